What follows belongs to an exercise in optimizing a design on an open flow for small area, a short achievable clock period and few clock cycles per item; a production flow would make more cautious choices.
Only simulation tests tie the RTL to the original design; equivalence was not proved.
Runs are listed by start time; runs that overlapped did not see each other's results, and the first one shown may already differ from the original design.
Some runs may be left out. An edit can pass the tests and still lose a function that they never use.

==> design/flow/design.v <==
module sha256_lane (
    input  wire         clk,
    input  wire         rst_n,    
    input  wire         start,    
    input  wire         first,    
    input  wire [511:0] block,    
    output wire         ready,
    output reg          done,
    output wire [255:0] digest    
);
    localparam [1:0] S_IDLE = 2'd0, S_RUN = 2'd1, S_FINAL = 2'd2;
    localparam [255:0] IV = {32'h6a09e667, 32'hbb67ae85, 32'h3c6ef372, 32'ha54ff53a,
                             32'h510e527f, 32'h9b05688c, 32'h1f83d9ab, 32'h5be0cd19};
    reg [1:0]  state;
    reg [5:0]  round;
    reg [31:0] hv [0:7];    
    reg [31:0] a, b, c, d, e, f, g, h;
    reg [31:0] w [0:15];    
    localparam [2047:0] KTAB = {
        32'h428a2f98, 32'h71374491, 32'hb5c0fbcf, 32'he9b5dba5,
        32'h3956c25b, 32'h59f111f1, 32'h923f82a4, 32'hab1c5ed5,
        32'hd807aa98, 32'h12835b01, 32'h243185be, 32'h550c7dc3,
        32'h72be5d74, 32'h80deb1fe, 32'h9bdc06a7, 32'hc19bf174,
        32'he49b69c1, 32'hefbe4786, 32'h0fc19dc6, 32'h240ca1cc,
        32'h2de92c6f, 32'h4a7484aa, 32'h5cb0a9dc, 32'h76f988da,
        32'h983e5152, 32'ha831c66d, 32'hb00327c8, 32'hbf597fc7,
        32'hc6e00bf3, 32'hd5a79147, 32'h06ca6351, 32'h14292967,
        32'h27b70a85, 32'h2e1b2138, 32'h4d2c6dfc, 32'h53380d13,
        32'h650a7354, 32'h766a0abb, 32'h81c2c92e, 32'h92722c85,
        32'ha2bfe8a1, 32'ha81a664b, 32'hc24b8b70, 32'hc76c51a3,
        32'hd192e819, 32'hd6990624, 32'hf40e3585, 32'h106aa070,
        32'h19a4c116, 32'h1e376c08, 32'h2748774c, 32'h34b0bcb5,
        32'h391c0cb3, 32'h4ed8aa4a, 32'h5b9cca4f, 32'h682e6ff3,
        32'h748f82ee, 32'h78a5636f, 32'h84c87814, 32'h8cc70208,
        32'h90befffa, 32'ha4506ceb, 32'hbef9a3f7, 32'hc67178f2
    };
    wire [31:0] k_t = KTAB[2047 - 32*round -: 32];
    wire [31:0] big_s1 = {e[5:0], e[31:6]} ^ {e[10:0], e[31:11]} ^ {e[24:0], e[31:25]};
    wire [31:0] big_s0 = {a[1:0], a[31:2]} ^ {a[12:0], a[31:13]} ^ {a[21:0], a[31:22]};
    wire [31:0] ch     = (e & f) ^ (~e & g);
    wire [31:0] maj    = (a & b) ^ (a & c) ^ (b & c);
    wire [31:0] t1     = h + big_s1 + ch + k_t + w[0];
    wire [31:0] t2     = big_s0 + maj;
    wire [31:0] sml_s0 = {w[1][6:0], w[1][31:7]}   ^ {w[1][17:0], w[1][31:18]}  ^ (w[1] >> 3);
    wire [31:0] sml_s1 = {w[14][16:0], w[14][31:17]} ^ {w[14][18:0], w[14][31:19]} ^ (w[14] >> 10);
    wire [31:0] w_new  = sml_s1 + w[9] + sml_s0 + w[0];
    assign ready  = (state == S_IDLE);
    assign digest = {hv[0], hv[1], hv[2], hv[3], hv[4], hv[5], hv[6], hv[7]};
    integer i;
    always @(posedge clk) begin
        if (!rst_n) begin
            state <= S_IDLE;
            round <= 6'd0;
            done  <= 1'b0;
        end else begin
            done <= 1'b0;
            case (state)
                S_IDLE: begin
                    if (start) begin
                        round <= 6'd0;
                        state <= S_RUN;
                    end
                end
                S_RUN: begin
                    round <= round + 6'd1;
                    if (round == 6'd63)
                        state <= S_FINAL;
                end
                S_FINAL: begin
                    done  <= 1'b1;
                    state <= S_IDLE;
                end
                default: state <= S_IDLE;
            endcase
        end
    end
    always @(posedge clk) begin
        case (state)
            S_IDLE: begin
                if (start) begin
                    for (i = 0; i < 16; i = i + 1)
                        w[i] <= block[511 - 32*i -: 32];
                    if (first) begin
                        for (i = 0; i < 8; i = i + 1)
                            hv[i] <= IV[255 - 32*i -: 32];
                        {a, b, c, d, e, f, g, h} <= IV;
                    end else begin
                        {a, b, c, d, e, f, g, h} <=
                            {hv[0], hv[1], hv[2], hv[3], hv[4], hv[5], hv[6], hv[7]};
                    end
                end
            end
            S_RUN: begin
                h <= g;
                g <= f;
                f <= e;
                e <= d + t1;
                d <= c;
                c <= b;
                b <= a;
                a <= t1 + t2;
                for (i = 0; i < 15; i = i + 1)
                    w[i] <= w[i+1];
                w[15] <= w_new;
            end
            S_FINAL: begin
                hv[0] <= hv[0] + a;
                hv[1] <= hv[1] + b;
                hv[2] <= hv[2] + c;
                hv[3] <= hv[3] + d;
                hv[4] <= hv[4] + e;
                hv[5] <= hv[5] + f;
                hv[6] <= hv[6] + g;
                hv[7] <= hv[7] + h;
            end
            default: ;
        endcase
    end
endmodule
==> design/flow/run.sh <==
#!/bin/bash
# synth_recipe.tcl (not shown) runs the flow's synth.tcl, then flattens the netlist and writes it again
# the make line also repeats each setting of config.mk as NAME=value (left out here)
make -C /OpenROAD-flow-scripts/flow DESIGN_CONFIG=/design/flow/config.mk WORK_HOME=/design/flow/orfs CLKGATE_MAP_FILE= SYNTH_SCRIPT=/design/flow/synth_recipe.tcl finish
==> design/flow/config.mk <==
export PLATFORM = sky130hd
export DESIGN_NAME = sha256_lane
export DESIGN_NICKNAME = sha256_lane
export VERILOG_FILES = /design/flow/design.v
export SDC_FILE = /design/flow/constraint.sdc
export NUM_CORES = 4
export LEC_CHECK = 0
export CAP_MARGIN = 20
export CORE_MARGIN = 2
export CORE_UTILIZATION = 40
export SLEW_MARGIN = 20
==> design/flow/constraint.sdc <==
create_clock -name core_clock -period 9.5 [get_ports {clk}]
set_input_delay 1.9000 -clock core_clock [delete_from_list [all_inputs] [get_ports {clk}]]
set_output_delay 1.9000 -clock core_clock [all_outputs]
set_load 0.01 [all_outputs]
==> summary.txt, run 1 <==
Cell area after synthesis: 0.07204 mm^2
Clk_skew: 0.04476 ns
CTS root buffer: clkbuf_16
Cell taking the most area after synthesis: edfxtp_1
Max_slew headroom: 0.2465
Area growth syn-to-layout: 23.95%
Commonest non-fill, non-tap cells in the layout: nand2_1, edfxtp_1, clkdlybuf4s50_1
Post-Route WL: 309100 um
Post-Syn Nets: 8978
Clock insertion delay at the later pin of the skew report: 0.82 ns
Final setup vio count: 0
Layout Cells excl Fill: 11265
Yosys cell types: 85
Initial Util: 0.4033
Seq cells post-synth: 1033
Vias in the first global route: 61451
Via Count: 63725
Min cycle time layout: 9.180 ns
Share of layout cells above drive strength 1: 0.08365
Met2 wire len: 147500 um
Syn Inst Count: 7878
Final RePlAce weighted congestion: 0.9864
CP Capture Type: register
Top_reg_cell synth: edfxtp_1
Die H: 428.4 um
WL/cell: 27.44 um
CTS Hold Bufs: 0
CTS tree: done
DP Area: 0.08470 mm^2
Clk sink count: 1033
Area contributors post-synth: edfxtp_1, nand2_1, ha_1, fa_1, xnor2_1
CP peak stage delay: 0.49 ns
Largest net degree at the start of global routing: 167
Met1 WL: 127000 um
WS Path Type: reg -> reg
Top reg by flops: w
Max-slew violations: 0
Layout net count: 9882
Slew @ Worst Pin: 1.130 ns
Core area: 0.1786 mm^2
Max Clock Freq: 108.9 MHz
Vias per cell: 5.657
Highest Signal Layer: met5
H-tree lvl count: 4
Hold Crit Class: reg -> reg
First-pass GRT wire length: 438000 um
Yosys Warn Count: 3
Initial antenna violation count: 44
Max FO, Critical Path: 22
WL met3: 19050 um
Die area: 0.1835 mm^2
Area of the multi-input gates: 0.03868 mm^2
GRT overflow: 0
Post-route setup TNS: 0 ns
Post-DP HPWL: 240600 um
ANT nets after route: 0
Reg area: 0.03093 mm^2
Post-Syn Area per Cell: 9.145 um^2
Most common cell after layout, fill and taps aside: nand2_1
Post-synth ARST share: 0
Clock Tree Buf Depth: 3
Finished Cell Area: 0.08930 mm^2
Final period util: 0.9663
Input/output buffers: 773
Share of the synthesized area in the top cell type: 0.4268
Status: complete, no violations
Max cap viols: 0
Worst-path clk slew: 0.06 ns
CP startpoint kind: register
Global-route usage over all layers: 0.3273
Remaining DRCs: 0
Arr. time, crit path: 9.71 ns
Final core occ: 0.4999
Cells after DPL: 10998
DR iter-0 viols: 6342
# IOs: 774
Crit-path slowest cell: fa_1
Cell Rows: 155
Post-synthesis sequential area ratio: 0.4293
Number of flip-flops in the largest register: 512
Die X: 428.4 um
Post-synth EDFFs: 1024
Final hold violations: 0
Top Registers: w (512), hv (256)
Drt first pass iters: 6
Fillers: 16757
Req. time, crit path: 10.03 ns
CTS buffer count: 130
[cells in the mapped netlist, drive strengths merged, types with 13 or more instances]
master	instances
nand2	1978
edfxtp	1024
a21oi	562
nor2	536
o21ai	489
clkbuf	407
xnor2	392
ha	389
inv	286
nor3	198
fa	195
a21o	169
xor2	160
nand3	125
o21a	72
nand2b	68
a211oi	63
a31oi	58
nor2b	55
o211ai	51
and3	41
mux2i	36
o31ai	34
mux2	32
o21bai	31
or3	31
buf	30
nand4	25
maj3	24
and2	23
a211o	20
or2	19
a2111oi	18
a21boi	18
nor3b	17
nand3b	15
o311ai	15
o22ai	13
[cell families after synthesis]
logic type,after synthesis,share of synthesized area
compound gates,1728,0.1467
flops,1033,0.4293
mux,71,0.01094
xor+xnor,552,0.06711
simple gates,3162,0.1831
fa+ha+maj,608,0.1251
buf+inv,724,0.03772
[timing repair]
action | 4_1_cts | 5_1_grt
setup buffers | 0 | 6
gates resized for setup | 8 | 33
pin swaps | 0 | 1
endpoints found under the setup margin | 4 | 11
[final cells by class]
cell class                 instances  share of cell area
antenna                           28           0.0007847
clock buffer                     161             0.03869
clock inverter                    71            0.009262
inverter                         287             0.01213
multi-input combinational       6121              0.4331
sequential                      1033              0.3464
tap                             2355             0.03300
timing repair buffer            1209              0.1266
[critical path, delay by kind of cell, from the launching register on]
family	cells	cell delay, ns
adder cells (fa/ha/maj)	8	2.92
AO/OA/AOI/OAI	13	2.74
buffers and inverters	13	1.72
AND/OR/NAND/NOR	3	0.45
multiplexers	1	0.40
XOR/XNOR	2	0.32
flip-flops	1	0.31
[routing by layer]
layer / global-route usage / up-vias
met5: 0 / -
met4: 0.1532 / 14
met3: 0.05077 / 493
met2: 0.5405 / 2496
met1: 0.4209 / 31306
li1: - / 29416
[metrics by stage]
step                hold slack [ns]  setup slack (ns)
floorplan                    0.4836            -4.896
global placement             0.4889           -0.3590
detailed placement           0.4897           -0.4097
CTS                          0.4986          0.001431
global route                 0.5140          -0.03701
finish                       0.4972            0.3204
[final timing paths]
kind                                from        to  slack, ns  cells past startpoint
worst max-delay path            round[1]     a[31]       0.32                     40
worst min-delay path            w[4][11]  w[3][11]       0.50                      2
worst max register to register  round[1]     a[31]       0.32                     40
worst min register to register  w[4][11]  w[3][11]       0.50                      2
Testbench counts, summed over its fixed seeds: cycles 51,686, blocks 783.
Power of run 1 is left out: the tool's default activity adds up to more than one toggle a clock period on the data nets, which glitch-free logic cannot reach.
==> inputs of run 2 (changes only) <==
==> design/flow/design.v (replaced) <==
module sha256_lane (
    input  wire         clk,
    input  wire         rst_n,    
    input  wire         start,    
    input  wire         first,    
    input  wire [511:0] block,    
    output wire         ready,
    output reg          done,
    output wire [255:0] digest    
);
    localparam [31:0] IV0 = 32'h6a09e667, IV1 = 32'hbb67ae85,
                      IV2 = 32'h3c6ef372, IV3 = 32'ha54ff53a,
                      IV4 = 32'h510e527f, IV5 = 32'h9b05688c,
                      IV6 = 32'h1f83d9ab, IV7 = 32'h5be0cd19;
    function [31:0] knext;
        input [5:0] i;
        begin
            case (i)
                6'd0:  knext = 32'h71374491; 6'd1:  knext = 32'hb5c0fbcf;
                6'd2:  knext = 32'he9b5dba5; 6'd3:  knext = 32'h3956c25b;
                6'd4:  knext = 32'h59f111f1; 6'd5:  knext = 32'h923f82a4;
                6'd6:  knext = 32'hab1c5ed5; 6'd7:  knext = 32'hd807aa98;
                6'd8:  knext = 32'h12835b01; 6'd9:  knext = 32'h243185be;
                6'd10: knext = 32'h550c7dc3; 6'd11: knext = 32'h72be5d74;
                6'd12: knext = 32'h80deb1fe; 6'd13: knext = 32'h9bdc06a7;
                6'd14: knext = 32'hc19bf174; 6'd15: knext = 32'he49b69c1;
                6'd16: knext = 32'hefbe4786; 6'd17: knext = 32'h0fc19dc6;
                6'd18: knext = 32'h240ca1cc; 6'd19: knext = 32'h2de92c6f;
                6'd20: knext = 32'h4a7484aa; 6'd21: knext = 32'h5cb0a9dc;
                6'd22: knext = 32'h76f988da; 6'd23: knext = 32'h983e5152;
                6'd24: knext = 32'ha831c66d; 6'd25: knext = 32'hb00327c8;
                6'd26: knext = 32'hbf597fc7; 6'd27: knext = 32'hc6e00bf3;
                6'd28: knext = 32'hd5a79147; 6'd29: knext = 32'h06ca6351;
                6'd30: knext = 32'h14292967; 6'd31: knext = 32'h27b70a85;
                6'd32: knext = 32'h2e1b2138; 6'd33: knext = 32'h4d2c6dfc;
                6'd34: knext = 32'h53380d13; 6'd35: knext = 32'h650a7354;
                6'd36: knext = 32'h766a0abb; 6'd37: knext = 32'h81c2c92e;
                6'd38: knext = 32'h92722c85; 6'd39: knext = 32'ha2bfe8a1;
                6'd40: knext = 32'ha81a664b; 6'd41: knext = 32'hc24b8b70;
                6'd42: knext = 32'hc76c51a3; 6'd43: knext = 32'hd192e819;
                6'd44: knext = 32'hd6990624; 6'd45: knext = 32'hf40e3585;
                6'd46: knext = 32'h106aa070; 6'd47: knext = 32'h19a4c116;
                6'd48: knext = 32'h1e376c08; 6'd49: knext = 32'h2748774c;
                6'd50: knext = 32'h34b0bcb5; 6'd51: knext = 32'h391c0cb3;
                6'd52: knext = 32'h4ed8aa4a; 6'd53: knext = 32'h5b9cca4f;
                6'd54: knext = 32'h682e6ff3; 6'd55: knext = 32'h748f82ee;
                6'd56: knext = 32'h78a5636f; 6'd57: knext = 32'h84c87814;
                6'd58: knext = 32'h8cc70208; 6'd59: knext = 32'h90befffa;
                6'd60: knext = 32'ha4506ceb; 6'd61: knext = 32'hbef9a3f7;
                6'd62: knext = 32'hc67178f2; default: knext = 32'h428a2f98;
            endcase
        end
    endfunction
    reg        run;       
    reg  [5:0] cnt;       
    reg        pre;       
    reg        fst_cur;   
    reg        fst_nxt;   
    reg [31:0] a, b, c, e, f, g;    
    reg [31:0] p;                   
    reg [31:0] dp;                  
    reg [31:0] hv0, hv1, hv2, hv3, hv4, hv5, hv6, hv7;    
    reg [31:0] w [0:15];            
    wire r61  = run & (cnt == 6'd61);
    wire r62  = run & (cnt == 6'd62);
    wire r63  = run & (cnt == 6'd63);
    wire nrun = (run & (cnt != 6'd63)) | pre;
    assign ready  = (~run & ~pre) | r62;
    wire   acc    = start & ready;
    assign digest = {hv0, hv1, hv2, hv3, hv4, hv5, hv6, hv7};
    wire [31:0] big_s1 = {e[5:0], e[31:6]} ^ {e[10:0], e[31:11]} ^ {e[24:0], e[31:25]};
    wire [31:0] big_s0 = {a[1:0], a[31:2]} ^ {a[12:0], a[31:13]} ^ {a[21:0], a[31:22]};
    wire [31:0] ch     = (e & f) ^ (~e & g);
    wire [31:0] maj    = (a & b) | (c & (a | b));
    wire [31:0] a_new  = p + big_s1 + ch + big_s0 + maj;
    wire [31:0] e_new  = dp + big_s1 + ch;
    wire [31:0] h3s = fst_nxt ? IV3 : hv3;
    wire [31:0] h7s = fst_nxt ? IV7 : hv7;
    wire [31:0] xh  = pre ? h7s : g;           
    wire [31:0] xd  = pre ? h3s : c;           
    wire [31:0] f0  = r62 ? (fst_cur ? IV0 : hv0) : 32'd0;
    wire [31:0] f4  = r62 ? (fst_cur ? IV4 : hv4) : 32'd0;
    wire [31:0] kn  = knext(cnt);
    wire [31:0] p_new  = xh + kn + w[0] + f0;
    wire [31:0] dp_new = xh + kn + w[0] + xd + f4;
    wire [31:0] ha  = ~cnt[1] ? (fst_cur ? IV3 : hv3) :
                      ~cnt[0] ? (fst_cur ? IV2 : hv2) : (fst_cur ? IV1 : hv1);
    wire [31:0] he  = ~cnt[1] ? (fst_cur ? IV7 : hv7) :
                      ~cnt[0] ? (fst_cur ? IV6 : hv6) : (fst_cur ? IV5 : hv5);
    wire [31:0] sum_a = ha + a;
    wire [31:0] sum_e = he + e;
    wire [31:0] sml_s0 = {w[1][6:0], w[1][31:7]}   ^ {w[1][17:0], w[1][31:18]}  ^ (w[1] >> 3);
    wire [31:0] sml_s1 = {w[14][16:0], w[14][31:17]} ^ {w[14][18:0], w[14][31:19]} ^ (w[14] >> 10);
    wire [31:0] w_new  = sml_s1 + w[9] + sml_s0 + w[0];
    integer i;
    always @(posedge clk) begin
        if (!rst_n) begin
            run  <= 1'b0;
            cnt  <= 6'd63;
            pre  <= 1'b0;
            done <= 1'b0;
        end else begin
            run  <= nrun;
            if (nrun)
                cnt <= cnt + 6'd1;
            pre  <= acc;
            done <= r63;
        end
    end
    always @(posedge clk) begin
        if (acc)
            fst_nxt <= first;
        if (pre)
            fst_cur <= fst_nxt;
        if (acc) begin
            for (i = 0; i < 16; i = i + 1)
                w[i] <= block[511 - 32*i -: 32];
        end else begin
            for (i = 0; i < 15; i = i + 1)
                w[i] <= w[i+1];
            w[15] <= w_new;
        end
        p  <= p_new;
        dp <= dp_new;
        if (pre & fst_nxt) begin
            a <= IV0; b <= IV1; c <= IV2;
            e <= IV4; f <= IV5; g <= IV6;
        end else if (r63) begin
            a <= a_new; b <= sum_a; c <= hv2;
            e <= e_new; f <= sum_e; g <= hv6;
        end else if (run) begin
            a <= a_new; b <= a; c <= b;
            e <= e_new; f <= e; g <= f;
        end
        if (r61) begin
            hv3 <= sum_a; hv7 <= sum_e;
        end
        if (r62) begin
            hv2 <= sum_a; hv6 <= sum_e;
        end
        if (r63) begin
            hv0 <= a_new; hv1 <= sum_a;
            hv4 <= e_new; hv5 <= sum_e;
        end
    end
endmodule
==> run 2 against run 1 <==
Cell count is 14% lower. Sequential share of layout area decreased by 2.4 points. Critical path depth is 14 lower.
==> summary.txt, run 2 <==
Post-route setup TNS: 0 ns (unchanged)
Share of the synthesized area in the top cell type: 0.2680 (was 0.4268)
Arr. time, crit path: 8.36 ns (was 9.71 ns)
CTS buffer count: 120 (was 130)
Input/output buffers: 773 (unchanged)
Post-synth top cells: nand2_1, dfxtp_1, inv_1 (was nand2_1, edfxtp_1, a21oi_1)
# IOs: 774 (unchanged)
Cell Rows: 142 (was 155)
Commonest non-fill, non-tap cells in the layout: nand2_1, dfxtp_1, clkdlybuf4s50_1 (was nand2_1, edfxtp_1, clkdlybuf4s50_1)
Core area: 0.1500 mm^2 (was 0.1786 mm^2)
Grt met3 use: 0.06945 (was 0.05077)
RR Endpoint: p[30] (was a[31])
Clk sink count: 1067 (was 1033)
Crit-path slowest cell: nor4_1 (was fa_1)
Number of flip-flops in the largest register: 512 (unchanged)
Seq cells post-synth: 1067 (was 1033)
Setup bufs post-CTS: 0 (unchanged)
Hold depth: 2 (unchanged)
Busiest grt layer: met2 (unchanged)
CTS Hold Bufs: 0 (unchanged)
Area growth syn-to-layout: 23.06% (was 23.95%)
Share of layout cells above drive strength 1: 0.04822 (was 0.08365)
R2R setup slack: 1.82 ns (was 0.32 ns)
Hold Crit Class: reg -> reg (unchanged)
Post-synth EDFFs: 258 (was 1024)
CTS root buffer: clkbuf_16 (unchanged)
Vias per cell: 5.527 (was 5.657)
Die X: 392.7 um (was 428.4 um)
Reg2reg start: pre (was round[1])
Largest net degree at the start of global routing: 224 (was 167)
M2 GR Usage: 0.6020 (was 0.5405)
RSZ-0062 raised after global routing: no
CP top delay family: simple AND/OR/NAND/NOR gates (was adder cells)
Min cycle time layout: 7.681 ns (was 9.180 ns)
Min-delay src: w[12][25] (was w[4][11])
Post-Route WL: 273200 um (was 309100 um)
Max-slew violations: 0 (unchanged)
Max cap viols: 0 (unchanged)
CP startpoint kind: register (unchanged)
Hold endpoint: w[11][25] (was w[3][11])
Initial Util: 0.4031 (was 0.4033)
Max Clock Freq: 130.2 MHz (was 108.9 MHz)
Post-DP HPWL: 213500 um (was 240600 um)
Initial antenna violation count: 45 (was 44)
Final core occ: 0.4960 (was 0.4999)
Top_reg_cell synth: dfxtp_1 (was edfxtp_1)
Cell taking the most area after synthesis: dfxtp_1 (was edfxtp_1)
Global-route usage over all layers: 0.3449 (was 0.3273)
WS Path Type: reg -> reg (unchanged)
First-pass GRT wire length: 380000 um (was 438000 um)
Yosys cell types: 92 (was 85)
Req. time, crit path: 10.18 ns (was 10.03 ns)
Count leader, synth: nand2_1 (unchanged)
Max FO, Critical Path: 47 (was 22)
GRT overflow: 0 (unchanged)
Grt met1 use: 0.3900 (was 0.4209)
Register-to-Register Path Depth: 26 (was 40)
Post-Syn Nets: 7974 (was 8978)
DP Area: 0.07014 mm^2 (was 0.08470 mm^2)
Final RePlAce weighted congestion: 0.9773 (was 0.9864)
WL/cell: 28.20 um (was 27.44 um)
Most common cell after layout, fill and taps aside: nand2_1 (unchanged)
Post-Syn Area per Cell: 8.715 um^2 (was 9.145 um^2)
Cell area after synthesis: 0.06044 mm^2 (was 0.07204 mm^2)
Max_slew headroom: 0.2373 (was 0.2465)
Top reg by flops: w (unchanged)
Remaining DRCs: 0 (unchanged)
CTS tree: done (unchanged)
Clk_skew: 0.1066 ns (was 0.04476 ns)
Die H: 392.7 um (was 428.4 um)
Drt first pass iters: 8 (was 6)
ANT nets after route: 0 (unchanged)
Post-synth ARST share: 0 (unchanged)
Area contributors post-synth: dfxtp_1, edfxtp_1, nand2_1, fa_1, ha_1 (was edfxtp_1, nand2_1, ha_1, fa_1, xnor2_1)
Final hold violations: 0 (unchanged)
Yosys Warn Count: 2 (was 3)
Status: complete, no violations (unchanged)
CP Capture Type: register (unchanged)
Slew @ Worst Pin: 1.144 ns (was 1.130 ns)
Post-synthesis sequential area ratio: 0.3961 (was 0.4293)
Worst Path Buf+Inv: 2 (was 13)
Clock insertion delay at the later pin of the skew report: 0.82 ns (about the same)
Final period util: 0.8085 (was 0.9663)
Worst-path clk slew: 0.06 ns (about the same)
Vias in the first global route: 52694 (was 61451)
Clock Tree Buf Depth: 3 (unchanged)
Finished Cell Area: 0.07438 mm^2 (was 0.08930 mm^2)
Layout net count: 8590 (was 9882)
Die area: 0.1542 mm^2 (was 0.1835 mm^2)
DR iter-0 viols: 5013 (was 6342)
Final setup vio count: 0 (unchanged)
Via Count: 53542 (was 63725)
CTS resizes: 0 (was 8)
Syn Inst Count: 6935 (was 7878)
CP peak stage delay: 0.74 ns (was 0.49 ns)
H-tree lvl count: 3 (was 4)
-- run 2: cell count changes in the layout (fill, tap and decap cells not counted), sizes merged, moves of 72 or more --
| cell | change |
|---|---|
| a21oi | -227 |
| buf | -330 |
| dfxtp | +800 |
| edfxtp | -766 |
| ha | -119 |
| inv | +141 |
| nand2 | -148 |
| nor2 | -112 |
| nor3 | -130 |
| o21ai | -255 |
| xor2 | -72 |
-- run 2: cells by family after synthesis --
| kind of cell | count (synthesis) | share of synthesized area |
|---|---|---|
| AOI/OAI and AO/OA | 1286 | 0.1436 |
| xor gates and xnor gates | 468 | 0.06825 |
| muxes | 102 | 0.01695 |
| and+or+nand+nor | 2637 | 0.1783 |
| adders and majority gates | 555 | 0.1450 |
| DFF | 1067 | 0.3961 |
| buffers and inverters | 820 | 0.05173 |
-- run 2: per-stage QoR --
| stage | hold WS [ns] | instances | worst slack (ns) |
|---|---|---|---|
| after floorplan | 0.3988 | 6935 | 2.794 |
| after CTS | 0.3458 | 9668 | 1.915 |
| after detailed placement | 0.4035 | 9444 | 1.911 |
| final | 0.3505 | 9687 | 1.819 |
| after global placement | 0.4032 | 9444 | 1.914 |
| after global routing | 0.3848 | 9682 | 1.478 |
-- run 2: area by class of cell --
cell class / count / area (um^2)
fillers: 14441 / 75570
multi-input cells: 5048 / 33430
flip-flops and latches: 1067 / 23960
repair buffers: 880 / 8596
clock buffers: 157 / 3243
well taps: 2016 / 2522
inverters: 434 / 1648
clock inverters: 67 / 942.2
diodes: 18 / 45.04
-- run 2: worst max path at each step --
stage,start,to,cells after the start
after global placement,pre,p[30],26
after floorplan,pre,dp[30],29
final,pre,p[30],26
after global routing,pre,p[30],26
after detailed placement,pre,p[30],26
after CTS,pre,p[30],26
-- run 2: per-layer routing --
metal | vias to the layer above | part of all wire
met3 | 645 | 0.075
li1 | 24568 | -
met5 | - | 0.00095
met2 | 2400 | 0.49
met4 | 40 | 0.065
met1 | 25889 | 0.37
-- run 2: worst register-to-register path, stage by stage, from the launching register on --
cell and delay, ns:
dfxtp_4 0.72, nor2b_2 0.26, buf_4 0.26, nand2_1 0.08
o21ai_0 0.11, fa_1 0.46, ha_1 0.22, fa_1 0.48
a211oi_1 0.31, o21ai_0 0.19, nor3b_1 0.21, or2_2 0.32
and2_1 0.21, a22o_1 0.22, or2_2 0.28, xnor2_1 0.26
inv_1 0.15, ha_1 0.41, and4_1 0.31, and3_1 0.27
nand2b_1 0.08, nor4_1 0.74, o2111ai_1 0.28, a31oi_1 0.34
a311o_1 0.23, a21oi_1 0.08, xnor2_1 0.13
Testbench counts for the RTL of run 2, summed over its fixed seeds: cycles 50,136, blocks 783.
Power of run 2 is left out for the same reason.
==> inputs of run 3 (changes only) <==
--- a/design/flow/design.v
+++ b/design/flow/design.v
@@ -51,68 +51,92 @@
             endcase
         end
     endfunction
+    function [63:0] csa;
+        input [31:0] x, y, z;
+        begin
+            csa[31:0]  = x ^ y ^ z;
+            csa[63:32] = {(x[30:0] & y[30:0]) | (x[30:0] & z[30:0]) | (y[30:0] & z[30:0]), 1'b0};
+        end
+    endfunction
     reg        run;       
     reg  [5:0] cnt;       
     reg        pre;       
+    reg        rdy;       
+    reg        r61, r62, r63;    
     reg        fst_cur;   
     reg        fst_nxt;   
-    reg [31:0] a, b, c, e, f, g;    
-    reg [31:0] p;                   
-    reg [31:0] dp;                  
+    reg [31:0] a, b, c, d, e, f, g;   
+    reg [31:0] p;                     
+    reg [31:0] kq;                    
+    reg [31:0] f0, f4;                
     reg [31:0] hv0, hv1, hv2, hv3, hv4, hv5, hv6, hv7;    
-    reg [31:0] w [0:15];            
-    wire r61  = run & (cnt == 6'd61);
-    wire r62  = run & (cnt == 6'd62);
-    wire r63  = run & (cnt == 6'd63);
-    wire nrun = (run & (cnt != 6'd63)) | pre;
-    assign ready  = (~run & ~pre) | r62;
-    wire   acc    = start & ready;
+    reg [31:0] w [0:15];              
+    wire       nrun   = (run & ~r63) | pre;
+    wire [5:0] cnt_n  = nrun ? cnt + 6'd1 : cnt;
+    wire       acc    = start & rdy;
+    assign ready  = rdy;
     assign digest = {hv0, hv1, hv2, hv3, hv4, hv5, hv6, hv7};
+    wire [31:0] s0 = fst_cur ? IV0 : hv0, s1 = fst_cur ? IV1 : hv1,
+                s2 = fst_cur ? IV2 : hv2, s3 = fst_cur ? IV3 : hv3,
+                s4 = fst_cur ? IV4 : hv4, s5 = fst_cur ? IV5 : hv5,
+                s6 = fst_cur ? IV6 : hv6, s7 = fst_cur ? IV7 : hv7;
+    wire [31:0] n0 = fst_nxt ? IV0 : hv0, n1 = fst_nxt ? IV1 : hv1,
+                n2 = fst_nxt ? IV2 : hv2, n3 = fst_nxt ? IV3 : hv3,
+                n4 = fst_nxt ? IV4 : hv4, n5 = fst_nxt ? IV5 : hv5,
+                n6 = fst_nxt ? IV6 : hv6, n7 = fst_nxt ? IV7 : hv7;
     wire [31:0] big_s1 = {e[5:0], e[31:6]} ^ {e[10:0], e[31:11]} ^ {e[24:0], e[31:25]};
     wire [31:0] big_s0 = {a[1:0], a[31:2]} ^ {a[12:0], a[31:13]} ^ {a[21:0], a[31:22]};
     wire [31:0] ch     = (e & f) ^ (~e & g);
     wire [31:0] maj    = (a & b) | (c & (a | b));
-    wire [31:0] a_new  = p + big_s1 + ch + big_s0 + maj;
-    wire [31:0] e_new  = dp + big_s1 + ch;
-    wire [31:0] h3s = fst_nxt ? IV3 : hv3;
-    wire [31:0] h7s = fst_nxt ? IV7 : hv7;
-    wire [31:0] xh  = pre ? h7s : g;           
-    wire [31:0] xd  = pre ? h3s : c;           
-    wire [31:0] f0  = r62 ? (fst_cur ? IV0 : hv0) : 32'd0;
-    wire [31:0] f4  = r62 ? (fst_cur ? IV4 : hv4) : 32'd0;
-    wire [31:0] kn  = knext(cnt);
-    wire [31:0] p_new  = xh + kn + w[0] + f0;
-    wire [31:0] dp_new = xh + kn + w[0] + xd + f4;
-    wire [31:0] ha  = ~cnt[1] ? (fst_cur ? IV3 : hv3) :
-                      ~cnt[0] ? (fst_cur ? IV2 : hv2) : (fst_cur ? IV1 : hv1);
-    wire [31:0] he  = ~cnt[1] ? (fst_cur ? IV7 : hv7) :
-                      ~cnt[0] ? (fst_cur ? IV6 : hv6) : (fst_cur ? IV5 : hv5);
+    wire [63:0] a1 = csa(p, maj, f0);
+    wire [63:0] a2 = csa(big_s0, big_s1, ch);
+    wire [63:0] a3 = csa(a1[31:0], a1[63:32], a2[31:0]);
+    wire [63:0] a4 = csa(a3[31:0], a3[63:32], a2[63:32]);
+    wire [31:0] a_new = a4[31:0] + a4[63:32];
+    wire [63:0] e1 = csa(p, d, f4);
+    wire [63:0] e2 = csa(e1[31:0], e1[63:32], ch);
+    wire [63:0] e3 = csa(e2[31:0], e2[63:32], big_s1);
+    wire [31:0] e_new = e3[31:0] + e3[63:32];
+    wire [31:0] xh  = pre ? n7 : g;               
+    wire [63:0] p1  = csa(xh, kq, w[0]);
+    wire [31:0] p_new = p1[31:0] + p1[63:32];
+    wire [31:0] ha  = r61 ? s3 : r62 ? s2 : s1;
+    wire [31:0] he  = r61 ? s7 : r62 ? s6 : s5;
     wire [31:0] sum_a = ha + a;
     wire [31:0] sum_e = he + e;
     wire [31:0] sml_s0 = {w[1][6:0], w[1][31:7]}   ^ {w[1][17:0], w[1][31:18]}  ^ (w[1] >> 3);
     wire [31:0] sml_s1 = {w[14][16:0], w[14][31:17]} ^ {w[14][18:0], w[14][31:19]} ^ (w[14] >> 10);
-    wire [31:0] w_new  = sml_s1 + w[9] + sml_s0 + w[0];
+    wire [63:0] w1 = csa(sml_s1, w[9], w[0]);
+    wire [63:0] w2 = csa(w1[31:0], w1[63:32], sml_s0);
+    wire [31:0] w_new = w2[31:0] + w2[63:32];
     integer i;
     always @(posedge clk) begin
         if (!rst_n) begin
             run  <= 1'b0;
             cnt  <= 6'd63;
             pre  <= 1'b0;
+            rdy  <= 1'b1;
             done <= 1'b0;
+            r61  <= 1'b0;
+            r62  <= 1'b0;
+            r63  <= 1'b0;
         end else begin
             run  <= nrun;
-            if (nrun)
-                cnt <= cnt + 6'd1;
+            cnt  <= cnt_n;
             pre  <= acc;
+            rdy  <= (~nrun & ~acc) | r61;
             done <= r63;
+            r61  <= run & (cnt == 6'd60);
+            r62  <= r61;
+            r63  <= r62;
         end
     end
     always @(posedge clk) begin
-        if (acc)
+        if (rdy)
             fst_nxt <= first;
         if (pre)
             fst_cur <= fst_nxt;
-        if (acc) begin
+        if (rdy) begin
             for (i = 0; i < 16; i = i + 1)
                 w[i] <= block[511 - 32*i -: 32];
         end else begin
@@ -120,16 +144,21 @@
                 w[i] <= w[i+1];
             w[15] <= w_new;
         end
+        kq <= knext(cnt_n);
         p  <= p_new;
-        dp <= dp_new;
+        f0 <= r62 ? s0 : 32'd0;
+        f4 <= r62 ? s4 : 32'd0;
         if (pre & fst_nxt) begin
-            a <= IV0; b <= IV1; c <= IV2;
+            a <= IV0; b <= IV1; c <= IV2; d <= IV3;
             e <= IV4; f <= IV5; g <= IV6;
         end else if (r63) begin
-            a <= a_new; b <= sum_a; c <= hv2;
+            a <= a_new; b <= sum_a; c <= hv2; d <= hv3;
             e <= e_new; f <= sum_e; g <= hv6;
-        end else if (run) begin
-            a <= a_new; b <= a; c <= b;
+        end else if (pre) begin
+            a <= hv0; b <= hv1; c <= hv2; d <= hv3;
+            e <= hv4; f <= hv5; g <= hv6;
+        end else begin
+            a <= a_new; b <= a; c <= b; d <= c;
             e <= e_new; f <= e; g <= f;
         end
         if (r61) begin
--- a/design/flow/config.mk
+++ b/design/flow/config.mk
@@ -8,4 +8,5 @@
 export CAP_MARGIN = 20
 export CORE_MARGIN = 2
 export CORE_UTILIZATION = 40
+export SETUP_SLACK_MARGIN = 4.5
 export SLEW_MARGIN = 20
==> run 3 against run 2 <==
Via count shrank 12%. Core utilization increased by 0.95 points. Cell count is 11% lower. Critical path depth decreased by 9. Critical endpoint is now a[28].
==> summary.txt, run 3 <==
GRT overflow: 0 (unchanged)
Hold Crit Class: reg -> reg (unchanged)
Post-route setup TNS: 0 ns (unchanged)
Initial antenna violation count: 33 (was 45)
Clk sink count: 1135 (was 1067)
Req. time, crit path: 10.18 ns (about the same)
Top reg by flops: w (unchanged)
First-pass GRT wire length: 342100 um (was 380000 um)
Slew @ Worst Pin: 1.209 ns (was 1.144 ns)
Status: complete, no violations (unchanged)
Area contributors post-synth: dfxtp_1, edfxtp_1, fa_1, mux2_2, xnor2_1 (was dfxtp_1, edfxtp_1, nand2_1, fa_1, ha_1)
H-tree lvl count: 4 (was 3)
Syn Inst Count: 5826 (was 6935)
Remaining DRCs: 0 (unchanged)
M2 GR Usage: 0.5152 (was 0.6020)
Most common cell after layout, fill and taps aside: dfxtp_1 (was nand2_1)
Arr. time, crit path: 5.66 ns (was 8.36 ns)
RR Endpoint: a[28] (was p[30])
Share of the synthesized area in the top cell type: 0.2927 (was 0.2680)
Core area: 0.1494 mm^2 (was 0.1500 mm^2)
Global-route usage over all layers: 0.3143 (was 0.3449)
Final hold violations: 0 (unchanged)
Cell Rows: 142 (unchanged)
CP Capture Type: register (unchanged)
Post-synth ARST share: 0 (unchanged)
Vias per cell: 5.454 (was 5.527)
Via Count: 46972 (was 53542)
Max Clock Freq: 200.9 MHz (was 130.2 MHz)
Max-slew violations: 0 (unchanged)
Input/output buffers: 773 (unchanged)
Yosys cell types: 74 (was 92)
Drt first pass iters: 6 (was 8)
CTS root buffer: clkbuf_16 (unchanged)
Worst-path clk slew: 0.06 ns (about the same)
Grt met1 use: 0.4130 (was 0.3900)
WS Path Type: reg -> reg (unchanged)
CTS tree: done (unchanged)
Die X: 391.2 um (was 392.7 um)
Crit path to: a[28] (was p[30])
Crit-path cells: mux2_2 > fa_1 > inv_1 > fa_1 > inv_1 > fa_1 > ha_2 > a21o_1 > a21o_1 > a211oi_2 > inv_1 > o211ai_1 > a21oi_2 > or2_4 > a211oi_2 > xnor2_1 > o21ba_2
Crit-path slowest cell: fa_1 (was nor4_1)
Top_reg_cell synth: dfxtp_1 (unchanged)
Vias in the first global route: 46039 (was 52694)
Number of flip-flops in the largest register: 512 (unchanged)
# IOs: 774 (unchanged)
Min cycle time layout: 4.977 ns (was 7.681 ns)
Final period util: 0.5239 (was 0.8085)
Cell area after synthesis: 0.05998 mm^2 (was 0.06044 mm^2)
Max_slew headroom: 0.1937 (was 0.2373)
Commonest non-fill, non-tap cells in the layout: dfxtp_1, clkdlybuf4s50_1, inv_1 (was nand2_1, dfxtp_1, clkdlybuf4s50_1)
Crit path from: e[11] (was pre)
Layout net count: 7518 (was 8590)
Die area: 0.1531 mm^2 (was 0.1542 mm^2)
Post-synth EDFFs: 258 (unchanged)
Clock Tree Buf Depth: 3 (unchanged)
RSZ-0062 raised after global routing: yes (was no)
CTS buffer count: 131 (was 120)
Post-synth top cells: dfxtp_1, inv_1, mux2_2 (was nand2_1, dfxtp_1, inv_1)
Max cap viols: 0 (unchanged)
Reg2reg start: e[11] (was pre)
Register-to-Register Path Depth: 17 (was 26)
Cell taking the most area after synthesis: dfxtp_1 (unchanged)
Die H: 391.2 um (was 392.7 um)
Post-synthesis sequential area ratio: 0.4219 (was 0.3961)
Clk_skew: 0.04379 ns (was 0.1066 ns)
Yosys Warn Count: 2 (unchanged)
Busiest grt layer: met2 (unchanged)
Clock insertion delay at the later pin of the skew report: 0.80 ns (was 0.82 ns)
CP peak stage delay: 0.54 ns (was 0.74 ns)
Final RePlAce weighted congestion: 0.9830 (was 0.9773)
Final setup vio count: 0 (unchanged)
Largest net degree at the start of global routing: 201 (was 224)
Post-Syn Nets: 6860 (was 7974)
Post-DP HPWL: 192300 um (was 213500 um)
DR iter-0 viols: 4386 (was 5013)
Post-Route WL: 247500 um (was 273200 um)
Seq cells post-synth: 1135 (was 1067)
CP startpoint kind: register (unchanged)
Max FO, Critical Path: 6 (was 47)
Count leader, synth: dfxtp_1 (was nand2_1)
CTS Hold Bufs: 0 (unchanged)
Post-Syn Area per Cell: 10.30 um^2 (was 8.715 um^2)
Share of layout cells above drive strength 1: 0.1507 (was 0.04822)
Area growth syn-to-layout: 25.94% (was 23.06%)
ANT nets after route: 0 (unchanged)
WL/cell: 28.74 um (was 28.20 um)
R2R setup slack: 4.52 ns (was 1.82 ns)
Grt met3 use: 0.07299 (was 0.06945)
Initial Util: 0.4014 (was 0.4031)
-- run 3: cell types whose count changed after synthesis, sizes merged, moves of 57 or more --
| cell | before | now |
|---|---|---|
| a221oi | 71 | 9 |
| dfxtp | 809 | 877 |
| fa | 253 | 311 |
| ha | 270 | 207 |
| inv | 432 | 585 |
| mux2 | 3 | 479 |
| nand2 | 1830 | 474 |
| nor2 | 424 | 258 |
| o21ai | 234 | 291 |
| xnor2 | 380 | 311 |
-- run 3: what timing repair did --
action / CTS / global route
setup endpoints to repair: 139 / 98
resized for setup: 125 / 123
setup buffers: 11 / 22
gates cloned: 0 / 1
pin swaps: 6 / 27
-- run 3: area by class of cell --
class | instances | area (um^2)
Timing Repair Buffer | 855 | 8516
Multi-Input combinational cell | 3775 | 32160
Inverter | 586 | 2202
Clock inverter | 56 | 832.0
Fill cell | 13536 | 73880
Clock buffer | 182 | 3799
Antenna cell | 8 | 20.02
Sequential cell | 1135 | 25490
Tap cell | 2016 | 2522
-- run 3: logic make-up (layout without fill, tap and decap cells) --
kind of cell / Yosys count / after routing / share of synthesized area
buf+inv: 916 / 1679 / 0.05732
mux: 548 / 548 / 0.1023
flops: 1135 / 1135 / 0.4219
fa+ha+maj: 548 / 548 / 0.1520
xor+xnor: 435 / 435 / 0.06352
simple gates: 1091 / 1091 / 0.08054
compound gates: 1153 / 1153 / 0.1225
other cells: 0 / 8 / 0
-- run 3: worst max-delay path, delay by kind of cell, from the launching register on --
kind                       cells  cell delay [ns]
muxes                          1             0.40
xor gates and xnor gates       1             0.13
AOI/OAI and AO/OA              7             1.64
and+or+nand+nor                1             0.27
DFF                            1             0.44
adders and majority gates      4             1.83
buffers and inverters          3             0.17
-- run 3: how the worst min path moves through the flow --
stage / endpoint / from / cells past startpoint / slack (ns)
floorplan: fst_cur / fst_nxt / 0 / 0.42
global placement: w[3][1] / w[4][1] / 1 / 0.44
detailed placement: w[6][6] / w[7][6] / 1 / 0.44
CTS: w[1][29] / w[2][29] / 1 / 0.44
global route: w[5][10] / w[6][10] / 1 / 0.46
finish: w[1][29] / w[2][29] / 1 / 0.44
-- run 3: metal layers --
layer / vias to the layer above / part of all wire
met4: 36 / 0.032
met5: - / 0.00092
li1: 21100 / -
met3: 409 / 0.089
met2: 2172 / 0.47
met1: 23255 / 0.41
-- run 3: metrics by stage --
step | hold WS, ns | std cells | setup WS, ns | utilization | instance area [um^2]
floorplan | 0.4244 | 5826 | 4.620 | - | 59990
global placement | 0.4373 | 8333 | 3.619 | 0.4656 | 69570
detailed placement | 0.4398 | 8333 | 3.587 | 0.4657 | 69580
CTS | 0.4373 | 8582 | 4.340 | 0.5003 | 74760
global route | 0.4568 | 8605 | 4.415 | 0.5054 | 75520
finish | 0.4391 | 8613 | 4.523 | 0.5055 | 75540
Testbench counts for the RTL of run 3, summed over its fixed seeds: cycles 50,136, blocks 783.
Power of run 3 is left out for the same reason.
==> inputs of run 4 (changes only) <==
--- a/design/flow/config.mk
+++ b/design/flow/config.mk
@@ -8,5 +8,4 @@
 export CAP_MARGIN = 20
 export CORE_MARGIN = 2
 export CORE_UTILIZATION = 40
-export SETUP_SLACK_MARGIN = 4.5
 export SLEW_MARGIN = 20
==> run 4 against run 3 <==
Critical path type unchanged. Worst hold slack gained 0.00086 ns. Still clean on timing, DRC and antenna. Synthesized area is the same. Clock skew grew 0.017 ns. Core utilization shrank 0.93 points.
==> summary.txt, run 4 <==
Simple-gate area share of the yosys netlist: 0.08054 (unchanged)
Initial Util: 0.4014 (unchanged)
Remaining DRCs: 0 (unchanged)
Vias in the first global route: 45902 (was 46039)
Reg2reg start: e[26] (was e[11])
Adder-Cell Fraction of Synth Area: 0.1520 (unchanged)
Status: complete, no violations (unchanged)
Top_reg_cell synth: dfxtp_1 (unchanged)
Initial antenna violation count: 31 (was 33)
Largest family of logic cells by synthesized area: adder cells (unchanged)
Drt first pass iters: 5 (was 6)
CTS Hold Bufs: 0 (unchanged)
Number of flip-flops in the largest register: 512 (unchanged)
Post-synth top cells: dfxtp_1, inv_1, mux2_2 (unchanged)
Top reg by flops: w (unchanged)
Post-synth ARST share: 0 (unchanged)
Final period util: 0.6257 (was 0.5239)
Worst-path clk slew: 0.06 ns (about the same)
Arr. time, crit path: 6.62 ns (was 5.66 ns)
# IOs: 774 (unchanged)
Hold Crit Class: reg -> reg (unchanged)
DP Area: 0.06961 mm^2 (was 0.06958 mm^2)
CTS resizes: 0 (was 125)
Req. time, crit path: 10.18 ns (about the same)
Seq cells post-synth: 1135 (unchanged)
Finished Cell Area: 0.07415 mm^2 (was 0.07554 mm^2)
Final RePlAce weighted congestion: 0.9793 (was 0.9830)
WL/cell: 28.77 um (was 28.74 um)
Slew @ Worst Pin: 1.154 ns (was 1.209 ns)
Max-slew violations: 0 (unchanged)
Area growth syn-to-layout: 23.62% (was 25.94%)
Setup bufs post-CTS: 0 (was 11)
Largest net degree at the start of global routing: 102 (was 201)
Global-route usage over all layers: 0.3151 (was 0.3143)
Yosys cell types: 74 (unchanged)
Post-Syn Area per Cell: 10.30 um^2 (unchanged)
Final hold violations: 0 (unchanged)
WS Path Type: reg -> reg (unchanged)
CP Capture Type: register (unchanged)
Max Clock Freq: 168.2 MHz (was 200.9 MHz)
Post-Syn Nets: 6860 (unchanged)
CTS root buffer: clkbuf_16 (unchanged)
Die H: 391.2 um (unchanged)
Syn Inst Count: 5826 (unchanged)
Input/output buffers: 773 (unchanged)
Die X: 391.2 um (unchanged)
Share of the synthesized area in the top cell type: 0.2927 (unchanged)
Vias per cell: 5.442 (was 5.454)
Min-delay src: w[6][27] (was w[2][29])
Post-synthesis sequential area ratio: 0.4219 (unchanged)
Final setup vio count: 0 (unchanged)
CTS buffer count: 131 (unchanged)
Share of layout cells above drive strength 1: 0.1211 (was 0.1507)
Clock Tree Buf Depth: 3 (unchanged)
Post-synthesis xor/xnor area fraction: 0.06352 (unchanged)
Cell Rows: 142 (unchanged)
H-tree lvl count: 4 (unchanged)
DR iter-0 viols: 4822 (was 4386)
Post-route setup TNS: 0 ns (unchanged)
Cell area after synthesis: 0.05998 mm^2 (unchanged)
Cell taking the most area after synthesis: dfxtp_1 (unchanged)
GRT overflow: 0 (unchanged)
RSZ-0062 raised after global routing: no (was yes)
Clk_skew: 0.06109 ns (was 0.04379 ns)
Layout net count: 7489 (was 7518)
Count leader, synth: dfxtp_1 (unchanged)
Post-synth EDFFs: 258 (unchanged)
Clock insertion delay at the later pin of the skew report: 0.80 ns (about the same)
Die area: 0.1531 mm^2 (unchanged)
Commonest non-fill, non-tap cells in the layout: dfxtp_1, clkdlybuf4s50_1, inv_1 (unchanged)
First-pass GRT wire length: 342100 um (about the same)
Compound-gate portion of the synthesized area: 0.1225 (unchanged)
Most common cell after layout, fill and taps aside: dfxtp_1 (unchanged)
Min cycle time layout: 5.944 ns (was 4.977 ns)
CP startpoint kind: register (unchanged)
Max_slew headroom: 0.2309 (was 0.1937)
Crit path from: e[26] (was e[11])
CTS tree: done (unchanged)
Max cap viols: 0 (unchanged)
Yosys Warn Count: 2 (unchanged)
Post-Route WL: 247100 um (was 247500 um)
Post-DP HPWL: 194000 um (was 192300 um)
Via Count: 46746 (was 46972)
ANT nets after route: 0 (unchanged)
Core area: 0.1494 mm^2 (unchanged)
Area contributors post-synth: dfxtp_1, edfxtp_1, fa_1, mux2_2, xnor2_1 (unchanged)
Max FO, Critical Path: 6 (unchanged)
Clk sink count: 1135 (unchanged)
Mux cell area share after synthesis: 0.1023 (unchanged)
[run 4: stage by stage]
| stage | util | worst slack [ns] | hold slack [ns] | instances |
|---|---|---|---|---|
| global route | 0.4961 | 3.164 | 0.4590 | 8583 |
| detailed placement | 0.4659 | 3.628 | 0.4398 | 8338 |
| floorplan | - | 3.600 | 0.4244 | 5826 |
| CTS | 0.4961 | 3.586 | 0.4487 | 8582 |
| finish | 0.4962 | 3.556 | 0.4399 | 8590 |
| global placement | 0.4659 | 3.642 | 0.4370 | 8338 |
[run 4: cells by family after synthesis]
logic type               Yosys count
XOR/XNOR                         435
adder cells (fa/ha/maj)          548
AO/OA/AOI/OAI                   1153
AND/OR/NAND/NOR                 1091
flip-flops                      1135
buffers and inverters            916
multiplexers                     548
[run 4: path summary, 6_finish.rpt]
check	to	slack, ns	depth (start not counted)
worst max-delay path	a[20]	3.56	18
worst min-delay path	w[5][27]	0.44	1
worst max register to register	a[20]	3.56	18
worst min register to register	w[5][27]	0.44	1
[run 4: final cells by class]
class | count | area, um^2
diodes | 8 | 20.02
clock buffers | 199 | 3796
clock inverters | 45 | 720.7
fillers | 13653 | 75270
inverters | 586 | 2200
multi-input cells | 3775 | 31390
flip-flops and latches | 1135 | 25320
well taps | 2016 | 2522
repair buffers | 826 | 8173
[run 4: per-layer routing]
metal / vias up / part of all wire / global-route usage
li1: 21016 / - / -
met1: 23131 / 0.41 / 0.4183
met2: 2168 / 0.47 / 0.5106
met3: 403 / 0.083 / 0.06550
met4: 28 / 0.036 / 0.1047
met5: - / 0.00075 / 0
[run 4: critical path, stage by stage, from the launching register on]
cell	delay, ns
dfxtp_1	0.59
xnor2_1	0.23
xnor2_1	0.52
fa_1	0.54
fa_1	0.45
fa_1	0.52
ha_1	0.18
inv_1	0.07
fa_1	0.47
nor2b_1	0.13
o21ai_0	0.13
a21oi_1	0.34
nor2_1	0.17
o21ai_0	0.55
a31oi_1	0.19
a21o_1	0.23
o21bai_1	0.24
and3_1	0.20
nor3_1	0.05
Power of run 4 is left out for the same reason.
==> inputs of run 5 (changes only) <==
==> design/flow/flow/run.sh (new file) <==
#!/bin/bash
# Standard layout, but with the smallest buffer on the ports (every port
# still gets its own buffer); each tool's output stays in orfs/logs.
set -euo pipefail
bash standard.sh BUFFER_PORTS_ARGS="-buffer_cell sky130_fd_sc_hd__buf_1" finish > standard_make.log 2>&1
==> design/flow/standard.sh (new file) <==
#!/bin/bash
# synth_recipe.tcl (not shown) runs the flow's synth.tcl, then flattens the netlist and writes it again
# the make line also repeats each setting of config.mk as NAME=value (left out here)
make -C /OpenROAD-flow-scripts/flow DESIGN_CONFIG=/design/flow/config.mk WORK_HOME=/design/flow/orfs CLKGATE_MAP_FILE= SYNTH_SCRIPT=/design/flow/synth_recipe.tcl "${@:-finish}"
--- a/design/flow/config.mk
+++ b/design/flow/config.mk
@@ -8,4 +8,5 @@
 export CAP_MARGIN = 20
 export CORE_MARGIN = 2
 export CORE_UTILIZATION = 40
+export SETUP_SLACK_MARGIN = 5
 export SLEW_MARGIN = 20
removed: design/flow/run.sh
==> run 5 against run 4 <==
Core utilization decreased by 1.0 points. Synthesized area did not move. First-iteration DRC count fell by 1.1%. Die area unchanged. Sequential share of layout area is 1.1 points higher. Critical path type unchanged. Largest cell class unchanged. Highest routed layer unchanged.
==> summary.txt, run 5 <==
Status: complete, no violations (unchanged)
R2R setup slack: 4.67 ns (was 3.56 ns)
Input/output buffers: 773 (unchanged)
Final period util: 0.5083 (was 0.6257)
Die X: 391.2 um (unchanged)
Clk sink count: 1135 (unchanged)
Post-synth EDFFs: 258 (unchanged)
Max FO, Critical Path: 6 (unchanged)
Req. time, crit path: 10.19 ns (was 10.18 ns)
Number of flip-flops in the largest register: 512 (unchanged)
Reg2reg start: e[11] (was e[26])
Vias in the first global route: 46240 (was 45902)
Cell area after synthesis: 0.05998 mm^2 (unchanged)
CTS Hold Bufs: 0 (unchanged)
Largest net degree at the start of global routing: 229 (was 102)
H-tree lvl count: 4 (unchanged)
Post-synthesis sequential area ratio: 0.4219 (unchanged)
Min-delay src: w[15][4] (was w[6][27])
Count leader, synth: dfxtp_1 (unchanged)
Worst-path clk slew: 0.06 ns (about the same)
Top reg by flops: w (unchanged)
Post-synth ARST share: 0 (unchanged)
Die area: 0.1531 mm^2 (unchanged)
Post-Syn Area per Cell: 10.30 um^2 (unchanged)
Fillers: 13856 (was 13653)
Yosys Warn Count: 2 (unchanged)
CP Capture Type: register (unchanged)
Final setup vio count: 0 (unchanged)
Max-slew violations: 0 (unchanged)
Crit-path cells: mux2_4 > fa_1 > inv_1 > fa_1 > inv_1 > fa_1 > ha_4 > a21o_1 > a21o_1 > a211oi_2 > inv_1 > o211ai_1 > a21oi_2 > or2_4 > a211oi_2 > xnor2_1 > o21ba_2 (was xnor2_1 > xnor2_1 > fa_1 > fa_1 > fa_1 > ha_1 > inv_1 > fa_1 > nor2b_1 > o21ai_0 > a21oi_1 > nor2_1 > o21ai_0 > a31oi_1 > a21o_1 > o21bai_1 > and3_1 > nor3_1)
# IOs: 774 (unchanged)
Post-Route WL: 245300 um (was 247100 um)
Crit-path slowest cell: fa_1 (was dfxtp_1)
WS Path Type: reg -> reg (unchanged)
Arr. time, crit path: 5.52 ns (was 6.62 ns)
Global-route usage over all layers: 0.3099 (was 0.3151)
Clock Tree Buf Depth: 3 (unchanged)
Clk_skew: 0.06288 ns (was 0.06109 ns)
Syn Inst Count: 5826 (unchanged)
Via Count: 47935 (was 46746)
Layout net count: 7607 (was 7489)
Cell taking the most area after synthesis: dfxtp_1 (unchanged)
CP startpoint kind: register (unchanged)
Post-DP HPWL: 187900 um (was 194000 um)
Final RePlAce weighted congestion: 0.9823 (was 0.9793)
Slew @ Worst Pin: 1.132 ns (was 1.154 ns)
CP peak stage delay: 0.53 ns (was 0.59 ns)
Die H: 391.2 um (unchanged)
First-pass GRT wire length: 338100 um (was 342100 um)
Top_reg_cell synth: dfxtp_1 (unchanged)
Hold Crit Class: reg -> reg (unchanged)
Share of layout cells above drive strength 1: 0.1895 (was 0.1211)
Max Clock Freq: 207.1 MHz (was 168.2 MHz)
Hold depth: 1 (unchanged)
Commonest non-fill, non-tap cells in the layout: buf_1, dfxtp_1, inv_1 (was dfxtp_1, clkdlybuf4s50_1, inv_1)
Remaining DRCs: 0 (unchanged)
Area growth syn-to-layout: 21.02% (was 23.62%)
Core area: 0.1494 mm^2 (unchanged)
ANT nets after route: 0 (unchanged)
Seq cells post-synth: 1135 (unchanged)
Drt first pass iters: 6 (was 5)
CTS root buffer: clkbuf_16 (unchanged)
Share of the synthesized area in the top cell type: 0.2927 (unchanged)
Hold endpoint: w[14][4] (was w[5][27])
Max cap viols: 0 (unchanged)
Vias per cell: 5.510 (was 5.442)
Post-Syn Nets: 6860 (unchanged)
Yosys cell types: 74 (unchanged)
Clock insertion delay at the later pin of the skew report: 0.82 ns (was 0.80 ns)
Cell Rows: 142 (unchanged)
CTS tree: done (unchanged)
Final hold violations: 0 (unchanged)
Post-synth top cells: dfxtp_1, inv_1, mux2_2 (unchanged)
Max_slew headroom: 0.2455 (was 0.2309)
Initial antenna violation count: 29 (was 31)
Area contributors post-synth: dfxtp_1, edfxtp_1, fa_1, mux2_2, xnor2_1 (unchanged)
Initial Util: 0.4014 (unchanged)
DR iter-0 viols: 4771 (was 4822)
Register-to-Register Path Depth: 17 (was 18)
GRT overflow: 0 (unchanged)
Most common cell after layout, fill and taps aside: buf_1 (was dfxtp_1)
RR Endpoint: a[28] (was a[20])
Post-route setup TNS: 0 ns (unchanged)
RSZ-0062 raised after global routing: yes (was no)
WL/cell: 28.20 um (was 28.77 um)
CTS buffer count: 130 (was 131)
Min cycle time layout: 4.829 ns (was 5.944 ns)
[run 5: what timing repair did]
action,4_1_cts,5_1_grt
pin swaps,93,84
cloned,2,2
setup buffers,69,47
resized for setup,378,156
endpoints found under the setup margin,242,124
[run 5: routing by layer]
| metal | vias up | part of all wire | routed length [um] | track usage |
|---|---|---|---|---|
| met3 | 479 | 0.092 | 22500 | 0.07168 |
| met4 | 26 | 0.040 | 9744 | 0.1123 |
| li1 | 21246 | - | - | - |
| met1 | 23783 | 0.40 | 98960 | 0.4083 |
| met5 | - | 0.00068 | 166 | 0 |
| met2 | 2401 | 0.46 | 114000 | 0.4964 |
[run 5: stage by stage]
step / area [um^2] / hold WS (ns) / util / cells / setup slack (ns)
after floorplan: 60250 / 0.4244 / - / 5826 / 5.003
after global routing: 72580 / 0.4340 / 0.4857 / 8694 / 4.558
after global placement: 64860 / 0.4362 / 0.4341 / 8337 / 3.794
after detailed placement: 64860 / 0.4403 / 0.4341 / 8337 / 3.741
final: 72590 / 0.4151 / 0.4858 / 8699 / 4.671
after CTS: 71420 / 0.4148 / 0.4780 / 8643 / 4.680
[run 5: worst max-delay path: cells and delay by family (launching register included)]
kind                     cells  cell delay (ns)
flip-flops                   1             0.43
AO/OA/AOI/OAI                7             1.54
adder cells (fa/ha/maj)      4             1.79
multiplexers                 1             0.36
buffers and inverters        3             0.17
XOR/XNOR                     1             0.10
AND/OR/NAND/NOR              1             0.30
[run 5: final cells by class]
type / instances / area, um^2 / area share
clock inverters: 57 / 706.9 / 0.009738
diodes: 7 / 17.52 / 0.0002413
flip-flops and latches: 1135 / 25610 / 0.3528
inverters: 586 / 2201 / 0.03032
well taps: 2016 / 2522 / 0.03475
clock buffers: 178 / 3689 / 0.05081
multi-input cells: 3775 / 33230 / 0.4578
repair buffers: 945 / 4614 / 0.06357
[run 5: worst max path at each step]
stage,start,to,slack [ns],cells after the start
after global routing,e[25],a[28],4.56,17
after global placement,r61,b[30],3.79,16
final,e[11],a[28],4.67,17
after floorplan,e[3],a[31],5.00,18
after detailed placement,r61,b[30],3.74,16
after CTS,a[4],a[28],4.68,21
[run 5: logic make-up (layout without fill, tap and decap cells)]
kind of cell | after synthesis | count (layout) | synth area share
AOI/OAI and AO/OA | 1153 | 1153 | 0.1225
DFF | 1135 | 1135 | 0.4219
and+or+nand+nor | 1091 | 1091 | 0.08054
buffers and inverters | 916 | 1766 | 0.05732
adders and majority gates | 548 | 548 | 0.1520
muxes | 548 | 548 | 0.1023
xor gates and xnor gates | 435 | 435 | 0.06352
other | 0 | 7 | 0
Power of run 5 is left out for the same reason.
==> inputs of run 6 (changes only) <==
==> design/flow/run.sh (new file) <==
#!/bin/bash
# synth_recipe.tcl (not shown) runs the flow's synth.tcl, then flattens the netlist and writes it again
# the make line also repeats each setting of config.mk as NAME=value (left out here)
make -C /OpenROAD-flow-scripts/flow DESIGN_CONFIG=/design/flow/config.mk WORK_HOME=/design/flow/orfs CLKGATE_MAP_FILE= SYNTH_SCRIPT=/design/flow/synth_recipe.tcl finish
removed: design/flow/flow/run.sh
removed: design/flow/standard.sh
==> run 6 against run 5 <==
Still clean. Setup slack worse by 0.012 ns. Core utilization up 3.4 points. Final area up 7.0%. Synthesized cell count unchanged. Synthesized area unchanged. Largest cell class unchanged. Worst hold slack better by 0.018 ns.
==> summary.txt, run 6 <==
Status: complete, no violations (unchanged)
Register-to-Register Path Depth: 17 (unchanged)
Post-synth top cells: dfxtp_1, inv_1, mux2_2 (unchanged)
Vias in the first global route: 46586 (was 46240)
Share of the synthesized area in the top cell type: 0.2927 (unchanged)
Slew @ Worst Pin: 1.203 ns (was 1.132 ns)
Vias per cell: 5.508 (was 5.510)
Share of layout cells above drive strength 1: 0.1917 (was 0.1895)
Cell area after synthesis: 0.05998 mm^2 (unchanged)
Reg area: 0.02561 mm^2 (about the same)
# IOs: 774 (unchanged)
Finished Cell Area: 0.07765 mm^2 (was 0.07259 mm^2)
Seq cells post-synth: 1135 (unchanged)
Max-slew violations: 0 (unchanged)
Final period util: 0.5096 (was 0.5083)
Remaining DRCs: 0 (unchanged)
Clk_skew: 0.05903 ns (was 0.06288 ns)
CP Capture Type: register (unchanged)
Cell Rows: 142 (unchanged)
Compound-gate portion of the synthesized area: 0.1225 (unchanged)
Post-Route WL: 251300 um (was 245300 um)
Clock Tree Buf Depth: 3 (unchanged)
Cells after DPL: 8337 (unchanged)
Max FO, Critical Path: 6 (unchanged)
Arr. time, crit path: 5.52 ns (about the same)
GRT overflow: 0 (unchanged)
Post-route setup TNS: 0 ns (unchanged)
Drt first pass iters: 6 (unchanged)
Req. time, crit path: 10.18 ns (was 10.19 ns)
Worst-path clk slew: 0.06 ns (about the same)
Post-DP HPWL: 194200 um (was 187900 um)
DP Area: 0.06970 mm^2 (was 0.06486 mm^2)
Count leader, synth: dfxtp_1 (unchanged)
Adder-Cell Fraction of Synth Area: 0.1520 (unchanged)
Post-synthesis xor/xnor area fraction: 0.06352 (unchanged)
Fillers: 13302 (was 13856)
Top_reg_cell synth: dfxtp_1 (unchanged)
Most common cell after layout, fill and taps aside: clkdlybuf4s50_1 (was buf_1)
Input/output buffers: 773 (unchanged)
CTS Hold Bufs: 0 (unchanged)
Area growth syn-to-layout: 29.45% (was 21.02%)
Post-Syn Nets: 6860 (unchanged)
Area contributors post-synth: dfxtp_1, edfxtp_1, fa_1, mux2_2, xnor2_1 (unchanged)
Clk sink count: 1135 (unchanged)
Post-synth EDFFs: 258 (unchanged)
Yosys Warn Count: 2 (unchanged)
RSZ-0062 raised after global routing: yes (unchanged)
CP startpoint kind: register (unchanged)
Initial Util: 0.4014 (unchanged)
Die H: 391.2 um (unchanged)
CTS tree: done (unchanged)
Final hold violations: 0 (unchanged)
Post-synthesis sequential area ratio: 0.4219 (unchanged)
Final RePlAce weighted congestion: 0.9865 (was 0.9823)
Max_slew headroom: 0.1980 (was 0.2455)
Max cap viols: 0 (unchanged)
Post-synth ARST share: 0 (unchanged)
Largest family of logic cells by synthesized area: adder cells (unchanged)
H-tree lvl count: 4 (unchanged)
Hold depth: 1 (unchanged)
Top reg by flops: w (unchanged)
Hold_ws: 0.4332 ns (was 0.4151 ns)
Min cycle time layout: 4.841 ns (was 4.829 ns)
Post-Syn Area per Cell: 10.30 um^2 (unchanged)
Initial antenna violation count: 47 (was 29)
Mux cell area share after synthesis: 0.1023 (unchanged)
CTS buffer count: 132 (was 130)
Number of flip-flops in the largest register: 512 (unchanged)
Syn Inst Count: 5826 (unchanged)
Clock insertion delay at the later pin of the skew report: 0.82 ns (about the same)
First-pass GRT wire length: 347000 um (was 338100 um)
Global-route usage over all layers: 0.3189 (was 0.3099)
DR iter-0 viols: 4391 (was 4771)
Die area: 0.1531 mm^2 (unchanged)
Hold Crit Class: reg -> reg (unchanged)
Final setup vio count: 0 (unchanged)
Via Count: 47961 (was 47935)
Die X: 391.2 um (unchanged)
CTS root buffer: clkbuf_16 (unchanged)
Cell taking the most area after synthesis: dfxtp_1 (unchanged)
Area of the multi-input gates: 0.03342 mm^2 (was 0.03323 mm^2)
Layout net count: 7606 (was 7607)
WS Path Type: reg -> reg (unchanged)
Core area: 0.1494 mm^2 (unchanged)
Max Clock Freq: 206.6 MHz (was 207.1 MHz)
Largest net degree at the start of global routing: 173 (was 229)
Layout Cells excl Fill: 8707 (was 8699)
Simple-gate area share of the yosys netlist: 0.08054 (unchanged)
ANT nets after route: 0 (unchanged)
Commonest non-fill, non-tap cells in the layout: clkdlybuf4s50_1, dfxtp_1, inv_1 (was buf_1, dfxtp_1, inv_1)
Yosys cell types: 74 (unchanged)
WL/cell: 28.86 um (was 28.20 um)
==> run 6: cell counts after synthesis <==
Identical to the previous run, type by type.
==> run 6: layer usage <==
| metal | GRT usage | vias to the layer above | routed length [um] | share of wire |
|---|---|---|---|---|
| met4 | 0.1024 | 30 | 9461 | 0.038 |
| li1 | - | 21246 | - | - |
| met3 | 0.06977 | 435 | 22500 | 0.090 |
| met5 | 0 | - | 193 | 0.00077 |
| met1 | 0.4253 | 23883 | 102300 | 0.41 |
| met2 | 0.5137 | 2367 | 116800 | 0.46 |
==> run 6: timing repair <==
action                                  in CTS  in global routing
cloned                                       0                  1
pin swaps                                   79                101
setup buffers                               67                 49
endpoints found under the setup margin     259                114
gates resized for setup                    336                218
==> run 6: cells by family after synthesis <==
kind of cell               count (synthesis)
muxes                                    548
buffers and inverters                    916
and+or+nand+nor                         1091
DFF                                     1135
xor gates and xnor gates                 435
AOI/OAI and AO/OA                       1153
adders and majority gates                548
==> run 6: stage by stage <==
step,setup WS (ns),utilization
after floorplan,5.003,-
after global placement,3.841,0.4664
after detailed placement,3.810,0.4665
after CTS,4.725,0.5097
after global routing,4.600,0.5196
final,4.659,0.5197
==> run 6: final timing paths <==
kind,from,end,slack [ns]
setup reg to reg,a[11],a[28],4.66
hold reg to reg,w[15][4],w[14][4],0.43
setup / recovery,a[11],a[28],4.66
hold / removal,w[15][4],w[14][4],0.43
==> run 6: critical path, stage by stage (launching register included) <==
cell and delay (ns):
dfxtp_4 0.39, maj3_2 0.36, fa_1 0.49, inv_1 0.05, fa_1 0.54, inv_1 0.06
fa_1 0.48, ha_4 0.28, a21o_1 0.15, a21o_1 0.18, a211oi_2 0.23, inv_1 0.06
o211ai_1 0.47, a21oi_2 0.15, or2_4 0.28, a211oi_2 0.20, xnor2_1 0.11, o21ba_2 0.21
==> run 6: cell type report <==
class	count	area share
tap	2016	0.03249
timing repair buffer	942	0.1199
antenna	8	0.0002578
clock inverter	54	0.01091
multi-input combinational	3775	0.4305
sequential	1135	0.3298
inverter	586	0.02841
clock buffer	191	0.04771
Power of run 6 is left out for the same reason.
==> inputs of run 7 (changes only) <==
==> design/flow/flow/run.sh (new file) <==
#!/bin/bash
# Standard layout, but with the smallest buffer on the ports (every port
# still gets its own buffer); each tool's output stays in orfs/logs.
set -euo pipefail
bash standard.sh BUFFER_PORTS_ARGS="-buffer_cell sky130_fd_sc_hd__buf_1" finish > standard_make.log 2>&1
==> design/flow/standard.sh (new file) <==
#!/bin/bash
# synth_recipe.tcl (not shown) runs the flow's synth.tcl, then flattens the netlist and writes it again
# the make line also repeats each setting of config.mk as NAME=value (left out here)
make -C /OpenROAD-flow-scripts/flow DESIGN_CONFIG=/design/flow/config.mk WORK_HOME=/design/flow/orfs CLKGATE_MAP_FILE= SYNTH_SCRIPT=/design/flow/synth_recipe.tcl "${@:-finish}"
--- a/design/flow/config.mk
+++ b/design/flow/config.mk
@@ -7,6 +7,7 @@
 export LEC_CHECK = 0
 export CAP_MARGIN = 20
 export CORE_MARGIN = 2
-export CORE_UTILIZATION = 40
+export CORE_UTILIZATION = 60
+export PLACE_DENSITY = 0.75
 export SETUP_SLACK_MARGIN = 5
 export SLEW_MARGIN = 20
removed: design/flow/run.sh
==> run 7 against run 6 <==
Routed wire length is 6.6% lower. Synthesized area stayed put. Via count is 3.5% higher. Fmax is 0.72% lower. Clock-buffer cell count is 37 lower.
==> summary.txt, run 7 <==
RSZ-0062 raised after global routing: yes (unchanged)
Yosys cell types: 74 (unchanged)
WL/cell: 29.38 um (was 28.86 um)
Max cap viols: 0 (unchanged)
Layout net count: 7623 (was 7606)
Number of flip-flops in the largest register: 512 (unchanged)
Crit-path slowest cell: fa_1 (unchanged)
Post-Route WL: 234600 um (was 251300 um)
Core area: 0.09871 mm^2 (was 0.1494 mm^2)
CP Capture Type: register (unchanged)
Slew @ Worst Pin: 1.065 ns (was 1.203 ns)
Count leader, synth: dfxtp_1 (unchanged)
Drt first pass iters: 8 (was 6)
CTS buffer count: 115 (was 132)
Vias per cell: 6.218 (was 5.508)
Crit-path cells: xnor2_2 > xnor2_2 > fa_1 > inv_1 > fa_1 > inv_1 > fa_1 > ha_1 > a21oi_2 > nor3_2 > a211oi_4 > inv_1 > o211ai_1 > a21oi_2 > or2_4 > a211oi_2 > xnor2_1 > o21ba_2 (was maj3_2 > fa_1 > inv_1 > fa_1 > inv_1 > fa_1 > ha_4 > a21o_1 > a21o_1 > a211oi_2 > inv_1 > o211ai_1 > a21oi_2 > or2_4 > a211oi_2 > xnor2_1 > o21ba_2)
Final hold violations: 0 (unchanged)
H-tree lvl count: 3 (was 4)
Syn Inst Count: 5826 (unchanged)
Fillers: 7178 (was 13302)
Arr. time, crit path: 5.50 ns (was 5.52 ns)
Final setup vio count: 0 (unchanged)
CTS root buffer: clkbuf_16 (unchanged)
Status: complete, no violations (unchanged)
Die area: 0.1025 mm^2 (was 0.1531 mm^2)
Die X: 320.2 um (was 391.2 um)
Initial Util: 0.6077 (was 0.4014)
CTS Hold Bufs: 0 (unchanged)
Via Count: 49642 (was 47961)
WS Path Type: reg -> reg (unchanged)
Input/output buffers: 773 (unchanged)
Global-route usage over all layers: 0.4302 (was 0.3189)
Most common cell after layout, fill and taps aside: dfxtp_1 (was clkdlybuf4s50_1)
# IOs: 774 (unchanged)
Max-slew violations: 0 (unchanged)
Clock Tree Buf Depth: 3 (unchanged)
Die H: 320.2 um (was 391.2 um)
Remaining DRCs: 0 (unchanged)
Worst-path clk slew: 0.07 ns (was 0.06 ns)
Commonest non-fill, non-tap cells in the layout: dfxtp_1, buf_1, inv_1 (was clkdlybuf4s50_1, dfxtp_1, inv_1)
Post-Syn Area per Cell: 10.30 um^2 (unchanged)
Max_slew headroom: 0.2898 (was 0.1980)
First-pass GRT wire length: 319800 um (was 347000 um)
DR iter-0 viols: 6989 (was 4391)
Seq cells post-synth: 1135 (unchanged)
Clk_skew: 0.02660 ns (was 0.05903 ns)
Final period util: 0.5133 (was 0.5096)
Min cycle time layout: 4.876 ns (was 4.841 ns)
CP peak stage delay: 0.53 ns (was 0.54 ns)
Post-synth ARST share: 0 (unchanged)
Initial antenna violation count: 20 (was 47)
Post-DP HPWL: 173400 um (was 194200 um)
Final RePlAce weighted congestion: 1.020 (was 0.9865)
Post-synth top cells: dfxtp_1, inv_1, mux2_2 (unchanged)
Hold Crit Class: reg -> reg (unchanged)
Hold_ws: 0.4419 ns (was 0.4332 ns)
Max FO, Critical Path: 6 (unchanged)
Cell area after synthesis: 0.05998 mm^2 (unchanged)
Cell taking the most area after synthesis: dfxtp_1 (unchanged)
Area growth syn-to-layout: 19.37% (was 29.45%)
Vias in the first global route: 46674 (was 46586)
Req. time, crit path: 10.12 ns (was 10.18 ns)
Clk sink count: 1135 (unchanged)
CTS tree: done (unchanged)
Share of layout cells above drive strength 1: 0.1958 (was 0.1917)
Top_reg_cell synth: dfxtp_1 (unchanged)
GRT overflow: 0 (unchanged)
Largest net degree at the start of global routing: 166 (was 173)
Post-Syn Nets: 6860 (unchanged)
Post-synthesis sequential area ratio: 0.4219 (unchanged)
Share of the synthesized area in the top cell type: 0.2927 (unchanged)
Post-route setup TNS: 0 ns (unchanged)
Max Clock Freq: 205.1 MHz (was 206.6 MHz)
CP startpoint kind: register (unchanged)
ANT nets after route: 0 (unchanged)
Area contributors post-synth: dfxtp_1, edfxtp_1, fa_1, mux2_2, xnor2_1 (unchanged)
Yosys Warn Count: 2 (unchanged)
Clock insertion delay at the later pin of the skew report: 0.72 ns (was 0.82 ns)
Post-synth EDFFs: 258 (unchanged)
Top reg by flops: w (unchanged)
Cell Rows: 115 (was 142)
-- run 7: cell counts after synthesis --
No cell type changed its count.
-- run 7: logic make-up after synthesis --
group           share of synthesized area
compound gates                     0.1225
xor+xnor                          0.06352
fa+ha+maj                          0.1520
buf+inv                           0.05732
flops                              0.4219
mux                                0.1023
simple gates                      0.08054
-- run 7: critical path: cells and delay by family (launching register included) --
| family | cells | cell delay [ns] |
|---|---|---|
| xor gates and xnor gates | 3 | 0.68 |
| and+or+nand+nor | 2 | 0.34 |
| adders and majority gates | 4 | 1.77 |
| AOI/OAI and AO/OA | 6 | 1.36 |
| buffers and inverters | 3 | 0.19 |
| DFF | 1 | 0.41 |
-- run 7: cell type report --
cell class,instances,area [um^2],share of cell area
Clock buffer,154,3228,0.04508
Timing Repair inverter,1,8.758,0.0001223
Antenna cell,10,25.02,0.0003495
Multi-Input combinational cell,3775,33550,0.4685
Clock inverter,61,634.4,0.008860
Timing Repair Buffer,975,4728,0.06604
Sequential cell,1135,25610,0.3576
Inverter,586,2212,0.03090
Tap cell,1287,1610,0.02249
-- run 7: path summary, 6_finish.rpt --
| check | slack [ns] | start | endpoint | cells after the start |
|---|---|---|---|---|
| setup / recovery | 4.62 | e[19] | a[28] | 18 |
| hold / removal | 0.44 | w[12][7] | w[11][7] | 1 |
| setup reg to reg | 4.62 | e[19] | a[28] | 18 |
| hold reg to reg | 0.44 | w[12][7] | w[11][7] | 1 |
-- run 7: what timing repair did --
action / 4_1_cts / 5_1_grt
setup buffers: 70 / 83
endpoints found under the hold margin: 0 / 0
gates resized for setup: 290 / 270
setup endpoints to repair: 193 / 117
gates cloned: 0 / 4
pin swaps: 74 / 140
-- run 7: per-stage QoR --
step | area (um^2) | std cells | utilization | setup slack (ns)
after floorplan | 60250 | 5826 | - | 5.003
after global placement | 63920 | 7602 | 0.6476 | 3.792
after detailed placement | 63920 | 7602 | 0.6476 | 3.746
after CTS | 69510 | 7887 | 0.7042 | 4.852
after global routing | 71580 | 7976 | 0.7252 | 4.543
final | 71600 | 7984 | 0.7254 | 4.624
-- run 7: metal layers --
metal | vias up | global-route usage | routed length (um) | part of all wire
met1 | 24117 | 0.5725 | 86250 | 0.37
met2 | 3512 | 0.6447 | 101400 | 0.43
met4 | 20 | 0.2023 | 14960 | 0.064
li1 | 21273 | - | - | -
met3 | 720 | 0.1289 | 31760 | 0.14
met5 | - | 0 | 163 | 0.00069
Power of run 7 is left out for the same reason.
==> inputs of run 8 (changes only) <==
--- a/design/flow/config.mk
+++ b/design/flow/config.mk
@@ -7,7 +7,7 @@
 export LEC_CHECK = 0
 export CAP_MARGIN = 20
 export CORE_MARGIN = 2
-export CORE_UTILIZATION = 60
-export PLACE_DENSITY = 0.75
+export CORE_UTILIZATION = 40
+export CTS_BUF_LIST = sky130_fd_sc_hd__clkbuf_4 sky130_fd_sc_hd__clkbuf_8
 export SETUP_SLACK_MARGIN = 5
 export SLEW_MARGIN = 20
==> run 8 against run 7 <==
Still clean on timing, DRC and antenna. Clock-buffer cell count rose by 143. Die area rose by 49%. Routed wire length rose by 4.9%. Fmax rose by 2.5%. Synthesized cell count did not move. Via count fell by 2.8%. Critical path depth did not move. Sequential cell count did not move. Worst hold slack got worse by 0.025 ns. Global-route usage fell by 12 points.
==> summary.txt, run 8 <==
Status: complete, no violations (unchanged)
Global-route usage over all layers: 0.3104 (was 0.4302)
Vias per cell: 5.459 (was 6.218)
Adder-Cell Fraction of Synth Area: 0.1520 (unchanged)
Slew @ Worst Pin: 1.180 ns (was 1.065 ns)
Area contributors post-synth: dfxtp_1, edfxtp_1, fa_1, mux2_2, xnor2_1 (unchanged)
Share of layout cells above drive strength 1: 0.2142 (was 0.1958)
Max Clock Freq: 210.2 MHz (was 205.1 MHz)
Top reg by flops: w (unchanged)
Most common cell after layout, fill and taps aside: dfxtp_1 (unchanged)
Post-synthesis xor/xnor area fraction: 0.06352 (unchanged)
# IOs: 774 (unchanged)
Core area: 0.1494 mm^2 (was 0.09871 mm^2)
Cell Rows: 142 (was 115)
Cell taking the most area after synthesis: dfxtp_1 (unchanged)
Post-Route WL: 246100 um (was 234600 um)
Clk sink count: 1135 (unchanged)
Req. time, crit path: 10.34 ns (was 10.12 ns)
WS Path Type: reg -> reg (unchanged)
Clk_skew: 0.08474 ns (was 0.02660 ns)
Share of the synthesized area in the top cell type: 0.2927 (unchanged)
Die area: 0.1531 mm^2 (was 0.1025 mm^2)
WL/cell: 27.86 um (was 29.38 um)
Number of flip-flops in the largest register: 512 (unchanged)
Simple-gate area share of the yosys netlist: 0.08054 (unchanged)
CTS root buffer: clkbuf_8 (was clkbuf_16)
Max-slew violations: 0 (unchanged)
Via Count: 48230 (was 49642)
DP Area: 0.06486 mm^2 (was 0.06392 mm^2)
Clock insertion delay at the later pin of the skew report: 0.98 ns (was 0.72 ns)
Cell mode on critical path: fa_1
Input/output buffers: 773 (unchanged)
Initial Util: 0.4014 (was 0.6077)
Final setup vio count: 0 (unchanged)
Die X: 391.2 um (was 320.2 um)
Final RePlAce weighted congestion: 0.9823 (was 1.020)
Commonest non-fill, non-tap cells in the layout: dfxtp_1, buf_1, inv_1 (unchanged)
Post-Syn Area per Cell: 10.30 um^2 (unchanged)
Syn Inst Count: 5826 (unchanged)
Vias in the first global route: 46682 (was 46674)
Layout Cells excl Fill: 8835 (was 7984)
Hold_ws: 0.4174 ns (was 0.4419 ns)
Cell area after synthesis: 0.05998 mm^2 (unchanged)
CP Capture Type: register (unchanged)
Post-Syn Nets: 6860 (unchanged)
Post-synth top cells: dfxtp_1, inv_1, mux2_2 (unchanged)
Yosys Warn Count: 2 (unchanged)
Top_reg_cell synth: dfxtp_1 (unchanged)
Mux cell area share after synthesis: 0.1023 (unchanged)
GRT overflow: 0 (unchanged)
CP startpoint kind: register (unchanged)
Post-synthesis sequential area ratio: 0.4219 (unchanged)
CP peak stage delay: 0.51 ns (was 0.53 ns)
CTS buffer count: 193 (was 115)
ANT nets after route: 0 (unchanged)
Post-synth EDFFs: 258 (unchanged)
CTS Hold Bufs: 0 (unchanged)
Min cycle time layout: 4.758 ns (was 4.876 ns)
Largest net degree at the start of global routing: 229 (was 166)
Crit-path slowest cell: fa_1 (unchanged)
H-tree lvl count: 4 (was 3)
Compound-gate portion of the synthesized area: 0.1225 (unchanged)
Finished Cell Area: 0.07296 mm^2 (was 0.07160 mm^2)
Count leader, synth: dfxtp_1 (unchanged)
Post-DP HPWL: 187900 um (was 173400 um)
Die H: 391.2 um (was 320.2 um)
Post-route setup TNS: 0 ns (unchanged)
Layout net count: 7680 (was 7623)
Area growth syn-to-layout: 21.64% (was 19.37%)
Hold Crit Class: reg -> reg (unchanged)
Yosys cell types: 74 (unchanged)
Seq cells post-synth: 1135 (unchanged)
Initial antenna violation count: 28 (was 20)
Worst-path clk slew: 0.06 ns (was 0.07 ns)
RSZ-0062 raised after global routing: yes (unchanged)
Arr. time, crit path: 5.59 ns (was 5.50 ns)
Clock Tree Buf Depth: 3 (unchanged)
Largest family of logic cells by synthesized area: adder cells (unchanged)
Remaining DRCs: 0 (unchanged)
Final hold violations: 0 (unchanged)
Crit-path cells: buf_4 > maj3_1 > fa_1 > inv_1 > fa_1 > inv_1 > fa_1 > ha_4 > o21a_2 > a2111oi_4 > buf_4 > nor3_2 > a31oi_2 > buf_6 > o21a_4 > o21ai_4 > xnor2_2 > o21ba_2 (was xnor2_2 > xnor2_2 > fa_1 > inv_1 > fa_1 > inv_1 > fa_1 > ha_1 > a21oi_2 > nor3_2 > a211oi_4 > inv_1 > o211ai_1 > a21oi_2 > or2_4 > a211oi_2 > xnor2_1 > o21ba_2)
Max FO, Critical Path: 5 (was 6)
Max cap viols: 0 (unchanged)
Max_slew headroom: 0.2131 (was 0.2898)
Cells after DPL: 8337 (was 7602)
First-pass GRT wire length: 339100 um (was 319800 um)
Post-synth ARST share: 0 (unchanged)
Final period util: 0.5008 (was 0.5133)
CTS tree: done (unchanged)
Drt first pass iters: 6 (was 8)
DR iter-0 viols: 4571 (was 6989)
==> run 8: layout make-up <==
type / instances / area (um^2)
inverter: 586 / 2201
multi-input combinational: 3775 / 33440
fill: 13854 / 76460
clock buffer: 297 / 3706
timing repair buffer: 955 / 4730
sequential: 1135 / 25610
clock inverter: 63 / 737.0
tap: 2016 / 2522
antenna: 8 / 20.02
==> run 8: stage by stage <==
stage	util	setup slack [ns]
final	0.4883	4.742
after global routing	0.4882	4.616
after detailed placement	0.4341	3.741
after CTS	0.4781	4.689
after global placement	0.4341	3.794
after floorplan	-	5.003
==> run 8: repair_timing <==
item                                    4_1_cts  5_1_grt
pin swaps                                    90      126
resized for setup                           361      223
setup buffers                                74       52
endpoints found under the setup margin      239      120
cloned                                        2        2
==> run 8: kinds of logic (layout without fill, tap and decap cells) <==
| group | Yosys count | count (layout) |
|---|---|---|
| xor+xnor | 435 | 435 |
| mux | 548 | 548 |
| compound gates | 1153 | 1153 |
| buf+inv | 916 | 1901 |
| fa+ha+maj | 548 | 548 |
| other cells | 0 | 8 |
| simple gates | 1091 | 1091 |
| flops | 1135 | 1135 |
==> run 8: final timing paths <==
| kind | start | to | slack [ns] | depth (start not counted) |
|---|---|---|---|---|
| worst max register to register | a[6] | a[31] | 4.74 | 18 |
| worst min-delay path | w[15][4] | w[14][4] | 0.42 | 1 |
| worst max-delay path | a[6] | a[31] | 4.74 | 18 |
| worst min register to register | w[15][4] | w[14][4] | 0.42 | 1 |
==> run 8: metal layers <==
metal | vias up | share of wire | GRT usage | wire [um]
met1 | 23942 | 0.40 | 0.4111 | 99090
met2 | 2372 | 0.46 | 0.4934 | 113900
met4 | 18 | 0.040 | 0.1127 | 9879
li1 | 21430 | - | - | -
met3 | 468 | 0.094 | 0.07342 | 23160
met5 | - | 0.00048 | 0 | 119
==> run 8: worst max-delay path, delay by kind of cell, from the launching register on <==
| kind | cells | cell delay [ns] |
|---|---|---|
| fa+ha+maj | 5 | 2.15 |
| compound gates | 6 | 1.22 |
| buf+inv | 5 | 0.66 |
| flops | 1 | 0.38 |
| xor+xnor | 1 | 0.15 |
| simple gates | 1 | 0.06 |
Power of run 8 is left out for the same reason.
==> inputs of run 9 (changes only) <==
--- a/design/flow/design.v
+++ b/design/flow/design.v
@@ -62,6 +62,7 @@
     reg  [5:0] cnt;       
     reg        pre;       
     reg        rdy;       
+    reg        nrdy;      
     reg        r61, r62, r63;    
     reg        fst_cur;   
     reg        fst_nxt;   
@@ -88,14 +89,13 @@
     wire [31:0] big_s0 = {a[1:0], a[31:2]} ^ {a[12:0], a[31:13]} ^ {a[21:0], a[31:22]};
     wire [31:0] ch     = (e & f) ^ (~e & g);
     wire [31:0] maj    = (a & b) | (c & (a | b));
-    wire [63:0] a1 = csa(p, maj, f0);
-    wire [63:0] a2 = csa(big_s0, big_s1, ch);
-    wire [63:0] a3 = csa(a1[31:0], a1[63:32], a2[31:0]);
+    wire [63:0] t1 = csa(p, big_s1, ch);           
+    wire [63:0] a2 = csa(big_s0, maj, f0);
+    wire [63:0] a3 = csa(t1[31:0], t1[63:32], a2[31:0]);
     wire [63:0] a4 = csa(a3[31:0], a3[63:32], a2[63:32]);
     wire [31:0] a_new = a4[31:0] + a4[63:32];
-    wire [63:0] e1 = csa(p, d, f4);
-    wire [63:0] e2 = csa(e1[31:0], e1[63:32], ch);
-    wire [63:0] e3 = csa(e2[31:0], e2[63:32], big_s1);
+    wire [63:0] e2 = csa(t1[31:0], t1[63:32], d);
+    wire [63:0] e3 = csa(e2[31:0], e2[63:32], f4);
     wire [31:0] e_new = e3[31:0] + e3[63:32];
     wire [31:0] xh  = pre ? n7 : g;               
     wire [63:0] p1  = csa(xh, kq, w[0]);
@@ -116,6 +116,7 @@
             cnt  <= 6'd63;
             pre  <= 1'b0;
             rdy  <= 1'b1;
+            nrdy <= 1'b0;
             done <= 1'b0;
             r61  <= 1'b0;
             r62  <= 1'b0;
@@ -125,6 +126,7 @@
             cnt  <= cnt_n;
             pre  <= acc;
             rdy  <= (~nrun & ~acc) | r61;
+            nrdy <= ~((~nrun & ~acc) | r61);
             done <= r63;
             r61  <= run & (cnt == 6'd60);
             r62  <= r61;
@@ -136,14 +138,9 @@
             fst_nxt <= first;
         if (pre)
             fst_cur <= fst_nxt;
-        if (rdy) begin
-            for (i = 0; i < 16; i = i + 1)
-                w[i] <= block[511 - 32*i -: 32];
-        end else begin
-            for (i = 0; i < 15; i = i + 1)
-                w[i] <= w[i+1];
-            w[15] <= w_new;
-        end
+        for (i = 0; i < 16; i = i + 1)
+            w[i] <= (block[511 - 32*i -: 32] & {32{rdy}}) |
+                    ((i == 15 ? w_new : w[(i+1) % 16]) & {32{nrdy}});
         kq <= knext(cnt_n);
         p  <= p_new;
         f0 <= r62 ? s0 : 32'd0;
--- a/design/flow/config.mk
+++ b/design/flow/config.mk
@@ -8,6 +8,5 @@
 export CAP_MARGIN = 20
 export CORE_MARGIN = 2
 export CORE_UTILIZATION = 40
-export CTS_BUF_LIST = sky130_fd_sc_hd__clkbuf_4 sky130_fd_sc_hd__clkbuf_8
 export SETUP_SLACK_MARGIN = 5
 export SLEW_MARGIN = 20
==> run 9 against run 8 <==
Still clean. Fmax shrank 5.2%. Non-clock buffer count decreased by 34. Synthesized cell count fell by 0.14%. Final area down 4.3%. Via count is 0.70% higher. Cell count shrank 3.5%. Sequential cell count up 1. Critical path depth unchanged. Worst hold slack got worse by 0.012 ns. Die area is 2.8% lower. Clock-buffer cell count down 142. Critical endpoint is now e[31].
==> summary.txt, run 9 <==
Via Count: 48568 (was 48230)
Post-Syn Area per Cell: 10.02 um^2 (was 10.30 um^2)
DR iter-0 viols: 5225 (was 4571)
Die X: 385.8 um (was 391.2 um)
RSZ-0062 raised after global routing: yes (unchanged)
Simple-gate area share of the yosys netlist: 0.08263 (was 0.08054)
Share of layout cells above drive strength 1: 0.1174 (was 0.2142)
Reg area: 0.02552 mm^2 (was 0.02561 mm^2)
Slew @ Worst Pin: 1.098 ns (was 1.180 ns)
Max Clock Freq: 199.3 MHz (was 210.2 MHz)
Area contributors post-synth: dfxtp_1, edfxtp_1, fa_1, a22o_1, xnor2_1 (was dfxtp_1, edfxtp_1, fa_1, mux2_2, xnor2_1)
Clk sink count: 1136 (was 1135)
Final setup margin: 4.482 ns (was 4.742 ns)
Post-synth EDFFs: 258 (unchanged)
First-pass GRT wire length: 339200 um (was 339100 um)
Commonest non-fill, non-tap cells in the layout: dfxtp_1, buf_1, inv_1 (unchanged)
Post-synth top cells: dfxtp_1, inv_1, a22o_1 (was dfxtp_1, inv_1, mux2_2)
Seq cells post-synth: 1136 (was 1135)
Number of flip-flops in the largest register: 512 (unchanged)
Most common cell after layout, fill and taps aside: dfxtp_1 (unchanged)
Hold depth: 1 (unchanged)
Min cycle time layout: 5.018 ns (was 4.758 ns)
Top reg by flops: w (unchanged)
Clock Tree Buf Depth: 3 (unchanged)
Arr. time, crit path: 5.65 ns (was 5.59 ns)
Final setup vio count: 0 (unchanged)
Largest net degree at the start of global routing: 178 (was 229)
Layout Cells excl Fill: 8524 (was 8835)
Area of the multi-input gates: 0.03166 mm^2 (was 0.03344 mm^2)
WS Path Type: reg -> reg (unchanged)
GRT overflow: 0 (unchanged)
Core area: 0.1452 mm^2 (was 0.1494 mm^2)
Count leader, synth: dfxtp_1 (unchanged)
Status: complete, no violations (unchanged)
Max-slew violations: 0 (unchanged)
Area growth syn-to-layout: 19.81% (was 21.64%)
Remaining DRCs: 0 (unchanged)
# IOs: 774 (unchanged)
Input/output buffers: 773 (unchanged)
Req. time, crit path: 10.14 ns (was 10.34 ns)
Global-route usage over all layers: 0.3177 (was 0.3104)
Cell area after synthesis: 0.05830 mm^2 (was 0.05998 mm^2)
Initial Util: 0.4015 (was 0.4014)
Clk_skew: 0.08570 ns (was 0.08474 ns)
Cell Rows: 140 (was 142)
CTS tree: done (unchanged)
Top_reg_cell synth: dfxtp_1 (unchanged)
CP Capture Type: register (unchanged)
Final hold violations: 0 (unchanged)
Adder-Cell Fraction of Synth Area: 0.1356 (was 0.1520)
Layout net count: 7471 (was 7680)
Initial antenna violation count: 15 (was 28)
Hold Crit Class: reg -> reg (unchanged)
Yosys Warn Count: 2 (unchanged)
CTS root buffer: clkbuf_16 (was clkbuf_8)
Vias per cell: 5.698 (was 5.459)
Post-DP HPWL: 187200 um (was 187900 um)
CTS buffer count: 121 (was 193)
Post-route setup TNS: 0 ns (unchanged)
Post-Route WL: 246000 um (was 246100 um)
Post-Syn Nets: 6793 (was 6860)
Yosys cell types: 85 (was 74)
Drt first pass iters: 6 (unchanged)
Worst-path clk slew: 0.07 ns (was 0.06 ns)
Die H: 385.8 um (was 391.2 um)
Max FO, Critical Path: 6 (was 5)
H-tree lvl count: 3 (was 4)
Post-synthesis sequential area ratio: 0.4344 (was 0.4219)
WL/cell: 28.86 um (was 27.86 um)
CP startpoint kind: register (unchanged)
Post-synthesis xor/xnor area fraction: 0.07106 (was 0.06352)
Pre-CTS WS: 3.769 ns (was 3.741 ns)
Max_slew headroom: 0.2662 (was 0.2131)
Final period util: 0.5282 (was 0.5008)
Share of the synthesized area in the top cell type: 0.3015 (was 0.2927)
Largest family of logic cells by synthesized area: compound AO/OA/AOI/OAI gates (was adder cells)
Compound-gate portion of the synthesized area: 0.2016 (was 0.1225)
Clock insertion delay at the later pin of the skew report: 0.80 ns (was 0.98 ns)
Register-to-Register Path Depth: 18 (unchanged)
Cells after DPL: 8201 (was 8337)
Mux cell area share after synthesis: 0.01775 (was 0.1023)
Cell taking the most area after synthesis: dfxtp_1 (unchanged)
Fillers: 13631 (was 13854)
Vias in the first global route: 45902 (was 46682)
Syn Inst Count: 5818 (was 5826)
Max cap viols: 0 (unchanged)
Post-synth ARST share: 0 (unchanged)
ANT nets after route: 0 (unchanged)
Die area: 0.1488 mm^2 (was 0.1531 mm^2)
Final RePlAce weighted congestion: 1.023 (was 0.9823)
CTS Hold Bufs: 0 (unchanged)
run 9: changes by cell type after synthesis, sizes merged, moves of 11 or more:
cell	previous run	this run
xor2	124	161
o211ai	43	56
nand4	24	13
a22o	25	484
fa	311	252
inv	585	513
clkbuf	294	329
mux2	479	15
mux2i	65	82
run 9: cell families after synthesis:
| family | Yosys count |
|---|---|
| AOI/OAI and AO/OA | 1658 |
| xor gates and xnor gates | 473 |
| adders and majority gates | 486 |
| buffers and inverters | 882 |
| DFF | 1136 |
| muxes | 99 |
| and+or+nand+nor | 1084 |
run 9: critical path, stage by stage, from the launching register on:
cell	delay [ns]
dfxtp_4	0.38
buf_4	0.17
mux2i_4	0.19
fa_2	0.68
xor2_2	0.23
xnor2_2	0.15
fa_1	0.43
inv_1	0.08
ha_2	0.33
a211o_1	0.28
a21oi_1	0.17
o21ai_2	0.11
a211oi_4	0.36
o31ai_4	0.10
a211o_1	0.32
a21oi_2	0.19
o21ai_2	0.08
or4_1	0.47
a31oi_1	0.14
run 9: layout make-up:
type,count,share of cell area
multi-input combinational,3800,0.4533
sequential,1136,0.3654
timing repair buffer,921,0.06049
clock buffer,155,0.04661
tap,1917,0.03434
inverter,516,0.02778
clock inverter,74,0.01188
antenna,5,0.0001791
run 9: path summary, 6_finish.rpt:
check | slack [ns] | to | from
hold / removal | 0.41 | w[4][26] | w[5][26]
setup reg to reg | 4.48 | e[31] | e[12]
setup / recovery | 4.48 | e[31] | e[12]
hold reg to reg | 0.41 | w[4][26] | w[5][26]
run 9: metrics by stage:
step / util / hold slack (ns) / area, um^2
floorplan: - / 0.4159 / 58340
global placement: 0.4328 / 0.4175 / 62860
detailed placement: 0.4329 / 0.4216 / 62860
CTS: 0.4707 / 0.3940 / 68350
global route: 0.4809 / 0.4119 / 69840
finish: 0.4810 / 0.4052 / 69850
run 9: metal layers:
metal,share of wire,wire length (um),up-vias,GRT usage
met3,0.099,24290,480,0.07119
met1,0.42,102800,23991,0.4456
li1,-,-,21611,-
met5,0.00041,102,-,0
met2,0.44,108100,2470,0.4761
met4,0.043,10660,16,0.1200
run 9: repair_timing:
action / 4_1_cts / 5_1_grt
pin swaps: 62 / 140
setup buffers: 47 / 42
setup endpoints to repair: 244 / 129
gates resized for setup: 258 / 233
hold endpoints to repair: 0 / 0
Testbench counts for the RTL of run 9, summed over its fixed seeds: cycles 50,136, blocks 783.
Power of run 9 is left out for the same reason.
==> inputs of run 10 (changes only) <==
--- a/design/flow/design.v
+++ b/design/flow/design.v
@@ -66,6 +66,10 @@
     reg        r61, r62, r63;    
     reg        fst_cur;   
     reg        fst_nxt;   
+    reg        s_iv;      
+    reg        s_hv;      
+    reg        s_63;      
+    reg        s_sh;      
     reg [31:0] a, b, c, d, e, f, g;   
     reg [31:0] p;                     
     reg [31:0] kq;                    
@@ -121,6 +125,10 @@
             r61  <= 1'b0;
             r62  <= 1'b0;
             r63  <= 1'b0;
+            s_iv <= 1'b0;
+            s_hv <= 1'b0;
+            s_63 <= 1'b0;
+            s_sh <= 1'b1;
         end else begin
             run  <= nrun;
             cnt  <= cnt_n;
@@ -131,6 +139,10 @@
             r61  <= run & (cnt == 6'd60);
             r62  <= r61;
             r63  <= r62;
+            s_iv <= acc & first;
+            s_hv <= acc & ~first & ~r62;
+            s_63 <= r62 & ~(acc & first);
+            s_sh <= ~acc & ~r62;
         end
     end
     always @(posedge clk) begin
@@ -145,19 +157,13 @@
         p  <= p_new;
         f0 <= r62 ? s0 : 32'd0;
         f4 <= r62 ? s4 : 32'd0;
-        if (pre & fst_nxt) begin
-            a <= IV0; b <= IV1; c <= IV2; d <= IV3;
-            e <= IV4; f <= IV5; g <= IV6;
-        end else if (r63) begin
-            a <= a_new; b <= sum_a; c <= hv2; d <= hv3;
-            e <= e_new; f <= sum_e; g <= hv6;
-        end else if (pre) begin
-            a <= hv0; b <= hv1; c <= hv2; d <= hv3;
-            e <= hv4; f <= hv5; g <= hv6;
-        end else begin
-            a <= a_new; b <= a; c <= b; d <= c;
-            e <= e_new; f <= e; g <= f;
-        end
+        a <= (a_new & {32{s_63 | s_sh}}) | (hv0 & {32{s_hv}}) | (IV0 & {32{s_iv}});
+        b <= (sum_a & {32{s_63}}) | (a & {32{s_sh}}) | (hv1 & {32{s_hv}}) | (IV1 & {32{s_iv}});
+        c <= (hv2 & {32{s_63 | s_hv}}) | (b & {32{s_sh}}) | (IV2 & {32{s_iv}});
+        d <= (hv3 & {32{s_63 | s_hv}}) | (c & {32{s_sh}}) | (IV3 & {32{s_iv}});
+        e <= (e_new & {32{s_63 | s_sh}}) | (hv4 & {32{s_hv}}) | (IV4 & {32{s_iv}});
+        f <= (sum_e & {32{s_63}}) | (e & {32{s_sh}}) | (hv5 & {32{s_hv}}) | (IV5 & {32{s_iv}});
+        g <= (hv6 & {32{s_63 | s_hv}}) | (f & {32{s_sh}}) | (IV6 & {32{s_iv}});
         if (r61) begin
             hv3 <= sum_a; hv7 <= sum_e;
         end
==> run 10 against run 9 <==
Still clean. Fmax is 0.46% higher. Synthesized area is 1.2% lower. Core utilization grew 0.36 points. Cell count decreased by 3.4%. Worst hold slack improved by 0.018 ns. Die area shrank 1.2%. Setup slack better by 0.023 ns. Clock-buffer cell count is 16 higher. Final area decreased by 0.57%. Non-clock buffer count is 9 higher. First-iteration DRC count rose by 19%. Critical path type unchanged. Critical endpoint is now e[31]. Largest cell class unchanged.
==> summary.txt, run 10 <==
DR iter-0 viols: 6200 (was 5225)
Share of the synthesized area in the top cell type: 0.3065 (was 0.3015)
Pre-CTS WS: 3.934 ns (was 3.769 ns)
Input/output buffers: 773 (unchanged)
Final RePlAce weighted congestion: 0.9983 (was 1.023)
Final period util: 0.5258 (was 0.5282)
CP top delay family: compound AO/OA/AOI/OAI gates (unchanged)
Clk sink count: 1140 (was 1136)
CP peak stage delay: 0.67 ns (was 0.68 ns)
Initial Util: 0.4020 (was 0.4015)
CTS root buffer: clkbuf_16 (unchanged)
CTS tree: done (unchanged)
Vias per cell: 5.853 (was 5.698)
First-pass GRT wire length: 332800 um (was 339200 um)
Cell area after synthesis: 0.05760 mm^2 (was 0.05830 mm^2)
Drt first pass iters: 9 (was 6)
Area contributors post-synth: dfxtp_1, edfxtp_1, fa_1, a22o_1, xnor2_1 (unchanged)
Top reg by flops: w (unchanged)
Post-DP HPWL: 185600 um (was 187200 um)
Seq cells post-synth: 1140 (was 1136)
Core area: 0.1433 mm^2 (was 0.1452 mm^2)
Clk_skew: 0.07533 ns (was 0.08570 ns)
CTS buffer count: 121 (unchanged)
GRT overflow: 0 (unchanged)
Slew @ Worst Pin: 1.107 ns (was 1.098 ns)
Count leader, synth: dfxtp_1 (unchanged)
Max FO, Critical Path: 4 (was 6)
# IOs: 774 (unchanged)
Worst Path Buf+Inv: 1 (was 2)
Final setup vio count: 0 (unchanged)
Req. time, crit path: 10.14 ns (about the same)
RSZ-0062 raised after global routing: yes (unchanged)
WL/cell: 29.46 um (was 28.86 um)
Global-route usage over all layers: 0.3139 (was 0.3177)
Clock Tree Buf Depth: 3 (unchanged)
Fillers: 13405 (was 13631)
ANT nets after route: 0 (unchanged)
Final hold violations: 0 (unchanged)
Initial antenna violation count: 22 (was 15)
Min cycle time layout: 4.995 ns (was 5.018 ns)
Final setup margin: 4.505 ns (was 4.482 ns)
Max_slew headroom: 0.2618 (was 0.2662)
CTS Hold Bufs: 0 (unchanged)
Share of layout cells above drive strength 1: 0.1224 (was 0.1174)
Crit-path cells: xor2_4 > xnor2_2 > fa_2 > xnor2_4 > xnor2_2 > fa_1 > ha_2 > fa_2 > a21oi_2 > o211ai_1 > o211ai_1 > o2111ai_2 > a221oi_2 > buf_4 > nor3_2 > a211o_1 > a21oi_2 > xnor2_1 > a22o_1 (was buf_4 > mux2i_4 > fa_2 > xor2_2 > xnor2_2 > fa_1 > inv_1 > ha_2 > a211o_1 > a21oi_1 > o21ai_2 > a211oi_4 > o31ai_4 > a211o_1 > a21oi_2 > o21ai_2 > or4_1 > a31oi_1)
Die area: 0.1471 mm^2 (was 0.1488 mm^2)
Crit-path slowest cell: fa_2 (unchanged)
CP Capture Type: register (unchanged)
WS Path Type: reg -> reg (unchanged)
Commonest non-fill, non-tap cells in the layout: dfxtp_1, buf_1, a22o_1 (was dfxtp_1, buf_1, inv_1)
Cell taking the most area after synthesis: dfxtp_1 (unchanged)
Post-route setup TNS: 0 ns (unchanged)
Post-synth EDFFs: 258 (unchanged)
Area of the multi-input gates: 0.03092 mm^2 (was 0.03166 mm^2)
Syn Inst Count: 5522 (was 5818)
Max-slew violations: 0 (unchanged)
DP Area: 0.06218 mm^2 (was 0.06286 mm^2)
Finished Cell Area: 0.06945 mm^2 (was 0.06985 mm^2)
Hold Crit Class: reg -> reg (unchanged)
Via Count: 48203 (was 48568)
Top_reg_cell synth: dfxtp_1 (unchanged)
Post-synth top cells: dfxtp_1, a22o_1, inv_1 (was dfxtp_1, inv_1, a22o_1)
Post-Syn Area per Cell: 10.43 um^2 (was 10.02 um^2)
Final core occ: 0.4846 (was 0.4810)
Post-Route WL: 242600 um (was 246000 um)
Vias in the first global route: 45358 (was 45902)
Yosys cell types: 85 (unchanged)
Area growth syn-to-layout: 20.57% (was 19.81%)
Arr. time, crit path: 5.63 ns (was 5.65 ns)
Clock insertion delay at the later pin of the skew report: 0.79 ns (was 0.80 ns)
Remaining DRCs: 0 (unchanged)
Post-Syn Nets: 6501 (was 6793)
Worst-path clk slew: 0.06 ns (was 0.07 ns)
Post-synth ARST share: 0 (unchanged)
Status: complete, no violations (unchanged)
Max cap viols: 0 (unchanged)
Cell Rows: 139 (was 140)
H-tree lvl count: 3 (unchanged)
Max Clock Freq: 200.2 MHz (was 199.3 MHz)
Die H: 383.5 um (was 385.8 um)
Yosys Warn Count: 2 (unchanged)
Post-synthesis sequential area ratio: 0.4410 (was 0.4344)
Number of flip-flops in the largest register: 512 (unchanged)
Reg area: 0.02565 mm^2 (was 0.02552 mm^2)
Layout net count: 7197 (was 7471)
CP startpoint kind: register (unchanged)
Largest net degree at the start of global routing: 197 (was 178)
Most common cell after layout, fill and taps aside: dfxtp_1 (unchanged)
Die X: 383.5 um (was 385.8 um)
run 10: cell type report:
type | instances | area share
multi-input combinational | 3503 | 0.4451
sequential | 1140 | 0.3693
timing repair buffer | 930 | 0.06221
clock buffer | 171 | 0.05021
tap | 1903 | 0.03428
inverter | 522 | 0.02839
clock inverter | 56 | 0.01003
antenna | 11 | 0.0003963
run 10: kinds of logic (layout without fill, tap and decap cells):
family | count (synthesis) | count (layout) | share of synthesized area
compound gates | 1719 | 1719 | 0.2198
xor+xnor | 464 | 464 | 0.07055
flops | 1140 | 1140 | 0.4410
other cells | 0 | 11 | 0
mux | 62 | 62 | 0.01101
simple gates | 768 | 768 | 0.06147
buf+inv | 879 | 1679 | 0.05747
fa+ha+maj | 490 | 490 | 0.1386
run 10: worst paths after layout:
check	depth (start not counted)	endpoint	start	slack [ns]
max	19	e[31]	e[12]	4.50
min	1	w[1][28]	w[2][28]	0.42
max reg2reg	19	e[31]	e[12]	4.50
min reg2reg	1	w[1][28]	w[2][28]	0.42
run 10: per-layer routing:
| layer | part of all wire | GRT usage | wire length, um |
|---|---|---|---|
| met1 | 0.41 | 0.4412 | 99990 |
| met2 | 0.45 | 0.4790 | 108000 |
| met3 | 0.11 | 0.07601 | 26570 |
| met4 | 0.033 | 0.08954 | 7941 |
| met5 | 0.00054 | 0 | 131 |
run 10: repair_timing:
| action | in CTS | in global routing |
|---|---|---|
| endpoints found under the setup margin | 239 | 128 |
| pin swaps | 83 | 94 |
| gates resized for setup | 334 | 170 |
| cloned | 1 | 2 |
| setup buffers | 65 | 36 |
run 10: per-stage QoR:
step	std cells	hold WS [ns]
3_5_place_dp	7894	0.4216
3_3_place_gp	7894	0.4185
2_1_floorplan	5522	0.4159
5_1_grt	8231	0.4454
4_1_cts	8187	0.4173
6_report	8236	0.4234
Testbench counts for the RTL of run 10, summed over its fixed seeds: cycles 50,136, blocks 783.
Power of run 10 is left out for the same reason.
==> inputs of run 11 (changes only) <==
--- a/design/flow/design.v
+++ b/design/flow/design.v
@@ -70,10 +70,11 @@
     reg        s_hv;      
     reg        s_63;      
     reg        s_sh;      
+    reg        s_nw;      
     reg [31:0] a, b, c, d, e, f, g;   
     reg [31:0] p;                     
     reg [31:0] kq;                    
-    reg [31:0] f0, f4;                
+    reg        r63f;                  
     reg [31:0] hv0, hv1, hv2, hv3, hv4, hv5, hv6, hv7;    
     reg [31:0] w [0:15];              
     wire       nrun   = (run & ~r63) | pre;
@@ -81,18 +82,13 @@
     wire       acc    = start & rdy;
     assign ready  = rdy;
     assign digest = {hv0, hv1, hv2, hv3, hv4, hv5, hv6, hv7};
-    wire [31:0] s0 = fst_cur ? IV0 : hv0, s1 = fst_cur ? IV1 : hv1,
-                s2 = fst_cur ? IV2 : hv2, s3 = fst_cur ? IV3 : hv3,
-                s4 = fst_cur ? IV4 : hv4, s5 = fst_cur ? IV5 : hv5,
-                s6 = fst_cur ? IV6 : hv6, s7 = fst_cur ? IV7 : hv7;
-    wire [31:0] n0 = fst_nxt ? IV0 : hv0, n1 = fst_nxt ? IV1 : hv1,
-                n2 = fst_nxt ? IV2 : hv2, n3 = fst_nxt ? IV3 : hv3,
-                n4 = fst_nxt ? IV4 : hv4, n5 = fst_nxt ? IV5 : hv5,
-                n6 = fst_nxt ? IV6 : hv6, n7 = fst_nxt ? IV7 : hv7;
+    wire [31:0] s0 = fst_cur ? IV0 : hv0, s4 = fst_cur ? IV4 : hv4;
     wire [31:0] big_s1 = {e[5:0], e[31:6]} ^ {e[10:0], e[31:11]} ^ {e[24:0], e[31:25]};
     wire [31:0] big_s0 = {a[1:0], a[31:2]} ^ {a[12:0], a[31:13]} ^ {a[21:0], a[31:22]};
     wire [31:0] ch     = (e & f) ^ (~e & g);
     wire [31:0] maj    = (a & b) | (c & (a | b));
+    wire [31:0] f0     = s0 & {32{r63f}};
+    wire [31:0] f4     = s4 & {32{r63f}};
     wire [63:0] t1 = csa(p, big_s1, ch);           
     wire [63:0] a2 = csa(big_s0, maj, f0);
     wire [63:0] a3 = csa(t1[31:0], t1[63:32], a2[31:0]);
@@ -101,11 +97,11 @@
     wire [63:0] e2 = csa(t1[31:0], t1[63:32], d);
     wire [63:0] e3 = csa(e2[31:0], e2[63:32], f4);
     wire [31:0] e_new = e3[31:0] + e3[63:32];
-    wire [31:0] xh  = pre ? n7 : g;               
+    wire [31:0] xh  = pre ? (fst_nxt ? IV7 : r63 ? hv6 : hv7) : g;    
     wire [63:0] p1  = csa(xh, kq, w[0]);
     wire [31:0] p_new = p1[31:0] + p1[63:32];
-    wire [31:0] ha  = r61 ? s3 : r62 ? s2 : s1;
-    wire [31:0] he  = r61 ? s7 : r62 ? s6 : s5;
+    wire [31:0] ha  = fst_cur ? (r61 ? IV3 : r62 ? IV2 : IV1) : hv3;
+    wire [31:0] he  = fst_cur ? (r61 ? IV7 : r62 ? IV6 : IV5) : hv7;
     wire [31:0] sum_a = ha + a;
     wire [31:0] sum_e = he + e;
     wire [31:0] sml_s0 = {w[1][6:0], w[1][31:7]}   ^ {w[1][17:0], w[1][31:18]}  ^ (w[1] >> 3);
@@ -125,10 +121,12 @@
             r61  <= 1'b0;
             r62  <= 1'b0;
             r63  <= 1'b0;
+            r63f <= 1'b0;
             s_iv <= 1'b0;
             s_hv <= 1'b0;
             s_63 <= 1'b0;
             s_sh <= 1'b1;
+            s_nw <= 1'b1;
         end else begin
             run  <= nrun;
             cnt  <= cnt_n;
@@ -139,10 +137,12 @@
             r61  <= run & (cnt == 6'd60);
             r62  <= r61;
             r63  <= r62;
+            r63f <= run & (cnt == 6'd62);
             s_iv <= acc & first;
             s_hv <= acc & ~first & ~r62;
             s_63 <= r62 & ~(acc & first);
             s_sh <= ~acc & ~r62;
+            s_nw <= (r62 & ~(acc & first)) | (~acc & ~r62);
         end
     end
     always @(posedge clk) begin
@@ -155,24 +155,19 @@
                     ((i == 15 ? w_new : w[(i+1) % 16]) & {32{nrdy}});
         kq <= knext(cnt_n);
         p  <= p_new;
-        f0 <= r62 ? s0 : 32'd0;
-        f4 <= r62 ? s4 : 32'd0;
-        a <= (a_new & {32{s_63 | s_sh}}) | (hv0 & {32{s_hv}}) | (IV0 & {32{s_iv}});
+        a <= (a_new & {32{s_nw}}) | (hv0 & {32{s_hv}}) | (IV0 & {32{s_iv}});
         b <= (sum_a & {32{s_63}}) | (a & {32{s_sh}}) | (hv1 & {32{s_hv}}) | (IV1 & {32{s_iv}});
-        c <= (hv2 & {32{s_63 | s_hv}}) | (b & {32{s_sh}}) | (IV2 & {32{s_iv}});
-        d <= (hv3 & {32{s_63 | s_hv}}) | (c & {32{s_sh}}) | (IV3 & {32{s_iv}});
-        e <= (e_new & {32{s_63 | s_sh}}) | (hv4 & {32{s_hv}}) | (IV4 & {32{s_iv}});
+        c <= (hv1 & {32{s_63}}) | (hv2 & {32{s_hv}}) | (b & {32{s_sh}}) | (IV2 & {32{s_iv}});
+        d <= (hv2 & {32{s_63}}) | (hv3 & {32{s_hv}}) | (c & {32{s_sh}}) | (IV3 & {32{s_iv}});
+        e <= (e_new & {32{s_nw}}) | (hv4 & {32{s_hv}}) | (IV4 & {32{s_iv}});
         f <= (sum_e & {32{s_63}}) | (e & {32{s_sh}}) | (hv5 & {32{s_hv}}) | (IV5 & {32{s_iv}});
-        g <= (hv6 & {32{s_63 | s_hv}}) | (f & {32{s_sh}}) | (IV6 & {32{s_iv}});
-        if (r61) begin
-            hv3 <= sum_a; hv7 <= sum_e;
-        end
-        if (r62) begin
-            hv2 <= sum_a; hv6 <= sum_e;
+        g <= (hv5 & {32{s_63}}) | (hv6 & {32{s_hv}}) | (f & {32{s_sh}}) | (IV6 & {32{s_iv}});
+        if (r61 | r62 | r63) begin
+            hv1 <= sum_a; hv2 <= hv1; hv3 <= hv2;
+            hv5 <= sum_e; hv6 <= hv5; hv7 <= hv6;
         end
         if (r63) begin
-            hv0 <= a_new; hv1 <= sum_a;
-            hv4 <= e_new; hv5 <= sum_e;
+            hv0 <= a_new; hv4 <= e_new;
         end
     end
 endmodule
==> run 11 against run 10 <==
Clock skew up 0.0021 ns. Die area down 2.7%. Cell count down 2.6%. Final area down 4.0%. Setup slack worse by 0.015 ns. Fmax down 0.31%. Sequential cell count down 62.
==> summary.txt, run 11 <==
Min cycle time layout: 5.010 ns (was 4.995 ns)
Post-synth EDFFs: 258 (unchanged)
CP startpoint kind: register (unchanged)
Remaining DRCs: 0 (unchanged)
Post-synthesis sequential area ratio: 0.4312 (was 0.4410)
Post-route setup TNS: 0 ns (unchanged)
Core area: 0.1394 mm^2 (was 0.1433 mm^2)
Slew @ Worst Pin: 1.110 ns (was 1.107 ns)
CTS root buffer: clkbuf_16 (unchanged)
Vias in the first global route: 43015 (was 45358)
Fillers: 13014 (was 13405)
Syn Inst Count: 5372 (was 5522)
Layout Cells excl Fill: 8018 (was 8236)
Cell area after synthesis: 0.05603 mm^2 (was 0.05760 mm^2)
Clock Tree Buf Depth: 3 (unchanged)
Share of the synthesized area in the top cell type: 0.2930 (was 0.3065)
Layout net count: 7014 (was 7197)
Final period util: 0.5274 (was 0.5258)
Max_slew headroom: 0.2603 (was 0.2618)
Clk_skew: 0.07741 ns (was 0.07533 ns)
Post-Syn Nets: 6354 (was 6501)
Post-synth top cells: dfxtp_1, inv_1, a22o_1 (was dfxtp_1, a22o_1, inv_1)
Yosys cell types: 84 (was 85)
Initial antenna violation count: 20 (was 22)
Clk sink count: 1078 (was 1140)
Via Count: 45412 (was 48203)
Arr. time, crit path: 5.64 ns (was 5.63 ns)
CP Capture Type: register (unchanged)
CTS buffer count: 115 (was 121)
First-pass GRT wire length: 307800 um (was 332800 um)
Cell taking the most area after synthesis: dfxtp_1 (unchanged)
GRT overflow: 0 (unchanged)
# IOs: 774 (unchanged)
Worst-path clk slew: 0.06 ns (about the same)
Post-Syn Area per Cell: 10.43 um^2 (about the same)
Max-slew violations: 0 (unchanged)
Final RePlAce weighted congestion: 0.9668 (was 0.9983)
Req. time, crit path: 10.13 ns (was 10.14 ns)
Count leader, synth: dfxtp_1 (unchanged)
Post-DP HPWL: 169500 um (was 185600 um)
Commonest non-fill, non-tap cells in the layout: buf_1, dfxtp_1, inv_1 (was dfxtp_1, buf_1, a22o_1)
Max Clock Freq: 199.6 MHz (was 200.2 MHz)
Final hold violations: 0 (unchanged)
Seq cells post-synth: 1078 (was 1140)
Die X: 378.3 um (was 383.5 um)
Share of layout cells above drive strength 1: 0.09997 (was 0.1224)
Status: complete, no violations (unchanged)
Initial Util: 0.4021 (was 0.4020)
Area growth syn-to-layout: 19.02% (was 20.57%)
Top_reg_cell synth: dfxtp_1 (unchanged)
Input/output buffers: 773 (unchanged)
Die H: 378.3 um (was 383.5 um)
Post-synth ARST share: 0 (unchanged)
RSZ-0062 raised after global routing: yes (unchanged)
Top reg by flops: w (unchanged)
Number of flip-flops in the largest register: 512 (unchanged)
WS Path Type: reg -> reg (unchanged)
Yosys Warn Count: 2 (unchanged)
WL/cell: 27.65 um (was 29.46 um)
Drt first pass iters: 10 (was 9)
DR iter-0 viols: 5647 (was 6200)
CTS tree: done (unchanged)
H-tree lvl count: 3 (unchanged)
ANT nets after route: 0 (unchanged)
Clock insertion delay at the later pin of the skew report: 0.77 ns (was 0.79 ns)
Max cap viols: 0 (unchanged)
Cell Rows: 137 (was 139)
Largest net degree at the start of global routing: 227 (was 197)
Final setup vio count: 0 (unchanged)
Vias per cell: 5.664 (was 5.853)
Max FO, Critical Path: 8 (was 4)
Die area: 0.1431 mm^2 (was 0.1471 mm^2)
Area contributors post-synth: dfxtp_1, edfxtp_1, fa_1, a22o_1, xnor2_1 (unchanged)
Global-route usage over all layers: 0.2973 (was 0.3139)
Cells after DPL: 7714 (was 7894)
Hold Crit Class: reg -> reg (unchanged)
Post-Route WL: 221700 um (was 242600 um)
Most common cell after layout, fill and taps aside: buf_1 (was dfxtp_1)
## run 11: worst paths after layout
check | from | depth (start not counted) | slack (ns) | end
max reg2reg | fst_cur | 16 | 4.49 | a[31]
max | fst_cur | 16 | 4.49 | a[31]
min reg2reg | w[5][2] | 1 | 0.43 | w[4][2]
min | w[5][2] | 1 | 0.43 | w[4][2]
## run 11: stage by stage
step           worst slack [ns]  area, um^2  hold WS [ns]  utilization
4_1_cts                   4.382       65800        0.4256       0.4721
5_1_grt                   4.334       66680        0.4478       0.4785
3_5_place_dp              3.611       60530        0.4216       0.4344
6_report                  4.490       66690        0.4255       0.4786
3_3_place_gp              3.639       60530        0.4177       0.4344
2_1_floorplan             4.701       56190        0.4159            -
## run 11: cell families (layout without fill, tap and decap cells)
group                    after synthesis  count (layout)  synth area share
adder cells (fa/ha/maj)              503             503            0.1452
AO/OA/AOI/OAI                       1671            1671            0.2222
flip-flops                          1078            1078            0.4312
XOR/XNOR                             470             470           0.07346
AND/OR/NAND/NOR                      665             665           0.05395
multiplexers                          62              62           0.01192
buffers and inverters                923            1683           0.06201
other                                  0              10                 0
## run 11: layout make-up
class	instances	area, um^2	area share
clock inverter	44	619.3	0.009287
tap	1876	2347	0.03520
sequential	1078	24300	0.3644
timing repair buffer	897	4178	0.06264
multi-input combinational	3371	29620	0.4442
clock buffer	173	3461	0.05189
inverter	569	2140	0.03208
antenna	10	25.02	0.0003752
## run 11: metal layers
layer  global-route usage  part of all wire  wire [um]  vias up
met5                    0           0.00030         67        -
met4               0.1081             0.038       8517       10
met3              0.05718             0.092      20390      366
met2               0.4517              0.44      98560     2243
met1               0.4193              0.42      94200    22402
li1                     -                 -          -    20391
## run 11: worst max-delay path, stage by stage, from the launching register on
cell	delay, ns
edfxtp_1	0.52
buf_12	0.21
o21a_1	0.20
fa_1	0.52
fa_1	0.58
fa_1	0.46
ha_4	0.27
a2111oi_4	0.32
buf_4	0.18
o21ai_4	0.06
a22o_1	0.22
a221o_4	0.42
a211oi_4	0.25
o21bai_2	0.14
a221oi_2	0.26
xnor2_1	0.11
a22o_1	0.20
## run 11: repair_timing
item,4_1_cts,5_1_grt
gates resized for setup,202,124
setup buffers,38,33
hold buffers,0,0
endpoints found under the setup margin,176,103
gates cloned,5,1
pin swaps,62,70
Testbench counts for the RTL of run 11, summed over its fixed seeds: cycles 50,136, blocks 783.
Power of run 11 is left out for the same reason.
==> inputs of run 12 (changes only) <==
--- a/design/flow/config.mk
+++ b/design/flow/config.mk
@@ -8,5 +8,7 @@
 export CAP_MARGIN = 20
 export CORE_MARGIN = 2
 export CORE_UTILIZATION = 40
+export CTS_CLUSTER_DIAMETER = 60
+export CTS_CLUSTER_SIZE = 30
 export SETUP_SLACK_MARGIN = 5
 export SLEW_MARGIN = 20
==> run 12 against run 11 <==
Fmax shrank 0.14%. First-iteration DRC count shrank 3.4%. Via count is essentially flat. Sequential cell count is the same. Largest cell class unchanged.
==> summary.txt, run 12 <==
Status: complete, no violations (unchanged)
Post-synth ARST share: 0 (unchanged)
Count leader, synth: dfxtp_1 (unchanged)
Initial antenna violation count: 19 (was 20)
CTS buffer count: 97 (was 115)
Worst-path clk slew: 0.09 ns (was 0.06 ns)
Post-synth top cells: dfxtp_1, inv_1, a22o_1 (unchanged)
M2 GR Usage: 0.4490 (was 0.4517)
Area growth syn-to-layout: 18.59% (was 19.02%)
Slew @ Worst Pin: 1.095 ns (was 1.110 ns)
Clock insertion delay at the later pin of the skew report: 0.76 ns (was 0.77 ns)
Vias in the first global route: 42890 (was 43015)
Die area: 0.1431 mm^2 (unchanged)
CP Capture Type: register (unchanged)
Clk_skew: 0.05408 ns (was 0.07741 ns)
Share of the synthesized area in the top cell type: 0.2930 (unchanged)
H-tree lvl count: 3 (unchanged)
Vias per cell: 5.678 (was 5.664)
Min cycle time layout: 5.018 ns (was 5.010 ns)
Arr. time, crit path: 5.63 ns (was 5.64 ns)
Max FO, Critical Path: 6 (was 8)
Drt first pass iters: 8 (was 10)
Register-to-Register Path Depth: 21 (was 16)
Reg2reg start: a[14] (was fst_cur)
Max cap viols: 0 (unchanged)
Largest net degree at the start of global routing: 227 (unchanged)
Post-Route WL: 221500 um (was 221700 um)
Max-slew violations: 0 (unchanged)
Cell taking the most area after synthesis: dfxtp_1 (unchanged)
Grt met3 use: 0.06663 (was 0.05718)
Top_reg_cell synth: dfxtp_1 (unchanged)
CTS root buffer: clkbuf_16 (unchanged)
Input/output buffers: 773 (unchanged)
Initial Util: 0.4021 (unchanged)
# IOs: 774 (unchanged)
Crit path to: a[26] (was a[31])
Via Count: 45402 (was 45412)
Die X: 378.3 um (unchanged)
Final period util: 0.5282 (was 0.5274)
Cell Rows: 137 (unchanged)
Hold_ws: 0.4082 ns (was 0.4255 ns)
Crit path from: a[14] (was fst_cur)
WS Path Type: reg -> reg (unchanged)
Area of the multi-input gates: 0.02974 mm^2 (was 0.02962 mm^2)
Syn Inst Count: 5372 (unchanged)
Post-synthesis sequential area ratio: 0.4312 (unchanged)
Post-DP HPWL: 169500 um (unchanged)
Hold Crit Class: reg -> reg (unchanged)
Reg area: 0.02428 mm^2 (was 0.02430 mm^2)
Number of flip-flops in the largest register: 512 (unchanged)
Req. time, crit path: 10.12 ns (was 10.13 ns)
R2R setup slack: 4.48 ns (was 4.49 ns)
WL/cell: 27.70 um (was 27.65 um)
Layout net count: 7007 (was 7014)
Commonest non-fill, non-tap cells in the layout: buf_1, dfxtp_1, inv_1 (unchanged)
Seq cells post-synth: 1078 (unchanged)
Post-route setup TNS: 0 ns (unchanged)
Top reg by flops: w (unchanged)
Cell area after synthesis: 0.05603 mm^2 (unchanged)
Yosys Warn Count: 2 (unchanged)
Final setup vio count: 0 (unchanged)
Post-synth EDFFs: 258 (unchanged)
Most common cell after layout, fill and taps aside: buf_1 (unchanged)
Share of layout cells above drive strength 1: 0.1025 (was 0.09997)
Busiest grt layer: met2 (unchanged)
GRT overflow: 0 (unchanged)
First-pass GRT wire length: 306300 um (was 307800 um)
Max_slew headroom: 0.2701 (was 0.2603)
Max Clock Freq: 199.3 MHz (was 199.6 MHz)
RR Endpoint: a[26] (was a[31])
Area contributors post-synth: dfxtp_1, edfxtp_1, fa_1, a22o_1, xnor2_1 (unchanged)
Global-route usage over all layers: 0.2961 (was 0.2973)
Clock Tree Buf Depth: 3 (unchanged)
Yosys cell types: 84 (unchanged)
RSZ-0062 raised after global routing: yes (unchanged)
Grt met1 use: 0.4145 (was 0.4193)
Final RePlAce weighted congestion: 0.9668 (unchanged)
DR iter-0 viols: 5456 (was 5647)
CTS tree: done (unchanged)
Clk sink count: 1078 (unchanged)
ANT nets after route: 0 (unchanged)
Fillers: 13004 (was 13014)
Remaining DRCs: 0 (unchanged)
Post-Syn Nets: 6354 (unchanged)
Core area: 0.1394 mm^2 (unchanged)
CP startpoint kind: register (unchanged)
Die H: 378.3 um (unchanged)
Post-Syn Area per Cell: 10.43 um^2 (unchanged)
Final hold violations: 0 (unchanged)
run 12: cell counts after synthesis:
Identical to the previous run, type by type.
run 12: worst max-delay path: stages, from the launching register on:
cell and delay (ns):
dfxtp_1 0.57, xnor2_2 0.18, xnor2_1 0.19, fa_1 0.50, inv_1 0.06, fa_1 0.54
inv_1 0.06, fa_2 0.38, ha_4 0.18, fa_2 0.36, a21oi_2 0.24, o21ai_4 0.10
a211oi_2 0.21, buf_4 0.17, nor3_4 0.05, a211oi_2 0.25, o211a_1 0.25, buf_6 0.13
buf_6 0.08, a21oi_2 0.04, xor2_1 0.15, a22o_1 0.20
run 12: logic make-up after synthesis:
kind of cell,count (synthesis),share of synthesized area
compound gates,1671,0.2222
flops,1078,0.4312
buf+inv,923,0.06201
simple gates,665,0.05395
fa+ha+maj,503,0.1452
xor+xnor,470,0.07346
mux,62,0.01192
run 12: cell type report:
cell class,instances,share of cell area
well taps,1876,0.03532
flip-flops and latches,1078,0.3654
multi-input cells,3371,0.4476
clock buffers,99,0.03679
clock inverters,84,0.01700
repair buffers,908,0.06528
inverters,569,0.03220
diodes,11,0.0004142
run 12: worst min-delay path by stage:
stage,from,end,cells past startpoint
finish,w[15][9],w[14][9],1
global route,w[5][24],w[4][24],1
CTS,w[15][9],w[14][9],1
detailed placement,w[3][5],w[2][5],1
global placement,w[3][12],w[2][12],1
floorplan,w[11][0],w[10][0],1
run 12: layer usage:
| metal | up-vias | share of wire | wire [um] |
|---|---|---|---|
| met5 | - | 0.00031 | 69 |
| met4 | 10 | 0.037 | 8217 |
| li1 | 20404 | - | - |
| met1 | 22407 | 0.43 | 94470 |
| met2 | 2205 | 0.44 | 98520 |
| met3 | 376 | 0.091 | 20190 |
run 12: what timing repair did:
| action | in CTS | in global routing |
|---|---|---|
| setup buffers | 47 | 35 |
| gates cloned | 4 | 2 |
| pin swaps | 70 | 74 |
| hold buffers | 0 | 0 |
| resized for setup | 212 | 138 |
| endpoints found under the setup margin | 185 | 119 |
| endpoints found under the hold margin | 0 | 0 |
run 12: metrics by stage:
| step | std cells | utilization | cell area, um^2 | setup WS (ns) |
|---|---|---|---|---|
| after floorplan | 5372 | - | 56190 | 4.701 |
| after global placement | 7714 | 0.4344 | 60530 | 3.639 |
| after detailed placement | 7714 | 0.4344 | 60530 | 3.611 |
| after CTS | 7948 | 0.4695 | 65430 | 4.427 |
| after global routing | 7989 | 0.4767 | 66440 | 4.322 |
| final | 7996 | 0.4768 | 66450 | 4.482 |
Power of run 12 is left out for the same reason.
==> inputs of run 13 (changes only) <==
--- a/design/flow/config.mk
+++ b/design/flow/config.mk
@@ -8,7 +8,6 @@
 export CAP_MARGIN = 20
 export CORE_MARGIN = 2
 export CORE_UTILIZATION = 40
-export CTS_CLUSTER_DIAMETER = 60
-export CTS_CLUSTER_SIZE = 30
 export SETUP_SLACK_MARGIN = 5
 export SLEW_MARGIN = 20
+export TNS_END_PERCENT = 10
==> run 13 against run 12 <==
Clock skew grew 0.0058 ns. Synthesized cell count is the same. Register-to-register slack lost 0.13 ns. Clock-buffer cell count grew 60. Cell count shrank 0.11%. Fmax shrank 2.5%. Via count grew 0.20%. Routed wire length grew 0.43%. Final area shrank 1.0%. Sequential share of layout area grew 0.34 points. Critical path depth shrank 5. Core utilization shrank 0.48 points. Critical endpoint is now a[31].
==> summary.txt, run 13 <==
Status: complete, no violations (unchanged)
Clock Tree Buf Depth: 3 (unchanged)
Die X: 378.3 um (unchanged)
Top_reg_cell synth: dfxtp_1 (unchanged)
Initial Util: 0.4021 (unchanged)
CTS buffer count: 116 (was 97)
Top reg by flops: w (unchanged)
Initial antenna violation count: 12 (was 19)
Yosys cell types: 84 (unchanged)
Die area: 0.1431 mm^2 (unchanged)
DR iter-0 viols: 5515 (was 5456)
Arr. time, crit path: 5.79 ns (was 5.63 ns)
Syn Inst Count: 5372 (unchanged)
Seq cells post-synth: 1078 (unchanged)
Final core occ: 0.4720 (was 0.4768)
CP Capture Type: register (unchanged)
Core area: 0.1394 mm^2 (unchanged)
Drt first pass iters: 9 (was 8)
Post-Route WL: 222400 um (was 221500 um)
H-tree lvl count: 3 (unchanged)
Final period util: 0.5417 (was 0.5282)
ANT nets after route: 0 (unchanged)
Input/output buffers: 773 (unchanged)
Vias in the first global route: 42881 (was 42890)
Final setup vio count: 0 (unchanged)
Share of layout cells above drive strength 1: 0.07980 (was 0.1025)
Post-synthesis sequential area ratio: 0.4312 (unchanged)
Worst-path clk slew: 0.07 ns (was 0.09 ns)
Via Count: 45495 (was 45402)
Final hold violations: 0 (unchanged)
Layout Cells excl Fill: 7987 (was 7996)
Post-DP HPWL: 169800 um (was 169500 um)
Post-synth ARST share: 0 (unchanged)
GRT overflow: 0 (unchanged)
Most common cell after layout, fill and taps aside: buf_1 (unchanged)
Max FO, Critical Path: 6 (unchanged)
Clk sink count: 1078 (unchanged)
Cell taking the most area after synthesis: dfxtp_1 (unchanged)
Slew @ Worst Pin: 1.104 ns (was 1.095 ns)
Final RePlAce weighted congestion: 0.9535 (was 0.9668)
Global-route usage over all layers: 0.2985 (was 0.2961)
Min cycle time layout: 5.146 ns (was 5.018 ns)
Max-slew violations: 0 (unchanged)
Layout net count: 6985 (was 7007)
# IOs: 774 (unchanged)
RSZ-0062 raised after global routing: yes (unchanged)
Largest net degree at the start of global routing: 200 (was 227)
Req. time, crit path: 10.14 ns (was 10.12 ns)
Die H: 378.3 um (unchanged)
Number of flip-flops in the largest register: 512 (unchanged)
Max Clock Freq: 194.3 MHz (was 199.3 MHz)
CTS Hold Bufs: 0 (unchanged)
WS Path Type: reg -> reg (unchanged)
Post-route setup TNS: 0 ns (unchanged)
Post-Syn Nets: 6354 (unchanged)
Count leader, synth: dfxtp_1 (unchanged)
Hold Crit Class: reg -> reg (unchanged)
Vias per cell: 5.696 (was 5.678)
CTS tree: done (unchanged)
Post-synth top cells: dfxtp_1, inv_1, a22o_1 (unchanged)
Post-Syn Area per Cell: 10.43 um^2 (unchanged)
Clock insertion delay at the later pin of the skew report: 0.78 ns (was 0.76 ns)
Commonest non-fill, non-tap cells in the layout: buf_1, dfxtp_1, inv_1 (unchanged)
Clk_skew: 0.05983 ns (was 0.05408 ns)
WL/cell: 27.85 um (was 27.70 um)
Share of the synthesized area in the top cell type: 0.2930 (unchanged)
CP startpoint kind: register (unchanged)
Cell area after synthesis: 0.05603 mm^2 (unchanged)
First-pass GRT wire length: 309000 um (was 306300 um)
Fillers: 13055 (was 13004)
Max cap viols: 0 (unchanged)
Yosys Warn Count: 2 (unchanged)
Cells after DPL: 7716 (was 7714)
Remaining DRCs: 0 (unchanged)
Area growth syn-to-layout: 17.40% (was 18.59%)
Cell Rows: 137 (unchanged)
Post-synth EDFFs: 258 (unchanged)
Area contributors post-synth: dfxtp_1, edfxtp_1, fa_1, a22o_1, xnor2_1 (unchanged)
Max_slew headroom: 0.2544 (was 0.2701)
CTS root buffer: clkbuf_16 (unchanged)
-- run 13: cell types whose count changed in the layout (fill, tap and decap cells not counted), moves of 14 or more --
cell / before / now
buf_6: 26 / 2
clkbuf_8: 1 / 22
xnor2_1: 283 / 298
clkbuf_1: 1 / 19
clkbuf_16: 99 / 118
inv_6: 16 / 2
a21oi_1: 257 / 277
clkinv_8: 16 / 1
-- run 13: critical path, stage by stage (launching register included) --
cell       delay, ns
edfxtp_1        0.50
buf_12          0.20
buf_6           0.12
o21a_1          0.18
fa_1            0.54
fa_1            0.59
fa_1            0.46
ha_4            0.27
a2111oi_4       0.36
o21ai_2         0.14
a22o_1          0.23
a221o_4         0.42
a211oi_4        0.25
o21bai_2        0.10
a221oi_2        0.30
xnor2_1         0.13
a22o_1          0.21
-- run 13: kinds of logic (layout without fill, tap and decap cells) --
logic type / Yosys count / in the layout / synth area share
compound gates: 1671 / 1671 / 0.2222
flops: 1078 / 1078 / 0.4312
simple gates: 665 / 665 / 0.05395
mux: 62 / 62 / 0.01192
other cells: 0 / 8 / 0
fa+ha+maj: 503 / 503 / 0.1452
xor+xnor: 470 / 470 / 0.07346
buf+inv: 923 / 1654 / 0.06201
-- run 13: path summary, 6_finish.rpt --
kind / start / to / slack, ns / cells after the start
worst max-delay path: fst_cur / a[31] / 4.35 / 16
worst min-delay path: w[6][19] / w[5][19] / 0.42 / 1
worst max register to register: fst_cur / a[31] / 4.35 / 16
worst min register to register: w[6][19] / w[5][19] / 0.42 / 1
-- run 13: timing repair --
| item | CTS | global route |
|---|---|---|
| gates cloned | 5 | 0 |
| pin swaps | 29 | 44 |
| endpoints found under the setup margin | 165 | 165 |
| setup buffers | 27 | 13 |
| resized for setup | 76 | 104 |
-- run 13: layout make-up --
cell class                 instances  area, um^2  share of cell area
multi-input combinational       3371       29060              0.4418
sequential                      1078       24260              0.3688
timing repair buffer             867        3870             0.05883
clock buffer                     159        3327             0.05057
tap                             1876        2347             0.03568
inverter                         569        2141             0.03254
clock inverter                    59       750.7             0.01141
antenna                            8       20.02           0.0003043
-- run 13: per-layer routing --
metal	share of wire	wire, um	vias up	GRT usage
met5	0.00044	97	-	0
met2	0.44	97700	2368	0.4474
li1	-	-	20340	-
met4	0.036	7935	16	0.1038
met3	0.090	20000	358	0.05791
met1	0.43	96670	22413	0.4277
-- run 13: per-stage QoR --
step	hold WS [ns]	cell area (um^2)	worst slack [ns]
5_1_grt	0.4443	65770	4.266
2_1_floorplan	0.4159	56070	4.676
3_3_place_gp	0.4174	60480	3.489
6_report	0.4227	65780	4.354
4_1_cts	0.4121	65260	4.373
3_5_place_dp	0.4208	60480	3.456
Power of run 13 is left out for the same reason.
==> inputs of run 14 (changes only) <==
--- a/design/flow/design.v
+++ b/design/flow/design.v
@@ -74,7 +74,7 @@
     reg [31:0] a, b, c, d, e, f, g;   
     reg [31:0] p;                     
     reg [31:0] kq;                    
-    reg        r63f;                  
+    reg        f_hv, f_iv;            
     reg [31:0] hv0, hv1, hv2, hv3, hv4, hv5, hv6, hv7;    
     reg [31:0] w [0:15];              
     wire       nrun   = (run & ~r63) | pre;
@@ -82,13 +82,12 @@
     wire       acc    = start & rdy;
     assign ready  = rdy;
     assign digest = {hv0, hv1, hv2, hv3, hv4, hv5, hv6, hv7};
-    wire [31:0] s0 = fst_cur ? IV0 : hv0, s4 = fst_cur ? IV4 : hv4;
     wire [31:0] big_s1 = {e[5:0], e[31:6]} ^ {e[10:0], e[31:11]} ^ {e[24:0], e[31:25]};
     wire [31:0] big_s0 = {a[1:0], a[31:2]} ^ {a[12:0], a[31:13]} ^ {a[21:0], a[31:22]};
     wire [31:0] ch     = (e & f) ^ (~e & g);
     wire [31:0] maj    = (a & b) | (c & (a | b));
-    wire [31:0] f0     = s0 & {32{r63f}};
-    wire [31:0] f4     = s4 & {32{r63f}};
+    wire [31:0] f0     = (hv0 & {32{f_hv}}) | (IV0 & {32{f_iv}});
+    wire [31:0] f4     = (hv4 & {32{f_hv}}) | (IV4 & {32{f_iv}});
     wire [63:0] t1 = csa(p, big_s1, ch);           
     wire [63:0] a2 = csa(big_s0, maj, f0);
     wire [63:0] a3 = csa(t1[31:0], t1[63:32], a2[31:0]);
@@ -121,7 +120,8 @@
             r61  <= 1'b0;
             r62  <= 1'b0;
             r63  <= 1'b0;
-            r63f <= 1'b0;
+            f_hv <= 1'b0;
+            f_iv <= 1'b0;
             s_iv <= 1'b0;
             s_hv <= 1'b0;
             s_63 <= 1'b0;
@@ -137,7 +137,8 @@
             r61  <= run & (cnt == 6'd60);
             r62  <= r61;
             r63  <= r62;
-            r63f <= run & (cnt == 6'd62);
+            f_hv <= run & (cnt == 6'd62) & ~fst_cur;
+            f_iv <= run & (cnt == 6'd62) & fst_cur;
             s_iv <= acc & first;
             s_hv <= acc & ~first & ~r62;
             s_63 <= r62 & ~(acc & first);
--- a/design/flow/config.mk
+++ b/design/flow/config.mk
@@ -10,4 +10,3 @@
 export CORE_UTILIZATION = 40
 export SETUP_SLACK_MARGIN = 5
 export SLEW_MARGIN = 20
-export TNS_END_PERCENT = 10
==> run 14 against run 13 <==
Sequential share of layout area fell by 0.83 points. Fmax increased by 0.88%. Synthesized area up 0.33%. Synthesized cell count increased by 2.7%. First-iteration DRC count grew 6.6%. Via count is 2.7% higher. Register-to-register slack improved by 0.04 ns. Clock skew increased by 0.029 ns. Critical endpoint is now e[28].
==> summary.txt, run 14 <==
ANT nets after route: 0 (unchanged)
Max FO, Critical Path: 3 (was 6)
GRT overflow: 0 (unchanged)
Vias in the first global route: 43944 (was 42881)
First-pass GRT wire length: 311900 um (was 309000 um)
Post-Syn Area per Cell: 10.19 um^2 (was 10.43 um^2)
Post-synth ARST share: 0 (unchanged)
Final core occ: 0.4847 (was 0.4720)
DR iter-0 viols: 5877 (was 5515)
Final hold violations: 0 (unchanged)
Layout Cells excl Fill: 8199 (was 7987)
Syn Inst Count: 5515 (was 5372)
Yosys cell types: 88 (was 84)
Top reg by flops: w (unchanged)
Max-slew violations: 0 (unchanged)
Post-synth top cells: dfxtp_1, inv_1, a22o_1 (unchanged)
Post-synthesis sequential area ratio: 0.4302 (was 0.4312)
Register-to-Register Path Depth: 18 (was 16)
Hold_ws: 0.4238 ns (was 0.4227 ns)
Post-DP HPWL: 171600 um (was 169800 um)
Crit-path cells: buf_6 > xor2_4 > xnor2_2 > fa_2 > fa_1 > fa_1 > inv_2 > ha_4 > a21o_1 > a21o_1 > a21o_1 > o2bb2ai_4 > a22oi_2 > a31oi_4 > or4_1 > a31oi_1 > xnor2_1 > a221o_1 (was buf_12 > buf_6 > o21a_1 > fa_1 > fa_1 > fa_1 > ha_4 > a2111oi_4 > o21ai_2 > a22o_1 > a221o_4 > a211oi_4 > o21bai_2 > a221oi_2 > xnor2_1 > a22o_1)
Cell area after synthesis: 0.05622 mm^2 (was 0.05603 mm^2)
Core area: 0.1395 mm^2 (was 0.1394 mm^2)
CTS buffer count: 115 (was 116)
Die H: 378.9 um (was 378.3 um)
Req. time, crit path: 10.13 ns (was 10.14 ns)
Area contributors post-synth: dfxtp_1, edfxtp_1, fa_1, a22o_1, xnor2_1 (unchanged)
Cell taking the most area after synthesis: dfxtp_1 (unchanged)
Number of flip-flops in the largest register: 512 (unchanged)
Status: complete, no violations (unchanged)
Commonest non-fill, non-tap cells in the layout: buf_1, dfxtp_1, inv_1 (unchanged)
Reg2reg start: e[26] (was fst_cur)
Cell Rows: 137 (unchanged)
Hold depth: 2 (was 1)
Top_reg_cell synth: dfxtp_1 (unchanged)
Final setup vio count: 0 (unchanged)
R2R setup slack: 4.40 ns (was 4.35 ns)
Die X: 378.9 um (was 378.3 um)
Final period util: 0.5369 (was 0.5417)
Largest net degree at the start of global routing: 206 (was 200)
Area growth syn-to-layout: 20.31% (was 17.40%)
Clk sink count: 1079 (was 1078)
CTS Hold Bufs: 0 (unchanged)
Layout net count: 7194 (was 6985)
CTS tree: done (unchanged)
Worst-path clk slew: 0.07 ns (about the same)
Clock Tree Buf Depth: 3 (unchanged)
Share of the synthesized area in the top cell type: 0.2924 (was 0.2930)
CTS root buffer: clkbuf_16 (unchanged)
Final RePlAce weighted congestion: 0.9678 (was 0.9535)
Max_slew headroom: 0.2793 (was 0.2544)
WL/cell: 27.63 um (was 27.85 um)
RR Endpoint: e[28] (was a[31])
Max cap viols: 0 (unchanged)
Global-route usage over all layers: 0.3004 (was 0.2985)
Share of layout cells above drive strength 1: 0.1180 (was 0.07980)
Vias per cell: 5.697 (was 5.696)
Remaining DRCs: 0 (unchanged)
RSZ-0062 raised after global routing: yes (unchanged)
Max Clock Freq: 196.0 MHz (was 194.3 MHz)
Hold endpoint: g[16] (was w[5][19])
CP peak stage delay: 0.56 ns (was 0.59 ns)
Drt first pass iters: 8 (was 9)
Input/output buffers: 773 (unchanged)
Cell mode on critical path: a21o_1 (was fa_1)
Count leader, synth: dfxtp_1 (unchanged)
Arr. time, crit path: 5.73 ns (was 5.79 ns)
Post-Route WL: 226500 um (was 222400 um)
# IOs: 774 (unchanged)
Min-delay src: f[16] (was w[6][19])
Post-route setup TNS: 0 ns (unchanged)
Most common cell after layout, fill and taps aside: buf_1 (unchanged)
Yosys Warn Count: 2 (unchanged)
Clock insertion delay at the later pin of the skew report: 0.78 ns (about the same)
Via Count: 46707 (was 45495)
Hold Crit Class: reg -> reg (unchanged)
Seq cells post-synth: 1079 (was 1078)
Cells after DPL: 7852 (was 7716)
CP Capture Type: register (unchanged)
WS Path Type: reg -> reg (unchanged)
H-tree lvl count: 3 (unchanged)
CP startpoint kind: register (unchanged)
Post-Syn Nets: 6497 (was 6354)
Min cycle time layout: 5.101 ns (was 5.146 ns)
Crit-path slowest cell: or4_1 (was fa_1)
Initial antenna violation count: 15 (was 12)
Post-synth EDFFs: 258 (unchanged)
Slew @ Worst Pin: 1.081 ns (was 1.104 ns)
Die area: 0.1436 mm^2 (was 0.1431 mm^2)
Initial Util: 0.4029 (was 0.4021)
Clk_skew: 0.08910 ns (was 0.05983 ns)
## run 14: cell types whose count changed in the layout (fill, tap and decap cells not counted), moves of 33 or more
cell     delta
a22o_1     -55
buf_4      +42
buf_6      +33
nand2_1    +67
o21ai_0    +60
xnor2_1    -56
## run 14: timing repair
action | 4_1_cts | 5_1_grt
gates cloned | 1 | 1
resized for setup | 273 | 196
pin swaps | 114 | 113
setup buffers | 73 | 44
endpoints found under the setup margin | 154 | 117
## run 14: logic make-up (layout without fill, tap and decap cells)
logic type	count (synthesis)	in the layout	synth area share
compound gates	1682	1682	0.2175
xor+xnor	464	464	0.07229
fa+ha+maj	487	487	0.1419
buf+inv	941	1739	0.06307
flops	1079	1079	0.4302
mux	61	61	0.01124
other cells	0	10	0
simple gates	801	801	0.06381
## run 14: per-layer routing
layer | vias to the layer above | global-route usage | wire [um]
li1 | 20833 | - | -
met3 | 352 | 0.04970 | 19350
met1 | 23091 | 0.4301 | 97950
met5 | - | 0 | 0
met2 | 2431 | 0.4565 | 101100
met4 | 0 | 0.1052 | 8115
## run 14: metrics by stage
| step | setup WS, ns | instance area (um^2) |
|---|---|---|
| 5_1_grt | 4.284 | 67630 |
| 3_3_place_gp | 3.946 | 60690 |
| 6_report | 4.399 | 67630 |
| 4_1_cts | 4.418 | 66240 |
| 2_1_floorplan | 4.705 | 56440 |
| 3_5_place_dp | 3.816 | 60690 |
## run 14: how the worst max path moves through the flow
stage               startpoint  endpoint  slack, ns  cells past startpoint
detailed placement        f_iv     a[30]       3.82                     18
global route             e[26]     e[31]       4.28                     18
finish                   e[26]     e[28]       4.40                     18
floorplan                 a[3]     a[30]       4.71                     19
CTS                       a[3]     a[30]       4.42                     18
global placement         a[23]     a[30]       3.95                     18
## run 14: critical path: cells and delay by family (launching register included)
| family | cells | cell delay [ns] |
|---|---|---|
| adder cells (fa/ha/maj) | 4 | 1.79 |
| AO/OA/AOI/OAI | 8 | 1.59 |
| buffers and inverters | 2 | 0.19 |
| XOR/XNOR | 3 | 0.43 |
| AND/OR/NAND/NOR | 1 | 0.56 |
| flip-flops | 1 | 0.42 |
## run 14: final cells by class
cell class	instances	area [um^2]
fill	13154	71900
multi-input combinational	3495	30390
sequential	1079	24380
timing repair buffer	939	4454
clock buffer	167	3336
tap	1876	2347
inverter	582	2190
clock inverter	51	506.7
antenna	10	25.02
Testbench counts for the RTL of run 14, summed over its fixed seeds: cycles 50,136, blocks 783.
Power of run 14 is left out for the same reason.
==> inputs of run 15 (changes only) <==
--- a/design/flow/config.mk
+++ b/design/flow/config.mk
@@ -8,5 +8,7 @@
 export CAP_MARGIN = 20
 export CORE_MARGIN = 2
 export CORE_UTILIZATION = 40
+export CTS_CLUSTER_DIAMETER = 60
+export CTS_CLUSTER_SIZE = 30
 export SETUP_SLACK_MARGIN = 5
 export SLEW_MARGIN = 20
==> run 15 against run 14 <==
Fmax decreased by 0.41%. Sequential share of layout area up 0.17 points. Global-route usage is essentially flat. Core utilization fell by 0.21 points. Largest cell class unchanged.
==> summary.txt, run 15 <==
Post-DP HPWL: 171600 um (unchanged)
Final hold violations: 0 (unchanged)
Clk_skew: 0.05913 ns (was 0.08910 ns)
Post-synthesis sequential area ratio: 0.4302 (unchanged)
Arr. time, crit path: 5.75 ns (was 5.73 ns)
# IOs: 774 (unchanged)
Top reg by flops: w (unchanged)
Fillers: 13173 (was 13154)
CTS root buffer: clkbuf_16 (unchanged)
Vias per cell: 5.725 (was 5.697)
Share of layout cells above drive strength 1: 0.1181 (was 0.1180)
Worst-path clk slew: 0.09 ns (was 0.07 ns)
Max-slew violations: 0 (unchanged)
Vias in the first global route: 43793 (was 43944)
Yosys cell types: 88 (unchanged)
Reg area: 0.02439 mm^2 (was 0.02438 mm^2)
Commonest non-fill, non-tap cells in the layout: buf_1, dfxtp_1, inv_1 (unchanged)
Post-synth top cells: dfxtp_1, inv_1, a22o_1 (unchanged)
Max Clock Freq: 195.2 MHz (was 196.0 MHz)
Status: complete, no violations (unchanged)
Area growth syn-to-layout: 19.79% (was 20.31%)
Syn Inst Count: 5515 (unchanged)
GRT overflow: 0 (unchanged)
Max_slew headroom: 0.2679 (was 0.2793)
Share of the synthesized area in the top cell type: 0.2924 (unchanged)
Most common cell after layout, fill and taps aside: buf_1 (unchanged)
Yosys Warn Count: 2 (unchanged)
Final RePlAce weighted congestion: 0.9678 (unchanged)
WL/cell: 27.74 um (was 27.63 um)
Hold Crit Class: reg -> reg (unchanged)
Clock insertion delay at the later pin of the skew report: 0.74 ns (was 0.78 ns)
Number of flip-flops in the largest register: 512 (unchanged)
Post-Syn Area per Cell: 10.19 um^2 (unchanged)
Core area: 0.1395 mm^2 (unchanged)
Initial antenna violation count: 16 (was 15)
Crit path from: a[23] (was e[26])
Top_reg_cell synth: dfxtp_1 (unchanged)
Post-Route WL: 226200 um (was 226500 um)
Cell taking the most area after synthesis: dfxtp_1 (unchanged)
Max cap viols: 0 (unchanged)
DR iter-0 viols: 5420 (was 5877)
Register-to-Register Path Depth: 18 (unchanged)
CP startpoint kind: register (unchanged)
Largest net degree at the start of global routing: 206 (unchanged)
Layout net count: 7170 (was 7194)
Slew @ Worst Pin: 1.098 ns (was 1.081 ns)
Die X: 378.9 um (unchanged)
RSZ-0062 raised after global routing: yes (unchanged)
Hold depth: 1 (was 2)
Area of the multi-input gates: 0.03042 mm^2 (was 0.03039 mm^2)
Initial Util: 0.4029 (unchanged)
ANT nets after route: 0 (unchanged)
WS Path Type: reg -> reg (unchanged)
Clk sink count: 1079 (unchanged)
Post-route setup TNS: 0 ns (unchanged)
Input/output buffers: 773 (unchanged)
CTS tree: done (unchanged)
Req. time, crit path: 10.12 ns (was 10.13 ns)
Crit path to: a[30] (was e[28])
H-tree lvl count: 3 (unchanged)
Count leader, synth: dfxtp_1 (unchanged)
Seq cells post-synth: 1079 (unchanged)
Die area: 0.1436 mm^2 (unchanged)
Final period util: 0.5392 (was 0.5369)
Min cycle time layout: 5.122 ns (was 5.101 ns)
Die H: 378.9 um (unchanged)
Area contributors post-synth: dfxtp_1, edfxtp_1, fa_1, a22o_1, xnor2_1 (unchanged)
Remaining DRCs: 0 (unchanged)
First-pass GRT wire length: 311600 um (was 311900 um)
Cell area after synthesis: 0.05622 mm^2 (unchanged)
Post-Syn Nets: 6497 (unchanged)
Max FO, Critical Path: 4 (was 3)
Reg2reg start: a[23] (was e[26])
Global-route usage over all layers: 0.2999 (was 0.3004)
Cell Rows: 137 (unchanged)
Clock Tree Buf Depth: 3 (unchanged)
Final setup vio count: 0 (unchanged)
Post-synth ARST share: 0 (unchanged)
CTS buffer count: 98 (was 115)
RR Endpoint: a[30] (was e[28])
R2R setup slack: 4.38 ns (was 4.40 ns)
Post-synth EDFFs: 258 (unchanged)
Via Count: 46680 (was 46707)
Drt first pass iters: 9 (was 8)
CP Capture Type: register (unchanged)
==> run 15: cell counts after synthesis <==
No cell type changed its count.
==> run 15: area by class of cell <==
type                    instances  area share
inverters                     582     0.03251
well taps                    1876     0.03485
flip-flops and latches       1079      0.3622
repair buffers                932     0.06469
clock buffers                 106     0.03840
diodes                          5   0.0001858
multi-input cells            3495      0.4517
clock inverters                78     0.01540
==> run 15: logic make-up after synthesis <==
kind of cell | share of synthesized area
compound gates | 0.2175
xor+xnor | 0.07229
fa+ha+maj | 0.1419
buf+inv | 0.06307
flops | 0.4302
mux | 0.01124
simple gates | 0.06381
==> run 15: worst min path at each step <==
stage,startpoint,to,slack (ns)
3_5_place_dp,w[5][15],w[4][15],0.42
6_report,w[4][23],w[3][23],0.43
2_1_floorplan,w[11][0],w[10][0],0.42
3_3_place_gp,w[11][10],w[10][10],0.42
4_1_cts,w[4][23],w[3][23],0.43
5_1_grt,w[4][23],w[3][23],0.44
==> run 15: per-layer routing <==
metal,vias up,wire length [um],GRT usage
met5,-,69,0
met4,10,8598,0.1021
met3,385,19520,0.05115
met2,2381,100600,0.4549
met1,23110,97360,0.4305
li1,20794,-,-
==> run 15: critical path: stages (launching register included) <==
cell      delay (ns)
dfxtp_4         0.39
xor2_4          0.17
xnor2_2         0.27
fa_1            0.50
fa_2            0.59
inv_2           0.04
fa_2            0.35
ha_4            0.18
fa_2            0.33
a21o_1          0.21
a221oi_4        0.28
nor2b_2         0.10
a311o_1         0.42
a21oi_2         0.27
a21oi_4         0.13
a211oi_2        0.20
o31ai_1         0.10
xor2_1          0.15
a221o_1         0.34
==> run 15: metrics by stage <==
stage	hold WS [ns]	area, um^2	worst slack [ns]	cells	utilization
finish	0.4255	67340	4.378	8153	0.4826
global placement	0.4170	60690	3.946	7852	0.4350
detailed placement	0.4218	60690	3.816	7852	0.4350
floorplan	0.4159	56440	4.705	5515	-
CTS	0.4267	65990	4.431	8097	0.4729
global route	0.4428	67340	4.291	8152	0.4826
==> run 15: what timing repair did <==
action,in CTS,in global routing
gates cloned,1,1
endpoints found under the setup margin,157,112
hold buffers,0,0
resized for setup,284,189
setup buffers,60,50
pin swaps,77,108
Power of run 15 is left out for the same reason.
==> inputs of run 16 (changes only) <==
--- a/design/flow/design.v
+++ b/design/flow/design.v
@@ -88,13 +88,14 @@
     wire [31:0] maj    = (a & b) | (c & (a | b));
     wire [31:0] f0     = (hv0 & {32{f_hv}}) | (IV0 & {32{f_iv}});
     wire [31:0] f4     = (hv4 & {32{f_hv}}) | (IV4 & {32{f_iv}});
-    wire [63:0] t1 = csa(p, big_s1, ch);           
-    wire [63:0] a2 = csa(big_s0, maj, f0);
-    wire [63:0] a3 = csa(t1[31:0], t1[63:32], a2[31:0]);
+    wire [63:0] a1 = csa(p, maj, f0);
+    wire [63:0] a2 = csa(big_s0, big_s1, ch);
+    wire [63:0] a3 = csa(a1[31:0], a1[63:32], a2[31:0]);
     wire [63:0] a4 = csa(a3[31:0], a3[63:32], a2[63:32]);
     wire [31:0] a_new = a4[31:0] + a4[63:32];
-    wire [63:0] e2 = csa(t1[31:0], t1[63:32], d);
-    wire [63:0] e3 = csa(e2[31:0], e2[63:32], f4);
+    wire [63:0] e1 = csa(p, d, f4);
+    wire [63:0] e2 = csa(e1[31:0], e1[63:32], ch);
+    wire [63:0] e3 = csa(e2[31:0], e2[63:32], big_s1);
     wire [31:0] e_new = e3[31:0] + e3[63:32];
     wire [31:0] xh  = pre ? (fst_nxt ? IV7 : r63 ? hv6 : hv7) : g;    
     wire [63:0] p1  = csa(xh, kq, w[0]);
--- a/design/flow/config.mk
+++ b/design/flow/config.mk
@@ -8,7 +8,5 @@
 export CAP_MARGIN = 20
 export CORE_MARGIN = 2
 export CORE_UTILIZATION = 40
-export CTS_CLUSTER_DIAMETER = 60
-export CTS_CLUSTER_SIZE = 30
 export SETUP_SLACK_MARGIN = 5
 export SLEW_MARGIN = 20
==> run 16 against run 15 <==
Critical path type unchanged. Cell count is 0.94% higher. Setup slack better by 0.16 ns. Fmax is 3.3% higher. Sequential cell count stayed put.
==> summary.txt, run 16 <==
Largest net degree at the start of global routing: 233 (was 206)
Remaining DRCs: 0 (unchanged)
ANT nets after route: 0 (unchanged)
Final setup margin: 4.542 ns (was 4.378 ns)
Post-Syn Nets: 6571 (was 6497)
Post-synth top cells: dfxtp_1, inv_1, a22o_1 (unchanged)
Initial Util: 0.4041 (was 0.4029)
Top_reg_cell synth: dfxtp_1 (unchanged)
Crit path from: e[13] (was a[23])
CTS tree: done (unchanged)
Status: complete, no violations (unchanged)
Most common cell after layout, fill and taps aside: buf_1 (unchanged)
Top reg by flops: w (unchanged)
Register-to-Register Path Depth: 20 (was 18)
Final RePlAce weighted congestion: 1.004 (was 0.9678)
Cells after DPL: 7877 (was 7852)
Highest Signal Layer: met5 (unchanged)
Max FO, Critical Path: 4 (unchanged)
H-tree lvl count: 3 (unchanged)
R2R setup slack: 4.54 ns (was 4.38 ns)
Share of layout cells above drive strength 1: 0.1189 (was 0.1181)
Seq cells post-synth: 1079 (unchanged)
Crit-path slowest cell: fa_1 (was fa_2)
WS Path Type: reg -> reg (unchanged)
CTS root buffer: clkbuf_16 (unchanged)
Max_slew headroom: 0.1327 (was 0.2679)
# IOs: 774 (unchanged)
Post-synth EDFFs: 258 (unchanged)
Post-synth ARST share: 0 (unchanged)
Clk sink count: 1079 (unchanged)
Max-slew violations: 0 (unchanged)
Yosys Warn Count: 2 (unchanged)
Core area: 0.1419 mm^2 (was 0.1395 mm^2)
Commonest non-fill, non-tap cells in the layout: buf_1, dfxtp_1, inv_1 (unchanged)
Area growth syn-to-layout: 20.66% (was 19.79%)
Post-DP HPWL: 181000 um (was 171600 um)
Met1 WL: 100900 um (was 97360 um)
GRT overflow: 0 (unchanged)
First-pass GRT wire length: 328100 um (was 311600 um)
Pre-CTS WS: 3.933 ns (was 3.816 ns)
CTS buffer count: 118 (was 98)
Post-route setup TNS: 0 ns (unchanged)
Post-synthesis sequential area ratio: 0.4217 (was 0.4302)
Cell area after synthesis: 0.05735 mm^2 (was 0.05622 mm^2)
Worst Path Buf+Inv: 4 (was 1)
Slew @ Worst Pin: 1.301 ns (was 1.098 ns)
CP peak stage delay: 0.49 ns (was 0.59 ns)
DR iter-0 viols: 5813 (was 5420)
Worst-path clk slew: 0.06 ns (was 0.09 ns)
Critical path depth: 20 (was 18)
RSZ-0062 raised after global routing: yes (unchanged)
Cell mode on critical path: fa_1 (was fa_2)
Reg2reg start: e[13] (was a[23])
Initial antenna violation count: 26 (was 16)
Vias per cell: 5.751 (was 5.725)
Layout Cells excl Fill: 8230 (was 8153)
Share of the synthesized area in the top cell type: 0.2866 (was 0.2924)
Max Clock Freq: 201.7 MHz (was 195.2 MHz)
Final setup vio count: 0 (unchanged)
Syn Inst Count: 5536 (was 5515)
CP startpoint kind: register (unchanged)
Req. time, crit path: 10.17 ns (was 10.12 ns)
Via Count: 47333 (was 46680)
Max cap viols: 0 (unchanged)
Post-Route WL: 237100 um (was 226200 um)
Die X: 382.6 um (was 378.9 um)
Clock Tree Buf Depth: 3 (unchanged)
CP top delay family: adder cells (was compound AO/OA/AOI/OAI gates)
CP Capture Type: register (unchanged)
Clock insertion delay at the later pin of the skew report: 0.79 ns (was 0.74 ns)
Final core occ: 0.4875 (was 0.4826)
Final period util: 0.5219 (was 0.5392)
Die H: 382.6 um (was 378.9 um)
Drt first pass iters: 9 (unchanged)
Cell taking the most area after synthesis: dfxtp_1 (unchanged)
Vias in the first global route: 44403 (was 43793)
Yosys cell types: 94 (was 88)
Cell Rows: 138 (was 137)
Global-route usage over all layers: 0.3106 (was 0.2999)
Crit-path cells: xnor2_4 > xnor2_4 > fa_1 > inv_1 > fa_1 > inv_1 > fa_1 > ha_2 > fa_2 > a211oi_2 > o21a_1 > nor3_2 > or3_4 > a31oi_4 > buf_4 > buf_6 > o21bai_4 > a21oi_2 > xnor2_2 > a22o_1 (was xor2_4 > xnor2_2 > fa_1 > fa_2 > inv_2 > fa_2 > ha_4 > fa_2 > a21o_1 > a221oi_4 > nor2b_2 > a311o_1 > a21oi_2 > a21oi_4 > a211oi_2 > o31ai_1 > xor2_1 > a221o_1)
WL met3: 23880 um (was 19520 um)
Number of flip-flops in the largest register: 512 (unchanged)
Area contributors post-synth: dfxtp_1, edfxtp_1, fa_1, a22o_1, xnor2_1 (unchanged)
Min cycle time layout: 4.958 ns (was 5.122 ns)
Met2 wire len: 103800 um (was 100600 um)
Count leader, synth: dfxtp_1 (unchanged)
Post-Syn Area per Cell: 10.36 um^2 (was 10.19 um^2)
WL/cell: 28.81 um (was 27.74 um)
Arr. time, crit path: 5.62 ns (was 5.75 ns)
Final hold violations: 0 (unchanged)
RR Endpoint: a[22] (was a[30])
Input/output buffers: 773 (unchanged)
Clk_skew: 0.09250 ns (was 0.05913 ns)
Hold Crit Class: reg -> reg (unchanged)
Crit path to: a[22] (was a[30])
Die area: 0.1464 mm^2 (was 0.1436 mm^2)
Layout net count: 7260 (was 7170)
## run 16: changes by cell type after synthesis, moves of 20 or more
| cell | previous run | this run |
|---|---|---|
| a22o_1 | 493 | 548 |
| nor2_1 | 170 | 194 |
| xor2_1 | 164 | 116 |
| fa_1 | 258 | 311 |
| o21ai_0 | 266 | 185 |
| o21ai_1 | 5 | 25 |
| nand2_1 | 362 | 287 |
## run 16: area by class of cell
class                   instances  area [um^2]
diodes                         14        35.03
clock buffers                 157         3299
clock inverters                64        865.8
fillers                     13219        72740
inverters                     583         2188
multi-input cells            3506        31610
flip-flops and latches       1079        24420
well taps                    1890         2365
repair buffers                937         4420
## run 16: worst min path at each step
stage	from	to	slack, ns	depth (start not counted)
floorplan	w[11][0]	w[10][0]	0.42	1
global route	w[15][21]	w[14][21]	0.41	1
detailed placement	w[4][5]	w[3][5]	0.42	1
CTS	w[15][21]	w[14][21]	0.39	1
global placement	w[5][4]	w[4][4]	0.42	1
finish	w[2][14]	w[1][14]	0.39	1
## run 16: through the flow
stage,area (um^2),hold WS [ns]
2_1_floorplan,57620,0.4159
3_3_place_gp,61890,0.4177
3_5_place_dp,61890,0.4208
4_1_cts,68420,0.3867
5_1_grt,69190,0.4110
6_report,69200,0.3880
## run 16: cell families after synthesis
group	count (synthesis)	synth area share
buffers and inverters	951	0.06270
AO/OA/AOI/OAI	1716	0.2207
flip-flops	1079	0.4217
AND/OR/NAND/NOR	778	0.06273
multiplexers	69	0.01303
adder cells (fa/ha/maj)	522	0.1545
XOR/XNOR	421	0.06469
## run 16: metal layers
layer	vias up	global-route usage
met4	10	0.09996
met3	369	0.07081
met2	2531	0.4645
met1	23420	0.4426
li1	21003	-
met5	-	0
## run 16: repair_timing
| item | in CTS | in global routing |
|---|---|---|
| setup endpoints to repair | 172 | 86 |
| setup buffers | 83 | 32 |
| gates resized for setup | 334 | 104 |
| cloned | 3 | 0 |
| endpoints found under the hold margin | 0 | 0 |
| hold buffers | 0 | 0 |
| pin swaps | 88 | 61 |
Testbench counts for the RTL of run 16, summed over its fixed seeds: cycles 50,136, blocks 783.
Power of run 16 is left out for the same reason.

-- separate check: timing with driven ports --
The flow's constraints put no driver on any port. The routed layouts listed below were extracted and timed again, unchanged, in two steps.
Step 1 assumes that a clkbuf_16 drives the clock port and a buf_2 every other input.
Step 2 adds t to the input delays and takes it off the output delays; t is the mean of the earliest and latest rising clock arrival at the registers after step 1. Input paths then give back, and output paths get back, about the clock's delay inside the block.
a / b / c = ideal / step 1 / step 2; a / b = the first two.
run | t (ns) | slack for setup (ns) | worst hold slack (ns) | worst setup path after step 2
run 1 | 0.889 | 0.320 / 0.320 / 0.320 | 0.497 / 0.497 / 0.497 | register to register
run 2 | 0.850 | 1.819 / 1.819 / 1.819 | 0.350 / 0.350 / 0.350 | register to register
run 3 | 0.847 | 4.523 / 4.523 / 4.523 | 0.439 / 0.439 / 0.439 | register to register
run 4 | 0.847 | 3.556 / 3.556 / 3.556 | 0.440 / 0.440 / 0.440 | register to register
run 5 | 0.860 | 4.671 / 4.671 / 4.671 | 0.415 / 0.415 / 0.415 | register to register
run 6 | 0.859 | 4.659 / 4.659 / 4.659 | 0.433 / 0.433 / 0.433 | register to register
run 7 | 0.784 | 4.624 / 4.624 / 4.624 | 0.442 / 0.442 / 0.442 | register to register
run 8 | 1.004 | 4.742 / 4.742 / 4.742 | 0.417 / 0.417 / 0.417 | register to register
run 9 | 0.842 | 4.482 / 4.482 / 4.482 | 0.405 / 0.405 / 0.405 | register to register
run 10 | 0.818 | 4.505 / 4.505 / 4.505 | 0.423 / 0.423 / 0.423 | register to register
run 11 | 0.808 | 4.490 / 4.490 / 4.490 | 0.425 / 0.425 / 0.425 | register to register
run 12 | 0.801 | 4.482 / 4.482 / 4.482 | 0.408 / 0.408 / 0.408 | register to register
run 13 | 0.823 | 4.354 / 4.354 / 4.354 | 0.423 / 0.423 / 0.423 | register to register
run 14 | 0.814 | 4.399 / 4.399 / 4.399 | 0.424 / 0.424 / 0.424 | register to register
run 15 | 0.786 | 4.378 / 4.378 / 4.378 | 0.425 / 0.425 / 0.425 | register to register
run 16 | 0.816 | 4.542 / 4.542 / 4.542 | 0.388 / 0.388 / 0.388 | register to register
After both steps setup and hold are still met in every run listed.
